From an optimization exercise on the open Yosys and OpenROAD flow, aimed at small area, a short achievable clock period and few clock cycles; shortcuts taken in it are not production practice.
Where RTL was checked, it was by simulation tests only, not by an equivalence proof against the original.
Runs are listed by start time; runs that overlapped did not see each other's results, and the first one shown may already differ from the original design.
The series may have gaps, and a smaller design here may also do less where the tests do not look.
For runs 2 to 4, only the layout was checked, not whether the RTL still works.

**run.sh**
```bash
#!/bin/bash
# synth_recipe.tcl (not shown) runs the flow's synth.tcl, then flattens the netlist and writes it again
# the make line also repeats each setting of config.mk as NAME=value (left out here)
make -C /OpenROAD-flow-scripts/flow DESIGN_CONFIG=/design/flow/config.mk WORK_HOME=/design/flow/orfs CLKGATE_MAP_FILE= SYNTH_SCRIPT=/design/flow/synth_recipe.tcl finish
```
**config.mk**
```make
export PLATFORM = sky130hd
export DESIGN_NAME = fpu32
export DESIGN_NICKNAME = fpu32
export VERILOG_FILES = /design/flow/design.v
export SDC_FILE = /design/flow/constraint.sdc
export NUM_CORES = 4
export LEC_CHECK = 0
export CAP_MARGIN = 20
export CORE_MARGIN = 2
export CORE_UTILIZATION = 40
export SLEW_MARGIN = 20
```
**constraint.sdc**
```tcl
create_clock -name core_clock -period 34.0 [get_ports {clk}]
set_input_delay 6.8000 -clock core_clock [delete_from_list [all_inputs] [get_ports {clk}]]
set_output_delay 6.8000 -clock core_clock [all_outputs]
set_load 0.01 [all_outputs]
```
**design.v**
```verilog
module fpu32 (
    input  wire        clk,
    input  wire        rst,         
    input  wire        in_valid,
    output wire        in_ready,
    input  wire [2:0]  in_op,       
    input  wire [1:0]  in_rm,       
    input  wire [2:0]  in_rel,      
    input  wire [31:0] in_a,
    input  wire [31:0] in_b,
    input  wire [31:0] in_c,        
    output reg         out_valid,
    output reg  [31:0] out_result,
    output reg  [4:0]  out_flags    
);
    assign in_ready = 1'b1;
    reg        s1_valid;
    reg [2:0]  s1_op;
    reg [1:0]  s1_rm;
    reg [2:0]  s1_rel;
    reg [31:0] s1_a;
    reg [31:0] s1_b;
    reg [31:0] s1_c;
    always @(posedge clk) begin
        if (rst)
            s1_valid <= 1'b0;
        else
            s1_valid <= in_valid;
        if (in_valid) begin
            s1_op  <= in_op;
            s1_rm  <= in_rm;
            s1_rel <= in_rel;
            s1_a   <= in_a;
            s1_b   <= in_b;
            s1_c   <= in_c;
        end
    end
    wire [31:0] c_result;
    wire [4:0]  c_flags;
    fpu32_exec u_exec (
        .op     (s1_op),
        .rm     (s1_rm),
        .rel    (s1_rel),
        .a      (s1_a),
        .b      (s1_b),
        .c      (s1_c),
        .result (c_result),
        .flags  (c_flags)
    );
    always @(posedge clk) begin
        if (rst)
            out_valid <= 1'b0;
        else
            out_valid <= s1_valid;
        if (s1_valid) begin
            out_result <= c_result;
            out_flags  <= c_flags;
        end
    end
endmodule
module fpu32_exec (
    input  wire [2:0]  op,
    input  wire [1:0]  rm,
    input  wire [2:0]  rel,
    input  wire [31:0] a,
    input  wire [31:0] b,
    input  wire [31:0] c,
    output reg  [31:0] result,
    output reg  [4:0]  flags
);
    localparam OP_ADD = 3'd0, OP_SUB = 3'd1, OP_MUL = 3'd2, OP_FMA = 3'd3, OP_CMP = 3'd4;
    localparam RM_RD = 2'd3;
    localparam [31:0] ONE         = 32'h3F80_0000;
    localparam [31:0] DEFAULT_NAN = 32'h7FC0_0000;
    wire is_add = (op == OP_ADD) || (op == OP_SUB);
    wire is_mul = (op == OP_MUL);
    wire is_fma = (op == OP_FMA);
    wire a_nan  = (a[30:23] == 8'hFF) && (a[22:0] != 23'd0);
    wire b_nan  = (b[30:23] == 8'hFF) && (b[22:0] != 23'd0);
    wire c_nan  = (c[30:23] == 8'hFF) && (c[22:0] != 23'd0);
    wire a_snan = a_nan && !a[22];
    wire b_snan = b_nan && !b[22];
    wire c_snan = c_nan && !c[22];
    wire [31:0] x = a;
    wire [31:0] y = is_add ? ONE : b;
    wire [31:0] z = is_add ? {b[31] ^ (op == OP_SUB), b[30:0]} :
                    is_fma ? c : 32'd0;
    wire sx = x[31], sy = y[31], sz = z[31];
    wire x_inf  = (x[30:23] == 8'hFF) && (x[22:0] == 23'd0);
    wire y_inf  = (y[30:23] == 8'hFF) && (y[22:0] == 23'd0);
    wire z_inf  = (z[30:23] == 8'hFF) && (z[22:0] == 23'd0);
    wire x_zero = (x[30:0] == 31'd0);
    wire y_zero = (y[30:0] == 31'd0);
    wire z_zero = (z[30:0] == 31'd0);
    wire [23:0] mx = {x[30:23] != 8'd0, x[22:0]};
    wire [23:0] my = {y[30:23] != 8'd0, y[22:0]};
    wire [23:0] mz = {z[30:23] != 8'd0, z[22:0]};
    wire [7:0]  ex = (x[30:23] == 8'd0) ? 8'd1 : x[30:23];
    wire [7:0]  ey = (y[30:23] == 8'd0) ? 8'd1 : y[30:23];
    wire [7:0]  ez = (z[30:23] == 8'd0) ? 8'd1 : z[30:23];
    wire sp = sx ^ sy;
    wire [47:0] prod = mx * my;
    reg  [5:0]  lzp;
    reg  [4:0]  lzz;
    integer i;
    always @* begin
        lzp = 6'd0;
        for (i = 0; i < 48; i = i + 1)
            if (prod[i])
                lzp = 6'd47 - i[5:0];
        lzz = 5'd0;
        for (i = 0; i < 24; i = i + 1)
            if (mz[i])
                lzz = 5'd23 - i[4:0];
    end
    wire [47:0] pn = prod << lzp;
    wire signed [10:0] ep = $signed({3'b000, ex}) + $signed({3'b000, ey})
                            - 11'sd300 - $signed({5'd0, lzp});
    wire [47:0] zn = {mz, 24'd0} << lzz;
    wire signed [10:0] ez_l = $signed({3'b000, ez}) - 11'sd174 - $signed({6'd0, lzz});
    wire z_big = !z_zero && ((ez_l > ep) || ((ez_l == ep) && (zn > pn)));
    wire        sg  = z_big ? sz : sp;
    wire [47:0] gn  = z_big ? zn : pn;
    wire [47:0] sn  = z_zero ? 48'd0 : (z_big ? pn : zn);
    wire signed [10:0] eg = z_big ? ez_l : ep;
    wire signed [10:0] es = z_big ? ep : ez_l;
    wire signed [10:0] dw = eg - es;
    wire [5:0]  dcl = (dw > 11'sd51) ? 6'd51 : dw[5:0];
    wire [101:0] s_sh = {sn, 3'b000, 51'd0} >> dcl;
    wire [50:0]  s_al = s_sh[101:51];
    wire         s_st = |s_sh[50:0];
    wire [50:0]  s_j  = {s_al[50:1], s_al[0] | s_st};
    wire [50:0]  g_al = {gn, 3'b000};
    wire        eff_sub = sp ^ sz;
    wire [51:0] sum     = eff_sub ? ({1'b0, g_al} - {1'b0, s_j})
                                  : ({1'b0, g_al} + {1'b0, s_j});
    wire signed [10:0] sum_e = eg - 11'sd3;
    wire [31:0] r_result;
    wire [4:0]  r_flags;
    fpu32_round u_round (
        .rm     (rm),
        .sign   (sg),
        .sig    (sum),
        .e      (sum_e),
        .result (r_result),
        .flags  (r_flags)
    );
    wire signed [32:0] ka = a[31] ? -$signed({2'b00, a[30:0]}) : $signed({2'b00, a[30:0]});
    wire signed [32:0] kb = b[31] ? -$signed({2'b00, b[30:0]}) : $signed({2'b00, b[30:0]});
    wire c_eq = (ka == kb);
    wire c_lt = (ka < kb);
    reg  c_res;
    always @* begin
        case (rel)
            3'd0:    c_res = c_eq;
            3'd1:    c_res = !c_eq;
            3'd2:    c_res = c_lt;
            3'd3:    c_res = c_lt || c_eq;
            3'd4:    c_res = !c_lt && !c_eq;
            3'd5:    c_res = !c_lt;
            default: c_res = 1'b0;
        endcase
    end
    wire zero_inf = (x_zero && y_inf) || (x_inf && y_zero);
    wire any_snan = a_snan || b_snan || (is_fma && c_snan);
    always @* begin
        result = 32'd0;
        flags  = 5'd0;
        if (op == OP_CMP) begin
            if (a_nan || b_nan) begin
                result = {31'd0, (rel == 3'd1) || (rel == 3'd6)};
                flags  = {a_snan || b_snan || (rel >= 3'd2 && rel <= 3'd5), 4'd0};
            end else begin
                result = {31'd0, c_res};
            end
        end else if (a_nan || b_nan || (is_fma && c_nan)) begin
            result = (a_nan ? a : b_nan ? b : c) | 32'h0040_0000;
            flags  = {any_snan || (is_fma && zero_inf), 4'd0};
        end else if (zero_inf) begin
            result = DEFAULT_NAN;
            flags  = 5'b10000;
        end else if (x_inf || y_inf) begin
            if (z_inf && (sz != sp)) begin
                result = DEFAULT_NAN;
                flags  = 5'b10000;
            end else begin
                result = {sp, 8'hFF, 23'd0};
            end
        end else if (z_inf) begin
            result = {sz, 8'hFF, 23'd0};
        end else if (x_zero || y_zero) begin
            if (is_mul)
                result = {sp, 31'd0};
            else if (z_zero)
                result = {(sp == sz) ? sp : (rm == RM_RD), 31'd0};
            else
                result = z;
        end else if (sum == 52'd0) begin
            result = {rm == RM_RD, 31'd0};
        end else begin
            result = r_result;
            flags  = r_flags;
        end
    end
endmodule
module fpu32_round (
    input  wire [1:0]         rm,
    input  wire               sign,
    input  wire [51:0]        sig,     
    input  wire signed [10:0] e,       
    output reg  [31:0]        result,
    output reg  [4:0]         flags
);
    localparam RM_RNE = 2'd0, RM_RZ = 2'd1, RM_RU = 2'd2, RM_RD = 2'd3;
    reg [5:0] lz;
    integer i;
    always @* begin
        lz = 6'd0;
        for (i = 0; i < 52; i = i + 1)
            if (sig[i])
                lz = 6'd51 - i[5:0];
    end
    wire [51:0] norm = sig << lz;
    wire signed [10:0] big_e = e + 11'sd51 - $signed({5'd0, lz});
    wire        sub      = big_e < -11'sd126;
    wire signed [10:0] sub_amt_w = -11'sd126 - big_e;
    wire [5:0]  sub_amt  = !sub ? 6'd0 :
                           (sub_amt_w > 11'sd53) ? 6'd53 : sub_amt_w[5:0];
    wire [104:0] den  = {norm, 53'd0} >> sub_amt;
    wire [23:0] kept  = den[104:81];
    wire        rbit  = den[80];
    wire        stick = |den[79:0];
    wire        inexact = rbit | stick;
    reg up;
    always @* begin
        case (rm)
            RM_RNE:  up = rbit && (stick || kept[0]);
            RM_RZ:   up = 1'b0;
            RM_RU:   up = inexact && !sign;
            default: up = inexact && sign;
        endcase
    end
    wire [24:0] mant = {1'b0, kept} + {24'd0, up};
    wire u_rbit  = norm[27];
    wire u_stick = |norm[26:0];
    reg  u_up;
    always @* begin
        case (rm)
            RM_RNE:  u_up = u_rbit && (u_stick || norm[28]);
            RM_RZ:   u_up = 1'b0;
            RM_RU:   u_up = (u_rbit || u_stick) && !sign;
            default: u_up = (u_rbit || u_stick) && sign;
        endcase
    end
    wire tiny = sub && !((big_e == -11'sd127) && (&norm[51:28]) && u_up);
    wire signed [10:0] fin_e = (sub ? -11'sd126 : big_e) + $signed({10'd0, mant[24]});
    wire               top   = mant[24] | mant[23];
    wire signed [10:0] ef    = fin_e + 11'sd127;
    wire [22:0]        frac  = mant[24] ? mant[23:1] : mant[22:0];
    wire               ovf   = top && (ef >= 11'sd255);
    wire to_inf = (rm == RM_RNE) || (rm == RM_RU && !sign) || (rm == RM_RD && sign);
    always @* begin
        if (ovf) begin
            result = to_inf ? {sign, 8'hFF, 23'd0} : {sign, 8'hFE, 23'h7FFFFF};
            flags  = 5'b00101;
        end else begin
            result = {sign, top ? ef[7:0] : 8'd0, frac};
            flags  = {2'b00, 1'b0, tiny && inexact, inexact};
        end
    end
endmodule
```
==> reports/results.tsv, run 1 <==
stage	metric	value	unit
cells_and_area	register area	0.00425	sq mm
critical_path	slowest stage delay, CP	0.72	ns
place	HPWL after detailed placement	230	mm
place	routability cong.	1.06	
route	DR vias	67674	
grt	initial antenna violation count	14	
critical_path	Worst Setup Start Kind	register	
die	die footprint	0.153	sq mm
sta	clk_skew	0.0267	ns
cts	clock transition at the registers of the reported paths	0.07	ns
route	WL/cell	28.3	um
cells_and_area	Nets	9237	
sta	Fin. Hold Viols	0	
critical_path	critical path data arrival time	32.87	ns
synthesis	mapped cell area	0.0599	sq mm
synthesis	register area share after synthesis	7.09	%
synthesis	synth warn	3	
sta	Final Worst Setup Slack	1.33	ns
critical_path	most used cell, CP	a21oi_1	
cells_and_area	Layout area overhead	12.6	%
synthesis	share of the synthesized area in the top cell type	16.3	%
critical_path	R2R setup slack	1.33	ns
grt	largest net degree at the start of global routing	87	
critical_path	CP Capture Type	register	
die	Initial Util	40.4	%
critical_path	crit path max fanout	38	
cts	H-Tree Level Count	4	
cts	CTS tree	built	
route	Post-DRT Antenna Nets	0	
sta	Fmax	30.6	MHz
cts	Clock Latency Late Sink	0.49	ns
cells_and_area	fillers	15205	
synthesis	number of enable flip-flop cells after synthesis	140	
die	FP Rows	141	
synthesis	library cells used by synthesis	146	
route	1st-iter DRT viols	9599	
sta	Period minus WS final	32.67	ns
cts	CTS Hold Buffers Added	0	
synthesis	Primary FF master, synth	edfxtp_1	
grt	vias in the first global route	63324	
cts	CTS sink count	142	
die	IO Count	146	
place	Setup WS pre-CTS	0.102	ns
critical_path	CP required	34.20	ns
synthesis	cell taking the most area after synthesis	fa_1	
sta	max-slew violations	0	
grt	total track usage	36.3	%
grt	first-pass GRT wire length	423	mm
synthesis	post-synthesis instance total	8141	
synthesis	synthesized area per cell	7.35	sq um
die	die height	391	um
synthesis	Synth area leaders	fa_1, ha_1, edfxtp_1, and3_1, inv_1	
route	routed vias/inst	6.64	
grt	GRT overflow	0	
synthesis	Post-synth ARST share	0	%
synthesis	Synthesized Nets	9126	
run_status	status	finished clean	
die	Core ar.	0.148	sq mm
route	Routed WL	288	mm
sta	slew at the pin closest to its max-slew limit	1.30	ns
cells_and_area	share of layout cells above drive strength 1	11.4	%
min_path	Hold Crit Class	register to register	
sta	# setup viols final	0	
route	drt pass-1 iters	10	
cells_and_area	multi-input logic area	0.0514	sq mm
sta	Final period util	96.1	%
critical_path	kind of critical path	register to register	
route	drt drc	0	
place	buffers added on ports	143	
cts	total CTS buffers	17	
sta	relative slew slack	13.5	%
critical_path	Slowest cell on crit path	nor4_1	
die	die width	391	um
synthesis	Synth Register Bits	142	
cts	CTS max path bufs	2	
job	number of max-cap violations	0	
cts	CTS root buf	clkbuf_16	
logic make-up after synthesis:
kind of cell	share of synthesized area, %
AOI/OAI and AO/OA	26.5
xor gates and xnor gates	3.00
adders and majority gates	24.4
buffers and inverters	8.90
DFF	7.09
muxes	4.98
other	0.0125
and+or+nand+nor	25.1
final cells by class:
type	count	share of cell area, %
diodes	3	0.0111
clock buffers	18	0.637
clock inverters	14	0.299
inverters	756	4.22
multi-input cells	6658	76.3
flip-flops and latches	142	6.30
well taps	1930	3.58
repair buffers	677	8.70
repair_timing:
item,in CTS,in global routing
cloned,0,8
resized for setup,4,198
setup buffers,0,36
endpoints found under the setup margin,22,33
pin swaps,0,32
routing by layer:
metal / vias up / global-route usage (%) / wire [um]
met3: 630 / 7.45 / 33700
met2: 4363 / 52.1 / 117000
met1: 32971 / 53.1 / 124000
met4: 10 / 13.4 / 12900
li1: 29700 / - / -
met5: - / 0 / 63
final timing paths:
kind	startpoint	to	cells after the start
max reg2reg	s1_a[24]	out_result[3]	152
min reg2reg	s1_c[3]	out_result[3]	4
max	s1_a[24]	out_result[3]	152
min	s1_c[3]	out_result[3]	4
registers in the layout, indices dropped and copies added (netlist names):
name and flops:
s1_valid 1, s1_op 3, s1_rel 3, s1_c 32
out_valid 1, out_flags 4, s1_b 32, s1_a 32
s1_rm 2, out_result 32
cells in the final DEF, fill, tap and decap left out, types with 99 or more instances in the layout:
cell type	n
a21oi_1	517
and3_1	536
buf_4	498
clkdlybuf4s50_1	142
edfxtp_1	140
fa_1	486
ha_1	386
inv_1	742
mux2i_1	230
nand2_1	675
nand3_1	213
nand4_1	99
nor2_1	652
nor3_1	200
o211ai_1	168
o21ai_0	382
xnor2_1	130
worst max-delay path: cells and delay by family, from the launching register on:
family	cells	cell delay, ns
xor+xnor	2	0.26
compound gates	66	13.00
mux	2	0.62
buf+inv	25	3.70
fa+ha+maj	16	5.65
flops	1	0.45
simple gates	41	8.55
Yosys cell counts, types with 133 or more instances:
cell,number
xnor2_1,133
inv_1,744
a21oi_1,538
nor3_1,216
and3_1,539
clkbuf_1,446
edfxtp_1,140
nor2_1,663
mux2i_1,247
o211ai_1,168
fa_1,486
ha_1,392
nand3_1,217
o21ai_0,395
nand2_1,684
stage by stage:
step	hold slack (ns)	area, sq um	utilization (%)	TNS, ns	cells
floorplan	0.683	60000	-	0	8141
global placement	0.834	65500	44.2	-0.00406	10119
detailed placement	0.828	65500	44.2	0	10119
CTS	0.865	66100	44.6	0	10151
global route	0.914	67400	45.5	-1.09	10196
finish	0.874	67400	45.5	0	10198
Testbench counts, summed over its fixed seeds: cycles 24,016.
Power of run 1 is left out: the tool's default activity adds up to more than one toggle a clock period on the data nets, which glitch-free logic cannot reach.
==> inputs of run 2 (changes only) <==
==> design.v (replaced) <==
module fpu32 (
    input  wire        clk,
    input  wire        rst,         
    input  wire        in_valid,
    output wire        in_ready,
    input  wire [2:0]  in_op,       
    input  wire [1:0]  in_rm,       
    input  wire [2:0]  in_rel,      
    input  wire [31:0] in_a,
    input  wire [31:0] in_b,
    input  wire [31:0] in_c,        
    output reg         out_valid,
    output reg  [31:0] out_result,
    output reg  [4:0]  out_flags    
);
    assign in_ready = 1'b1;
    reg        s0_valid;
    reg [2:0]  s0_op;
    reg [1:0]  s0_rm;
    reg [2:0]  s0_rel;
    reg [31:0] s0_a, s0_b, s0_c;
    always @(posedge clk) begin
        s0_valid <= !rst && in_valid;
        s0_op    <= in_op;
        s0_rm    <= in_rm;
        s0_rel   <= in_rel;
        s0_a     <= in_a;
        s0_b     <= in_b;
        s0_c     <= in_c;
    end
    wire [47:0] e_prod;
    wire [76:0] e_addend;
    wire        e_sticky, e_sub, e_sp, e_sz;
    wire [10:0] e_ebase;
    wire        e_spec, e_spec_nv;
    wire [31:0] e_spec_res;
    fpu32_exec u_exec (
        .op       (s0_op),
        .rel      (s0_rel),
        .a        (s0_a),
        .b        (s0_b),
        .c        (s0_c),
        .prod     (e_prod),
        .addend   (e_addend),
        .sticky   (e_sticky),
        .sub      (e_sub),
        .sp       (e_sp),
        .sz       (e_sz),
        .ebase    (e_ebase),
        .spec     (e_spec),
        .spec_res (e_spec_res),
        .spec_nv  (e_spec_nv)
    );
    reg        s1_valid;
    reg [1:0]  s1_rm;
    reg [47:0] s1_prod;
    reg [76:0] s1_addend;
    reg        s1_sticky, s1_sub, s1_sp, s1_sz;
    reg [10:0] s1_ebase;
    reg        s1_spec, s1_spec_nv;
    reg [31:0] s1_spec_res;
    always @(posedge clk) begin
        s1_valid    <= !rst && s0_valid;
        s1_rm       <= s0_rm;
        s1_prod     <= e_prod;
        s1_addend   <= e_addend;
        s1_sticky   <= e_sticky;
        s1_sub      <= e_sub;
        s1_sp       <= e_sp;
        s1_sz       <= e_sz;
        s1_ebase    <= e_ebase;
        s1_spec     <= e_spec;
        s1_spec_res <= e_spec_res;
        s1_spec_nv  <= e_spec_nv;
    end
    wire [76:0] m_mag;
    wire [6:0]  m_lz;
    wire        m_zero, m_sign;
    fpu32_sum u_sum (
        .prod   (s1_prod),
        .addend (s1_addend),
        .sticky (s1_sticky),
        .sub    (s1_sub),
        .sp     (s1_sp),
        .sz     (s1_sz),
        .mag    (m_mag),
        .lz     (m_lz),
        .zero   (m_zero),
        .sign   (m_sign)
    );
    reg        s2_valid;
    reg [1:0]  s2_rm;
    reg [76:0] s2_mag;
    reg [6:0]  s2_lz;
    reg        s2_zero, s2_sign, s2_sticky, s2_zsign;
    reg [10:0] s2_ebase;
    reg        s2_spec, s2_spec_nv;
    reg [31:0] s2_spec_res;
    always @(posedge clk) begin
        s2_valid    <= !rst && s1_valid;
        s2_rm       <= s1_rm;
        s2_mag      <= m_mag;
        s2_lz       <= m_lz;
        s2_zero     <= m_zero;
        s2_sign     <= m_sign;
        s2_sticky   <= s1_sticky;
        s2_zsign    <= (s1_sp == s1_sz) ? s1_sp : (s1_rm == 2'd3);
        s2_ebase    <= s1_ebase;
        s2_spec     <= s1_spec;
        s2_spec_res <= s1_spec_res;
        s2_spec_nv  <= s1_spec_nv;
    end
    wire [31:0] r_result;
    wire [4:0]  r_flags;
    fpu32_round u_round (
        .rm     (s2_rm),
        .sign   (s2_sign),
        .mag    (s2_mag),
        .lz     (s2_lz),
        .sticky (s2_sticky),
        .ebase  (s2_ebase),
        .result (r_result),
        .flags  (r_flags)
    );
    always @(posedge clk) begin
        out_valid <= !rst && s2_valid;
        if (s2_spec) begin
            out_result <= s2_spec_res;
            out_flags  <= {s2_spec_nv, 4'd0};
        end else if (s2_zero) begin
            out_result <= {s2_zsign, 31'd0};
            out_flags  <= 5'd0;
        end else begin
            out_result <= r_result;
            out_flags  <= r_flags;
        end
    end
endmodule
module fpu32_exec (
    input  wire [2:0]  op,
    input  wire [2:0]  rel,
    input  wire [31:0] a,
    input  wire [31:0] b,
    input  wire [31:0] c,
    output wire [47:0] prod,
    output wire [76:0] addend,
    output wire        sticky,      
    output wire        sub,         
    output wire        sp,          
    output wire        sz,          
    output wire [10:0] ebase,       
    output reg         spec,        
    output reg  [31:0] spec_res,
    output reg         spec_nv
);
    localparam [31:0] DEFAULT_NAN = 32'h7FC0_0000;
    wire is_cmp = op[2];
    wire is_add = !op[2] && !op[1];
    wire is_sub = is_add && op[0];
    wire is_fma = !op[2] && op[1] && op[0];
    wire a_nan  = (a[30:23] == 8'hFF) && (a[22:0] != 23'd0);
    wire b_nan  = (b[30:23] == 8'hFF) && (b[22:0] != 23'd0);
    wire c_nan  = (c[30:23] == 8'hFF) && (c[22:0] != 23'd0);
    wire a_snan = a_nan && !a[22];
    wire b_snan = b_nan && !b[22];
    wire c_snan = c_nan && !c[22];
    wire [7:0]  fx = a[30:23];
    wire [7:0]  fy = is_add ? 8'd127 : b[30:23];
    wire [22:0] ty = is_add ? 23'd0 : b[22:0];
    wire        sy = !is_add && b[31];
    assign sp = a[31] ^ sy;
    wire [31:0] z = is_add ? {b[31] ^ is_sub, b[30:0]} :
                    is_fma ? c : {sp, 31'd0};
    assign sz = z[31];
    wire x_inf  = (fx == 8'hFF) && (a[22:0] == 23'd0);
    wire y_inf  = (fy == 8'hFF) && (ty == 23'd0);
    wire z_inf  = (z[30:23] == 8'hFF) && (z[22:0] == 23'd0);
    wire x_zero = (fx == 8'd0) && (a[22:0] == 23'd0);
    wire y_zero = (fy == 8'd0) && (ty == 23'd0);
    wire z_zero = (z[30:0] == 31'd0);
    wire p_zero = x_zero || y_zero;
    wire [23:0] mx = {fx != 8'd0, a[22:0]};
    wire [23:0] my = {fy != 8'd0, ty};
    wire [23:0] mz = {z[30:23] != 8'd0, z[22:0]};
    wire [7:0]  ex = {fx[7:1], fx[0] | (fx == 8'd0)};
    wire [7:0]  ey = {fy[7:1], fy[0] | (fy == 8'd0)};
    wire [7:0]  ez = {z[30:24], z[23] | (z[30:23] == 8'd0)};
    assign prod = mx * my;
    wire signed [10:0] ep_top = $signed({3'd0, ex}) + $signed({3'd0, ey}) - 11'sd99;
    wire signed [10:0] d      = ep_top - $signed({3'd0, ez});
    wire clamp = p_zero || (!z_zero && d[10]);
    assign ebase = clamp ? {3'd0, ez} : ep_top;
    wire [6:0] sh = (clamp || d[10]) ? 7'd0 : (d > 11'sd77) ? 7'd77 : d[6:0];
    wire [100:0] zs = {mz, 77'd0} >> sh;
    assign addend = zs[100:24];
    assign sticky = |zs[23:0];
    assign sub    = sp ^ sz;
    wire both_zero = (a[30:0] == 31'd0) && (b[30:0] == 31'd0);
    wire mag_eq    = (a[30:0] == b[30:0]);
    wire mag_lt    = (a[30:0] <  b[30:0]);
    wire c_eq = both_zero || (mag_eq && (a[31] == b[31]));
    wire c_lt = !both_zero && ((a[31] != b[31]) ? a[31] :
                               a[31] ? !(mag_lt || mag_eq) : mag_lt);
    reg  c_res;
    always @* begin
        case (rel)
            3'd0:    c_res = c_eq;
            3'd1:    c_res = !c_eq;
            3'd2:    c_res = c_lt;
            3'd3:    c_res = c_lt || c_eq;
            3'd4:    c_res = !c_lt && !c_eq;
            3'd5:    c_res = !c_lt;
            default: c_res = 1'b0;
        endcase
    end
    wire zero_inf = (x_zero && y_inf) || (x_inf && y_zero);
    wire any_snan = a_snan || b_snan || (is_fma && c_snan);
    always @* begin
        spec     = 1'b1;
        spec_res = 32'd0;
        spec_nv  = 1'b0;
        if (is_cmp) begin
            if (a_nan || b_nan) begin
                spec_res = {31'd0, (rel == 3'd1) || (rel == 3'd6)};
                spec_nv  = a_snan || b_snan || (rel >= 3'd2 && rel <= 3'd5);
            end else begin
                spec_res = {31'd0, c_res};
            end
        end else if (a_nan || b_nan || (is_fma && c_nan)) begin
            spec_res = (a_nan ? a : b_nan ? b : c) | 32'h0040_0000;
            spec_nv  = any_snan || (is_fma && zero_inf);
        end else if (zero_inf) begin
            spec_res = DEFAULT_NAN;
            spec_nv  = 1'b1;
        end else if (x_inf || y_inf) begin
            if (z_inf && (sz != sp)) begin
                spec_res = DEFAULT_NAN;
                spec_nv  = 1'b1;
            end else begin
                spec_res = {sp, 8'hFF, 23'd0};
            end
        end else if (z_inf) begin
            spec_res = {sz, 8'hFF, 23'd0};
        end else begin
            spec = 1'b0;
        end
    end
endmodule
module fpu32_sum (
    input  wire [47:0] prod,
    input  wire [76:0] addend,
    input  wire        sticky,
    input  wire        sub,
    input  wire        sp,
    input  wire        sz,
    output wire [76:0] mag,
    output wire [6:0]  lz,
    output wire        zero,
    output wire        sign
);
    wire [77:0] pw = {28'd0, prod, 2'd0};
    wire [77:0] cw = {1'b0, addend};
    wire [77:0] s  = pw + (sub ? ~cw : cw) + {77'd0, sub && !sticky};
    wire        neg = sub && s[77];
    assign mag  = neg ? (~s[76:0] + 77'd1) : s[76:0];
    assign sign = neg ? sz : sp;
    fpu32_lzc u_lzc (.v({mag, 1'b1, 50'd0}), .lz(lz));
    assign zero = (lz == 7'd77);
endmodule
module fpu32_lzc (
    input  wire [127:0] v,
    output wire [6:0]   lz
);
    genvar i;
    wire [63:0]  z1;
    wire [63:0]  c1;
    wire [31:0]  z2;
    wire [63:0]  c2;
    wire [15:0]  z3;
    wire [47:0]  c3;
    wire [7:0]   z4;
    wire [31:0]  c4;
    wire [3:0]   z5;
    wire [19:0]  c5;
    wire [1:0]   z6;
    wire [11:0]  c6;
    generate
        for (i = 0; i < 64; i = i + 1) begin : g1
            assign z1[i] = !(v[2*i+1] || v[2*i]);
            assign c1[i] = !v[2*i+1];
        end
        for (i = 0; i < 32; i = i + 1) begin : g2
            assign z2[i]         = z1[2*i+1] && z1[2*i];
            assign c2[2*i +: 2]  = z1[2*i+1] ? {1'b1, c1[2*i]} : {1'b0, c1[2*i+1]};
        end
        for (i = 0; i < 16; i = i + 1) begin : g3
            assign z3[i]         = z2[2*i+1] && z2[2*i];
            assign c3[3*i +: 3]  = z2[2*i+1] ? {1'b1, c2[2*(2*i) +: 2]} : {1'b0, c2[2*(2*i+1) +: 2]};
        end
        for (i = 0; i < 8; i = i + 1) begin : g4
            assign z4[i]         = z3[2*i+1] && z3[2*i];
            assign c4[4*i +: 4]  = z3[2*i+1] ? {1'b1, c3[3*(2*i) +: 3]} : {1'b0, c3[3*(2*i+1) +: 3]};
        end
        for (i = 0; i < 4; i = i + 1) begin : g5
            assign z5[i]         = z4[2*i+1] && z4[2*i];
            assign c5[5*i +: 5]  = z4[2*i+1] ? {1'b1, c4[4*(2*i) +: 4]} : {1'b0, c4[4*(2*i+1) +: 4]};
        end
        for (i = 0; i < 2; i = i + 1) begin : g6
            assign z6[i]         = z5[2*i+1] && z5[2*i];
            assign c6[6*i +: 6]  = z5[2*i+1] ? {1'b1, c5[5*(2*i) +: 5]} : {1'b0, c5[5*(2*i+1) +: 5]};
        end
    endgenerate
    assign lz = z6[1] ? {1'b1, c6[5:0]} : {1'b0, c6[11:6]};
endmodule
module fpu32_round (
    input  wire [1:0]  rm,
    input  wire        sign,
    input  wire [76:0] mag,
    input  wire [6:0]  lz,
    input  wire        sticky,     
    input  wire [10:0] ebase,
    output reg  [31:0] result,
    output reg  [4:0]  flags
);
    localparam RM_RNE = 2'd0, RM_RZ = 2'd1, RM_RU = 2'd2, RM_RD = 2'd3;
    wire signed [10:0] eb   = ebase;
    wire               le1  = (eb <= 11'sd1);
    wire        [10:0] ebm1 = ebase - 11'd1;
    wire        [6:0]  s    = le1 ? 7'd0 : (ebm1 < {4'd0, lz}) ? ebm1[6:0] : lz;
    wire [76:0] n    = mag << s;
    wire [10:0] eres = ebase - {4'd0, s};
    wire        norm  = n[76];
    wire [23:0] kept  = n[76:53];
    wire        rbit  = n[52];
    wire        st2   = (|n[50:0]) | sticky;
    wire        stick = n[51] | st2;
    wire        inexact = rbit | stick;
    reg up;
    always @* begin
        case (rm)
            RM_RNE:  up = rbit && (stick || kept[0]);
            RM_RZ:   up = 1'b0;
            RM_RU:   up = inexact && !sign;
            default: up = inexact && sign;
        endcase
    end
    wire [10:0] ef  = norm ? eres : 11'd0;
    wire [33:0] inc = {ef, kept[22:0]} + {33'd0, up};
    wire        ovf = (inc[33:23] >= 11'd255);
    reg u_up;
    always @* begin
        case (rm)
            RM_RNE:  u_up = n[51] && (st2 || n[52]);
            RM_RZ:   u_up = 1'b0;
            RM_RU:   u_up = (n[51] || st2) && !sign;
            default: u_up = (n[51] || st2) && sign;
        endcase
    end
    wire tiny = !norm && !((&n[75:52]) && u_up);
    wire to_inf = (rm == RM_RNE) || (rm == RM_RU && !sign) || (rm == RM_RD && sign);
    always @* begin
        if (ovf) begin
            result = to_inf ? {sign, 8'hFF, 23'd0} : {sign, 8'hFE, 23'h7FFFFF};
            flags  = 5'b00101;
        end else begin
            result = {sign, inc[30:0]};
            flags  = {3'b000, tiny && inexact, inexact};
        end
    end
endmodule
--- a/config.mk
+++ b/config.mk
@@ -5,7 +5,8 @@
 export SDC_FILE = /design/flow/constraint.sdc
 export NUM_CORES = 4
 export LEC_CHECK = 0
+export ABC_CLOCK_PERIOD_IN_PS = 7000
 export CAP_MARGIN = 20
 export CORE_MARGIN = 2
-export CORE_UTILIZATION = 40
+export CORE_UTILIZATION = 55
 export SLEW_MARGIN = 20
==> run 2 against run 1 <==
  * Highest routed layer unchanged
  * Clock skew about the same
  * Fmax increased to 3.0 times the previous value
  * Die area decreased by 38%
  * Via count decreased by 30%
  * Count of clock-buffer cells in the layout increased by 41
  * Register-to-register slack improved by 22 ns
  * Critical endpoint is now out_result[5]
  * First-iteration DRC count decreased by 45%
  * Final cell count decreased by 28%
  * Setup slack improved by 22 ns
  * Final area decreased by 19%
  * Synthesized cell count decreased by 25%
==> reports/results.tsv, run 2 <==
stage	metric	value	unit
route	drt drc	0	
synthesis	mapped cell area	0.0506	sq mm
route	drt pass-1 iters	8	
cells_and_area	multi-input logic area	0.0375	sq mm
critical_path	Worst Setup Start Kind	register	
cells_and_area	Final Non-Filler Cells	7303	
cts	number of gates resized after CTS	0	
die	Initial Util	55.4	%
route	1st-iter DRT viols	5272	
grt	total track usage	41.1	%
synthesis	top-count cell post-synth	nand2_1	
synthesis	Synthesized Nets	7030	
synthesis	Primary FF master, synth	dfxtp_1	
synthesis	library cells used by synthesis	124	
sta	# setup viols final	0	
sta	RSZ-0062 raised after global routing	no	
place	HPWL after detailed placement	154	mm
sta	relative slew slack	25.7	%
critical_path	critical path data arrival time	11.41	ns
cells_and_area	Layout Utilization	59.6	%
critical_path	most used cell, CP	ha_1	
sta	Final Worst Setup Slack	23.07	ns
synthesis	Synth Register Bits	453	
die	die width	307	um
sta	slew at the pin closest to its max-slew limit	1.09	ns
route	routed vias/inst	6.52	
synthesis	Post-synth ARST share	0	%
sta	Period minus WS final	10.93	ns
synthesis	number of enable flip-flop cells after synthesis	0	
sta	Final period util	32.1	%
place	routability cong.	1.06	
grt	largest net degree at the start of global routing	93	
sta	Fin. Hold Viols	0	
job	number of max-cap violations	0	
critical_path	CP Capture Type	register	
cells_and_area	commonest non-fill, non-tap cell in the layout	nand2_1	
cts	H-Tree Level Count	2	
place	Setup WS pre-CTS	23.47	ns
critical_path	crit path max fanout	67	
route	Post-DRT Antenna Nets	0	
synthesis	synthesized area per cell	8.25	sq um
cts	post-CTS setup buffer count	0	
grt	first-pass GRT wire length	293	mm
run_status	status	finished clean	
sta	Setup TNS	0	ns
grt	GRT overflow	0	
place	buffers added on ports	143	
cells_and_area	register area	0.00907	sq mm
cells_and_area	most frequent cells in the layout	nand2_1, inv_1, fa_1, dfxtp_1, nor2_1	
critical_path	kind of critical path	register to register	
sta	clk_skew	0.0271	ns
cells_and_area	share of layout cells above drive strength 1	5.92	%
die	FP Rows	111	
grt	vias in the first global route	46013	
synthesis	synth warn	3	
die	die footprint	0.0945	sq mm
place	Placed Instances	7203	
critical_path	slowest stage delay, CP	0.86	ns
cts	CTS root buf	clkbuf_16	
cts	CTS tree	built	
cts	clock transition at the registers of the reported paths	0.06	ns
cells_and_area	Nets	6962	
sta	max-slew violations	0	
sta	Fmax	91.5	MHz
critical_path	Slowest cell on crit path	a222oi_1	
cts	total CTS buffers	50	
cts	CTS sink count	453	
route	WL/cell	26.9	um
min_path	Hold Crit Class	register to register	
cts	CTS max path bufs	3	
cts	Clock Latency Late Sink	0.65	ns
cells_and_area	fillers	8342	
cells_and_area	Top Registers	s1_addend: 77 flops, s2_mag: 77 flops, s1_prod: 48 flops	
synthesis	top post-synthesis cells by count	nand2_1, inv_1, fa_1	
synthesis	Synth area leaders	fa_1, dfxtp_1, ha_1, nand2_1, inv_1	
cts	CTS Hold Buffers Added	0	
grt	initial antenna violation count	5	
cells_and_area	Layout area overhead	7.62	%
route	Routed WL	197	mm
die	IO Count	146	
die	die height	307	um
synthesis	share of the synthesized area in the top cell type	19.2	%
route	DR vias	47630	
synthesis	post-synthesis instance total	6139	
critical_path	CP required	34.48	ns
die	Core ar.	0.0914	sq mm
synthesis	cell taking the most area after synthesis	fa_1	
synthesis	register area share after synthesis	17.9	%
run 2: changes by cell type after synthesis, sizes merged, moves of 93 or more:
| cell | change |
|---|---|
| o211ai | -114 |
| dfxtp | +451 |
| nand3 | -116 |
| clkbuf | -186 |
| ha | -93 |
| nor2 | -230 |
| a21oi | -242 |
| and3 | -347 |
| edfxtp | -140 |
| o21ai | -293 |
run 2: per-stage QoR:
step                cell area [sq um]  hold WS (ns)
finish                          54500         0.316
global route                    54500         0.327
CTS                             54500         0.318
detailed placement              52800         0.312
global placement                52800         0.310
floorplan                       50600         0.310
run 2: final cells by class:
class                   count  share of cell area [%]
clock buffers              59                    2.40
clock inverters            34                   0.698
flip-flops and latches    453                    16.7
repair buffers            256                    4.18
well taps                1186                    2.72
diodes                      5                  0.0230
multi-input cells        4645                    68.7
inverters                 665                    4.59
run 2: critical path: cells and delay by family, from the launching register on:
family	cells	cell delay, ns
multiplexers	1	0.38
flip-flops	1	0.53
AND/OR/NAND/NOR	5	1.60
buffers and inverters	2	0.97
XOR/XNOR	1	0.18
adder cells (fa/ha/maj)	4	1.10
AO/OA/AOI/OAI	18	5.92
run 2: worst paths after layout:
kind | startpoint | end | slack, ns | cells past startpoint
min | s1_spec_res[26] | s2_spec_res[26] | 0.32 | 0
max reg2reg | s2_ebase[0] | out_result[5] | 23.07 | 31
max | s2_ebase[0] | out_result[5] | 23.07 | 31
min reg2reg | s1_spec_res[26] | s2_spec_res[26] | 0.32 | 0
run 2: kinds of logic (layout without fill, tap and decap cells):
logic type	after synthesis	after routing	synth area share, %
and+or+nand+nor	1981	1981	18.7
buffers and inverters	1041	1014	8.24
muxes	209	209	4.37
AOI/OAI and AO/OA	1375	1375	19.1
DFF	453	453	17.9
xor gates and xnor gates	294	294	5.11
other	2	7	0.0148
adders and majority gates	784	784	26.6
run 2: metal layers:
| layer | global-route usage, % | routed length (um) |
|---|---|---|
| met5 | 0 | 53 |
| met4 | 26.7 | 15200 |
| met3 | 8.74 | 18900 |
| met2 | 64.7 | 87600 |
| met1 | 51.1 | 75000 |
Power of run 2 is left out for the same reason.
==> run 3: too many edits to list; what changed since run 2 <==
design.v: 370 -> 1973 lines; modules unchanged: 2
  fpu32: edited, 138 -> 149 lines
  fpu32_exec: edited, 110 -> 116 lines
  fpu32_mul24: new, 1573 lines, shown in part
  fpu32_round: edited, 56 -> 69 lines
==> module fpu32, changes in run 3 <==
@@ -14,19 +14,24 @@
     output reg  [4:0]  out_flags    
 );
     assign in_ready = 1'b1;
+    wire i_add = !in_op[2] && !in_op[1];
+    wire i_fma = !in_op[2] && in_op[1] && in_op[0];
     reg        s0_valid;
-    reg [2:0]  s0_op;
+    reg        s0_sub, s0_fma, s0_cmp;
     reg [1:0]  s0_rm;
     reg [2:0]  s0_rel;
-    reg [31:0] s0_a, s0_b, s0_c;
+    reg [31:0] s0_a, s0_y, s0_z;
     always @(posedge clk) begin
         s0_valid <= !rst && in_valid;
-        s0_op    <= in_op;
+        s0_sub   <= i_add && in_op[0];
+        s0_fma   <= i_fma;
+        s0_cmp   <= in_op[2];
         s0_rm    <= in_rm;
         s0_rel   <= in_rel;
         s0_a     <= in_a;
-        s0_b     <= in_b;
-        s0_c     <= in_c;
+        s0_y     <= i_add ? 32'h3F80_0000 : in_b;
+        s0_z     <= i_add ? {in_b[31] ^ in_op[0], in_b[30:0]} :
+                    i_fma ? in_c : {in_a[31] ^ in_b[31], 31'd0};
     end
     wire [47:0] e_prod;
     wire [76:0] e_addend;
@@ -35,11 +40,13 @@
     wire        e_spec, e_spec_nv;
     wire [31:0] e_spec_res;
     fpu32_exec u_exec (
-        .op       (s0_op),
+        .is_sub   (s0_sub),
+        .is_fma   (s0_fma),
+        .is_cmp   (s0_cmp),
         .rel      (s0_rel),
-        .a        (s0_a),
-        .b        (s0_b),
-        .c        (s0_c),
+        .x        (s0_a),
+        .y        (s0_y),
+        .z        (s0_z),
         .prod     (e_prod),
         .addend   (e_addend),
         .sticky   (e_sticky),
@@ -94,6 +101,7 @@
     reg [6:0]  s2_lz;
     reg        s2_zero, s2_sign, s2_sticky, s2_zsign;
     reg [10:0] s2_ebase;
+    reg [6:0]  s2_elim;
     reg        s2_spec, s2_spec_nv;
     reg [31:0] s2_spec_res;
     always @(posedge clk) begin
@@ -106,6 +114,8 @@
         s2_sticky   <= s1_sticky;
         s2_zsign    <= (s1_sp == s1_sz) ? s1_sp : (s1_rm == 2'd3);
         s2_ebase    <= s1_ebase;
+        s2_elim     <= ($signed(s1_ebase) <= 11'sd1)  ? 7'd0 :
+                       ($signed(s1_ebase) >= 11'sd128) ? 7'd127 : s1_ebase[6:0] - 7'd1;
         s2_spec     <= s1_spec;
         s2_spec_res <= s1_spec_res;
         s2_spec_nv  <= s1_spec_nv;
@@ -119,6 +129,7 @@
         .lz     (s2_lz),
         .sticky (s2_sticky),
         .ebase  (s2_ebase),
+        .elim   (s2_elim),
         .result (r_result),
         .flags  (r_flags)
     );
==> module fpu32_exec as of run 3 <==
module fpu32_exec (
    input  wire        is_sub,
    input  wire        is_fma,
    input  wire        is_cmp,
    input  wire [2:0]  rel,
    input  wire [31:0] x,           
    input  wire [31:0] y,           
    input  wire [31:0] z,           
    output wire [47:0] prod,
    output wire [76:0] addend,
    output wire        sticky,      
    output wire        sub,         
    output wire        sp,          
    output wire        sz,          
    output wire [10:0] ebase,       
    output reg         spec,        
    output reg  [31:0] spec_res,
    output reg         spec_nv
);
    localparam [31:0] DEFAULT_NAN = 32'h7FC0_0000;
    wire x_nan  = (x[30:23] == 8'hFF) && (x[22:0] != 23'd0);
    wire y_nan  = (y[30:23] == 8'hFF) && (y[22:0] != 23'd0);
    wire z_nan  = (z[30:23] == 8'hFF) && (z[22:0] != 23'd0);
    wire any_snan = (x_nan && !x[22]) || (y_nan && !y[22]) || (z_nan && !z[22]);
    wire [7:0]  fx = x[30:23];
    wire [7:0]  fy = y[30:23];
    wire [7:0]  fz = z[30:23];
    assign sp = x[31] ^ y[31];
    assign sz = z[31];
    wire x_inf  = (fx == 8'hFF) && (x[22:0] == 23'd0);
    wire y_inf  = (fy == 8'hFF) && (y[22:0] == 23'd0);
    wire z_inf  = (fz == 8'hFF) && (z[22:0] == 23'd0);
    wire x_zero = (x[30:0] == 31'd0);
    wire y_zero = (y[30:0] == 31'd0);
    wire z_zero = (z[30:0] == 31'd0);
    wire p_zero = x_zero || y_zero;
    wire [23:0] mx = {fx != 8'd0, x[22:0]};
    wire [23:0] my = {fy != 8'd0, y[22:0]};
    wire [23:0] mz = {fz != 8'd0, z[22:0]};
    wire [7:0]  ex = {fx[7:1], fx[0] | (fx == 8'd0)};
    wire [7:0]  ey = {fy[7:1], fy[0] | (fy == 8'd0)};
    wire [7:0]  ez = {fz[7:1], fz[0] | (fz == 8'd0)};
    fpu32_mul24 u_mul (.a(my), .b(mx), .p(prod));
    wire signed [10:0] ep_top = $signed({3'd0, ex}) + $signed({3'd0, ey}) - 11'sd99;
    wire signed [10:0] d      = ep_top - $signed({3'd0, ez});
    wire clamp = p_zero || (!z_zero && d[10]);
    assign ebase = clamp ? {3'd0, ez} : ep_top;
    wire [6:0] sh = (clamp || d[10]) ? 7'd0 : (d > 11'sd77) ? 7'd77 : d[6:0];
    wire [100:0] z0 = {mz, 77'd0};
    wire [100:0] z1 = sh[6] ? (z0 >> 64) : z0;
    wire [100:0] z2 = sh[5] ? (z1 >> 32) : z1;
    wire [100:0] z3 = sh[4] ? (z2 >> 16) : z2;
    wire [100:0] z4 = sh[3] ? (z3 >> 8)  : z3;
    wire [100:0] z5 = sh[2] ? (z4 >> 4)  : z4;
    wire [100:0] z6 = sh[1] ? (z5 >> 2)  : z5;
    wire [100:0] z7 = sh[0] ? (z6 >> 1)  : z6;
    assign addend = z7[100:24];
    reg [23:0] below;
    integer k;
    always @* begin
        for (k = 0; k < 24; k = k + 1)
            below[k] = (sh > 7'd53 + k);
    end
    assign sticky = |(mz & below);
    assign sub    = sp ^ sz;
    wire both_zero = x_zero && y_zero;
    wire mag_eq    = (x[30:0] == y[30:0]);
    wire mag_lt    = (x[30:0] <  y[30:0]);
    wire c_eq = both_zero || (mag_eq && (x[31] == y[31]));
    wire c_lt = !both_zero && ((x[31] != y[31]) ? x[31] :
                               x[31] ? !(mag_lt || mag_eq) : mag_lt);
    reg  c_res;
    always @* begin
        case (rel)
            3'd0:    c_res = c_eq;
            3'd1:    c_res = !c_eq;
            3'd2:    c_res = c_lt;
            3'd3:    c_res = c_lt || c_eq;
            3'd4:    c_res = !c_lt && !c_eq;
            3'd5:    c_res = !c_lt;
            default: c_res = 1'b0;
        endcase
    end
    wire zero_inf = (x_zero && y_inf) || (x_inf && y_zero);
    always @* begin
        spec     = 1'b1;
        spec_res = 32'd0;
        spec_nv  = 1'b0;
        if (is_cmp) begin
            if (x_nan || y_nan) begin
                spec_res = {31'd0, (rel == 3'd1) || (rel == 3'd6)};
                spec_nv  = any_snan || (rel >= 3'd2 && rel <= 3'd5);
            end else begin
                spec_res = {31'd0, c_res};
            end
        end else if (x_nan || y_nan || z_nan) begin
            spec_res = x_nan ? x : y_nan ? y : {z[31] ^ is_sub, z[30:0]};
            spec_res[22] = 1'b1;
            spec_nv  = any_snan || (is_fma && zero_inf);
        end else if (zero_inf) begin
            spec_res = DEFAULT_NAN;
            spec_nv  = 1'b1;
        end else if (x_inf || y_inf) begin
            if (z_inf && (sz != sp)) begin
                spec_res = DEFAULT_NAN;
                spec_nv  = 1'b1;
            end else begin
                spec_res = {sp, 8'hFF, 23'd0};
            end
        end else if (z_inf) begin
            spec_res = {sz, 8'hFF, 23'd0};
        end else begin
            spec = 1'b0;
        end
    end
endmodule
==> module fpu32_mul24 as of run 3, first 116 of 1573 lines <==
module fpu32_mul24 (
    input  wire [23:0] a,
    input  wire [23:0] b,
    output wire [47:0] p
);
    wire [26:0] bx = {2'b00, b, 1'b0};
    wire hs1;
    wire hc2;
    wire hs3;
    wire hc4;
    wire hs5;
    wire hc6;
    wire hs7;
    wire hc8;
    wire hs9;
    wire hc10;
    wire hs11;
    wire hc12;
    wire fs13;
    wire fc14;
    wire hs15;
    wire hc16;
    wire fs17;
    wire fc18;
    wire hs19;
    wire hc20;
    wire fs21;
    wire fc22;
    wire fs23;
    wire fc24;
    wire hs25;
    wire hc26;
    wire fs27;
    wire fc28;
    wire fs29;
    wire fc30;
    wire hs31;
    wire hc32;
    wire fs33;
    wire fc34;
    wire fs35;
    wire fc36;
    wire fs37;
    wire fc38;
    wire hs39;
    wire hc40;
    wire fs41;
    wire fc42;
    wire fs43;
    wire fc44;
    wire fs45;
    wire fc46;
    wire hs47;
    wire hc48;
    wire fs49;
    wire fc50;
    wire fs51;
    wire fc52;
    wire fs53;
    wire fc54;
    wire fs55;
    wire fc56;
    wire fs57;
    wire fc58;
    wire fs59;
    wire fc60;
    wire fs61;
    wire fc62;
    wire fs63;
    wire fc64;
    wire fs65;
    wire fc66;
    wire fs67;
    wire fc68;
    wire fs69;
    wire fc70;
    wire fs71;
    wire fc72;
    wire fs73;
    wire fc74;
    wire fs75;
    wire fc76;
    wire fs77;
    wire fc78;
    wire fs79;
    wire fc80;
    wire fs81;
    wire fc82;
    wire fs83;
    wire fc84;
    wire fs85;
    wire fc86;
    wire fs87;
    wire fc88;
    wire fs89;
    wire fc90;
    wire fs91;
    wire fc92;
    wire fs93;
    wire fc94;
    wire fs95;
    wire fc96;
    wire fs97;
    wire fc98;
    wire hs99;
    wire hc100;
    wire fs101;
    wire fc102;
    wire fs103;
    wire fc104;
    wire fs105;
    wire fc106;
    wire hs107;
    wire hc108;
    wire fs109;
    wire fc110;
==> module fpu32_round as of run 3 <==
module fpu32_round (
    input  wire [1:0]  rm,
    input  wire        sign,
    input  wire [76:0] mag,
    input  wire [6:0]  lz,
    input  wire        sticky,     
    input  wire [10:0] ebase,
    input  wire [6:0]  elim,       
    output reg  [31:0] result,
    output reg  [4:0]  flags
);
    localparam RM_RNE = 2'd0, RM_RZ = 2'd1, RM_RU = 2'd2, RM_RD = 2'd3;
    wire [6:0] s = (elim < lz) ? elim : lz;
    wire [76:0] t1 = s[6] ? (mag << 64) : mag;
    wire [76:0] t2 = s[5] ? (t1 << 32) : t1;
    wire [76:0] t3 = s[4] ? (t2 << 16) : t2;
    wire [76:0] t4 = s[3] ? (t3 << 8)  : t3;
    wire [76:0] t5 = s[2] ? (t4 << 4)  : t4;
    wire [76:0] t6 = s[1] ? (t5 << 2)  : t5;
    wire [76:0] t7 = s[0] ? (t6 << 1)  : t6;
    wire [76:51] n = t7[76:51];
    wire [10:0] eres = ebase - {4'd0, s};
    reg [50:0] low;
    integer k;
    always @* begin
        for (k = 0; k < 51; k = k + 1)
            low[k] = ({1'b0, s} + k <= 50);
    end
    wire        norm  = n[76];
    wire [23:0] kept  = n[76:53];
    wire        rbit  = n[52];
    wire        st2   = (|(mag[50:0] & low)) | sticky;
    wire        stick = n[51] | st2;
    wire        inexact = rbit | stick;
    reg up;
    always @* begin
        case (rm)
            RM_RNE:  up = rbit && (stick || kept[0]);
            RM_RZ:   up = 1'b0;
            RM_RU:   up = inexact && !sign;
            default: up = inexact && sign;
        endcase
    end
    wire [10:0] ef   = norm ? eres : 11'd0;
    wire [33:0] base = {ef, kept[22:0]};
    wire [33:0] bp1  = base + 34'd1;
    wire [33:0] inc  = up ? bp1 : base;
    wire        ovf  = (ef >= 11'd255) || ((ef == 11'd254) && (&kept[22:0]) && up);
    reg u_up;
    always @* begin
        case (rm)
            RM_RNE:  u_up = n[51] && (st2 || n[52]);
            RM_RZ:   u_up = 1'b0;
            RM_RU:   u_up = (n[51] || st2) && !sign;
            default: u_up = (n[51] || st2) && sign;
        endcase
    end
    wire tiny = !norm && !((&n[75:52]) && u_up);
    wire to_inf = (rm == RM_RNE) || (rm == RM_RU && !sign) || (rm == RM_RD && sign);
    always @* begin
        if (ovf) begin
            result = to_inf ? {sign, 8'hFF, 23'd0} : {sign, 8'hFE, 23'h7FFFFF};
            flags  = 5'b00101;
        end else begin
            result = {sign, inc[30:0]};
            flags  = {3'b000, tiny && inexact, inexact};
        end
    end
endmodule
==> run 3 against run 2 <==
  * Sequential share of layout area grew 0.25 points
  * Die area shrank 0.36%
  * Routed wire length grew 3.9%
  * Critical endpoint is now out_result[1]
  * Area after synthesis decreased by 0.36%
  * Core utilization is 0.17 points higher
==> reports/results.tsv, run 3 <==
stage	metric	value	unit
route	drt drc	0	
route	WL/cell	27.7	um
place	routability cong.	1.09	
cts	CTS tree	built	
grt	initial antenna violation count	13	
synthesis	post-synthesis instance total	6308	
sta	max-slew violations	0	
die	die height	307	um
grt	largest net degree at the start of global routing	78	
sta	Fin. Hold Viols	0	
route	Post-DRT Antenna Nets	0	
die	die footprint	0.0942	sq mm
cells_and_area	share of layout cells above drive strength 1	6.61	%
place	Setup WS pre-CTS	25.23	ns
cts	number of gates resized after CTS	0	
sta	Final Worst Setup Slack	24.92	ns
sta	relative slew slack	13.3	%
sta	# setup viols final	0	
synthesis	library cells used by synthesis	99	
critical_path	CP cell instances	clkinv_1 > ha_1 > a21o_1 > a211oi_1 > nand2_1 > a21oi_1 > nor3_2 > buf_4 > inv_2 > buf_4 > ha_1 > nand2_1 > a31oi_1 > o21ai_0 > a21oi_1 > nor3_1 > a221oi_1 > nand4_1 > nor4_1 > a21oi_1 > o211ai_1 > o31a_1 > o21a_1 > a221o_1	
critical_path	Buf/Inv on CP	4	
cts	CTS sink count	460	
sta	Setup TNS	0	ns
sta	Fmax	110	MHz
cts	clock transition at the registers of the reported paths	0.07	ns
critical_path	Worst Setup Start Kind	register	
cts	H-Tree Level Count	2	
place	HPWL after detailed placement	154	mm
cts	total CTS buffers	52	
grt	first-pass GRT wire length	304	mm
cts	CTS max path bufs	3	
critical_path	CP Capture Type	register	
critical_path	slowest stage delay, CP	0.85	ns
critical_path	critical path data arrival time	9.68	ns
job	number of max-cap violations	0	
synthesis	synth warn	3	
synthesis	Synthesized Nets	6918	
die	die width	307	um
run_status	status	finished clean	
cells_and_area	commonest non-fill, non-tap cell in the layout	nand2_1	
cts	Clock Latency Late Sink	0.67	ns
critical_path	CP required	34.59	ns
cells_and_area	most frequent cells in the layout	nand2_1, dfxtp_1, inv_1, xnor2_1, a21oi_1	
die	Initial Util	55.3	%
sta	hold slack	0.323	ns
die	IO Count	146	
synthesis	synthesized area per cell	8.00	sq um
synthesis	Synth area leaders	dfxtp_1, fa_1, xnor2_1, ha_1, a22oi_1	
synthesis	Synth Register Bits	460	
synthesis	top post-synthesis cells by count	dfxtp_1, nand2_1, inv_1	
cts	CTS root buf	clkbuf_16	
synthesis	mapped cell area	0.0504	sq mm
critical_path	kind of critical path	register to register	
sta	RSZ-0062 raised after global routing	no	
synthesis	Post-synth ARST share	0	%
sta	Period minus WS final	9.08	ns
place	buffers added on ports	143	
cells_and_area	Layout area overhead	8.16	%
synthesis	share of the synthesized area in the top cell type	18.3	%
sta	slew at the pin closest to its max-slew limit	1.29	ns
cells_and_area	fillers	8445	
synthesis	top-count cell post-synth	dfxtp_1	
grt	total track usage	42.2	%
cells_and_area	Nets	6761	
grt	vias in the first global route	47978	
synthesis	number of enable flip-flop cells after synthesis	0	
sta	clk_skew	0.0455	ns
sta	Final period util	26.7	%
synthesis	Primary FF master, synth	dfxtp_1	
synthesis	cell taking the most area after synthesis	dfxtp_1	
critical_path	Slowest cell on crit path	ha_1	
cts	CTS Hold Buffers Added	0	
min_path	Hold Crit Class	register to register	
route	routed vias/inst	6.84	
cells_and_area	Top Registers	s1_addend: 77 flops, s2_mag: 77 flops, s1_prod: 48 flops	
die	FP Rows	111	
grt	GRT overflow	0	
route	DR vias	50444	
critical_path	crit path max fanout	55	
die	Core ar.	0.0912	sq mm
critical_path	CP delay by family, top	compound AO/OA/AOI/OAI gates	
route	1st-iter DRT viols	6379	
critical_path	most used cell, CP	a21oi_1	
route	drt pass-1 iters	9	
synthesis	register area share after synthesis	18.3	%
route	Routed WL	205	mm
cts	post-CTS setup buffer count	0	
## run 3: changes by cell type after synthesis, moves of 65 or more
cell      before  now
a21oi_1      306  371
fa_1         485  252
clkbuf_1     261  399
inv_1        659  411
xnor2_1      159  376
nor2_1       433  357
xor2_1       134  231
o21ai_0      156  287
nand2_1      760  458
and3_1       194   42
a22oi_1       86  304
## run 3: cells by family (layout without fill, tap and decap cells)
family,after synthesis,in the layout,synth area share (%)
other cells,2,6,0.0149
simple gates,1628,1628,16.0
mux,263,263,5.37
buf+inv,899,778,6.76
fa+ha+maj,503,503,16.2
xor+xnor,609,609,10.6
flops,460,460,18.3
compound gates,1944,1944,26.7
## run 3: metrics by stage
step,cell area (sq um),instances,utilization (%)
finish,54600,7377,59.8
global route,54500,7373,59.8
CTS,54500,7373,59.8
detailed placement,52800,7283,57.8
global placement,52700,7282,57.8
floorplan,50400,6308,-
## run 3: worst paths after layout
kind / start / endpoint / slack [ns] / depth (start not counted)
hold / removal: s1_spec_res[21] / s2_spec_res[21] / 0.32 / 0
setup reg to reg: s2_lz[4] / out_result[1] / 24.92 / 24
setup / recovery: s2_lz[4] / out_result[1] / 24.92 / 24
hold reg to reg: s1_spec_res[21] / s2_spec_res[21] / 0.32 / 0
## run 3: layout make-up
class                      instances  area [sq um]  area share [%]
clock buffer                      63          1420            2.61
clock inverter                    27           358           0.656
sequential                       460          9220            16.9
timing repair buffer             268          2370            4.34
inverter                         420          1580            2.89
multi-input combinational       4949         38100            69.9
antenna                            4          10.0          0.0183
tap                             1186          1480            2.72
## run 3: metal layers
metal,up-vias,global-route usage (%),part of all wire [%]
met5,-,0.310,0.061
met2,3155,65.9,43
met3,810,10.4,11
met4,14,28.2,8.0
met1,23924,51.6,38
li1,22541,-,-
Power of run 3 is left out for the same reason.
==> inputs of run 4 (changes only) <==
--- a/design.v
+++ b/design.v
@@ -34,7 +34,7 @@
                     i_fma ? in_c : {in_a[31] ^ in_b[31], 31'd0};
     end
     wire [47:0] e_prod;
-    wire [76:0] e_addend;
+    wire [77:0] e_addend;
     wire        e_sticky, e_sub, e_sp, e_sz;
     wire [10:0] e_ebase;
     wire        e_spec, e_spec_nv;
@@ -61,7 +61,7 @@
     reg        s1_valid;
     reg [1:0]  s1_rm;
     reg [47:0] s1_prod;
-    reg [76:0] s1_addend;
+    reg [77:0] s1_addend;
     reg        s1_sticky, s1_sub, s1_sp, s1_sz;
     reg [10:0] s1_ebase;
     reg        s1_spec, s1_spec_nv;
@@ -156,7 +156,7 @@
     input  wire [31:0] y,           
     input  wire [31:0] z,           
     output wire [47:0] prod,
-    output wire [76:0] addend,
+    output wire [77:0] addend,      
     output wire        sticky,      
     output wire        sub,         
     output wire        sp,          
@@ -203,7 +203,7 @@
     wire [100:0] z5 = sh[2] ? (z4 >> 4)  : z4;
     wire [100:0] z6 = sh[1] ? (z5 >> 2)  : z5;
     wire [100:0] z7 = sh[0] ? (z6 >> 1)  : z6;
-    assign addend = z7[100:24];
+    assign addend = {sub, z7[100:24] ^ {77{sub}}};
     reg [23:0] below;
     integer k;
     always @* begin
@@ -265,7 +265,7 @@
 endmodule
 module fpu32_sum (
     input  wire [47:0] prod,
-    input  wire [76:0] addend,
+    input  wire [77:0] addend,
     input  wire        sticky,
     input  wire        sub,
     input  wire        sp,
@@ -275,11 +275,11 @@
     output wire        zero,
     output wire        sign
 );
-    wire [77:0] pw = {28'd0, prod, 2'd0};
-    wire [77:0] cw = {1'b0, addend};
-    wire [77:0] s  = pw + (sub ? ~cw : cw) + {77'd0, sub && !sticky};
-    wire        neg = sub && s[77];
-    assign mag  = neg ? (~s[76:0] + 77'd1) : s[76:0];
+    wire [77:0] s0, s1;
+    fpu32_cadd78 u_add (.x({28'd0, prod, 2'd0}), .y(addend), .s0(s0), .s1(s1));
+    wire neg  = sub && s0[77];
+    wire use1 = sub && !sticky;
+    assign mag  = neg ? ~s0[76:0] : use1 ? s1[76:0] : s0[76:0];
     assign sign = neg ? sz : sp;
     fpu32_lzc u_lzc (.v({mag, 1'b1, 50'd0}), .lz(lz));
     assign zero = (lz == 7'd77);
@@ -1900,7 +1900,741 @@
     assign fc600 = (~neg11 & pp12_23) | (~neg11 & hc508) | (pp12_23 & hc508);
     wire [47:0] r0 = {fs599, fs597, fs595, fs593, fs591, fs589, fs587, fs585, fs583, fs581, fs579, fs577, fs575, fs573, fs571, fs569, fs567, fs565, fs563, fs561, fs559, fs557, fs555, fs553, fs551, fs549, fs547, fs545, fs543, fs541, fs539, fs537, fs535, fs533, fs531, fs529, fs527, fs525, fs523, fs521, fs519, fs517, fs515, fs513, hs511, hs509, pp0_1, pp0_0};
     wire [47:0] r1 = {fc598, fc596, fc594, fc592, fc590, fc588, fc586, fc584, fc582, fc580, fc578, fc576, fc574, fc572, fc570, fc568, fc566, fc564, fc562, fc560, fc558, fc556, fc554, fc552, fc550, fc548, fc546, fc544, fc542, fc540, fc538, fc536, fc534, fc532, fc530, fc528, fc526, fc524, fc522, fc520, fc518, fc516, fc514, hc512, hc510, neg1, 1'b0, neg0};
-    assign p = r0 + r1;
+    fpu32_badd48 u_cpa (.x(r0), .y(r1), .s(p));
+endmodule
+module fpu32_cadd78 (
+    input  wire [77:0] x,
+    input  wire [77:0] y,
+    output wire [77:0] s0,    
+    output wire [77:0] s1     
+);
+    wire g0 = x[0] & y[0];
+    wire p0 = x[0] ^ y[0];
+    wire g1 = x[1] & y[1];
+    wire p1 = x[1] ^ y[1];
+    wire g2 = x[2] & y[2];
+    wire p2 = x[2] ^ y[2];
+    wire g3 = x[3] & y[3];
+    wire p3 = x[3] ^ y[3];
+    wire g4 = x[4] & y[4];
+    wire p4 = x[4] ^ y[4];
+    wire g5 = x[5] & y[5];
+    wire p5 = x[5] ^ y[5];
+    wire g6 = x[6] & y[6];
+    wire p6 = x[6] ^ y[6];
+    wire g7 = x[7] & y[7];
+    wire p7 = x[7] ^ y[7];
+    wire g8 = x[8] & y[8];
+    wire p8 = x[8] ^ y[8];
+    wire g9 = x[9] & y[9];
+    wire p9 = x[9] ^ y[9];
+    wire g10 = x[10] & y[10];
+    wire p10 = x[10] ^ y[10];
+    wire g11 = x[11] & y[11];
+    wire p11 = x[11] ^ y[11];
+    wire g12 = x[12] & y[12];
+    wire p12 = x[12] ^ y[12];
+    wire g13 = x[13] & y[13];
+    wire p13 = x[13] ^ y[13];
+    wire g14 = x[14] & y[14];
+    wire p14 = x[14] ^ y[14];
+    wire g15 = x[15] & y[15];
+    wire p15 = x[15] ^ y[15];
+    wire g16 = x[16] & y[16];
+    wire p16 = x[16] ^ y[16];
+    wire g17 = x[17] & y[17];
+    wire p17 = x[17] ^ y[17];
+    wire g18 = x[18] & y[18];
+    wire p18 = x[18] ^ y[18];
+    wire g19 = x[19] & y[19];
+    wire p19 = x[19] ^ y[19];
+    wire g20 = x[20] & y[20];
+    wire p20 = x[20] ^ y[20];
+    wire g21 = x[21] & y[21];
+    wire p21 = x[21] ^ y[21];
+    wire g22 = x[22] & y[22];
+    wire p22 = x[22] ^ y[22];
+    wire g23 = x[23] & y[23];
+    wire p23 = x[23] ^ y[23];
+    wire g24 = x[24] & y[24];
+    wire p24 = x[24] ^ y[24];
+    wire g25 = x[25] & y[25];
+    wire p25 = x[25] ^ y[25];
+    wire g26 = x[26] & y[26];
+    wire p26 = x[26] ^ y[26];
+    wire g27 = x[27] & y[27];
+    wire p27 = x[27] ^ y[27];
+    wire g28 = x[28] & y[28];
+    wire p28 = x[28] ^ y[28];
+    wire g29 = x[29] & y[29];
+    wire p29 = x[29] ^ y[29];
+    wire g30 = x[30] & y[30];
+    wire p30 = x[30] ^ y[30];
+    wire g31 = x[31] & y[31];
+    wire p31 = x[31] ^ y[31];
+    wire g32 = x[32] & y[32];
+    wire p32 = x[32] ^ y[32];
+    wire g33 = x[33] & y[33];
+    wire p33 = x[33] ^ y[33];
+    wire g34 = x[34] & y[34];
+    wire p34 = x[34] ^ y[34];
+    wire g35 = x[35] & y[35];
+    wire p35 = x[35] ^ y[35];
+    wire g36 = x[36] & y[36];
+    wire p36 = x[36] ^ y[36];
+    wire g37 = x[37] & y[37];
+    wire p37 = x[37] ^ y[37];
+    wire g38 = x[38] & y[38];
+    wire p38 = x[38] ^ y[38];
+    wire g39 = x[39] & y[39];
+    wire p39 = x[39] ^ y[39];
+    wire g40 = x[40] & y[40];
+    wire p40 = x[40] ^ y[40];
+    wire g41 = x[41] & y[41];
+    wire p41 = x[41] ^ y[41];
+    wire g42 = x[42] & y[42];
+    wire p42 = x[42] ^ y[42];
+    wire g43 = x[43] & y[43];
+    wire p43 = x[43] ^ y[43];
+    wire g44 = x[44] & y[44];
+    wire p44 = x[44] ^ y[44];
+    wire g45 = x[45] & y[45];
+    wire p45 = x[45] ^ y[45];
+    wire g46 = x[46] & y[46];
+    wire p46 = x[46] ^ y[46];
+    wire g47 = x[47] & y[47];
+    wire p47 = x[47] ^ y[47];
+    wire g48 = x[48] & y[48];
+    wire p48 = x[48] ^ y[48];
+    wire g49 = x[49] & y[49];
+    wire p49 = x[49] ^ y[49];
+    wire g50 = x[50] & y[50];
+    wire p50 = x[50] ^ y[50];
+    wire g51 = x[51] & y[51];
+    wire p51 = x[51] ^ y[51];
+    wire g52 = x[52] & y[52];
+    wire p52 = x[52] ^ y[52];
+    wire g53 = x[53] & y[53];
+    wire p53 = x[53] ^ y[53];
+    wire g54 = x[54] & y[54];
+    wire p54 = x[54] ^ y[54];
+    wire g55 = x[55] & y[55];
+    wire p55 = x[55] ^ y[55];
+    wire g56 = x[56] & y[56];
+    wire p56 = x[56] ^ y[56];
+    wire g57 = x[57] & y[57];
+    wire p57 = x[57] ^ y[57];
+    wire g58 = x[58] & y[58];
+    wire p58 = x[58] ^ y[58];
+    wire g59 = x[59] & y[59];
+    wire p59 = x[59] ^ y[59];
+    wire g60 = x[60] & y[60];
+    wire p60 = x[60] ^ y[60];
+    wire g61 = x[61] & y[61];
+    wire p61 = x[61] ^ y[61];
+    wire g62 = x[62] & y[62];
+    wire p62 = x[62] ^ y[62];
+    wire g63 = x[63] & y[63];
+    wire p63 = x[63] ^ y[63];
+    wire g64 = x[64] & y[64];
+    wire p64 = x[64] ^ y[64];
+    wire g65 = x[65] & y[65];
+    wire p65 = x[65] ^ y[65];
+    wire g66 = x[66] & y[66];
+    wire p66 = x[66] ^ y[66];
+    wire g67 = x[67] & y[67];
+    wire p67 = x[67] ^ y[67];
+    wire g68 = x[68] & y[68];
+    wire p68 = x[68] ^ y[68];
+    wire g69 = x[69] & y[69];
+    wire p69 = x[69] ^ y[69];
+    wire g70 = x[70] & y[70];
+    wire p70 = x[70] ^ y[70];
+    wire g71 = x[71] & y[71];
+    wire p71 = x[71] ^ y[71];
+    wire g72 = x[72] & y[72];
+    wire p72 = x[72] ^ y[72];
+    wire g73 = x[73] & y[73];
+    wire p73 = x[73] ^ y[73];
+    wire g74 = x[74] & y[74];
+    wire p74 = x[74] ^ y[74];
+    wire g75 = x[75] & y[75];
+    wire p75 = x[75] ^ y[75];
+    wire g76 = x[76] & y[76];
+    wire p76 = x[76] ^ y[76];
+    wire g77 = x[77] & y[77];
+    wire p77 = x[77] ^ y[77];
+    wire G1 = g1 | (p1 & g0);
+    wire P1 = p1 & p0;
+    wire G2 = g3 | (p3 & g2);
+    wire P2 = p3 & p2;
+    wire G3 = g5 | (p5 & g4);
+    wire P3 = p5 & p4;
+    wire G4 = g7 | (p7 & g6);
+    wire P4 = p7 & p6;
+    wire G5 = g9 | (p9 & g8);
+    wire P5 = p9 & p8;
+    wire G6 = g11 | (p11 & g10);
+    wire P6 = p11 & p10;
+    wire G7 = g13 | (p13 & g12);
+    wire P7 = p13 & p12;
+    wire G8 = g15 | (p15 & g14);
+    wire P8 = p15 & p14;
+    wire G9 = g17 | (p17 & g16);
+    wire P9 = p17 & p16;
+    wire G10 = g19 | (p19 & g18);
+    wire P10 = p19 & p18;
+    wire G11 = g21 | (p21 & g20);
+    wire P11 = p21 & p20;
+    wire G12 = g23 | (p23 & g22);
+    wire P12 = p23 & p22;
+    wire G13 = g25 | (p25 & g24);
+    wire P13 = p25 & p24;
+    wire G14 = g27 | (p27 & g26);
+    wire P14 = p27 & p26;
+    wire G15 = g29 | (p29 & g28);
+    wire P15 = p29 & p28;
+    wire G16 = g31 | (p31 & g30);
+    wire P16 = p31 & p30;
+    wire G17 = g33 | (p33 & g32);
+    wire P17 = p33 & p32;
+    wire G18 = g35 | (p35 & g34);
+    wire P18 = p35 & p34;
+    wire G19 = g37 | (p37 & g36);
+    wire P19 = p37 & p36;
+    wire G20 = g39 | (p39 & g38);
+    wire P20 = p39 & p38;
+    wire G21 = g41 | (p41 & g40);
+    wire P21 = p41 & p40;
+    wire G22 = g43 | (p43 & g42);
+    wire P22 = p43 & p42;
+    wire G23 = g45 | (p45 & g44);
+    wire P23 = p45 & p44;
+    wire G24 = g47 | (p47 & g46);
+    wire P24 = p47 & p46;
+    wire G25 = g49 | (p49 & g48);
+    wire P25 = p49 & p48;
+    wire G26 = g51 | (p51 & g50);
+    wire P26 = p51 & p50;
+    wire G27 = g53 | (p53 & g52);
+    wire P27 = p53 & p52;
+    wire G28 = g55 | (p55 & g54);
+    wire P28 = p55 & p54;
+    wire G29 = g57 | (p57 & g56);
+    wire P29 = p57 & p56;
+    wire G30 = g59 | (p59 & g58);
+    wire P30 = p59 & p58;
+    wire G31 = g61 | (p61 & g60);
+    wire P31 = p61 & p60;
+    wire G32 = g63 | (p63 & g62);
+    wire P32 = p63 & p62;
+    wire G33 = g65 | (p65 & g64);
+    wire P33 = p65 & p64;
+    wire G34 = g67 | (p67 & g66);
+    wire P34 = p67 & p66;
+    wire G35 = g69 | (p69 & g68);
+    wire P35 = p69 & p68;
+    wire G36 = g71 | (p71 & g70);
+    wire P36 = p71 & p70;
+    wire G37 = g73 | (p73 & g72);
+    wire P37 = p73 & p72;
+    wire G38 = g75 | (p75 & g74);
+    wire P38 = p75 & p74;
+    wire G39 = g77 | (p77 & g76);
+    wire P39 = p77 & p76;
+    wire G40 = G2 | (P2 & G1);
+    wire P40 = P2 & P1;
+    wire G41 = G4 | (P4 & G3);
+    wire P41 = P4 & P3;
+    wire G42 = G6 | (P6 & G5);
+    wire P42 = P6 & P5;
+    wire G43 = G8 | (P8 & G7);
+    wire P43 = P8 & P7;
+    wire G44 = G10 | (P10 & G9);
+    wire P44 = P10 & P9;
+    wire G45 = G12 | (P12 & G11);
+    wire P45 = P12 & P11;
+    wire G46 = G14 | (P14 & G13);
+    wire P46 = P14 & P13;
+    wire G47 = G16 | (P16 & G15);
+    wire P47 = P16 & P15;
+    wire G48 = G18 | (P18 & G17);
+    wire P48 = P18 & P17;
+    wire G49 = G20 | (P20 & G19);
+    wire P49 = P20 & P19;
+    wire G50 = G22 | (P22 & G21);
+    wire P50 = P22 & P21;
+    wire G51 = G24 | (P24 & G23);
+    wire P51 = P24 & P23;
+    wire G52 = G26 | (P26 & G25);
+    wire P52 = P26 & P25;
+    wire G53 = G28 | (P28 & G27);
+    wire P53 = P28 & P27;
+    wire G54 = G30 | (P30 & G29);
+    wire P54 = P30 & P29;
+    wire G55 = G32 | (P32 & G31);
+    wire P55 = P32 & P31;
+    wire G56 = G34 | (P34 & G33);
+    wire P56 = P34 & P33;
+    wire G57 = G36 | (P36 & G35);
+    wire P57 = P36 & P35;
+    wire G58 = G38 | (P38 & G37);
+    wire P58 = P38 & P37;
+    wire G59 = G41 | (P41 & G40);
+    wire P59 = P41 & P40;
+    wire G60 = G43 | (P43 & G42);
+    wire P60 = P43 & P42;
+    wire G61 = G45 | (P45 & G44);
+    wire P61 = P45 & P44;
+    wire G62 = G47 | (P47 & G46);
+    wire P62 = P47 & P46;
+    wire G63 = G49 | (P49 & G48);
+    wire P63 = P49 & P48;
+    wire G64 = G51 | (P51 & G50);
+    wire P64 = P51 & P50;
+    wire G65 = G53 | (P53 & G52);
+    wire P65 = P53 & P52;
+    wire G66 = G55 | (P55 & G54);
+    wire P66 = P55 & P54;
+    wire G67 = G57 | (P57 & G56);
+    wire P67 = P57 & P56;
+    wire G68 = G60 | (P60 & G59);
+    wire P68 = P60 & P59;
+    wire G69 = G62 | (P62 & G61);
+    wire P69 = P62 & P61;
+    wire G70 = G64 | (P64 & G63);
+    wire P70 = P64 & P63;
+    wire G71 = G66 | (P66 & G65);
+    wire P71 = P66 & P65;
+    wire G72 = G69 | (P69 & G68);
+    wire P72 = P69 & P68;
+    wire G73 = G71 | (P71 & G70);
+    wire P73 = P71 & P70;
+    wire G74 = G73 | (P73 & G72);
+    wire P74 = P73 & P72;
+    wire G75 = G70 | (P70 & G72);
+    wire P75 = P70 & P72;
+    wire G76 = G61 | (P61 & G68);
+    wire P76 = P61 & P68;
+    wire G77 = G63 | (P63 & G72);
+    wire P77 = P63 & P72;
+    wire G78 = G65 | (P65 & G75);
+    wire P78 = P65 & P75;
+    wire G79 = G67 | (P67 & G74);
+    wire P79 = P67 & P74;
+    wire G80 = G42 | (P42 & G59);
+    wire P80 = P42 & P59;
+    wire G81 = G44 | (P44 & G68);
+    wire P81 = P44 & P68;
+    wire G82 = G46 | (P46 & G76);
+    wire P82 = P46 & P76;
+    wire G83 = G48 | (P48 & G72);
+    wire P83 = P48 & P72;
+    wire G84 = G50 | (P50 & G77);
+    wire P84 = P50 & P77;
+    wire G85 = G52 | (P52 & G75);
+    wire P85 = P52 & P75;
+    wire G86 = G54 | (P54 & G78);
+    wire P86 = P54 & P78;
+    wire G87 = G56 | (P56 & G74);
+    wire P87 = P56 & P74;
+    wire G88 = G58 | (P58 & G79);
+    wire P88 = P58 & P79;
+    wire G89 = G3 | (P3 & G40);
+    wire P89 = P3 & P40;
+    wire G90 = G5 | (P5 & G59);
+    wire P90 = P5 & P59;
+    wire G91 = G7 | (P7 & G80);
+    wire P91 = P7 & P80;
+    wire G92 = G9 | (P9 & G68);
+    wire P92 = P9 & P68;
+    wire G93 = G11 | (P11 & G81);
+    wire P93 = P11 & P81;
+    wire G94 = G13 | (P13 & G76);
+    wire P94 = P13 & P76;
+    wire G95 = G15 | (P15 & G82);
+    wire P95 = P15 & P82;
+    wire G96 = G17 | (P17 & G72);
+    wire P96 = P17 & P72;
+    wire G97 = G19 | (P19 & G83);
+    wire P97 = P19 & P83;
+    wire G98 = G21 | (P21 & G77);
+    wire P98 = P21 & P77;
+    wire G99 = G23 | (P23 & G84);
+    wire P99 = P23 & P84;
+    wire G100 = G25 | (P25 & G75);
+    wire P100 = P25 & P75;
+    wire G101 = G27 | (P27 & G85);
+    wire P101 = P27 & P85;
+    wire G102 = G29 | (P29 & G78);
+    wire P102 = P29 & P78;
+    wire G103 = G31 | (P31 & G86);
+    wire P103 = P31 & P86;
+    wire G104 = G33 | (P33 & G74);
+    wire P104 = P33 & P74;
+    wire G105 = G35 | (P35 & G87);
+    wire P105 = P35 & P87;
+    wire G106 = G37 | (P37 & G79);
+    wire P106 = P37 & P79;
+    wire G107 = G39 | (P39 & G88);
+    wire P107 = P39 & P88;
+    wire G108 = g2 | (p2 & G1);
+    wire P108 = p2 & P1;
+    wire G109 = g4 | (p4 & G40);
+    wire P109 = p4 & P40;
+    wire G110 = g6 | (p6 & G89);
+    wire P110 = p6 & P89;
+    wire G111 = g8 | (p8 & G59);
+    wire P111 = p8 & P59;
+    wire G112 = g10 | (p10 & G90);
+    wire P112 = p10 & P90;
+    wire G113 = g12 | (p12 & G80);
+    wire P113 = p12 & P80;
+    wire G114 = g14 | (p14 & G91);
+    wire P114 = p14 & P91;
+    wire G115 = g16 | (p16 & G68);
+    wire P115 = p16 & P68;
+    wire G116 = g18 | (p18 & G92);
+    wire P116 = p18 & P92;
+    wire G117 = g20 | (p20 & G81);
+    wire P117 = p20 & P81;
+    wire G118 = g22 | (p22 & G93);
+    wire P118 = p22 & P93;
+    wire G119 = g24 | (p24 & G76);
+    wire P119 = p24 & P76;
+    wire G120 = g26 | (p26 & G94);
+    wire P120 = p26 & P94;
+    wire G121 = g28 | (p28 & G82);
+    wire P121 = p28 & P82;
+    wire G122 = g30 | (p30 & G95);
+    wire P122 = p30 & P95;
+    wire G123 = g32 | (p32 & G72);
+    wire P123 = p32 & P72;
+    wire G124 = g34 | (p34 & G96);
+    wire P124 = p34 & P96;
+    wire G125 = g36 | (p36 & G83);
+    wire P125 = p36 & P83;
+    wire G126 = g38 | (p38 & G97);
+    wire P126 = p38 & P97;
+    wire G127 = g40 | (p40 & G77);
+    wire P127 = p40 & P77;
+    wire G128 = g42 | (p42 & G98);
+    wire P128 = p42 & P98;
+    wire G129 = g44 | (p44 & G84);
+    wire P129 = p44 & P84;
+    wire G130 = g46 | (p46 & G99);
+    wire P130 = p46 & P99;
+    wire G131 = g48 | (p48 & G75);
+    wire P131 = p48 & P75;
+    wire G132 = g50 | (p50 & G100);
+    wire P132 = p50 & P100;
+    wire G133 = g52 | (p52 & G85);
+    wire P133 = p52 & P85;
+    wire G134 = g54 | (p54 & G101);
+    wire P134 = p54 & P101;
+    wire G135 = g56 | (p56 & G78);
+    wire P135 = p56 & P78;
+    wire G136 = g58 | (p58 & G102);
+    wire P136 = p58 & P102;
+    wire G137 = g60 | (p60 & G86);
+    wire P137 = p60 & P86;
+    wire G138 = g62 | (p62 & G103);
+    wire P138 = p62 & P103;
+    wire G139 = g64 | (p64 & G74);
+    wire P139 = p64 & P74;
+    wire G140 = g66 | (p66 & G104);
+    wire P140 = p66 & P104;
+    wire G141 = g68 | (p68 & G87);
+    wire P141 = p68 & P87;
+    wire G142 = g70 | (p70 & G105);
+    wire P142 = p70 & P105;
+    wire G143 = g72 | (p72 & G79);
+    wire P143 = p72 & P79;
+    wire G144 = g74 | (p74 & G106);
+    wire P144 = p74 & P106;
+    wire G145 = g76 | (p76 & G88);
+    wire P145 = p76 & P88;
+    assign s0 = {p77 ^ G145, p76 ^ G88, p75 ^ G144, p74 ^ G106, p73 ^ G143, p72 ^ G79, p71 ^ G142, p70 ^ G105, p69 ^ G141, p68 ^ G87, p67 ^ G140, p66 ^ G104, p65 ^ G139, p64 ^ G74, p63 ^ G138, p62 ^ G103, p61 ^ G137, p60 ^ G86, p59 ^ G136, p58 ^ G102, p57 ^ G135, p56 ^ G78, p55 ^ G134, p54 ^ G101, p53 ^ G133, p52 ^ G85, p51 ^ G132, p50 ^ G100, p49 ^ G131, p48 ^ G75, p47 ^ G130, p46 ^ G99, p45 ^ G129, p44 ^ G84, p43 ^ G128, p42 ^ G98, p41 ^ G127, p40 ^ G77, p39 ^ G126, p38 ^ G97, p37 ^ G125, p36 ^ G83, p35 ^ G124, p34 ^ G96, p33 ^ G123, p32 ^ G72, p31 ^ G122, p30 ^ G95, p29 ^ G121, p28 ^ G82, p27 ^ G120, p26 ^ G94, p25 ^ G119, p24 ^ G76, p23 ^ G118, p22 ^ G93, p21 ^ G117, p20 ^ G81, p19 ^ G116, p18 ^ G92, p17 ^ G115, p16 ^ G68, p15 ^ G114, p14 ^ G91, p13 ^ G113, p12 ^ G80, p11 ^ G112, p10 ^ G90, p9 ^ G111, p8 ^ G59, p7 ^ G110, p6 ^ G89, p5 ^ G109, p4 ^ G40, p3 ^ G108, p2 ^ G1, p1 ^ g0, p0};
+    assign s1 = {p77 ^ (G145 | P145), p76 ^ (G88 | P88), p75 ^ (G144 | P144), p74 ^ (G106 | P106), p73 ^ (G143 | P143), p72 ^ (G79 | P79), p71 ^ (G142 | P142), p70 ^ (G105 | P105), p69 ^ (G141 | P141), p68 ^ (G87 | P87), p67 ^ (G140 | P140), p66 ^ (G104 | P104), p65 ^ (G139 | P139), p64 ^ (G74 | P74), p63 ^ (G138 | P138), p62 ^ (G103 | P103), p61 ^ (G137 | P137), p60 ^ (G86 | P86), p59 ^ (G136 | P136), p58 ^ (G102 | P102), p57 ^ (G135 | P135), p56 ^ (G78 | P78), p55 ^ (G134 | P134), p54 ^ (G101 | P101), p53 ^ (G133 | P133), p52 ^ (G85 | P85), p51 ^ (G132 | P132), p50 ^ (G100 | P100), p49 ^ (G131 | P131), p48 ^ (G75 | P75), p47 ^ (G130 | P130), p46 ^ (G99 | P99), p45 ^ (G129 | P129), p44 ^ (G84 | P84), p43 ^ (G128 | P128), p42 ^ (G98 | P98), p41 ^ (G127 | P127), p40 ^ (G77 | P77), p39 ^ (G126 | P126), p38 ^ (G97 | P97), p37 ^ (G125 | P125), p36 ^ (G83 | P83), p35 ^ (G124 | P124), p34 ^ (G96 | P96), p33 ^ (G123 | P123), p32 ^ (G72 | P72), p31 ^ (G122 | P122), p30 ^ (G95 | P95), p29 ^ (G121 | P121), p28 ^ (G82 | P82), p27 ^ (G120 | P120), p26 ^ (G94 | P94), p25 ^ (G119 | P119), p24 ^ (G76 | P76), p23 ^ (G118 | P118), p22 ^ (G93 | P93), p21 ^ (G117 | P117), p20 ^ (G81 | P81), p19 ^ (G116 | P116), p18 ^ (G92 | P92), p17 ^ (G115 | P115), p16 ^ (G68 | P68), p15 ^ (G114 | P114), p14 ^ (G91 | P91), p13 ^ (G113 | P113), p12 ^ (G80 | P80), p11 ^ (G112 | P112), p10 ^ (G90 | P90), p9 ^ (G111 | P111), p8 ^ (G59 | P59), p7 ^ (G110 | P110), p6 ^ (G89 | P89), p5 ^ (G109 | P109), p4 ^ (G40 | P40), p3 ^ (G108 | P108), p2 ^ (G1 | P1), p1 ^ (g0 | p0), ~p0};
+endmodule
+module fpu32_badd48 (
+    input  wire [47:0] x,
+    input  wire [47:0] y,
+    output wire [47:0] s      
+);
+    wire g0 = x[0] & y[0];
+    wire p0 = x[0] ^ y[0];
+    wire g1 = x[1] & y[1];
+    wire p1 = x[1] ^ y[1];
+    wire g2 = x[2] & y[2];
+    wire p2 = x[2] ^ y[2];
+    wire g3 = x[3] & y[3];
+    wire p3 = x[3] ^ y[3];
+    wire g4 = x[4] & y[4];
+    wire p4 = x[4] ^ y[4];
+    wire g5 = x[5] & y[5];
+    wire p5 = x[5] ^ y[5];
+    wire g6 = x[6] & y[6];
+    wire p6 = x[6] ^ y[6];
+    wire g7 = x[7] & y[7];
+    wire p7 = x[7] ^ y[7];
+    wire g8 = x[8] & y[8];
+    wire p8 = x[8] ^ y[8];
+    wire g9 = x[9] & y[9];
+    wire p9 = x[9] ^ y[9];
+    wire g10 = x[10] & y[10];
+    wire p10 = x[10] ^ y[10];
+    wire g11 = x[11] & y[11];
+    wire p11 = x[11] ^ y[11];
+    wire g12 = x[12] & y[12];
+    wire p12 = x[12] ^ y[12];
+    wire g13 = x[13] & y[13];
+    wire p13 = x[13] ^ y[13];
+    wire g14 = x[14] & y[14];
+    wire p14 = x[14] ^ y[14];
+    wire g15 = x[15] & y[15];
+    wire p15 = x[15] ^ y[15];
+    wire g16 = x[16] & y[16];
+    wire p16 = x[16] ^ y[16];
+    wire g17 = x[17] & y[17];
+    wire p17 = x[17] ^ y[17];
+    wire g18 = x[18] & y[18];
+    wire p18 = x[18] ^ y[18];
+    wire g19 = x[19] & y[19];
+    wire p19 = x[19] ^ y[19];
+    wire g20 = x[20] & y[20];
+    wire p20 = x[20] ^ y[20];
+    wire g21 = x[21] & y[21];
+    wire p21 = x[21] ^ y[21];
+    wire g22 = x[22] & y[22];
+    wire p22 = x[22] ^ y[22];
+    wire g23 = x[23] & y[23];
+    wire p23 = x[23] ^ y[23];
+    wire g24 = x[24] & y[24];
+    wire p24 = x[24] ^ y[24];
+    wire g25 = x[25] & y[25];
+    wire p25 = x[25] ^ y[25];
+    wire g26 = x[26] & y[26];
+    wire p26 = x[26] ^ y[26];
+    wire g27 = x[27] & y[27];
+    wire p27 = x[27] ^ y[27];
+    wire g28 = x[28] & y[28];
+    wire p28 = x[28] ^ y[28];
+    wire g29 = x[29] & y[29];
+    wire p29 = x[29] ^ y[29];
+    wire g30 = x[30] & y[30];
+    wire p30 = x[30] ^ y[30];
+    wire g31 = x[31] & y[31];
+    wire p31 = x[31] ^ y[31];
+    wire g32 = x[32] & y[32];
+    wire p32 = x[32] ^ y[32];
+    wire g33 = x[33] & y[33];
+    wire p33 = x[33] ^ y[33];
+    wire g34 = x[34] & y[34];
+    wire p34 = x[34] ^ y[34];
+    wire g35 = x[35] & y[35];
+    wire p35 = x[35] ^ y[35];
+    wire g36 = x[36] & y[36];
+    wire p36 = x[36] ^ y[36];
+    wire g37 = x[37] & y[37];
+    wire p37 = x[37] ^ y[37];
+    wire g38 = x[38] & y[38];
+    wire p38 = x[38] ^ y[38];
+    wire g39 = x[39] & y[39];
+    wire p39 = x[39] ^ y[39];
+    wire g40 = x[40] & y[40];
+    wire p40 = x[40] ^ y[40];
+    wire g41 = x[41] & y[41];
+    wire p41 = x[41] ^ y[41];
+    wire g42 = x[42] & y[42];
+    wire p42 = x[42] ^ y[42];
+    wire g43 = x[43] & y[43];
+    wire p43 = x[43] ^ y[43];
+    wire g44 = x[44] & y[44];
+    wire p44 = x[44] ^ y[44];
+    wire g45 = x[45] & y[45];
+    wire p45 = x[45] ^ y[45];
+    wire g46 = x[46] & y[46];
+    wire p46 = x[46] ^ y[46];
+    wire g47 = x[47] & y[47];
+    wire p47 = x[47] ^ y[47];
+    wire G1 = g1 | (p1 & g0);
+    wire P1 = p1 & p0;
+    wire G2 = g3 | (p3 & g2);
+    wire P2 = p3 & p2;
+    wire G3 = g5 | (p5 & g4);
+    wire P3 = p5 & p4;
+    wire G4 = g7 | (p7 & g6);
+    wire P4 = p7 & p6;
+    wire G5 = g9 | (p9 & g8);
+    wire P5 = p9 & p8;
+    wire G6 = g11 | (p11 & g10);
+    wire P6 = p11 & p10;
+    wire G7 = g13 | (p13 & g12);
+    wire P7 = p13 & p12;
+    wire G8 = g15 | (p15 & g14);
+    wire P8 = p15 & p14;
+    wire G9 = g17 | (p17 & g16);
+    wire P9 = p17 & p16;
+    wire G10 = g19 | (p19 & g18);
+    wire P10 = p19 & p18;
+    wire G11 = g21 | (p21 & g20);
+    wire P11 = p21 & p20;
+    wire G12 = g23 | (p23 & g22);
+    wire P12 = p23 & p22;
+    wire G13 = g25 | (p25 & g24);
+    wire P13 = p25 & p24;
+    wire G14 = g27 | (p27 & g26);
+    wire P14 = p27 & p26;
+    wire G15 = g29 | (p29 & g28);
+    wire P15 = p29 & p28;
+    wire G16 = g31 | (p31 & g30);
+    wire P16 = p31 & p30;
+    wire G17 = g33 | (p33 & g32);
+    wire P17 = p33 & p32;
+    wire G18 = g35 | (p35 & g34);
+    wire P18 = p35 & p34;
+    wire G19 = g37 | (p37 & g36);
+    wire P19 = p37 & p36;
+    wire G20 = g39 | (p39 & g38);
+    wire P20 = p39 & p38;
+    wire G21 = g41 | (p41 & g40);
+    wire P21 = p41 & p40;
+    wire G22 = g43 | (p43 & g42);
+    wire P22 = p43 & p42;
+    wire G23 = g45 | (p45 & g44);
+    wire P23 = p45 & p44;
+    wire G24 = g47 | (p47 & g46);
+    wire P24 = p47 & p46;
+    wire G25 = G2 | (P2 & G1);
+    wire P25 = P2 & P1;
+    wire G26 = G4 | (P4 & G3);
+    wire P26 = P4 & P3;
+    wire G27 = G6 | (P6 & G5);
+    wire P27 = P6 & P5;
+    wire G28 = G8 | (P8 & G7);
+    wire P28 = P8 & P7;
+    wire G29 = G10 | (P10 & G9);
+    wire P29 = P10 & P9;
+    wire G30 = G12 | (P12 & G11);
+    wire P30 = P12 & P11;
+    wire G31 = G14 | (P14 & G13);
+    wire P31 = P14 & P13;
+    wire G32 = G16 | (P16 & G15);
+    wire P32 = P16 & P15;
+    wire G33 = G18 | (P18 & G17);
+    wire P33 = P18 & P17;
+    wire G34 = G20 | (P20 & G19);
+    wire P34 = P20 & P19;
+    wire G35 = G22 | (P22 & G21);
+    wire P35 = P22 & P21;
+    wire G36 = G24 | (P24 & G23);
+    wire P36 = P24 & P23;
+    wire G37 = G26 | (P26 & G25);
+    wire P37 = P26 & P25;
+    wire G38 = G28 | (P28 & G27);
+    wire P38 = P28 & P27;
+    wire G39 = G30 | (P30 & G29);
+    wire P39 = P30 & P29;
+    wire G40 = G32 | (P32 & G31);
+    wire P40 = P32 & P31;
+    wire G41 = G34 | (P34 & G33);
+    wire P41 = P34 & P33;
+    wire G42 = G36 | (P36 & G35);
+    wire P42 = P36 & P35;
+    wire G43 = G38 | (P38 & G37);
+    wire P43 = P38 & P37;
+    wire G44 = G40 | (P40 & G39);
+    wire P44 = P40 & P39;
+    wire G45 = G42 | (P42 & G41);
+    wire P45 = P42 & P41;
+    wire G46 = G44 | (P44 & G43);
+    wire P46 = P44 & P43;
+    wire G47 = G45 | (P45 & G46);
+    wire P47 = P45 & P46;
+    wire G48 = G39 | (P39 & G43);
+    wire P48 = P39 & P43;
+    wire G49 = G41 | (P41 & G46);
+    wire P49 = P41 & P46;
+    wire G50 = G27 | (P27 & G37);
+    wire P50 = P27 & P37;
+    wire G51 = G29 | (P29 & G43);
+    wire P51 = P29 & P43;
+    wire G52 = G31 | (P31 & G48);
+    wire P52 = P31 & P48;
+    wire G53 = G33 | (P33 & G46);
+    wire P53 = P33 & P46;
+    wire G54 = G35 | (P35 & G49);
+    wire P54 = P35 & P49;
+    wire G55 = G3 | (P3 & G25);
+    wire P55 = P3 & P25;
+    wire G56 = G5 | (P5 & G37);
+    wire P56 = P5 & P37;
+    wire G57 = G7 | (P7 & G50);
+    wire P57 = P7 & P50;
+    wire G58 = G9 | (P9 & G43);
+    wire P58 = P9 & P43;
+    wire G59 = G11 | (P11 & G51);
+    wire P59 = P11 & P51;
+    wire G60 = G13 | (P13 & G48);
+    wire P60 = P13 & P48;
+    wire G61 = G15 | (P15 & G52);
+    wire P61 = P15 & P52;
+    wire G62 = G17 | (P17 & G46);
+    wire P62 = P17 & P46;
+    wire G63 = G19 | (P19 & G53);
+    wire P63 = P19 & P53;
+    wire G64 = G21 | (P21 & G49);
+    wire P64 = P21 & P49;
+    wire G65 = G23 | (P23 & G54);
+    wire P65 = P23 & P54;
+    wire G66 = g2 | (p2 & G1);
+    wire P66 = p2 & P1;
+    wire G67 = g4 | (p4 & G25);
+    wire P67 = p4 & P25;
+    wire G68 = g6 | (p6 & G55);
+    wire P68 = p6 & P55;
+    wire G69 = g8 | (p8 & G37);
+    wire P69 = p8 & P37;
+    wire G70 = g10 | (p10 & G56);
+    wire P70 = p10 & P56;
+    wire G71 = g12 | (p12 & G50);
+    wire P71 = p12 & P50;
+    wire G72 = g14 | (p14 & G57);
+    wire P72 = p14 & P57;
+    wire G73 = g16 | (p16 & G43);
+    wire P73 = p16 & P43;
+    wire G74 = g18 | (p18 & G58);
+    wire P74 = p18 & P58;
+    wire G75 = g20 | (p20 & G51);
+    wire P75 = p20 & P51;
+    wire G76 = g22 | (p22 & G59);
+    wire P76 = p22 & P59;
+    wire G77 = g24 | (p24 & G48);
+    wire P77 = p24 & P48;
+    wire G78 = g26 | (p26 & G60);
+    wire P78 = p26 & P60;
+    wire G79 = g28 | (p28 & G52);
+    wire P79 = p28 & P52;
+    wire G80 = g30 | (p30 & G61);
+    wire P80 = p30 & P61;
+    wire G81 = g32 | (p32 & G46);
+    wire P81 = p32 & P46;
+    wire G82 = g34 | (p34 & G62);
+    wire P82 = p34 & P62;
+    wire G83 = g36 | (p36 & G53);
+    wire P83 = p36 & P53;
+    wire G84 = g38 | (p38 & G63);
+    wire P84 = p38 & P63;
+    wire G85 = g40 | (p40 & G49);
+    wire P85 = p40 & P49;
+    wire G86 = g42 | (p42 & G64);
+    wire P86 = p42 & P64;
+    wire G87 = g44 | (p44 & G54);
+    wire P87 = p44 & P54;
+    wire G88 = g46 | (p46 & G65);
+    wire P88 = p46 & P65;
+    assign s = {p47 ^ G88, p46 ^ G65, p45 ^ G87, p44 ^ G54, p43 ^ G86, p42 ^ G64, p41 ^ G85, p40 ^ G49, p39 ^ G84, p38 ^ G63, p37 ^ G83, p36 ^ G53, p35 ^ G82, p34 ^ G62, p33 ^ G81, p32 ^ G46, p31 ^ G80, p30 ^ G61, p29 ^ G79, p28 ^ G52, p27 ^ G78, p26 ^ G60, p25 ^ G77, p24 ^ G48, p23 ^ G76, p22 ^ G59, p21 ^ G75, p20 ^ G51, p19 ^ G74, p18 ^ G58, p17 ^ G73, p16 ^ G43, p15 ^ G72, p14 ^ G57, p13 ^ G71, p12 ^ G50, p11 ^ G70, p10 ^ G56, p9 ^ G69, p8 ^ G37, p7 ^ G68, p6 ^ G55, p5 ^ G67, p4 ^ G25, p3 ^ G66, p2 ^ G1, p1 ^ g0, p0};
 endmodule
 module fpu32_round (
     input  wire [1:0]  rm,
@@ -1928,7 +2662,7 @@
     integer k;
     always @* begin
         for (k = 0; k < 51; k = k + 1)
-            low[k] = ({1'b0, s} + k <= 50);
+            low[k] = (s <= 7'd50 - k);
     end
     wire        norm  = n[76];
     wire [23:0] kept  = n[76:53];
@@ -1947,7 +2681,8 @@
     end
     wire [10:0] ef   = norm ? eres : 11'd0;
     wire [33:0] base = {ef, kept[22:0]};
-    wire [33:0] bp1  = base + 34'd1;
+    wire [33:0] bp1, bp0_unused;
+    fpu32_cadd34 u_inc (.x(base), .y(34'd0), .s0(bp0_unused), .s1(bp1));
     wire [33:0] inc  = up ? bp1 : base;
     wire        ovf  = (ef >= 11'd255) || ((ef == 11'd254) && (&kept[22:0]) && up);
     reg u_up;
@@ -1971,3 +2706,200 @@
         end
     end
 endmodule
+module fpu32_cadd34 (
+    input  wire [33:0] x,
+    input  wire [33:0] y,
+    output wire [33:0] s0,    
+    output wire [33:0] s1     
+);
+    wire g0 = x[0] & y[0];
+    wire p0 = x[0] ^ y[0];
+    wire g1 = x[1] & y[1];
+    wire p1 = x[1] ^ y[1];
+    wire g2 = x[2] & y[2];
+    wire p2 = x[2] ^ y[2];
+    wire g3 = x[3] & y[3];
+    wire p3 = x[3] ^ y[3];
+    wire g4 = x[4] & y[4];
+    wire p4 = x[4] ^ y[4];
+    wire g5 = x[5] & y[5];
+    wire p5 = x[5] ^ y[5];
+    wire g6 = x[6] & y[6];
+    wire p6 = x[6] ^ y[6];
+    wire g7 = x[7] & y[7];
+    wire p7 = x[7] ^ y[7];
+    wire g8 = x[8] & y[8];
+    wire p8 = x[8] ^ y[8];
+    wire g9 = x[9] & y[9];
+    wire p9 = x[9] ^ y[9];
+    wire g10 = x[10] & y[10];
+    wire p10 = x[10] ^ y[10];
+    wire g11 = x[11] & y[11];
+    wire p11 = x[11] ^ y[11];
+    wire g12 = x[12] & y[12];
+    wire p12 = x[12] ^ y[12];
+    wire g13 = x[13] & y[13];
+    wire p13 = x[13] ^ y[13];
+    wire g14 = x[14] & y[14];
+    wire p14 = x[14] ^ y[14];
+    wire g15 = x[15] & y[15];
+    wire p15 = x[15] ^ y[15];
+    wire g16 = x[16] & y[16];
+    wire p16 = x[16] ^ y[16];
+    wire g17 = x[17] & y[17];
+    wire p17 = x[17] ^ y[17];
+    wire g18 = x[18] & y[18];
+    wire p18 = x[18] ^ y[18];
+    wire g19 = x[19] & y[19];
+    wire p19 = x[19] ^ y[19];
+    wire g20 = x[20] & y[20];
+    wire p20 = x[20] ^ y[20];
+    wire g21 = x[21] & y[21];
+    wire p21 = x[21] ^ y[21];
+    wire g22 = x[22] & y[22];
+    wire p22 = x[22] ^ y[22];
+    wire g23 = x[23] & y[23];
+    wire p23 = x[23] ^ y[23];
+    wire g24 = x[24] & y[24];
+    wire p24 = x[24] ^ y[24];
+    wire g25 = x[25] & y[25];
+    wire p25 = x[25] ^ y[25];
+    wire g26 = x[26] & y[26];
+    wire p26 = x[26] ^ y[26];
+    wire g27 = x[27] & y[27];
+    wire p27 = x[27] ^ y[27];
+    wire g28 = x[28] & y[28];
+    wire p28 = x[28] ^ y[28];
+    wire g29 = x[29] & y[29];
+    wire p29 = x[29] ^ y[29];
+    wire g30 = x[30] & y[30];
+    wire p30 = x[30] ^ y[30];
+    wire g31 = x[31] & y[31];
+    wire p31 = x[31] ^ y[31];
+    wire g32 = x[32] & y[32];
+    wire p32 = x[32] ^ y[32];
+    wire g33 = x[33] & y[33];
+    wire p33 = x[33] ^ y[33];
+    wire G1 = g1 | (p1 & g0);
+    wire P1 = p1 & p0;
+    wire G2 = g3 | (p3 & g2);
+    wire P2 = p3 & p2;
+    wire G3 = g5 | (p5 & g4);
+    wire P3 = p5 & p4;
+    wire G4 = g7 | (p7 & g6);
+    wire P4 = p7 & p6;
+    wire G5 = g9 | (p9 & g8);
+    wire P5 = p9 & p8;
+    wire G6 = g11 | (p11 & g10);
+    wire P6 = p11 & p10;
+    wire G7 = g13 | (p13 & g12);
+    wire P7 = p13 & p12;
+    wire G8 = g15 | (p15 & g14);
+    wire P8 = p15 & p14;
+    wire G9 = g17 | (p17 & g16);
+    wire P9 = p17 & p16;
+    wire G10 = g19 | (p19 & g18);
+    wire P10 = p19 & p18;
+    wire G11 = g21 | (p21 & g20);
+    wire P11 = p21 & p20;
+    wire G12 = g23 | (p23 & g22);
+    wire P12 = p23 & p22;
+    wire G13 = g25 | (p25 & g24);
+    wire P13 = p25 & p24;
+    wire G14 = g27 | (p27 & g26);
+    wire P14 = p27 & p26;
+    wire G15 = g29 | (p29 & g28);
+    wire P15 = p29 & p28;
+    wire G16 = g31 | (p31 & g30);
+    wire P16 = p31 & p30;
+    wire G17 = g33 | (p33 & g32);
+    wire P17 = p33 & p32;
+    wire G18 = G2 | (P2 & G1);
+    wire P18 = P2 & P1;
+    wire G19 = G4 | (P4 & G3);
+    wire P19 = P4 & P3;
+    wire G20 = G6 | (P6 & G5);
+    wire P20 = P6 & P5;
+    wire G21 = G8 | (P8 & G7);
+    wire P21 = P8 & P7;
+    wire G22 = G10 | (P10 & G9);
+    wire P22 = P10 & P9;
+    wire G23 = G12 | (P12 & G11);
+    wire P23 = P12 & P11;
+    wire G24 = G14 | (P14 & G13);
+    wire P24 = P14 & P13;
+    wire G25 = G16 | (P16 & G15);
+    wire P25 = P16 & P15;
+    wire G26 = G19 | (P19 & G18);
+    wire P26 = P19 & P18;
+    wire G27 = G21 | (P21 & G20);
+    wire P27 = P21 & P20;
+    wire G28 = G23 | (P23 & G22);
+    wire P28 = P23 & P22;
+    wire G29 = G25 | (P25 & G24);
+    wire P29 = P25 & P24;
+    wire G30 = G27 | (P27 & G26);
+    wire P30 = P27 & P26;
+    wire G31 = G29 | (P29 & G28);
+    wire P31 = P29 & P28;
+    wire G32 = G31 | (P31 & G30);
+    wire P32 = P31 & P30;
+    wire G33 = G28 | (P28 & G30);
+    wire P33 = P28 & P30;
+    wire G34 = G20 | (P20 & G26);
+    wire P34 = P20 & P26;
+    wire G35 = G22 | (P22 & G30);
+    wire P35 = P22 & P30;
+    wire G36 = G24 | (P24 & G33);
+    wire P36 = P24 & P33;
+    wire G37 = G3 | (P3 & G18);
+    wire P37 = P3 & P18;
+    wire G38 = G5 | (P5 & G26);
+    wire P38 = P5 & P26;
+    wire G39 = G7 | (P7 & G34);
+    wire P39 = P7 & P34;
+    wire G40 = G9 | (P9 & G30);
+    wire P40 = P9 & P30;
+    wire G41 = G11 | (P11 & G35);
+    wire P41 = P11 & P35;
+    wire G42 = G13 | (P13 & G33);
+    wire P42 = P13 & P33;
+    wire G43 = G15 | (P15 & G36);
+    wire P43 = P15 & P36;
+    wire G44 = G17 | (P17 & G32);
+    wire P44 = P17 & P32;
+    wire G45 = g2 | (p2 & G1);
+    wire P45 = p2 & P1;
+    wire G46 = g4 | (p4 & G18);
+    wire P46 = p4 & P18;
+    wire G47 = g6 | (p6 & G37);
+    wire P47 = p6 & P37;
+    wire G48 = g8 | (p8 & G26);
+    wire P48 = p8 & P26;
+    wire G49 = g10 | (p10 & G38);
+    wire P49 = p10 & P38;
+    wire G50 = g12 | (p12 & G34);
+    wire P50 = p12 & P34;
+    wire G51 = g14 | (p14 & G39);
+    wire P51 = p14 & P39;
+    wire G52 = g16 | (p16 & G30);
+    wire P52 = p16 & P30;
+    wire G53 = g18 | (p18 & G40);
+    wire P53 = p18 & P40;
+    wire G54 = g20 | (p20 & G35);
+    wire P54 = p20 & P35;
+    wire G55 = g22 | (p22 & G41);
+    wire P55 = p22 & P41;
+    wire G56 = g24 | (p24 & G33);
+    wire P56 = p24 & P33;
+    wire G57 = g26 | (p26 & G42);
+    wire P57 = p26 & P42;
+    wire G58 = g28 | (p28 & G36);
+    wire P58 = p28 & P36;
+    wire G59 = g30 | (p30 & G43);
+    wire P59 = p30 & P43;
+    wire G60 = g32 | (p32 & G32);
+    wire P60 = p32 & P32;
+    assign s0 = {p33 ^ G60, p32 ^ G32, p31 ^ G59, p30 ^ G43, p29 ^ G58, p28 ^ G36, p27 ^ G57, p26 ^ G42, p25 ^ G56, p24 ^ G33, p23 ^ G55, p22 ^ G41, p21 ^ G54, p20 ^ G35, p19 ^ G53, p18 ^ G40, p17 ^ G52, p16 ^ G30, p15 ^ G51, p14 ^ G39, p13 ^ G50, p12 ^ G34, p11 ^ G49, p10 ^ G38, p9 ^ G48, p8 ^ G26, p7 ^ G47, p6 ^ G37, p5 ^ G46, p4 ^ G18, p3 ^ G45, p2 ^ G1, p1 ^ g0, p0};
+    assign s1 = {p33 ^ (G60 | P60), p32 ^ (G32 | P32), p31 ^ (G59 | P59), p30 ^ (G43 | P43), p29 ^ (G58 | P58), p28 ^ (G36 | P36), p27 ^ (G57 | P57), p26 ^ (G42 | P42), p25 ^ (G56 | P56), p24 ^ (G33 | P33), p23 ^ (G55 | P55), p22 ^ (G41 | P41), p21 ^ (G54 | P54), p20 ^ (G35 | P35), p19 ^ (G53 | P53), p18 ^ (G40 | P40), p17 ^ (G52 | P52), p16 ^ (G30 | P30), p15 ^ (G51 | P51), p14 ^ (G39 | P39), p13 ^ (G50 | P50), p12 ^ (G34 | P34), p11 ^ (G49 | P49), p10 ^ (G38 | P38), p9 ^ (G48 | P48), p8 ^ (G26 | P26), p7 ^ (G47 | P47), p6 ^ (G37 | P37), p5 ^ (G46 | P46), p4 ^ (G18 | P18), p3 ^ (G45 | P45), p2 ^ (G1 | P1), p1 ^ (g0 | p0), ~p0};
+endmodule
--- a/config.mk
+++ b/config.mk
@@ -5,7 +5,6 @@
 export SDC_FILE = /design/flow/constraint.sdc
 export NUM_CORES = 4
 export LEC_CHECK = 0
-export ABC_CLOCK_PERIOD_IN_PS = 7000
 export CAP_MARGIN = 20
 export CORE_MARGIN = 2
 export CORE_UTILIZATION = 55
==> run 4 against run 3 <==
  * Die area shrank 10%
  * Final cell count fell by 12%
  * Core utilization increased by 0.48 points
  * Via count down 16%
  * Worst hold slack got worse by 0.0074 ns
  * Global-route usage shrank 1.6 points
  * Clock skew increased by 0.0028 ns
  * Critical path type unchanged
==> reports/results.tsv, run 4 <==
stage	metric	value	unit
grt	initial antenna violation count	20	
sta	Final period util	26.0	%
sta	Fmax	113	MHz
cts	CTS tree	built	
die	die height	290	um
cells_and_area	commonest non-fill, non-tap cell in the layout	inv_1	
synthesis	post-synthesis instance total	5484	
critical_path	most used cell, CP	fa_1	
sta	relative slew slack	21.2	%
sta	slew at the pin closest to its max-slew limit	1.17	ns
critical_path	crit path max fanout	55	
cts	post-CTS setup buffer count	0	
synthesis	number of enable flip-flop cells after synthesis	0	
sta	Setup TNS	0	ns
synthesis	synth warn	3	
synthesis	post-synthesis compound-gate area fraction	21.7	%
synthesis	cell taking the most area after synthesis	dfxtp_1	
critical_path	slowest stage delay, CP	0.55	ns
critical_path	CP Capture Type	register	
grt	total track usage	40.6	%
critical_path	critical path data arrival time	9.40	ns
synthesis	post-synthesis simple-gate area fraction	14.8	%
synthesis	adder-cell area share of the yosys netlist	20.2	%
route	1st-iter DRT viols	4804	
synthesis	library cells used by synthesis	106	
critical_path	Slowest cell on crit path	fa_1	
cts	CTS Hold Buffers Added	0	
cells_and_area	share of layout cells above drive strength 1	6.28	%
route	drt drc	0	
grt	vias in the first global route	40748	
place	HPWL after detailed placement	133	mm
synthesis	Synth Register Bits	460	
synthesis	Post-synth ARST share	0	%
cells_and_area	Biggest register	s1_addend	
die	Core ar.	0.0817	sq mm
sta	clk_skew	0.0483	ns
route	Post-DRT Antenna Nets	0	
sta	Final Worst Setup Slack	25.17	ns
synthesis	Synth area leaders	dfxtp_1, fa_1, ha_1, xnor2_1, a22oi_1	
sta	RSZ-0062 raised after global routing	no	
cts	CTS max path bufs	3	
sta	max-slew violations	0	
cts	total CTS buffers	51	
grt	GRT overflow	0	
synthesis	post-synthesis xor/xnor area fraction	9.82	%
cts	number of gates resized after CTS	0	
cts	H-Tree Level Count	2	
die	IO Count	146	
synthesis	largest family of logic cells by synthesized area	compound AO/OA/AOI/OAI gates	
sta	Fin. Hold Viols	0	
route	WL/cell	26.9	um
run_status	status	finished clean	
die	FP Rows	105	
synthesis	top-count cell post-synth	inv_1	
route	Routed WL	175	mm
cells_and_area	max reg flops	78	
sta	# setup viols final	0	
cts	clock transition at the registers of the reported paths	0.07	ns
grt	first-pass GRT wire length	261	mm
synthesis	register area share after synthesis	20.4	%
cts	Clock Latency Late Sink	0.64	ns
route	drt pass-1 iters	7	
route	routed vias/inst	6.50	
min_path	Hold Crit Class	register to register	
die	Initial Util	55.2	%
job	number of max-cap violations	0	
die	die width	290	um
critical_path	Worst Setup Start Kind	register	
synthesis	Synthesized Nets	6140	
synthesis	mapped cell area	0.0451	sq mm
sta	Period minus WS final	8.83	ns
place	routability cong.	1.01	
place	buffers added on ports	143	
place	Setup WS pre-CTS	25.27	ns
die	die footprint	0.0843	sq mm
cells_and_area	most frequent cells in the layout	inv_1, dfxtp_1, nand2_1, nor2_1, xnor2_1	
critical_path	Worst Setup SP	s0_a[1]	
cells_and_area	Top Registers	s1_addend: 78 flops, s2_mag: 77 flops, s1_prod: 48 flops	
critical_path	R2R Path Start	s0_a[1]	
critical_path	kind of critical path	register to register	
synthesis	Primary FF master, synth	dfxtp_1	
critical_path	CP required	34.57	ns
grt	largest net degree at the start of global routing	78	
cts	CTS sink count	460	
cells_and_area	Nets	6064	
synthesis	top post-synthesis cells by count	inv_1, dfxtp_1, nand2_1	
synthesis	synthesized area per cell	8.23	sq um
min_path	hold wc startpoint	s1_spec_res[31]	
cts	CTS root buf	clkbuf_16	
route	DR vias	42362	
synthesis	share of the synthesized area in the top cell type	20.4	%
synthesis	mux cell area share after synthesis	5.38	%
cells_and_area	Layout area overhead	9.16	%
[run 4: changes by cell type after synthesis, moves of 42 or more]
| cell | change |
|---|---|
| nand2_1 | -49 |
| nor3_1 | -50 |
| o211ai_1 | -42 |
| a21o_1 | -45 |
| fa_1 | +48 |
| nand4_1 | -43 |
| clkbuf_1 | -107 |
| inv_1 | +68 |
| xor2_1 | -74 |
| a21oi_1 | -53 |
| nor4_1 | -42 |
[run 4: per-stage QoR]
stage | hold WS (ns) | utilization, % | cells | area, sq um
finish | 0.315 | 60.3 | 6520 | 49300
detailed placement | 0.312 | 57.9 | 6425 | 47300
global route | 0.327 | 60.3 | 6516 | 49200
CTS | 0.324 | 60.2 | 6516 | 49200
global placement | 0.310 | 57.9 | 6425 | 47300
floorplan | 0.310 | - | 5484 | 45100
[run 4: final cells by class]
class / count / area [sq um]
Sequential cell: 460 / 9210
Antenna cell: 4 / 10.0
Clock buffer: 66 / 1460
Tap cell: 1070 / 1340
Multi-Input combinational cell: 4143 / 32600
Timing Repair Buffer: 262 / 2320
Fill cell: 7468 / 32500
Clock inverter: 25 / 440
Inverter: 490 / 1840
[run 4: worst paths after layout]
path | end | slack (ns) | depth (start not counted)
min reg2reg | s2_spec_res[31] | 0.32 | 0
min | s2_spec_res[31] | 0.32 | 0
max reg2reg | s1_prod[47] | 25.17 | 30
max | s1_prod[47] | 25.17 | 30
[run 4: cells by family (layout without fill, tap and decap cells)]
kind of cell	after synthesis	after routing
multiplexers	232	232
flip-flops	460	460
AO/OA/AOI/OAI	1461	1461
buffers and inverters	881	843
other	2	6
AND/OR/NAND/NOR	1393	1393
XOR/XNOR	506	506
adder cells (fa/ha/maj)	549	549
[run 4: per-layer routing]
layer	GRT usage (%)	wire, um	vias to the layer above
met4	21.8	11000	14
met5	0	86	-
met1	52.8	69100	20181
met2	62.7	76500	2612
li1	-	-	18967
met3	9.38	18700	588
[run 4: worst max-delay path, delay by kind of cell, from the launching register on]
| family | cells | cell delay, ns |
|---|---|---|
| AOI/OAI and AO/OA | 8 | 1.78 |
| xor gates and xnor gates | 3 | 0.58 |
| adders and majority gates | 9 | 3.92 |
| buffers and inverters | 4 | 1.04 |
| DFF | 1 | 0.31 |
| and+or+nand+nor | 6 | 1.11 |
Power of run 4 is left out for the same reason.
==> inputs of run 5 (changes only) <==
--- a/design.v
+++ b/design.v
@@ -90,6 +90,7 @@
         .sub    (s1_sub),
         .sp     (s1_sp),
         .sz     (s1_sz),
+        .ebase  (s1_ebase),
         .mag    (m_mag),
         .lz     (m_lz),
         .zero   (m_zero),
@@ -101,7 +102,6 @@
     reg [6:0]  s2_lz;
     reg        s2_zero, s2_sign, s2_sticky, s2_zsign;
     reg [10:0] s2_ebase;
-    reg [6:0]  s2_elim;
     reg        s2_spec, s2_spec_nv;
     reg [31:0] s2_spec_res;
     always @(posedge clk) begin
@@ -114,8 +114,6 @@
         s2_sticky   <= s1_sticky;
         s2_zsign    <= (s1_sp == s1_sz) ? s1_sp : (s1_rm == 2'd3);
         s2_ebase    <= s1_ebase;
-        s2_elim     <= ($signed(s1_ebase) <= 11'sd1)  ? 7'd0 :
-                       ($signed(s1_ebase) >= 11'sd128) ? 7'd127 : s1_ebase[6:0] - 7'd1;
         s2_spec     <= s1_spec;
         s2_spec_res <= s1_spec_res;
         s2_spec_nv  <= s1_spec_nv;
@@ -126,10 +124,9 @@
         .rm     (s2_rm),
         .sign   (s2_sign),
         .mag    (s2_mag),
-        .lz     (s2_lz),
+        .s      (s2_lz),
         .sticky (s2_sticky),
         .ebase  (s2_ebase),
-        .elim   (s2_elim),
         .result (r_result),
         .flags  (r_flags)
     );
@@ -270,8 +267,9 @@
     input  wire        sub,
     input  wire        sp,
     input  wire        sz,
+    input  wire [10:0] ebase,
     output wire [76:0] mag,
-    output wire [6:0]  lz,
+    output wire [6:0]  lz,          
     output wire        zero,
     output wire        sign
 );
@@ -281,8 +279,16 @@
     wire use1 = sub && !sticky;
     assign mag  = neg ? ~s0[76:0] : use1 ? s1[76:0] : s0[76:0];
     assign sign = neg ? sz : sp;
-    fpu32_lzc u_lzc (.v({mag, 1'b1, 50'd0}), .lz(lz));
-    assign zero = (lz == 7'd77);
+    wire [6:0] elim = ($signed(ebase) <= 11'sd1)  ? 7'd0 :
+                      ($signed(ebase) >= 11'sd128) ? 7'd127 : ebase[6:0] - 7'd1;
+    reg  [76:0] mark;
+    integer k;
+    always @* begin
+        for (k = 0; k < 77; k = k + 1)
+            mark[k] = (elim == 7'd76 - k);
+    end
+    fpu32_lzc u_lzc (.v({mag | mark, 1'b1, 50'd0}), .lz(lz));
+    assign zero = ~|mag;
 endmodule
 module fpu32_lzc (
     input  wire [127:0] v,
@@ -2640,15 +2646,13 @@
     input  wire [1:0]  rm,
     input  wire        sign,
     input  wire [76:0] mag,
-    input  wire [6:0]  lz,
+    input  wire [6:0]  s,          
     input  wire        sticky,     
     input  wire [10:0] ebase,
-    input  wire [6:0]  elim,       
     output reg  [31:0] result,
     output reg  [4:0]  flags
 );
     localparam RM_RNE = 2'd0, RM_RZ = 2'd1, RM_RU = 2'd2, RM_RD = 2'd3;
-    wire [6:0] s = (elim < lz) ? elim : lz;
     wire [76:0] t1 = s[6] ? (mag << 64) : mag;
     wire [76:0] t2 = s[5] ? (t1 << 32) : t1;
     wire [76:0] t3 = s[4] ? (t2 << 16) : t2;
--- a/config.mk
+++ b/config.mk
@@ -8,4 +8,4 @@
 export CAP_MARGIN = 20
 export CORE_MARGIN = 2
 export CORE_UTILIZATION = 55
-export SLEW_MARGIN = 20
+export SLEW_MARGIN = 70
==> run 5 against run 4 <==
  * Synthesized cell count decreased by 1.3%
  * Die area is 1.2% higher
  * Final cell count shrank 0.38%
  * Count of clock-buffer cells in the layout decreased by 5
  * Register-to-register slack better by 0.62 ns
  * Core utilization increased by 3.0 points
  * Critical path depth shrank 29
  * Clock skew decreased by 0.0080 ns
  * Fmax is 6.9% higher
  * Flip-flop and latch count shrank 7
==> reports/results.tsv, run 5 <==
stage	metric	value	unit
route	1st-iter DRT viols	4826	
job	number of max-cap violations	0	
sta	# setup viols final	0	
synthesis	top-count cell post-synth	inv_1	
synthesis	post-synthesis simple-gate area fraction	14.0	%
cells_and_area	Biggest register	s1_addend	
synthesis	Primary FF master, synth	dfxtp_1	
cells_and_area	commonest non-fill, non-tap cell in the layout	inv_1	
place	buffers added on ports	143	
critical_path	Slowest cell on crit path	clkdlybuf4s50_1	
cts	CTS root buf	clkbuf_16	
cts	post-CTS setup buffer count	0	
critical_path	CP cell instances	clkdlybuf4s50_1	
synthesis	Synthesized Nets	6064	
critical_path	critical path data arrival time	1.47	ns
die	Initial Util	55.6	%
synthesis	post-synthesis xor/xnor area fraction	9.32	%
critical_path	CP required	27.20	ns
min_path	Hold Crit Class	register to register	
critical_path	Worst Setup SP	out_result[23]	
cells_and_area	Nets	6030	
cells_and_area	max reg flops	78	
route	drt drc	0	
critical_path	Worst Setup Start Kind	register	
synthesis	top post-synthesis cells by count	inv_1, dfxtp_1, nor2_1	
synthesis	cell taking the most area after synthesis	dfxtp_1	
critical_path	R2R Path Start	s0_a[1]	
sta	clk_skew	0.0403	ns
cts	H-Tree Level Count	2	
sta	slew at the pin closest to its max-slew limit	0.510	ns
route	drt pass-1 iters	6	
grt	vias in the first global route	40631	
die	IO Count	146	
critical_path	FF-to-FF path depth	29	
route	Routed WL	175	mm
sta	Fmax	121	MHz
synthesis	Synth Register Bits	453	
route	routed vias/inst	6.58	
synthesis	mapped cell area	0.0457	sq mm
cells_and_area	Layout Utilization	63.3	%
cts	CTS sink count	453	
cells_and_area	most frequent cells in the layout	inv_1, dfxtp_1, nand2_1, nor2_1, a22oi_1	
route	DR vias	42721	
cells_and_area	Top Registers	s1_addend: 78 flops, s2_mag: 77 flops, s1_prod: 48 flops	
place	HPWL after detailed placement	135	mm
sta	Period minus WS final	8.27	ns
critical_path	Worst R2R End	s1_prod[47]	
synthesis	library cells used by synthesis	112	
grt	largest net degree at the start of global routing	68	
critical_path	slowest stage delay, CP	0.55	ns
cts	total CTS buffers	50	
critical_path	CP Capture Type	primary output	
cts	CTS Hold Buffers Added	0	
sta	max-slew violations	0	
critical_path	CP delay by family, top	buffers and inverters	
cells_and_area	share of layout cells above drive strength 1	12.9	%
critical_path	Critical Path End	out_result[23]	
cells_and_area	Layout area overhead	13.8	%
synthesis	register area share after synthesis	19.8	%
critical_path	Buf/Inv on CP	1	
synthesis	number of enable flip-flop cells after synthesis	0	
die	die footprint	0.0854	sq mm
sta	Fin. Hold Viols	0	
cells_and_area	fillers	7153	
synthesis	synthesized area per cell	8.44	sq um
die	die height	292	um
run_status	status	finished clean	
cells_and_area	register area	0.00914	sq mm
synthesis	adder-cell area share of the yosys netlist	19.8	%
sta	Setup TNS	0	ns
cells_and_area	multi-input logic area	0.0348	sq mm
cts	CTS max path bufs	3	
synthesis	largest family of logic cells by synthesized area	compound AO/OA/AOI/OAI gates	
sta	hold slack	0.318	ns
place	routability cong.	1.01	
cts	CTS tree	built	
synthesis	share of the synthesized area in the top cell type	19.8	%
synthesis	mux cell area share after synthesis	7.48	%
route	WL/cell	26.9	um
synthesis	Synth area leaders	dfxtp_1, fa_1, ha_1, xnor2_1, a22oi_1	
grt	total track usage	40.0	%
cts	number of gates resized after CTS	0	
grt	GRT overflow	0	
cts	Clock Latency Late Sink	0.63	ns
critical_path	crit path max fanout	1	
route	Post-DRT Antenna Nets	0	
synthesis	synth warn	4	
die	Core ar.	0.0821	sq mm
sta	relative slew slack	65.2	%
grt	initial antenna violation count	10	
synthesis	Post-synth ARST share	0	%
synthesis	post-synthesis compound-gate area fraction	21.8	%
critical_path	kind of critical path	register to primary output	
cts	clock transition at the registers of the reported paths	0.07	ns
critical_path	R2R setup slack	25.79	ns
sta	Final period util	24.3	%
die	FP Rows	105	
sta	RSZ-0062 raised after global routing	no	
critical_path	instance count on the critical path	1	
synthesis	post-synthesis instance total	5415	
grt	first-pass GRT wire length	260	mm
die	die width	292	um
-- run 5: cell types whose count changed after synthesis, sizes merged, moves of 29 or more --
| cell | previous run | this run |
|---|---|---|
| o2bb2ai | 5 | 35 |
| a21oi | 320 | 291 |
| o21ai | 275 | 182 |
| a22oi | 277 | 321 |
| nand2 | 411 | 350 |
| buf | 97 | 126 |
-- run 5: cell type report --
type,count,area share (%)
antenna,4,0.0193
clock buffer,61,2.64
clock inverter,31,0.734
inverter,495,3.61
multi-input combinational,4075,67.0
sequential,453,17.6
tap,1070,2.58
timing repair buffer,306,5.88
-- run 5: kinds of logic after synthesis --
group,Yosys count
AND/OR/NAND/NOR,1314
flip-flops,453
adder cells (fa/ha/maj),544
buffers and inverters,887
multiplexers,299
AO/OA/AOI/OAI,1430
XOR/XNOR,486
other,2
-- run 5: worst min path at each step --
stage	cells past startpoint	end	from
after floorplan	0	s1_rm[0]	s0_rm[0]
after global placement	0	s2_spec_res[9]	s1_spec_res[9]
after detailed placement	0	s2_spec_res[12]	s1_spec_res[12]
after CTS	0	s2_spec_res[17]	s1_spec_res[17]
after global routing	0	s2_spec_res[21]	s1_spec_res[21]
final	0	s2_spec_res[17]	s1_spec_res[17]
-- run 5: routing by layer --
metal  GRT usage [%]  wire length, um
met5               0               67
met1            53.1            69800
met4            19.9            10400
met3            8.24            18300
met2            62.1            76500
-- run 5: metrics by stage --
stage	area (sq um)	cells	worst slack (ns)
after floorplan	45700	5415	26.08
after global placement	47800	6346	24.91
after detailed placement	49600	6389	25.65
after CTS	51400	6481	25.62
after global routing	52000	6491	25.41
final	52000	6495	25.73
Testbench counts for the RTL of run 5, summed over its fixed seeds: cycles 24,032.
Power of run 5 is left out for the same reason.
==> inputs of run 6 (changes only) <==
--- a/design.v
+++ b/design.v
@@ -21,6 +21,19 @@
     reg [1:0]  s0_rm;
     reg [2:0]  s0_rel;
     reg [31:0] s0_a, s0_y, s0_z;
+    reg        s0_hx, s0_hy, s0_hz;     
+    reg [12:0] s0_bone, s0_btwo, s0_bneg;
+    wire [26:0] i_bx = {2'b00, in_a[30:23] != 8'd0, in_a[22:0], 1'b0};
+    reg  [12:0] i_bone, i_btwo, i_bneg;
+    integer k;
+    always @* begin
+        for (k = 0; k < 13; k = k + 1) begin
+            i_bone[k] = i_bx[2*k+1] ^ i_bx[2*k];
+            i_btwo[k] = (i_bx[2*k+2] & ~i_bx[2*k+1] & ~i_bx[2*k]) |
+                        (~i_bx[2*k+2] & i_bx[2*k+1] & i_bx[2*k]);
+            i_bneg[k] = i_bx[2*k+2] & ~(i_bx[2*k+1] & i_bx[2*k]);
+        end
+    end
     always @(posedge clk) begin
         s0_valid <= !rst && in_valid;
         s0_sub   <= i_add && in_op[0];
@@ -30,6 +43,12 @@
         s0_rel   <= in_rel;
         s0_a     <= in_a;
         s0_y     <= i_add ? 32'h3F80_0000 : in_b;
+        s0_hx    <= (in_a[30:23] != 8'd0);
+        s0_bone  <= i_bone;
+        s0_btwo  <= i_btwo;
+        s0_bneg  <= i_bneg;
+        s0_hy    <= i_add || (in_b[30:23] != 8'd0);
+        s0_hz    <= i_add ? (in_b[30:23] != 8'd0) : i_fma && (in_c[30:23] != 8'd0);
         s0_z     <= i_add ? {in_b[31] ^ in_op[0], in_b[30:0]} :
                     i_fma ? in_c : {in_a[31] ^ in_b[31], 31'd0};
     end
@@ -47,6 +66,12 @@
         .x        (s0_a),
         .y        (s0_y),
         .z        (s0_z),
+        .hx       (s0_hx),
+        .hy       (s0_hy),
+        .hz       (s0_hz),
+        .bone     (s0_bone),
+        .btwo     (s0_btwo),
+        .bneg     (s0_bneg),
         .prod     (e_prod),
         .addend   (e_addend),
         .sticky   (e_sticky),
@@ -82,7 +107,7 @@
     end
     wire [76:0] m_mag;
     wire [6:0]  m_lz;
-    wire        m_zero, m_sign;
+    wire        m_sign;
     fpu32_sum u_sum (
         .prod   (s1_prod),
         .addend (s1_addend),
@@ -93,14 +118,13 @@
         .ebase  (s1_ebase),
         .mag    (m_mag),
         .lz     (m_lz),
-        .zero   (m_zero),
         .sign   (m_sign)
     );
     reg        s2_valid;
     reg [1:0]  s2_rm;
     reg [76:0] s2_mag;
     reg [6:0]  s2_lz;
-    reg        s2_zero, s2_sign, s2_sticky, s2_zsign;
+    reg        s2_sign, s2_sticky, s2_zsign;
     reg [10:0] s2_ebase;
     reg        s2_spec, s2_spec_nv;
     reg [31:0] s2_spec_res;
@@ -109,7 +133,6 @@
         s2_rm       <= s1_rm;
         s2_mag      <= m_mag;
         s2_lz       <= m_lz;
-        s2_zero     <= m_zero;
         s2_sign     <= m_sign;
         s2_sticky   <= s1_sticky;
         s2_zsign    <= (s1_sp == s1_sz) ? s1_sp : (s1_rm == 2'd3);
@@ -120,6 +143,7 @@
     end
     wire [31:0] r_result;
     wire [4:0]  r_flags;
+    wire        r_zero;
     fpu32_round u_round (
         .rm     (s2_rm),
         .sign   (s2_sign),
@@ -128,14 +152,15 @@
         .sticky (s2_sticky),
         .ebase  (s2_ebase),
         .result (r_result),
-        .flags  (r_flags)
+        .flags  (r_flags),
+        .zero   (r_zero)
     );
     always @(posedge clk) begin
         out_valid <= !rst && s2_valid;
         if (s2_spec) begin
             out_result <= s2_spec_res;
             out_flags  <= {s2_spec_nv, 4'd0};
-        end else if (s2_zero) begin
+        end else if (r_zero) begin
             out_result <= {s2_zsign, 31'd0};
             out_flags  <= 5'd0;
         end else begin
@@ -152,6 +177,12 @@
     input  wire [31:0] x,           
     input  wire [31:0] y,           
     input  wire [31:0] z,           
+    input  wire        hx,          
+    input  wire        hy,
+    input  wire        hz,
+    input  wire [12:0] bone,        
+    input  wire [12:0] btwo,
+    input  wire [12:0] bneg,
     output wire [47:0] prod,
     output wire [77:0] addend,      
     output wire        sticky,      
@@ -176,17 +207,17 @@
     wire x_inf  = (fx == 8'hFF) && (x[22:0] == 23'd0);
     wire y_inf  = (fy == 8'hFF) && (y[22:0] == 23'd0);
     wire z_inf  = (fz == 8'hFF) && (z[22:0] == 23'd0);
-    wire x_zero = (x[30:0] == 31'd0);
-    wire y_zero = (y[30:0] == 31'd0);
-    wire z_zero = (z[30:0] == 31'd0);
+    wire x_zero = !hx && (x[22:0] == 23'd0);
+    wire y_zero = !hy && (y[22:0] == 23'd0);
+    wire z_zero = !hz && (z[22:0] == 23'd0);
     wire p_zero = x_zero || y_zero;
-    wire [23:0] mx = {fx != 8'd0, x[22:0]};
-    wire [23:0] my = {fy != 8'd0, y[22:0]};
-    wire [23:0] mz = {fz != 8'd0, z[22:0]};
-    wire [7:0]  ex = {fx[7:1], fx[0] | (fx == 8'd0)};
-    wire [7:0]  ey = {fy[7:1], fy[0] | (fy == 8'd0)};
-    wire [7:0]  ez = {fz[7:1], fz[0] | (fz == 8'd0)};
-    fpu32_mul24 u_mul (.a(my), .b(mx), .p(prod));
+    wire [23:0] mx = {hx, x[22:0]};
+    wire [23:0] my = {hy, y[22:0]};
+    wire [23:0] mz = {hz, z[22:0]};
+    wire [7:0]  ex = {fx[7:1], fx[0] | !hx};
+    wire [7:0]  ey = {fy[7:1], fy[0] | !hy};
+    wire [7:0]  ez = {fz[7:1], fz[0] | !hz};
+    fpu32_mul24 u_mul (.a(my), .bone(bone), .btwo(btwo), .bneg(bneg), .p(prod));
     wire signed [10:0] ep_top = $signed({3'd0, ex}) + $signed({3'd0, ey}) - 11'sd99;
     wire signed [10:0] d      = ep_top - $signed({3'd0, ez});
     wire clamp = p_zero || (!z_zero && d[10]);
@@ -270,7 +301,6 @@
     input  wire [10:0] ebase,
     output wire [76:0] mag,
     output wire [6:0]  lz,          
-    output wire        zero,
     output wire        sign
 );
     wire [77:0] s0, s1;
@@ -288,7 +318,6 @@
             mark[k] = (elim == 7'd76 - k);
     end
     fpu32_lzc u_lzc (.v({mag | mark, 1'b1, 50'd0}), .lz(lz));
-    assign zero = ~|mag;
 endmodule
 module fpu32_lzc (
     input  wire [127:0] v,
@@ -337,10 +366,11 @@
 endmodule
 module fpu32_mul24 (
     input  wire [23:0] a,
-    input  wire [23:0] b,
+    input  wire [12:0] bone,    
+    input  wire [12:0] btwo,    
+    input  wire [12:0] bneg,    
     output wire [47:0] p
 );
-    wire [26:0] bx = {2'b00, b, 1'b0};
     wire hs1;
     wire hc2;
     wire hs3;
@@ -941,9 +971,9 @@
     wire fc598;
     wire fs599;
     wire fc600;
-    wire one0 = bx[1] ^ bx[0];
-    wire two0 = (bx[2] & ~bx[1] & ~bx[0]) | (~bx[2] & bx[1] & bx[0]);
-    wire neg0 = bx[2] & ~(bx[1] & bx[0]);
+    wire one0 = bone[0];
+    wire two0 = btwo[0];
+    wire neg0 = bneg[0];
     wire pp0_0 = ((one0 & a[0]) | (two0 & 1'b0)) ^ neg0;
     wire pp0_1 = ((one0 & a[1]) | (two0 & a[0])) ^ neg0;
     wire pp0_2 = ((one0 & a[2]) | (two0 & a[1])) ^ neg0;
@@ -969,9 +999,9 @@
     wire pp0_22 = ((one0 & a[22]) | (two0 & a[21])) ^ neg0;
     wire pp0_23 = ((one0 & a[23]) | (two0 & a[22])) ^ neg0;
     wire pp0_24 = ((one0 & 1'b0) | (two0 & a[23])) ^ neg0;
-    wire one1 = bx[3] ^ bx[2];
-    wire two1 = (bx[4] & ~bx[3] & ~bx[2]) | (~bx[4] & bx[3] & bx[2]);
-    wire neg1 = bx[4] & ~(bx[3] & bx[2]);
+    wire one1 = bone[1];
+    wire two1 = btwo[1];
+    wire neg1 = bneg[1];
     wire pp1_0 = ((one1 & a[0]) | (two1 & 1'b0)) ^ neg1;
     wire pp1_1 = ((one1 & a[1]) | (two1 & a[0])) ^ neg1;
     wire pp1_2 = ((one1 & a[2]) | (two1 & a[1])) ^ neg1;
@@ -997,9 +1027,9 @@
     wire pp1_22 = ((one1 & a[22]) | (two1 & a[21])) ^ neg1;
     wire pp1_23 = ((one1 & a[23]) | (two1 & a[22])) ^ neg1;
     wire pp1_24 = ((one1 & 1'b0) | (two1 & a[23])) ^ neg1;
-    wire one2 = bx[5] ^ bx[4];
-    wire two2 = (bx[6] & ~bx[5] & ~bx[4]) | (~bx[6] & bx[5] & bx[4]);
-    wire neg2 = bx[6] & ~(bx[5] & bx[4]);
+    wire one2 = bone[2];
+    wire two2 = btwo[2];
+    wire neg2 = bneg[2];
     wire pp2_0 = ((one2 & a[0]) | (two2 & 1'b0)) ^ neg2;
     wire pp2_1 = ((one2 & a[1]) | (two2 & a[0])) ^ neg2;
     wire pp2_2 = ((one2 & a[2]) | (two2 & a[1])) ^ neg2;
@@ -1025,9 +1055,9 @@
     wire pp2_22 = ((one2 & a[22]) | (two2 & a[21])) ^ neg2;
     wire pp2_23 = ((one2 & a[23]) | (two2 & a[22])) ^ neg2;
     wire pp2_24 = ((one2 & 1'b0) | (two2 & a[23])) ^ neg2;
-    wire one3 = bx[7] ^ bx[6];
-    wire two3 = (bx[8] & ~bx[7] & ~bx[6]) | (~bx[8] & bx[7] & bx[6]);
-    wire neg3 = bx[8] & ~(bx[7] & bx[6]);
+    wire one3 = bone[3];
+    wire two3 = btwo[3];
+    wire neg3 = bneg[3];
     wire pp3_0 = ((one3 & a[0]) | (two3 & 1'b0)) ^ neg3;
     wire pp3_1 = ((one3 & a[1]) | (two3 & a[0])) ^ neg3;
     wire pp3_2 = ((one3 & a[2]) | (two3 & a[1])) ^ neg3;
@@ -1053,9 +1083,9 @@
     wire pp3_22 = ((one3 & a[22]) | (two3 & a[21])) ^ neg3;
     wire pp3_23 = ((one3 & a[23]) | (two3 & a[22])) ^ neg3;
     wire pp3_24 = ((one3 & 1'b0) | (two3 & a[23])) ^ neg3;
-    wire one4 = bx[9] ^ bx[8];
-    wire two4 = (bx[10] & ~bx[9] & ~bx[8]) | (~bx[10] & bx[9] & bx[8]);
-    wire neg4 = bx[10] & ~(bx[9] & bx[8]);
+    wire one4 = bone[4];
+    wire two4 = btwo[4];
+    wire neg4 = bneg[4];
     wire pp4_0 = ((one4 & a[0]) | (two4 & 1'b0)) ^ neg4;
     wire pp4_1 = ((one4 & a[1]) | (two4 & a[0])) ^ neg4;
     wire pp4_2 = ((one4 & a[2]) | (two4 & a[1])) ^ neg4;
@@ -1081,9 +1111,9 @@
     wire pp4_22 = ((one4 & a[22]) | (two4 & a[21])) ^ neg4;
     wire pp4_23 = ((one4 & a[23]) | (two4 & a[22])) ^ neg4;
     wire pp4_24 = ((one4 & 1'b0) | (two4 & a[23])) ^ neg4;
-    wire one5 = bx[11] ^ bx[10];
-    wire two5 = (bx[12] & ~bx[11] & ~bx[10]) | (~bx[12] & bx[11] & bx[10]);
-    wire neg5 = bx[12] & ~(bx[11] & bx[10]);
+    wire one5 = bone[5];
+    wire two5 = btwo[5];
+    wire neg5 = bneg[5];
     wire pp5_0 = ((one5 & a[0]) | (two5 & 1'b0)) ^ neg5;
     wire pp5_1 = ((one5 & a[1]) | (two5 & a[0])) ^ neg5;
     wire pp5_2 = ((one5 & a[2]) | (two5 & a[1])) ^ neg5;
@@ -1109,9 +1139,9 @@
     wire pp5_22 = ((one5 & a[22]) | (two5 & a[21])) ^ neg5;
     wire pp5_23 = ((one5 & a[23]) | (two5 & a[22])) ^ neg5;
     wire pp5_24 = ((one5 & 1'b0) | (two5 & a[23])) ^ neg5;
-    wire one6 = bx[13] ^ bx[12];
-    wire two6 = (bx[14] & ~bx[13] & ~bx[12]) | (~bx[14] & bx[13] & bx[12]);
-    wire neg6 = bx[14] & ~(bx[13] & bx[12]);
+    wire one6 = bone[6];
+    wire two6 = btwo[6];
+    wire neg6 = bneg[6];
     wire pp6_0 = ((one6 & a[0]) | (two6 & 1'b0)) ^ neg6;
     wire pp6_1 = ((one6 & a[1]) | (two6 & a[0])) ^ neg6;
     wire pp6_2 = ((one6 & a[2]) | (two6 & a[1])) ^ neg6;
@@ -1137,9 +1167,9 @@
     wire pp6_22 = ((one6 & a[22]) | (two6 & a[21])) ^ neg6;
     wire pp6_23 = ((one6 & a[23]) | (two6 & a[22])) ^ neg6;
     wire pp6_24 = ((one6 & 1'b0) | (two6 & a[23])) ^ neg6;
-    wire one7 = bx[15] ^ bx[14];
-    wire two7 = (bx[16] & ~bx[15] & ~bx[14]) | (~bx[16] & bx[15] & bx[14]);
-    wire neg7 = bx[16] & ~(bx[15] & bx[14]);
+    wire one7 = bone[7];
+    wire two7 = btwo[7];
+    wire neg7 = bneg[7];
     wire pp7_0 = ((one7 & a[0]) | (two7 & 1'b0)) ^ neg7;
     wire pp7_1 = ((one7 & a[1]) | (two7 & a[0])) ^ neg7;
     wire pp7_2 = ((one7 & a[2]) | (two7 & a[1])) ^ neg7;
@@ -1165,9 +1195,9 @@
     wire pp7_22 = ((one7 & a[22]) | (two7 & a[21])) ^ neg7;
     wire pp7_23 = ((one7 & a[23]) | (two7 & a[22])) ^ neg7;
     wire pp7_24 = ((one7 & 1'b0) | (two7 & a[23])) ^ neg7;
-    wire one8 = bx[17] ^ bx[16];
-    wire two8 = (bx[18] & ~bx[17] & ~bx[16]) | (~bx[18] & bx[17] & bx[16]);
-    wire neg8 = bx[18] & ~(bx[17] & bx[16]);
+    wire one8 = bone[8];
+    wire two8 = btwo[8];
+    wire neg8 = bneg[8];
     wire pp8_0 = ((one8 & a[0]) | (two8 & 1'b0)) ^ neg8;
     wire pp8_1 = ((one8 & a[1]) | (two8 & a[0])) ^ neg8;
     wire pp8_2 = ((one8 & a[2]) | (two8 & a[1])) ^ neg8;
@@ -1193,9 +1223,9 @@
     wire pp8_22 = ((one8 & a[22]) | (two8 & a[21])) ^ neg8;
     wire pp8_23 = ((one8 & a[23]) | (two8 & a[22])) ^ neg8;
     wire pp8_24 = ((one8 & 1'b0) | (two8 & a[23])) ^ neg8;
-    wire one9 = bx[19] ^ bx[18];
-    wire two9 = (bx[20] & ~bx[19] & ~bx[18]) | (~bx[20] & bx[19] & bx[18]);
-    wire neg9 = bx[20] & ~(bx[19] & bx[18]);
+    wire one9 = bone[9];
+    wire two9 = btwo[9];
+    wire neg9 = bneg[9];
     wire pp9_0 = ((one9 & a[0]) | (two9 & 1'b0)) ^ neg9;
     wire pp9_1 = ((one9 & a[1]) | (two9 & a[0])) ^ neg9;
     wire pp9_2 = ((one9 & a[2]) | (two9 & a[1])) ^ neg9;
@@ -1221,9 +1251,9 @@
     wire pp9_22 = ((one9 & a[22]) | (two9 & a[21])) ^ neg9;
     wire pp9_23 = ((one9 & a[23]) | (two9 & a[22])) ^ neg9;
     wire pp9_24 = ((one9 & 1'b0) | (two9 & a[23])) ^ neg9;
-    wire one10 = bx[21] ^ bx[20];
-    wire two10 = (bx[22] & ~bx[21] & ~bx[20]) | (~bx[22] & bx[21] & bx[20]);
-    wire neg10 = bx[22] & ~(bx[21] & bx[20]);
+    wire one10 = bone[10];
+    wire two10 = btwo[10];
+    wire neg10 = bneg[10];
     wire pp10_0 = ((one10 & a[0]) | (two10 & 1'b0)) ^ neg10;
     wire pp10_1 = ((one10 & a[1]) | (two10 & a[0])) ^ neg10;
     wire pp10_2 = ((one10 & a[2]) | (two10 & a[1])) ^ neg10;
@@ -1249,9 +1279,9 @@
     wire pp10_22 = ((one10 & a[22]) | (two10 & a[21])) ^ neg10;
     wire pp10_23 = ((one10 & a[23]) | (two10 & a[22])) ^ neg10;
     wire pp10_24 = ((one10 & 1'b0) | (two10 & a[23])) ^ neg10;
-    wire one11 = bx[23] ^ bx[22];
-    wire two11 = (bx[24] & ~bx[23] & ~bx[22]) | (~bx[24] & bx[23] & bx[22]);
-    wire neg11 = bx[24] & ~(bx[23] & bx[22]);
+    wire one11 = bone[11];
+    wire two11 = btwo[11];
+    wire neg11 = bneg[11];
     wire pp11_0 = ((one11 & a[0]) | (two11 & 1'b0)) ^ neg11;
     wire pp11_1 = ((one11 & a[1]) | (two11 & a[0])) ^ neg11;
     wire pp11_2 = ((one11 & a[2]) | (two11 & a[1])) ^ neg11;
@@ -1277,9 +1307,9 @@
     wire pp11_22 = ((one11 & a[22]) | (two11 & a[21])) ^ neg11;
     wire pp11_23 = ((one11 & a[23]) | (two11 & a[22])) ^ neg11;
     wire pp11_24 = ((one11 & 1'b0) | (two11 & a[23])) ^ neg11;
-    wire one12 = bx[25] ^ bx[24];
-    wire two12 = (bx[26] & ~bx[25] & ~bx[24]) | (~bx[26] & bx[25] & bx[24]);
-    wire neg12 = bx[26] & ~(bx[25] & bx[24]);
+    wire one12 = bone[12];
+    wire two12 = btwo[12];
+    wire neg12 = bneg[12];
     wire pp12_0 = ((one12 & a[0]) | (two12 & 1'b0)) ^ neg12;
     wire pp12_1 = ((one12 & a[1]) | (two12 & a[0])) ^ neg12;
     wire pp12_2 = ((one12 & a[2]) | (two12 & a[1])) ^ neg12;
@@ -2512,135 +2542,215 @@
     wire P23 = p45 & p44;
     wire G24 = g47 | (p47 & g46);
     wire P24 = p47 & p46;
-    wire G25 = G2 | (P2 & G1);
-    wire P25 = P2 & P1;
-    wire G26 = G4 | (P4 & G3);
-    wire P26 = P4 & P3;
-    wire G27 = G6 | (P6 & G5);
-    wire P27 = P6 & P5;
-    wire G28 = G8 | (P8 & G7);
-    wire P28 = P8 & P7;
-    wire G29 = G10 | (P10 & G9);
-    wire P29 = P10 & P9;
-    wire G30 = G12 | (P12 & G11);
-    wire P30 = P12 & P11;
-    wire G31 = G14 | (P14 & G13);
-    wire P31 = P14 & P13;
-    wire G32 = G16 | (P16 & G15);
-    wire P32 = P16 & P15;
-    wire G33 = G18 | (P18 & G17);
-    wire P33 = P18 & P17;
-    wire G34 = G20 | (P20 & G19);
-    wire P34 = P20 & P19;
-    wire G35 = G22 | (P22 & G21);
-    wire P35 = P22 & P21;
-    wire G36 = G24 | (P24 & G23);
-    wire P36 = P24 & P23;
-    wire G37 = G26 | (P26 & G25);
-    wire P37 = P26 & P25;
-    wire G38 = G28 | (P28 & G27);
-    wire P38 = P28 & P27;
-    wire G39 = G30 | (P30 & G29);
-    wire P39 = P30 & P29;
-    wire G40 = G32 | (P32 & G31);
-    wire P40 = P32 & P31;
-    wire G41 = G34 | (P34 & G33);
-    wire P41 = P34 & P33;
-    wire G42 = G36 | (P36 & G35);
-    wire P42 = P36 & P35;
-    wire G43 = G38 | (P38 & G37);
-    wire P43 = P38 & P37;
-    wire G44 = G40 | (P40 & G39);
-    wire P44 = P40 & P39;
-    wire G45 = G42 | (P42 & G41);
-    wire P45 = P42 & P41;
-    wire G46 = G44 | (P44 & G43);
-    wire P46 = P44 & P43;
-    wire G47 = G45 | (P45 & G46);
-    wire P47 = P45 & P46;
-    wire G48 = G39 | (P39 & G43);
-    wire P48 = P39 & P43;
-    wire G49 = G41 | (P41 & G46);
-    wire P49 = P41 & P46;
-    wire G50 = G27 | (P27 & G37);
-    wire P50 = P27 & P37;
-    wire G51 = G29 | (P29 & G43);
-    wire P51 = P29 & P43;
-    wire G52 = G31 | (P31 & G48);
-    wire P52 = P31 & P48;
-    wire G53 = G33 | (P33 & G46);
-    wire P53 = P33 & P46;
-    wire G54 = G35 | (P35 & G49);
-    wire P54 = P35 & P49;
-    wire G55 = G3 | (P3 & G25);
-    wire P55 = P3 & P25;
-    wire G56 = G5 | (P5 & G37);
-    wire P56 = P5 & P37;
-    wire G57 = G7 | (P7 & G50);
-    wire P57 = P7 & P50;
-    wire G58 = G9 | (P9 & G43);
-    wire P58 = P9 & P43;
-    wire G59 = G11 | (P11 & G51);
-    wire P59 = P11 & P51;
-    wire G60 = G13 | (P13 & G48);
-    wire P60 = P13 & P48;
-    wire G61 = G15 | (P15 & G52);
-    wire P61 = P15 & P52;
-    wire G62 = G17 | (P17 & G46);
-    wire P62 = P17 & P46;
-    wire G63 = G19 | (P19 & G53);
-    wire P63 = P19 & P53;
-    wire G64 = G21 | (P21 & G49);
-    wire P64 = P21 & P49;
-    wire G65 = G23 | (P23 & G54);
-    wire P65 = P23 & P54;
-    wire G66 = g2 | (p2 & G1);
-    wire P66 = p2 & P1;
-    wire G67 = g4 | (p4 & G25);
-    wire P67 = p4 & P25;
-    wire G68 = g6 | (p6 & G55);
-    wire P68 = p6 & P55;
-    wire G69 = g8 | (p8 & G37);
-    wire P69 = p8 & P37;
-    wire G70 = g10 | (p10 & G56);
-    wire P70 = p10 & P56;
-    wire G71 = g12 | (p12 & G50);
-    wire P71 = p12 & P50;
-    wire G72 = g14 | (p14 & G57);
-    wire P72 = p14 & P57;
-    wire G73 = g16 | (p16 & G43);
-    wire P73 = p16 & P43;
-    wire G74 = g18 | (p18 & G58);
-    wire P74 = p18 & P58;
-    wire G75 = g20 | (p20 & G51);
-    wire P75 = p20 & P51;
-    wire G76 = g22 | (p22 & G59);
-    wire P76 = p22 & P59;
-    wire G77 = g24 | (p24 & G48);
-    wire P77 = p24 & P48;
-    wire G78 = g26 | (p26 & G60);
-    wire P78 = p26 & P60;
-    wire G79 = g28 | (p28 & G52);
-    wire P79 = p28 & P52;
-    wire G80 = g30 | (p30 & G61);
-    wire P80 = p30 & P61;
-    wire G81 = g32 | (p32 & G46);
-    wire P81 = p32 & P46;
-    wire G82 = g34 | (p34 & G62);
-    wire P82 = p34 & P62;
-    wire G83 = g36 | (p36 & G53);
-    wire P83 = p36 & P53;
-    wire G84 = g38 | (p38 & G63);
-    wire P84 = p38 & P63;
-    wire G85 = g40 | (p40 & G49);
-    wire P85 = p40 & P49;
-    wire G86 = g42 | (p42 & G64);
-    wire P86 = p42 & P64;
-    wire G87 = g44 | (p44 & G54);
-    wire P87 = p44 & P54;
-    wire G88 = g46 | (p46 & G65);
-    wire P88 = p46 & P65;
-    assign s = {p47 ^ G88, p46 ^ G65, p45 ^ G87, p44 ^ G54, p43 ^ G86, p42 ^ G64, p41 ^ G85, p40 ^ G49, p39 ^ G84, p38 ^ G63, p37 ^ G83, p36 ^ G53, p35 ^ G82, p34 ^ G62, p33 ^ G81, p32 ^ G46, p31 ^ G80, p30 ^ G61, p29 ^ G79, p28 ^ G52, p27 ^ G78, p26 ^ G60, p25 ^ G77, p24 ^ G48, p23 ^ G76, p22 ^ G59, p21 ^ G75, p20 ^ G51, p19 ^ G74, p18 ^ G58, p17 ^ G73, p16 ^ G43, p15 ^ G72, p14 ^ G57, p13 ^ G71, p12 ^ G50, p11 ^ G70, p10 ^ G56, p9 ^ G69, p8 ^ G37, p7 ^ G68, p6 ^ G55, p5 ^ G67, p4 ^ G25, p3 ^ G66, p2 ^ G1, p1 ^ g0, p0};
+    wire G25 = g2 | (p2 & G1);
+    wire P25 = p2 & P1;
+    wire G26 = G2 | (P2 & G1);
+    wire P26 = P2 & P1;
+    wire G27 = g6 | (p6 & G3);
+    wire P27 = p6 & P3;
+    wire G28 = G4 | (P4 & G3);
+    wire P28 = P4 & P3;
+    wire G29 = g10 | (p10 & G5);
+    wire P29 = p10 & P5;
+    wire G30 = G6 | (P6 & G5);
+    wire P30 = P6 & P5;
+    wire G31 = g14 | (p14 & G7);
+    wire P31 = p14 & P7;
+    wire G32 = G8 | (P8 & G7);
+    wire P32 = P8 & P7;
+    wire G33 = g18 | (p18 & G9);
+    wire P33 = p18 & P9;
+    wire G34 = G10 | (P10 & G9);
+    wire P34 = P10 & P9;
+    wire G35 = g22 | (p22 & G11);
+    wire P35 = p22 & P11;
+    wire G36 = G12 | (P12 & G11);
+    wire P36 = P12 & P11;
+    wire G37 = g26 | (p26 & G13);
+    wire P37 = p26 & P13;
+    wire G38 = G14 | (P14 & G13);
+    wire P38 = P14 & P13;
+    wire G39 = g30 | (p30 & G15);
+    wire P39 = p30 & P15;
+    wire G40 = G16 | (P16 & G15);
+    wire P40 = P16 & P15;
+    wire G41 = g34 | (p34 & G17);
+    wire P41 = p34 & P17;
+    wire G42 = G18 | (P18 & G17);
+    wire P42 = P18 & P17;
+    wire G43 = g38 | (p38 & G19);
+    wire P43 = p38 & P19;
+    wire G44 = G20 | (P20 & G19);
+    wire P44 = P20 & P19;
+    wire G45 = g42 | (p42 & G21);
+    wire P45 = p42 & P21;
+    wire G46 = G22 | (P22 & G21);
+    wire P46 = P22 & P21;
+    wire G47 = g46 | (p46 & G23);
+    wire P47 = p46 & P23;
+    wire G48 = G24 | (P24 & G23);
+    wire P48 = P24 & P23;
+    wire G49 = g4 | (p4 & G26);
+    wire P49 = p4 & P26;
+    wire G50 = G3 | (P3 & G26);
+    wire P50 = P3 & P26;
+    wire G51 = G27 | (P27 & G26);
+    wire P51 = P27 & P26;
+    wire G52 = G28 | (P28 & G26);
+    wire P52 = P28 & P26;
+    wire G53 = g12 | (p12 & G30);
+    wire P53 = p12 & P30;
+    wire G54 = G7 | (P7 & G30);
+    wire P54 = P7 & P30;
+    wire G55 = G31 | (P31 & G30);
+    wire P55 = P31 & P30;
+    wire G56 = G32 | (P32 & G30);
+    wire P56 = P32 & P30;
+    wire G57 = g20 | (p20 & G34);
+    wire P57 = p20 & P34;
+    wire G58 = G11 | (P11 & G34);
+    wire P58 = P11 & P34;
+    wire G59 = G35 | (P35 & G34);
+    wire P59 = P35 & P34;
+    wire G60 = G36 | (P36 & G34);
+    wire P60 = P36 & P34;
+    wire G61 = g28 | (p28 & G38);
+    wire P61 = p28 & P38;
+    wire G62 = G15 | (P15 & G38);
+    wire P62 = P15 & P38;
+    wire G63 = G39 | (P39 & G38);
+    wire P63 = P39 & P38;
+    wire G64 = G40 | (P40 & G38);
+    wire P64 = P40 & P38;
+    wire G65 = g36 | (p36 & G42);
+    wire P65 = p36 & P42;
+    wire G66 = G19 | (P19 & G42);
+    wire P66 = P19 & P42;
+    wire G67 = G43 | (P43 & G42);
+    wire P67 = P43 & P42;
+    wire G68 = G44 | (P44 & G42);
+    wire P68 = P44 & P42;
+    wire G69 = g44 | (p44 & G46);
+    wire P69 = p44 & P46;
+    wire G70 = G23 | (P23 & G46);
+    wire P70 = P23 & P46;
+    wire G71 = G47 | (P47 & G46);
+    wire P71 = P47 & P46;
+    wire G72 = G48 | (P48 & G46);
+    wire P72 = P48 & P46;
+    wire G73 = g8 | (p8 & G52);
+    wire P73 = p8 & P52;
+    wire G74 = G5 | (P5 & G52);
+    wire P74 = P5 & P52;
+    wire G75 = G29 | (P29 & G52);
+    wire P75 = P29 & P52;
+    wire G76 = G30 | (P30 & G52);
+    wire P76 = P30 & P52;
+    wire G77 = G53 | (P53 & G52);
+    wire P77 = P53 & P52;
+    wire G78 = G54 | (P54 & G52);
+    wire P78 = P54 & P52;
+    wire G79 = G55 | (P55 & G52);
+    wire P79 = P55 & P52;
+    wire G80 = G56 | (P56 & G52);
+    wire P80 = P56 & P52;
+    wire G81 = g24 | (p24 & G60);
+    wire P81 = p24 & P60;
+    wire G82 = G13 | (P13 & G60);
+    wire P82 = P13 & P60;
+    wire G83 = G37 | (P37 & G60);
+    wire P83 = P37 & P60;
+    wire G84 = G38 | (P38 & G60);
+    wire P84 = P38 & P60;
+    wire G85 = G61 | (P61 & G60);
+    wire P85 = P61 & P60;
+    wire G86 = G62 | (P62 & G60);
+    wire P86 = P62 & P60;
+    wire G87 = G63 | (P63 & G60);
+    wire P87 = P63 & P60;
+    wire G88 = G64 | (P64 & G60);
+    wire P88 = P64 & P60;
+    wire G89 = g40 | (p40 & G68);
+    wire P89 = p40 & P68;
+    wire G90 = G21 | (P21 & G68);
+    wire P90 = P21 & P68;
+    wire G91 = G45 | (P45 & G68);
+    wire P91 = P45 & P68;
+    wire G92 = G46 | (P46 & G68);
+    wire P92 = P46 & P68;
+    wire G93 = G69 | (P69 & G68);
+    wire P93 = P69 & P68;
+    wire G94 = G70 | (P70 & G68);
+    wire P94 = P70 & P68;
+    wire G95 = G71 | (P71 & G68);
+    wire P95 = P71 & P68;
+    wire G96 = G72 | (P72 & G68);
+    wire P96 = P72 & P68;
+    wire G97 = g16 | (p16 & G80);
+    wire P97 = p16 & P80;
+    wire G98 = G9 | (P9 & G80);
+    wire P98 = P9 & P80;
+    wire G99 = G33 | (P33 & G80);
+    wire P99 = P33 & P80;
+    wire G100 = G34 | (P34 & G80);
+    wire P100 = P34 & P80;
+    wire G101 = G57 | (P57 & G80);
+    wire P101 = P57 & P80;
+    wire G102 = G58 | (P58 & G80);
+    wire P102 = P58 & P80;
+    wire G103 = G59 | (P59 & G80);
+    wire P103 = P59 & P80;
+    wire G104 = G60 | (P60 & G80);
+    wire P104 = P60 & P80;
+    wire G105 = G81 | (P81 & G80);
+    wire P105 = P81 & P80;
+    wire G106 = G82 | (P82 & G80);
+    wire P106 = P82 & P80;
+    wire G107 = G83 | (P83 & G80);
+    wire P107 = P83 & P80;
+    wire G108 = G84 | (P84 & G80);
+    wire P108 = P84 & P80;
+    wire G109 = G85 | (P85 & G80);
+    wire P109 = P85 & P80;
+    wire G110 = G86 | (P86 & G80);
+    wire P110 = P86 & P80;
+    wire G111 = G87 | (P87 & G80);
+    wire P111 = P87 & P80;
+    wire G112 = G88 | (P88 & G80);
+    wire P112 = P88 & P80;
+    wire G113 = g32 | (p32 & G112);
+    wire P113 = p32 & P112;
+    wire G114 = G17 | (P17 & G112);
+    wire P114 = P17 & P112;
+    wire G115 = G41 | (P41 & G112);
+    wire P115 = P41 & P112;
+    wire G116 = G42 | (P42 & G112);
+    wire P116 = P42 & P112;
+    wire G117 = G65 | (P65 & G112);
+    wire P117 = P65 & P112;
+    wire G118 = G66 | (P66 & G112);
+    wire P118 = P66 & P112;
+    wire G119 = G67 | (P67 & G112);
+    wire P119 = P67 & P112;
+    wire G120 = G68 | (P68 & G112);
+    wire P120 = P68 & P112;
+    wire G121 = G89 | (P89 & G112);
+    wire P121 = P89 & P112;
+    wire G122 = G90 | (P90 & G112);
+    wire P122 = P90 & P112;
+    wire G123 = G91 | (P91 & G112);
+    wire P123 = P91 & P112;
+    wire G124 = G92 | (P92 & G112);
+    wire P124 = P92 & P112;
+    wire G125 = G93 | (P93 & G112);
+    wire P125 = P93 & P112;
+    wire G126 = G94 | (P94 & G112);
+    wire P126 = P94 & P112;
+    wire G127 = G95 | (P95 & G112);
+    wire P127 = P95 & P112;
+    wire G128 = G96 | (P96 & G112);
+    wire P128 = P96 & P112;
+    assign s = {p47 ^ G127, p46 ^ G126, p45 ^ G125, p44 ^ G124, p43 ^ G123, p42 ^ G122, p41 ^ G121, p40 ^ G120, p39 ^ G119, p38 ^ G118, p37 ^ G117, p36 ^ G116, p35 ^ G115, p34 ^ G114, p33 ^ G113, p32 ^ G112, p31 ^ G111, p30 ^ G110, p29 ^ G109, p28 ^ G108, p27 ^ G107, p26 ^ G106, p25 ^ G105, p24 ^ G104, p23 ^ G103, p22 ^ G102, p21 ^ G101, p20 ^ G100, p19 ^ G99, p18 ^ G98, p17 ^ G97, p16 ^ G80, p15 ^ G79, p14 ^ G78, p13 ^ G77, p12 ^ G76, p11 ^ G75, p10 ^ G74, p9 ^ G73, p8 ^ G52, p7 ^ G51, p6 ^ G50, p5 ^ G49, p4 ^ G26, p3 ^ G25, p2 ^ G1, p1 ^ g0, p0};
 endmodule
 module fpu32_round (
     input  wire [1:0]  rm,
@@ -2650,7 +2760,8 @@
     input  wire        sticky,     
     input  wire [10:0] ebase,
     output reg  [31:0] result,
-    output reg  [4:0]  flags
+    output reg  [4:0]  flags,
+    output wire        zero        
 );
     localparam RM_RNE = 2'd0, RM_RZ = 2'd1, RM_RU = 2'd2, RM_RD = 2'd3;
     wire [76:0] t1 = s[6] ? (mag << 64) : mag;
@@ -2674,6 +2785,7 @@
     wire        st2   = (|(mag[50:0] & low)) | sticky;
     wire        stick = n[51] | st2;
     wire        inexact = rbit | stick;
+    assign zero = !(|n[76:51]) && !st2;
     reg up;
     always @* begin
         case (rm)
==> flow/run.sh (new file) <==
#!/bin/bash
# The standard layout (standard.sh: ORFS synthesis through to the
# final DEF), with one change: the buffers that global placement puts on
# every input and output port are buf_4 cells instead of the resizer's own
# choice (a clkdlybuf4s50_1 delay cell, about 0.4 ns slower per port).
set -e
export BUFFER_PORTS_ARGS="-buffer_cell sky130_fd_sc_hd__buf_4"
echo "export BUFFER_PORTS_ARGS = -buffer_cell sky130_fd_sc_hd__buf_4" >> config.mk
bash standard.sh > standard.log 2>&1
==> standard.sh (new file) <==
#!/bin/bash
# synth_recipe.tcl (not shown) runs the flow's synth.tcl, then flattens the netlist and writes it again
# the make line also repeats each setting of config.mk as NAME=value (left out here)
make -C /OpenROAD-flow-scripts/flow DESIGN_CONFIG=/design/flow/config.mk WORK_HOME=/design/flow/orfs CLKGATE_MAP_FILE= SYNTH_SCRIPT=/design/flow/synth_recipe.tcl "${@:-finish}"
--- a/config.mk
+++ b/config.mk
@@ -9,3 +9,4 @@
 export CORE_MARGIN = 2
 export CORE_UTILIZATION = 55
 export SLEW_MARGIN = 70
+export BUFFER_PORTS_ARGS = -buffer_cell sky130_fd_sc_hd__buf_4
removed: run.sh
==> run 6 against run 5 <==
  * Final cell count grew 0.80%
  * Flip-flop and latch count grew 36
  * Clock skew grew 0.0099 ns
  * Largest cell class unchanged
  * Sequential share of layout area grew 1.3 points
  * Via count grew 0.51%
  * First-iteration DRC count shrank 7.2%
  * Setup slack gained 0.39 ns
  * Area after synthesis grew 1.3%
  * Routed wire length grew 1.9%
==> reports/results.tsv, run 6 <==
stage	metric	value	unit
run_status	status	finished clean	
route	WL/cell	27.2	um
sta	Final period util	23.2	%
synthesis	Synth Register Bits	489	
job	number of max-cap violations	0	
critical_path	CP required	34.55	ns
critical_path	Slowest cell on crit path	fa_1	
route	drt pass-1 iters	7	
cells_and_area	fillers	7302	
critical_path	slowest stage delay, CP	0.57	ns
critical_path	Worst Setup Start Kind	register	
cells_and_area	commonest non-fill, non-tap cell in the layout	inv_1	
die	FP Rows	106	
cts	total CTS buffers	52	
route	Routed WL	178	mm
route	1st-iter DRT viols	4478	
cts	clock transition at the registers of the reported paths	0.07	ns
cells_and_area	Biggest register	s1_addend	
sta	clk_skew	0.0502	ns
die	Initial Util	55.5	%
synthesis	register area share after synthesis	21.2	%
cells_and_area	share of layout cells above drive strength 1	15.2	%
sta	slew at the pin closest to its max-slew limit	0.502	ns
sta	RSZ-0062 raised after global routing	no	
synthesis	Synth area leaders	dfxtp_1, fa_1, xnor2_1, ha_1, a22oi_1	
die	die height	294	um
critical_path	CP Capture Type	register	
synthesis	top-count cell post-synth	dfxtp_1	
cts	CTS tree	built	
cts	number of gates resized after CTS	0	
place	routability cong.	1.01	
sta	relative slew slack	66.5	%
sta	# setup viols final	0	
critical_path	CP delay by family, top	adder cells	
cells_and_area	most frequent cells in the layout	inv_1, dfxtp_1, xnor2_1, a22oi_1, nor2_1	
cts	H-Tree Level Count	2	
cts	CTS sink count	489	
critical_path	most used cell, CP	fa_1	
synthesis	cell taking the most area after synthesis	dfxtp_1	
route	Post-DRT Antenna Nets	0	
synthesis	post-synthesis instance total	5458	
die	die footprint	0.0865	sq mm
cts	CTS max path bufs	3	
synthesis	number of enable flip-flop cells after synthesis	0	
grt	vias in the first global route	40964	
cts	CTS root buf	clkbuf_16	
synthesis	Primary FF master, synth	dfxtp_1	
synthesis	synthesized area per cell	8.48	sq um
sta	hold slack	0.325	ns
grt	initial antenna violation count	17	
place	buffers added on ports	143	
synthesis	Synthesized Nets	6090	
grt	largest net degree at the start of global routing	67	
cts	CTS Hold Buffers Added	0	
sta	Fmax	127	MHz
synthesis	mapped cell area	0.0463	sq mm
die	Core ar.	0.0834	sq mm
grt	first-pass GRT wire length	264	mm
synthesis	library cells used by synthesis	105	
cells_and_area	Layout area overhead	13.1	%
critical_path	crit path max fanout	22	
min_path	Hold Crit Class	register to register	
grt	total track usage	40.4	%
route	routed vias/inst	6.56	
cells_and_area	max reg flops	78	
critical_path	Buf/Inv on CP	6	
synthesis	Post-synth ARST share	0	%
cts	post-CTS setup buffer count	0	
synthesis	top post-synthesis cells by count	dfxtp_1, inv_1, xnor2_1	
cts	Clock Latency Late Sink	0.65	ns
route	drt drc	0	
critical_path	critical path data arrival time	8.43	ns
sta	max-slew violations	0	
synthesis	share of the synthesized area in the top cell type	21.2	%
place	HPWL after detailed placement	136	mm
grt	GRT overflow	0	
route	DR vias	42939	
die	IO Count	146	
sta	Fin. Hold Viols	0	
cells_and_area	Top Registers	s1_addend: 78 flops, s2_mag: 77 flops, s1_prod: 48 flops	
critical_path	kind of critical path	register to register	
sta	Period minus WS final	7.88	ns
cells_and_area	Nets	6057	
sta	Setup TNS	0	ns
synthesis	synth warn	4	
die	die width	294	um
## run 6: path summary, 6_finish.rpt
path / startpoint / end / slack [ns] / depth (start not counted)
setup / recovery: s0_a[1] / s1_prod[47] / 26.12 / 26
hold / removal: s1_spec_res[3] / s2_spec_res[3] / 0.32 / 0
setup reg to reg: s0_a[1] / s1_prod[47] / 26.12 / 26
hold reg to reg: s1_spec_res[3] / s2_spec_res[3] / 0.32 / 0
## run 6: kinds of logic after synthesis
group	Yosys count	share of synthesized area, %
muxes	267	6.62
other	2	0.0162
adders and majority gates	527	18.8
and+or+nand+nor	1290	13.7
DFF	489	21.2
AOI/OAI and AO/OA	1476	22.5
buffers and inverters	889	7.37
xor gates and xnor gates	518	9.80
## run 6: layout make-up
cell class                      count  area (sq um)  area share, %
Clock inverter                     29           348          0.664
Tap cell                         1080          1350           2.58
Antenna cell                        3          7.51         0.0143
Clock buffer                       64          1440           2.74
Sequential cell                   489          9870           18.8
Timing Repair Buffer              310          2680           5.12
Multi-Input combinational cell   4080         34800           66.5
Inverter                          492          1870           3.57
## run 6: through the flow
step	worst slack, ns	utilization (%)	instance area [sq um]	instances
floorplan	26.29	-	46300	5458
global placement	25.73	57.6	48100	6396
detailed placement	25.95	59.9	49900	6430
CTS	26.07	62.0	51700	6523
global route	25.70	62.8	52400	6546
finish	26.12	62.8	52400	6547
## run 6: metal layers
layer / part of all wire (%) / global-route usage [%] / vias to the layer above
met5: 0.036 / 0 / -
met1: 39 / 52.0 / 20520
met4: 6.4 / 21.1 / 10
met3: 11 / 9.99 / 592
li1: - / - / 19258
met2: 44 / 62.8 / 2559
## run 6: worst register-to-register path, cell delays in order, from the launching register on
cell	delay (ns)
dfxtp_1	0.31
buf_4	0.36
inv_2	0.27
xnor2_1	0.21
fa_1	0.57
inv_1	0.07
fa_1	0.55
inv_1	0.06
fa_1	0.51
fa_1	0.52
fa_1	0.54
inv_1	0.04
ha_1	0.35
a21oi_1	0.14
o21ai_0	0.09
buf_4	0.16
or4b_1	0.56
nor4_4	0.23
o32a_1	0.36
o21ai_1	0.17
a41oi_1	0.32
a21oi_1	0.19
and4_1	0.26
a2111oi_2	0.43
o21bai_1	0.15
a21oi_1	0.23
xnor2_1	0.16
Testbench counts for the RTL of run 6, summed over its fixed seeds: cycles 24,032.
Power of run 6 is left out for the same reason.
==> inputs of run 7 (changes only) <==
--- a/design.v
+++ b/design.v
@@ -90,19 +90,17 @@
     reg        s1_sticky, s1_sub, s1_sp, s1_sz;
     reg [10:0] s1_ebase;
     reg        s1_spec, s1_spec_nv;
-    reg [31:0] s1_spec_res;
     always @(posedge clk) begin
         s1_valid    <= !rst && s0_valid;
         s1_rm       <= s0_rm;
         s1_prod     <= e_prod;
-        s1_addend   <= e_addend;
+        s1_addend   <= e_spec ? {53'd0, e_spec_res[31], e_spec_res[23:0]} : e_addend;
         s1_sticky   <= e_sticky;
         s1_sub      <= e_sub;
         s1_sp       <= e_sp;
         s1_sz       <= e_sz;
         s1_ebase    <= e_ebase;
         s1_spec     <= e_spec;
-        s1_spec_res <= e_spec_res;
         s1_spec_nv  <= e_spec_nv;
     end
     wire [76:0] m_mag;
@@ -127,18 +125,16 @@
     reg        s2_sign, s2_sticky, s2_zsign;
     reg [10:0] s2_ebase;
     reg        s2_spec, s2_spec_nv;
-    reg [31:0] s2_spec_res;
     always @(posedge clk) begin
         s2_valid    <= !rst && s1_valid;
         s2_rm       <= s1_rm;
-        s2_mag      <= m_mag;
+        s2_mag      <= s1_spec ? {52'd0, s1_addend[24:0]} : m_mag;
         s2_lz       <= m_lz;
         s2_sign     <= m_sign;
         s2_sticky   <= s1_sticky;
         s2_zsign    <= (s1_sp == s1_sz) ? s1_sp : (s1_rm == 2'd3);
         s2_ebase    <= s1_ebase;
         s2_spec     <= s1_spec;
-        s2_spec_res <= s1_spec_res;
         s2_spec_nv  <= s1_spec_nv;
     end
     wire [31:0] r_result;
@@ -158,7 +154,7 @@
     always @(posedge clk) begin
         out_valid <= !rst && s2_valid;
         if (s2_spec) begin
-            out_result <= s2_spec_res;
+            out_result <= {s2_mag[24], {8{s2_mag[23]}}, s2_mag[22:0]};
             out_flags  <= {s2_spec_nv, 4'd0};
         end else if (r_zero) begin
             out_result <= {s2_zsign, 31'd0};
==> flow/run.sh (replaced) <==
#!/bin/bash
# The standard layout (standard.sh: ORFS synthesis through to the
# final DEF), with one change: the buffers that global placement puts on
# every input and output port are buf_2 cells instead of the resizer's own
# choice (a clkdlybuf4s50_1 delay cell, larger and about 0.4 ns slower).
set -e
export BUFFER_PORTS_ARGS="-buffer_cell sky130_fd_sc_hd__buf_2"
echo "export BUFFER_PORTS_ARGS = -buffer_cell sky130_fd_sc_hd__buf_2" >> config.mk
bash standard.sh > standard.log 2>&1
--- a/config.mk
+++ b/config.mk
@@ -8,5 +8,7 @@
 export CAP_MARGIN = 20
 export CORE_MARGIN = 2
 export CORE_UTILIZATION = 55
+export CTS_CLUSTER_DIAMETER = 80
+export CTS_CLUSTER_SIZE = 24
 export SLEW_MARGIN = 70
-export BUFFER_PORTS_ARGS = -buffer_cell sky130_fd_sc_hd__buf_4
+export BUFFER_PORTS_ARGS = -buffer_cell sky130_fd_sc_hd__buf_2
==> run 7 against run 6 <==
  * Still clean on timing, DRC and antenna
  * Global-route usage rose by 2.2 points
  * Flip-flop and latch count fell by 63
  * Fmax barely moved
  * Register-to-register slack improved by 0.31 ns
  * Final cell count rose by 1.5%
  * Count of clock-buffer cells in the layout fell by 27
  * Non-clock buffer count rose by 21
  * Final area fell by 3.4%
  * Area after synthesis fell by 1.2%
  * Worst hold slack improved by 0.010 ns
  * Synthesized cell count rose by 2.3%
  * Largest cell class unchanged
==> reports/results.tsv, run 7 <==
stage	metric	value	unit
run_status	status	finished clean	
critical_path	crit path max fanout	1	
place	buffers added on ports	143	
synthesis	synth warn	4	
cts	CTS root buf	clkbuf_16	
route	drt pass-1 iters	9	
cells_and_area	Biggest register	s1_addend	
cts	number of gates resized after CTS	0	
critical_path	CP Capture Type	primary output	
cts	post-CTS setup buffer count	0	
critical_path	Slowest cell on crit path	dfxtp_1	
synthesis	register area share after synthesis	18.7	%
sta	# setup viols final	0	
min_path	Hold Crit Class	register to register	
critical_path	FF-to-FF path depth	28	
die	Core ar.	0.0822	sq mm
cts	CTS max path bufs	3	
synthesis	top-count cell post-synth	inv_1	
grt	first-pass GRT wire length	275	mm
grt	GRT overflow	0	
die	die width	292	um
cells_and_area	max reg flops	78	
die	die footprint	0.0854	sq mm
min_path	hold wc startpoint	s1_spec_nv	
die	FP Rows	105	
grt	vias in the first global route	42200	
sta	slew at the pin closest to its max-slew limit	0.506	ns
cells_and_area	Top Registers	s1_addend: 78 flops, s2_mag: 77 flops, s1_prod: 48 flops	
synthesis	Primary FF master, synth	dfxtp_1	
cts	CTS Hold Buffers Added	0	
sta	RSZ-0062 raised after global routing	no	
synthesis	Synthesized Nets	6215	
die	Initial Util	55.6	%
critical_path	Buf/Inv on CP	1	
cells_and_area	commonest non-fill, non-tap cell in the layout	inv_1	
route	Routed WL	187	mm
synthesis	library cells used by synthesis	104	
sta	clk_skew	0.0571	ns
sta	hold slack	0.335	ns
die	die height	292	um
route	drt drc	0	
route	routed vias/inst	6.69	
sta	Final period util	23.2	%
synthesis	top post-synthesis cells by count	inv_1, dfxtp_1, nor2_1	
critical_path	CP required	27.20	ns
critical_path	Worst R2R End	s2_lz[1]	
cells_and_area	Nets	6177	
cts	Clock Latency Late Sink	0.63	ns
sta	Setup TNS	0	ns
synthesis	Synth Register Bits	426	
sta	max-slew violations	0	
cells_and_area	Layout area overhead	10.7	%
cts	H-Tree Level Count	2	
critical_path	critical path data arrival time	1.08	ns
sta	Fin. Hold Viols	0	
route	Post-DRT Antenna Nets	0	
place	routability cong.	1.05	
cts	CTS tree	built	
cts	clock transition at the registers of the reported paths	0.09	ns
job	number of max-cap violations	0	
route	WL/cell	28.1	um
min_path	Min-Delay Path Depth	0	
cts	total CTS buffers	35	
synthesis	share of the synthesized area in the top cell type	18.7	%
grt	largest net degree at the start of global routing	67	
critical_path	CP delay by family, top	flip-flops	
synthesis	Post-synth ARST share	0	%
place	HPWL after detailed placement	141	mm
cells_and_area	most frequent cells in the layout	inv_1, nor2_1, dfxtp_1, nand2_1, a22oi_1	
critical_path	R2R setup slack	26.43	ns
synthesis	post-synthesis instance total	5583	
route	DR vias	44434	
synthesis	cell taking the most area after synthesis	dfxtp_1	
critical_path	CP cell instances	buf_2	
sta	relative slew slack	66.3	%
critical_path	slowest stage delay, CP	0.36	ns
critical_path	kind of critical path	register to primary output	
grt	total track usage	42.6	%
cells_and_area	fillers	7404	
synthesis	mapped cell area	0.0457	sq mm
synthesis	number of enable flip-flop cells after synthesis	0	
route	1st-iter DRT viols	5238	
critical_path	R2R Path Start	s1_prod[31]	
cells_and_area	share of layout cells above drive strength 1	14.3	%
critical_path	Worst Setup Start Kind	register	
synthesis	synthesized area per cell	8.19	sq um
die	IO Count	146	
cts	CTS sink count	426	
min_path	Hold Path End	s2_spec_nv	
critical_path	Worst Setup SP	out_result[15]	
synthesis	Synth area leaders	dfxtp_1, fa_1, ha_1, mux2i_1, xnor2_1	
grt	initial antenna violation count	17	
sta	Fmax	127	MHz
sta	Period minus WS final	7.88	ns
[run 7: cell count changes after synthesis, moves of 14 or more]
cell,previous run,this run
a211oi_1,81,39
a21oi_1,270,297
dfxtp_1,489,426
inv_1,486,468
mux2i_1,181,288
nand2_1,319,369
nor2_1,346,418
nor4_1,55,41
o21ai_0,183,258
o2bb2ai_1,19,33
xnor2_1,372,286
[run 7: layout make-up]
cell class              count  area (sq um)  share of cell area, %
flip-flops and latches    426          8600                   17.0
clock inverters            23           322                  0.636
multi-input cells        4276         35300                   69.7
clock buffers              37           883                   1.75
inverters                 475          1790                   3.54
well taps                1070          1340                   2.65
diodes                      5          12.5                 0.0247
repair buffers            331          2370                   4.68
[run 7: worst max path at each step]
stage / to / slack [ns] / cells past startpoint
after floorplan: s0_z[10] / 26.29 / 4
after global placement: s0_hz / 25.75 / 6
after detailed placement: s0_hz / 25.89 / 6
after CTS: out_result[15] / 26.10 / 1
after global routing: s2_lz[1] / 26.06 / 28
final: out_result[15] / 26.12 / 1
[run 7: cell families after synthesis]
family / synth area share, %
other: 0.0164
flip-flops: 18.7
XOR/XNOR: 8.51
multiplexers: 8.45
adder cells (fa/ha/maj): 19.0
AO/OA/AOI/OAI: 22.7
AND/OR/NAND/NOR: 15.2
buffers and inverters: 7.45
[run 7: per-layer routing]
metal	track usage (%)	vias up	routed length (um)	part of all wire, %
li1	-	19719	-	-
met1	53.3	21042	70400	38
met2	66.9	2880	81700	44
met3	9.22	777	19600	11
met4	27.4	16	15000	8.1
met5	0	-	97	0.052
[run 7: through the flow]
stage / worst slack (ns) / std cells / utilization (%) / instance area (sq um)
2_1_floorplan: 26.29 / 5583 / - / 45700
3_3_place_gp: 25.75 / 6512 / 57.4 / 47200
3_5_place_dp: 25.89 / 6570 / 59.6 / 49000
4_1_cts: 26.10 / 6630 / 61.0 / 50200
5_1_grt: 26.06 / 6641 / 61.5 / 50600
6_report: 26.12 / 6643 / 61.5 / 50600
Testbench counts for the RTL of run 7, summed over its fixed seeds: cycles 24,032.
Power of run 7 is left out for the same reason.
==> inputs of run 8 (changes only) <==
--- a/config.mk
+++ b/config.mk
@@ -7,8 +7,8 @@
 export LEC_CHECK = 0
 export CAP_MARGIN = 20
 export CORE_MARGIN = 2
-export CORE_UTILIZATION = 55
+export CORE_UTILIZATION = 70
 export CTS_CLUSTER_DIAMETER = 80
 export CTS_CLUSTER_SIZE = 24
-export SLEW_MARGIN = 70
+export SLEW_MARGIN = 65
 export BUFFER_PORTS_ARGS = -buffer_cell sky130_fd_sc_hd__buf_2
==> run 8 against run 7 <==
  * Still clean on timing, DRC and antenna
  * Routed wire length shrank 6.5%
  * Count of clock-buffer cells in the layout shrank 6
  * Final area shrank 2.9%
  * Setup slack lost 0.077 ns
  * Core utilization grew 15 points
  * Synthesized cell count is the same
  * Worst hold slack gained 0.0053 ns
  * Critical endpoint is now out_result[23]
==> reports/results.tsv, run 8 <==
stage	metric	value	unit
cts	CTS max path bufs	3	
critical_path	Worst Setup SP	out_result[23]	
route	routed vias/inst	7.19	
sta	Fin. Hold Viols	0	
sta	Fmax	126	MHz
synthesis	Primary FF master, synth	dfxtp_1	
sta	relative slew slack	54.8	%
route	drt drc	0	
sta	Setup TNS	0	ns
cts	CTS sink count	426	
run_status	status	finished clean	
synthesis	post-synthesis compound-gate area fraction	22.7	%
place	HPWL after detailed placement	130	mm
place	routability cong.	1.13	
synthesis	largest family of logic cells by synthesized area	compound AO/OA/AOI/OAI gates	
synthesis	Synthesized Nets	6215	
synthesis	post-synthesis simple-gate area fraction	15.2	%
cells_and_area	Biggest register	s1_addend	
cts	H-Tree Level Count	1	
critical_path	Buf/Inv on CP	1	
grt	total track usage	50.8	%
sta	Final period util	23.4	%
cts	CTS tree	built	
die	IO Count	146	
critical_path	slowest stage delay, CP	0.35	ns
grt	initial antenna violation count	21	
grt	largest net degree at the start of global routing	75	
synthesis	register area share after synthesis	18.7	%
job	number of max-cap violations	0	
cts	Clock Latency Late Sink	0.66	ns
cells_and_area	share of layout cells above drive strength 1	11.6	%
route	WL/cell	27.4	um
sta	max-slew violations	0	
synthesis	synth warn	4	
grt	vias in the first global route	44343	
sta	clk_skew	0.0487	ns
cells_and_area	commonest non-fill, non-tap cell in the layout	inv_1	
synthesis	post-synthesis xor/xnor area fraction	8.51	%
sta	Period minus WS final	7.96	ns
synthesis	mux cell area share after synthesis	8.45	%
place	buffers added on ports	143	
die	FP Rows	93	
synthesis	library cells used by synthesis	104	
cts	post-CTS setup buffer count	0	
critical_path	Worst Setup Start Kind	register	
synthesis	adder-cell area share of the yosys netlist	19.0	%
synthesis	share of the synthesized area in the top cell type	18.7	%
critical_path	crit path max fanout	1	
die	Initial Util	70.9	%
min_path	Hold Crit Class	register to register	
grt	first-pass GRT wire length	262	mm
synthesis	cell taking the most area after synthesis	dfxtp_1	
sta	slew at the pin closest to its max-slew limit	0.673	ns
min_path	hold wc startpoint	s0_rm[1]	
synthesis	Synth Register Bits	426	
critical_path	CP required	27.20	ns
route	Post-DRT Antenna Nets	0	
route	Routed WL	175	mm
grt	GRT overflow	0	
cells_and_area	Nets	6129	
sta	# setup viols final	0	
cells_and_area	Top Registers	s1_addend: 78 flops, s2_mag: 77 flops, s1_prod: 48 flops	
critical_path	kind of critical path	register to primary output	
die	die width	260	um
synthesis	Synth area leaders	dfxtp_1, fa_1, ha_1, mux2i_1, xnor2_1	
sta	RSZ-0062 raised after global routing	no	
cts	number of gates resized after CTS	0	
cells_and_area	most frequent cells in the layout	inv_1, nor2_1, dfxtp_1, nand2_1, a22oi_1	
critical_path	Slowest cell on crit path	dfxtp_1	
synthesis	synthesized area per cell	8.19	sq um
route	1st-iter DRT viols	7112	
synthesis	post-synthesis instance total	5583	
critical_path	CP Capture Type	primary output	
synthesis	top post-synthesis cells by count	inv_1, dfxtp_1, nor2_1	
cts	clock transition at the registers of the reported paths	0.10	ns
critical_path	R2R Path Start	s0_a[1]	
route	drt pass-1 iters	9	
cts	CTS Hold Buffers Added	0	
cells_and_area	Layout area overhead	7.42	%
synthesis	top-count cell post-synth	inv_1	
synthesis	mapped cell area	0.0457	sq mm
die	die height	260	um
critical_path	CP delay by family, top	flip-flops	
cells_and_area	max reg flops	78	
cts	total CTS buffers	29	
die	Core ar.	0.0645	sq mm
critical_path	critical path data arrival time	1.16	ns
cts	CTS root buf	clkbuf_16	
critical_path	CP cell instances	buf_2	
route	DR vias	45827	
die	die footprint	0.0674	sq mm
synthesis	number of enable flip-flop cells after synthesis	0	
synthesis	Post-synth ARST share	0	%
run 8: cell counts after synthesis:
Identical to the previous run, type by type.
run 8: final timing paths:
check | endpoint | slack [ns] | cells after the start
worst max register to register | s1_prod[45] | 26.72 | 23
worst min-delay path | s1_rm[1] | 0.34 | 0
worst min register to register | s1_rm[1] | 0.34 | 0
worst max-delay path | out_result[23] | 26.04 | 1
run 8: worst register-to-register path, cell delays in order, from the launching register on:
cell and delay (ns):
dfxtp_1 0.32, buf_4 0.42, inv_2 0.31, xnor2_1 0.23
fa_1 0.58, inv_1 0.07, fa_1 0.53, inv_1 0.05
fa_1 0.51, fa_1 0.54, fa_1 0.59, inv_1 0.07
ha_1 0.35, nand3_1 0.15, a211o_1 0.27, o221ai_2 0.36
a221oi_1 0.17, buf_4 0.20, nor3_1 0.31, nor3_1 0.12
nor4b_2 0.39, a31o_2 0.26, nor3_1 0.05, nor2_1 0.33
run 8: cell families (layout without fill, tap and decap cells):
family / Yosys count / in the layout
AO/OA/AOI/OAI: 1516 / 1516
AND/OR/NAND/NOR: 1430 / 1430
buffers and inverters: 881 / 812
adder cells (fa/ha/maj): 526 / 526
XOR/XNOR: 444 / 444
flip-flops: 426 / 426
multiplexers: 358 / 358
other: 2 / 8
run 8: cell type report:
class / count / area [sq um]
multi-input combinational: 4276 / 34700
fill: 4706 / 15400
sequential: 426 / 8580
timing repair buffer: 289 / 1950
inverter: 475 / 1790
tap: 855 / 1070
clock buffer: 31 / 733
clock inverter: 17 / 275
antenna: 6 / 15.0
run 8: stage by stage:
stage | setup WS (ns) | area (sq um) | hold slack, ns | utilization (%) | std cells
floorplan | 26.29 | 45700 | 0.310 | - | 5583
global placement | 25.82 | 46900 | 0.319 | 72.7 | 6291
detailed placement | 25.84 | 47700 | 0.323 | 74.0 | 6314
CTS | 26.05 | 48700 | 0.344 | 75.5 | 6362
global route | 26.04 | 49100 | 0.350 | 76.1 | 6370
finish | 26.04 | 49100 | 0.340 | 76.2 | 6375
run 8: layer usage:
layer / global-route usage, % / routed length, um
met4: 39.7 / 18300
met2: 76.1 / 72800
met3: 16.6 / 24300
met5: 0 / 184
met1: 60.1 / 59000
Power of run 8 is left out for the same reason.

afterwards: timing with drivers on the ports:
No port has a modelled driver above. Below, the same layouts with a new extraction and two added sets of constraints.
Step 1, drivers: a clkbuf_16 drives clk and a buf_2 each remaining input, both assumed.
Step 2 also shifts input and output timing later by t, the mid clock arrival at the registers, as if the neighbouring blocks saw the same clock.
Three values: ideal ports, drivers, drivers and shift; two values: the first two.
run | shift t [ns] | setup WS [ns] | worst slew at a driven data input, ns
run 1 | 0.532 | 1.334 / 1.334 / 1.334 | 0.13
run 2 | 0.701 | 23.071 / 23.071 / 23.071 | 0.05
run 3 | 0.727 | 24.917 / 24.917 / 24.917 | 0.06
run 4 | 0.692 | 25.168 / 25.168 / 25.168 | 0.10
run 5 | 0.682 | 25.734 / 25.660 / 25.692 | 0.07
run 6 | 0.693 | 26.120 / 26.050 / 25.916 | 0.06
run 7 | 0.671 | 26.119 / 26.045 / 25.874 | 0.05
run 8 | 0.707 | 26.042 / 25.969 / 25.808 | 0.05
After both steps every run listed still meets setup and hold. For run 7, which loses most, drivers alone change the setup slack by -0.074 ns; drivers and shift together by -0.245 ns.
